Background: an optimization exercise with open tools, aiming at small area, a short achievable clock period and few clock cycles per item. Do not read the settings as production practice.
Where RTL was checked, it was by simulation tests only, not by an equivalence proof against the original.
Runs are listed by start time; runs that overlapped did not see each other's results, and the first one shown may already differ from the original design.
Not every run is shown, and edits may drop behaviour that the tests do not exercise.
Function not checked in runs 5 to 7, 13 and 16: the RTL went through the layout flow alone.

$ cat design/flow/config.mk
export PLATFORM = sky130hd
export DESIGN_NAME = bunting_aes256
export DESIGN_NICKNAME = bunting_aes256
export VERILOG_FILES = /design/flow/design.v
export SDC_FILE = /design/flow/constraint.sdc
export NUM_CORES = 8
export LEC_CHECK = 0
export CAP_MARGIN = 20
export CORE_MARGIN = 2
export CORE_UTILIZATION = 40
export SLEW_MARGIN = 20
$ cat design/flow/constraint.sdc
create_clock -name core_clock -period 7.0 [get_ports {clk}]
set_input_delay 1.4000 -clock core_clock [delete_from_list [all_inputs] [get_ports {clk}]]
set_output_delay 1.4000 -clock core_clock [all_outputs]
set_load 0.01 [all_outputs]
$ cat design/flow/design.v
module aes_sbox (
    input  wire [7:0] a,
    output reg  [7:0] y
);
    always @(*) begin
        case (a)
            8'h00: y = 8'h63;
            8'h01: y = 8'h7c;
            8'h02: y = 8'h77;
            8'h03: y = 8'h7b;
            8'h04: y = 8'hf2;
            8'h05: y = 8'h6b;
            8'h06: y = 8'h6f;
            8'h07: y = 8'hc5;
            8'h08: y = 8'h30;
            8'h09: y = 8'h01;
            8'h0a: y = 8'h67;
            8'h0b: y = 8'h2b;
            8'h0c: y = 8'hfe;
            8'h0d: y = 8'hd7;
            8'h0e: y = 8'hab;
            8'h0f: y = 8'h76;
            8'h10: y = 8'hca;
            8'h11: y = 8'h82;
            8'h12: y = 8'hc9;
            8'h13: y = 8'h7d;
            8'h14: y = 8'hfa;
            8'h15: y = 8'h59;
            8'h16: y = 8'h47;
            8'h17: y = 8'hf0;
            8'h18: y = 8'had;
            8'h19: y = 8'hd4;
            8'h1a: y = 8'ha2;
            8'h1b: y = 8'haf;
            8'h1c: y = 8'h9c;
            8'h1d: y = 8'ha4;
            8'h1e: y = 8'h72;
            8'h1f: y = 8'hc0;
            8'h20: y = 8'hb7;
            8'h21: y = 8'hfd;
            8'h22: y = 8'h93;
            8'h23: y = 8'h26;
            8'h24: y = 8'h36;
            8'h25: y = 8'h3f;
            8'h26: y = 8'hf7;
            8'h27: y = 8'hcc;
            8'h28: y = 8'h34;
            8'h29: y = 8'ha5;
            8'h2a: y = 8'he5;
            8'h2b: y = 8'hf1;
            8'h2c: y = 8'h71;
            8'h2d: y = 8'hd8;
            8'h2e: y = 8'h31;
            8'h2f: y = 8'h15;
            8'h30: y = 8'h04;
            8'h31: y = 8'hc7;
            8'h32: y = 8'h23;
            8'h33: y = 8'hc3;
            8'h34: y = 8'h18;
            8'h35: y = 8'h96;
            8'h36: y = 8'h05;
            8'h37: y = 8'h9a;
            8'h38: y = 8'h07;
            8'h39: y = 8'h12;
            8'h3a: y = 8'h80;
            8'h3b: y = 8'he2;
            8'h3c: y = 8'heb;
            8'h3d: y = 8'h27;
            8'h3e: y = 8'hb2;
            8'h3f: y = 8'h75;
            8'h40: y = 8'h09;
            8'h41: y = 8'h83;
            8'h42: y = 8'h2c;
            8'h43: y = 8'h1a;
            8'h44: y = 8'h1b;
            8'h45: y = 8'h6e;
            8'h46: y = 8'h5a;
            8'h47: y = 8'ha0;
            8'h48: y = 8'h52;
            8'h49: y = 8'h3b;
            8'h4a: y = 8'hd6;
            8'h4b: y = 8'hb3;
            8'h4c: y = 8'h29;
            8'h4d: y = 8'he3;
            8'h4e: y = 8'h2f;
            8'h4f: y = 8'h84;
            8'h50: y = 8'h53;
            8'h51: y = 8'hd1;
            8'h52: y = 8'h00;
            8'h53: y = 8'hed;
            8'h54: y = 8'h20;
            8'h55: y = 8'hfc;
            8'h56: y = 8'hb1;
            8'h57: y = 8'h5b;
            8'h58: y = 8'h6a;
            8'h59: y = 8'hcb;
            8'h5a: y = 8'hbe;
            8'h5b: y = 8'h39;
            8'h5c: y = 8'h4a;
            8'h5d: y = 8'h4c;
            8'h5e: y = 8'h58;
            8'h5f: y = 8'hcf;
            8'h60: y = 8'hd0;
            8'h61: y = 8'hef;
            8'h62: y = 8'haa;
            8'h63: y = 8'hfb;
            8'h64: y = 8'h43;
            8'h65: y = 8'h4d;
            8'h66: y = 8'h33;
            8'h67: y = 8'h85;
            8'h68: y = 8'h45;
            8'h69: y = 8'hf9;
            8'h6a: y = 8'h02;
            8'h6b: y = 8'h7f;
            8'h6c: y = 8'h50;
            8'h6d: y = 8'h3c;
            8'h6e: y = 8'h9f;
            8'h6f: y = 8'ha8;
            8'h70: y = 8'h51;
            8'h71: y = 8'ha3;
            8'h72: y = 8'h40;
            8'h73: y = 8'h8f;
            8'h74: y = 8'h92;
            8'h75: y = 8'h9d;
            8'h76: y = 8'h38;
            8'h77: y = 8'hf5;
            8'h78: y = 8'hbc;
            8'h79: y = 8'hb6;
            8'h7a: y = 8'hda;
            8'h7b: y = 8'h21;
            8'h7c: y = 8'h10;
            8'h7d: y = 8'hff;
            8'h7e: y = 8'hf3;
            8'h7f: y = 8'hd2;
            8'h80: y = 8'hcd;
            8'h81: y = 8'h0c;
            8'h82: y = 8'h13;
            8'h83: y = 8'hec;
            8'h84: y = 8'h5f;
            8'h85: y = 8'h97;
            8'h86: y = 8'h44;
            8'h87: y = 8'h17;
            8'h88: y = 8'hc4;
            8'h89: y = 8'ha7;
            8'h8a: y = 8'h7e;
            8'h8b: y = 8'h3d;
            8'h8c: y = 8'h64;
            8'h8d: y = 8'h5d;
            8'h8e: y = 8'h19;
            8'h8f: y = 8'h73;
            8'h90: y = 8'h60;
            8'h91: y = 8'h81;
            8'h92: y = 8'h4f;
            8'h93: y = 8'hdc;
            8'h94: y = 8'h22;
            8'h95: y = 8'h2a;
            8'h96: y = 8'h90;
            8'h97: y = 8'h88;
            8'h98: y = 8'h46;
            8'h99: y = 8'hee;
            8'h9a: y = 8'hb8;
            8'h9b: y = 8'h14;
            8'h9c: y = 8'hde;
            8'h9d: y = 8'h5e;
            8'h9e: y = 8'h0b;
            8'h9f: y = 8'hdb;
            8'ha0: y = 8'he0;
            8'ha1: y = 8'h32;
            8'ha2: y = 8'h3a;
            8'ha3: y = 8'h0a;
            8'ha4: y = 8'h49;
            8'ha5: y = 8'h06;
            8'ha6: y = 8'h24;
            8'ha7: y = 8'h5c;
            8'ha8: y = 8'hc2;
            8'ha9: y = 8'hd3;
            8'haa: y = 8'hac;
            8'hab: y = 8'h62;
            8'hac: y = 8'h91;
            8'had: y = 8'h95;
            8'hae: y = 8'he4;
            8'haf: y = 8'h79;
            8'hb0: y = 8'he7;
            8'hb1: y = 8'hc8;
            8'hb2: y = 8'h37;
            8'hb3: y = 8'h6d;
            8'hb4: y = 8'h8d;
            8'hb5: y = 8'hd5;
            8'hb6: y = 8'h4e;
            8'hb7: y = 8'ha9;
            8'hb8: y = 8'h6c;
            8'hb9: y = 8'h56;
            8'hba: y = 8'hf4;
            8'hbb: y = 8'hea;
            8'hbc: y = 8'h65;
            8'hbd: y = 8'h7a;
            8'hbe: y = 8'hae;
            8'hbf: y = 8'h08;
            8'hc0: y = 8'hba;
            8'hc1: y = 8'h78;
            8'hc2: y = 8'h25;
            8'hc3: y = 8'h2e;
            8'hc4: y = 8'h1c;
            8'hc5: y = 8'ha6;
            8'hc6: y = 8'hb4;
            8'hc7: y = 8'hc6;
            8'hc8: y = 8'he8;
            8'hc9: y = 8'hdd;
            8'hca: y = 8'h74;
            8'hcb: y = 8'h1f;
            8'hcc: y = 8'h4b;
            8'hcd: y = 8'hbd;
            8'hce: y = 8'h8b;
            8'hcf: y = 8'h8a;
            8'hd0: y = 8'h70;
            8'hd1: y = 8'h3e;
            8'hd2: y = 8'hb5;
            8'hd3: y = 8'h66;
            8'hd4: y = 8'h48;
            8'hd5: y = 8'h03;
            8'hd6: y = 8'hf6;
            8'hd7: y = 8'h0e;
            8'hd8: y = 8'h61;
            8'hd9: y = 8'h35;
            8'hda: y = 8'h57;
            8'hdb: y = 8'hb9;
            8'hdc: y = 8'h86;
            8'hdd: y = 8'hc1;
            8'hde: y = 8'h1d;
            8'hdf: y = 8'h9e;
            8'he0: y = 8'he1;
            8'he1: y = 8'hf8;
            8'he2: y = 8'h98;
            8'he3: y = 8'h11;
            8'he4: y = 8'h69;
            8'he5: y = 8'hd9;
            8'he6: y = 8'h8e;
            8'he7: y = 8'h94;
            8'he8: y = 8'h9b;
            8'he9: y = 8'h1e;
            8'hea: y = 8'h87;
            8'heb: y = 8'he9;
            8'hec: y = 8'hce;
            8'hed: y = 8'h55;
            8'hee: y = 8'h28;
            8'hef: y = 8'hdf;
            8'hf0: y = 8'h8c;
            8'hf1: y = 8'ha1;
            8'hf2: y = 8'h89;
            8'hf3: y = 8'h0d;
            8'hf4: y = 8'hbf;
            8'hf5: y = 8'he6;
            8'hf6: y = 8'h42;
            8'hf7: y = 8'h68;
            8'hf8: y = 8'h41;
            8'hf9: y = 8'h99;
            8'hfa: y = 8'h2d;
            8'hfb: y = 8'h0f;
            8'hfc: y = 8'hb0;
            8'hfd: y = 8'h54;
            8'hfe: y = 8'hbb;
            8'hff: y = 8'h16;
        endcase
    end
endmodule
module bunting_aes256 (
    input  wire         clk,
    input  wire         rst,         
    input  wire [255:0] key,         
    input  wire         in_valid,
    output wire         in_ready,
    input  wire [127:0] in_block,    
    output reg          out_valid,
    output reg  [127:0] out_block    
);
    reg         busy;
    reg [3:0]   round;               
    reg [127:0] st;                  
    reg [127:0] rk_prev;             
    reg [127:0] rk_cur;              
    reg [7:0]   rcon;
    assign in_ready = !busy;
    wire [127:0] sb;
    genvar i;
    generate
        for (i = 0; i < 16; i = i + 1) begin : g_sub
            aes_sbox u_sbox (.a(st[127 - 8*i -: 8]), .y(sb[127 - 8*i -: 8]));
        end
    endgenerate
    wire [127:0] sr;
    genvar c, r;
    generate
        for (c = 0; c < 4; c = c + 1) begin : g_col
            for (r = 0; r < 4; r = r + 1) begin : g_row
                assign sr[127 - 8*(4*c + r) -: 8] = sb[127 - 8*(4*((c + r) % 4) + r) -: 8];
            end
        end
    endgenerate
    wire [127:0] mc;
    generate
        for (c = 0; c < 4; c = c + 1) begin : g_mix
            wire [7:0] a0 = sr[127 - 32*c      -: 8];
            wire [7:0] a1 = sr[127 - 32*c - 8  -: 8];
            wire [7:0] a2 = sr[127 - 32*c - 16 -: 8];
            wire [7:0] a3 = sr[127 - 32*c - 24 -: 8];
            wire [7:0] d0 = {a0[6:0], 1'b0} ^ (a0[7] ? 8'h1b : 8'h00);
            wire [7:0] d1 = {a1[6:0], 1'b0} ^ (a1[7] ? 8'h1b : 8'h00);
            wire [7:0] d2 = {a2[6:0], 1'b0} ^ (a2[7] ? 8'h1b : 8'h00);
            wire [7:0] d3 = {a3[6:0], 1'b0} ^ (a3[7] ? 8'h1b : 8'h00);
            assign mc[127 - 32*c      -: 8] = d0 ^ d1 ^ a1 ^ a2 ^ a3;
            assign mc[127 - 32*c - 8  -: 8] = a0 ^ d1 ^ d2 ^ a2 ^ a3;
            assign mc[127 - 32*c - 16 -: 8] = a0 ^ a1 ^ d2 ^ d3 ^ a3;
            assign mc[127 - 32*c - 24 -: 8] = d0 ^ a0 ^ a1 ^ a2 ^ d3;
        end
    endgenerate
    wire        rot_step = round[0];
    wire [31:0] last_w   = rk_cur[31:0];
    wire [31:0] sub_in   = rot_step ? {last_w[23:0], last_w[31:24]} : last_w;
    wire [31:0] sub_out;
    generate
        for (i = 0; i < 4; i = i + 1) begin : g_ksub
            aes_sbox u_sbox (.a(sub_in[31 - 8*i -: 8]), .y(sub_out[31 - 8*i -: 8]));
        end
    endgenerate
    wire [31:0]  temp = rot_step ? (sub_out ^ {rcon, 24'd0}) : sub_out;
    wire [31:0]  w0   = rk_prev[127:96] ^ temp;
    wire [31:0]  w1   = rk_prev[95:64]  ^ w0;
    wire [31:0]  w2   = rk_prev[63:32]  ^ w1;
    wire [31:0]  w3   = rk_prev[31:0]   ^ w2;
    wire [127:0] rk_next = {w0, w1, w2, w3};
    wire [7:0]   rcon_next = {rcon[6:0], 1'b0} ^ (rcon[7] ? 8'h1b : 8'h00);
    always @(posedge clk) begin
        if (rst) begin
            busy      <= 1'b0;
            round     <= 4'd0;
            st        <= 128'd0;
            rk_prev   <= 128'd0;
            rk_cur    <= 128'd0;
            rcon      <= 8'd0;
            out_valid <= 1'b0;
            out_block <= 128'd0;
        end else begin
            out_valid <= 1'b0;
            if (!busy) begin
                if (in_valid) begin
                    st      <= in_block ^ key[255:128];
                    rk_prev <= key[255:128];
                    rk_cur  <= key[127:0];
                    rcon    <= 8'h01;
                    round   <= 4'd1;
                    busy    <= 1'b1;
                end
            end else begin
                if (round == 4'd14) begin
                    out_valid <= 1'b1;
                    out_block <= sr ^ rk_cur;
                    busy      <= 1'b0;
                end else begin
                    st      <= mc ^ rk_cur;
                    rk_prev <= rk_cur;
                    rk_cur  <= rk_next;
                    if (rot_step) rcon <= rcon_next;
                    round   <= round + 4'd1;
                end
            end
        end
    end
endmodule
$ cat design/flow/run.sh
#!/bin/bash
# synth_recipe.tcl (not shown) runs the flow's synth.tcl, then flattens the netlist and writes it again
# the make line also repeats each setting of config.mk as NAME=value (left out here)
make -C /OpenROAD-flow-scripts/flow DESIGN_CONFIG=/design/flow/config.mk WORK_HOME=/design/flow/orfs CLKGATE_MAP_FILE= SYNTH_SCRIPT=/design/flow/synth_recipe.tcl finish
==> results of run 1 <==
## metal layers
metal  part of all wire  track usage  vias to the layer above
met2               0.39        0.705                    13300
met4               0.10        0.410                       46
met5            0.00041            0                        -
met1               0.36        0.633                    65000
met3               0.15        0.182                     3322
li1                   -            -                    56400
## sequential cells by signal (all words and copies together) (netlist names)
| register | flops |
|---|---|
| g_mix.a2 | 32 |
| out_valid | 1 |
| busy | 1 |
| rk_prev | 128 |
| rcon | 8 |
| out_block | 128 |
| st | 128 |
| rk_cur | 128 |
| round | 4 |
| g_mix.a0 | 32 |
| g_mix.a1 | 32 |
| g_mix.a3 | 32 |
## cell type report
type	instances	area [sq um]
diodes	34	85.1
clock buffers	122	2610
clock inverters	52	721
fillers	26600	138000
inverters	254	966
multi-input cells	12400	80200
flip-flops and latches	654	13100
well taps	3348	4190
repair buffers	1260	11100
## cells in the mapped netlist (222+ instances only)
| cell | n | area (sq um) |
|---|---|---|
| clkbuf_1 | 1141 | 4280 |
| buf_1 | 229 | 860 |
| nand2_1 | 1473 | 5530 |
| buf_2 | 409 | 2050 |
| nand3_1 | 456 | 2280 |
| dfxtp_1 | 654 | 13100 |
| a31oi_1 | 284 | 1780 |
| a21oi_1 | 1307 | 6540 |
| xnor2_1 | 655 | 5740 |
| o211ai_1 | 369 | 2770 |
| a221oi_1 | 222 | 1940 |
| a211oi_1 | 612 | 4590 |
| mux2i_1 | 341 | 3410 |
| nor3_1 | 536 | 2680 |
| o21ai_0 | 1209 | 6050 |
| nor2_1 | 1552 | 5830 |
## per-stage QoR
step | utilization | cells | hold WS (ns) | instance area (sq um)
detailed placement | 0.436 | 17900 | 0.444 | 110000
finish | 0.450 | 18100 | 0.457 | 113000
global route | 0.449 | 18100 | 0.474 | 113000
CTS | 0.449 | 18100 | 0.458 | 113000
floorplan | - | 15100 | 0.427 | 101000
global placement | 0.436 | 17900 | 0.435 | 110000
## critical path, delay by kind of cell, from the launching register on
| kind | cells | cell delay (ns) |
|---|---|---|
| multiplexers | 1 | 0.27 |
| adder cells (fa/ha/maj) | 2 | 0.73 |
| AO/OA/AOI/OAI | 7 | 1.93 |
| buffers and inverters | 5 | 1.57 |
| AND/OR/NAND/NOR | 2 | 0.79 |
| flip-flops | 1 | 0.68 |
## logic make-up after synthesis
group           Yosys count  synth area share
compound gates         6187             0.417
xor+xnor                961            0.0963
fa+ha+maj               220            0.0272
buf+inv                2085            0.0849
flops                   654             0.129
mux                     413            0.0452
simple gates           4608             0.200
## worst paths after layout
| check | endpoint | slack, ns |
|---|---|---|
| worst max-delay path | g_mix[3].a2[6] | 0.74 |
| worst max register to register | g_mix[3].a2[6] | 0.74 |
| worst min-delay path | st[16] | 0.46 |
| worst min register to register | st[16] | 0.46 |
==> results.cfg, run 1 <==
[synth]
syn_nets = 15700
syn_avg_cell_area_sq_um = 6.69
synth_edf_count = 0
ys_ff_latch = 654
yosys_warnings = 2
synthDistinctLibCells = 114
syn_area_sq_mm = 0.101
async_reset_ff_frac = 0
synthCells = 15100
ys_seq_area_frac = 0.129
synthFlopType = dfxtp_1

[floorplanning]
die_h_microns = 507
fp.dieW_microns = 507
dieArea_sq_mm = 0.257
rows = 184
io_pins = 517
start_util = 0.402
core_area_sq_mm = 0.251

[final_layout]
drive_gt1_frac = 0.0847
area_growth_pct = 11.7
final_common_cell = nor2_1
final_nets = 15300
most-common-layout-cells = nor2_1, nand2_1, a21oi_1, o21ai_0, buf_4

[route]
vias = 138000
drc = 0
first_pass_iters = 10
viasPerCell = 7.62
wirelength_microns = 695000
ant_nets = 0
wire_per_inst_microns = 38.4
first_iter_violations = 30400

[worst_setup_path]
crit_arrival_ns = 6.83
startpoint = round[0]
slowest_delay_ns = 0.73
worstPathCellList = inv_2 > ha_1 > nand4_1 > buf_4 > a21oi_4 > buf_12 > a22oi_1 > o21a_1 > clkinv_1 > ha_1 > buf_4 > nor2_1 > a221oi_1 > a21oi_1 > a21oi_1 > o21ai_0 > mux2i_1
start_kind = flip-flop
path_class = flip-flop to flip-flop
rr_startpoint = round[0]
ff2ff_path_depth = 17
cp_max_fo = 37
slowest_stage = clkinv_1
crit_required_ns = 7.57
critPathCaptureType = flip-flop

[place]
gp_congestion = 1.13
place_ws_ns = 0.773
hpwl_microns = 505000
port_buffers = 516

[clock_tree]
ctsHoldBuffers = 0
cts_buffer_depth = 3
numCtsBuffers = 92
clock_latency_ns = 0.84
cts_resized = 0
clk_pin_slew_ns = 0.06
clock_sinks = 654
post_cts_buffers = 0
root_buffer = clkbuf_16
htreeDepth = 3
cts_tree = done

[timing]
skew_ns = 0.0749
tns_ns = 0
maxSlewViolCount = 0
post-route-min-period_ns = 6.26
setup_viol = 0
clock.fmax_mhz = 160
rsz0062_at_grt = false
post-route-period-util = 0.895
finalHoldViolations = 0
worst_slack_ns = 0.737
timing.slew.headroom = 0.0950
worst_slew_pin_slew_ns = 1.36

[grt]
grt_pass1_wl_microns = 973000
grt_pass1_vias = 124000
grt_usage = 0.510
grt_overflow_total = 0
antenna_found_initial = 64
grt_max_degree = 93

[status]
status = no timing/DRC/antenna violations

[min_path]
hold_depth = 1
worstHoldPathType = flip-flop to flip-flop
min_from = st[16]

[job]
max_cap_violations = 0
Testbench counts, summed over its fixed seeds: cycles 24,008, blocks 1,600.
Power of run 1 is not shown: the default activity estimate is doubtful for this run.
==> run 2: changes to the inputs <==
==> design/flow/design.v (replaced) <==
module g_xor  (input wire a, input wire b, output wire y); assign y = a ^ b;    endmodule
module g_xnor (input wire a, input wire b, output wire y); assign y = ~(a ^ b); endmodule
module g_nand (input wire a, input wire b, output wire y); assign y = ~(a & b); endmodule
module g_nor  (input wire a, input wire b, output wire y); assign y = ~(a | b); endmodule
module aes_sbox (
    input  wire [7:0] a,
    output wire [7:0] y
);
    wire U0 = a[7];
    wire U1 = a[6];
    wire U2 = a[5];
    wire U3 = a[4];
    wire U4 = a[3];
    wire U5 = a[2];
    wire U6 = a[1];
    wire U7 = a[0];
    wire T1, T2, T3, T4, T5, T6, T7, T8, T9, T10, T11, T12, T13, T14, T15, T16, T17, T18, T19, T20, T21, T22, T23, T24, T25, T26, T27, M1, M2, M3, M4, M5, M6, M7, M8, M9, M10, M11, M12, M13, M14, M15, M16, M17, M18, M19, M20, M21, M22, M23, M24, M25, M26, M27, M28, M29, M30, M31, M32, M33, M34, M35, M36, M37, M38, M39, M40, M41, M42, M43, M44, M45, M46, M47, M48, M49, M50, M51, M52, M53, M54, M55, M56, M57, M58, M59, M60, M61, M62, M63, L0, L1, L2, L3, L4, L5, L6, L7, L8, L9, L10, L11, L12, L13, L14, L15, L16, L17, L18, L19, L20, L21, L22, L23, L24, L25, L26, L27, L28, L29;
    g_xor g_T1 (.a(U0), .b(U3), .y(T1));
    g_xor g_T2 (.a(U0), .b(U5), .y(T2));
    g_xor g_T3 (.a(U0), .b(U6), .y(T3));
    g_xor g_T4 (.a(U3), .b(U5), .y(T4));
    g_xor g_T5 (.a(U4), .b(U6), .y(T5));
    g_xor g_T6 (.a(T1), .b(T5), .y(T6));
    g_xor g_T7 (.a(U1), .b(U2), .y(T7));
    g_xor g_T8 (.a(U7), .b(T6), .y(T8));
    g_xor g_T9 (.a(U7), .b(T7), .y(T9));
    g_xor g_T10 (.a(T6), .b(T7), .y(T10));
    g_xor g_T11 (.a(U1), .b(U5), .y(T11));
    g_xor g_T12 (.a(U2), .b(U5), .y(T12));
    g_xor g_T13 (.a(T3), .b(T4), .y(T13));
    g_xor g_T14 (.a(T6), .b(T11), .y(T14));
    g_xor g_T15 (.a(T5), .b(T11), .y(T15));
    g_xor g_T16 (.a(T5), .b(T12), .y(T16));
    g_xor g_T17 (.a(T9), .b(T16), .y(T17));
    g_xor g_T18 (.a(U3), .b(U7), .y(T18));
    g_xor g_T19 (.a(T7), .b(T18), .y(T19));
    g_xor g_T20 (.a(T1), .b(T19), .y(T20));
    g_xor g_T21 (.a(U6), .b(U7), .y(T21));
    g_xor g_T22 (.a(T7), .b(T21), .y(T22));
    g_xor g_T23 (.a(T2), .b(T22), .y(T23));
    g_xor g_T24 (.a(T2), .b(T10), .y(T24));
    g_xor g_T25 (.a(T20), .b(T17), .y(T25));
    g_xor g_T26 (.a(T3), .b(T16), .y(T26));
    g_xor g_T27 (.a(T1), .b(T12), .y(T27));
    g_nand g_M1 (.a(T13), .b(T6), .y(M1));
    g_nand g_M2 (.a(T23), .b(T8), .y(M2));
    g_xnor g_M3 (.a(T14), .b(M1), .y(M3));
    g_nand g_M4 (.a(T19), .b(U7), .y(M4));
    g_xor g_M5 (.a(M4), .b(M1), .y(M5));
    g_nand g_M6 (.a(T3), .b(T16), .y(M6));
    g_nand g_M7 (.a(T22), .b(T9), .y(M7));
    g_xnor g_M8 (.a(T26), .b(M6), .y(M8));
    g_nand g_M9 (.a(T20), .b(T17), .y(M9));
    g_xor g_M10 (.a(M9), .b(M6), .y(M10));
    g_nand g_M11 (.a(T1), .b(T15), .y(M11));
    g_nand g_M12 (.a(T4), .b(T27), .y(M12));
    g_xor g_M13 (.a(M12), .b(M11), .y(M13));
    g_nand g_M14 (.a(T2), .b(T10), .y(M14));
    g_xor g_M15 (.a(M14), .b(M11), .y(M15));
    g_xnor g_M16 (.a(M3), .b(M2), .y(M16));
    g_xor g_M17 (.a(M5), .b(T24), .y(M17));
    g_xnor g_M18 (.a(M8), .b(M7), .y(M18));
    g_xor g_M19 (.a(M10), .b(M15), .y(M19));
    g_xor g_M20 (.a(M16), .b(M13), .y(M20));
    g_xor g_M21 (.a(M17), .b(M15), .y(M21));
    g_xor g_M22 (.a(M18), .b(M13), .y(M22));
    g_xor g_M23 (.a(M19), .b(T25), .y(M23));
    g_xnor g_M24 (.a(M22), .b(M23), .y(M24));
    g_nand g_M25 (.a(M22), .b(M20), .y(M25));
    g_xor g_M26 (.a(M21), .b(M25), .y(M26));
    g_xnor g_M27 (.a(M20), .b(M21), .y(M27));
    g_xor g_M28 (.a(M23), .b(M25), .y(M28));
    g_nor g_M29 (.a(M28), .b(M27), .y(M29));
    g_nor g_M30 (.a(M26), .b(M24), .y(M30));
    g_nand g_M31 (.a(M20), .b(M23), .y(M31));
    g_nor g_M32 (.a(M27), .b(M31), .y(M32));
    g_xor g_M33 (.a(M27), .b(M25), .y(M33));
    g_nand g_M34 (.a(M21), .b(M22), .y(M34));
    g_nor g_M35 (.a(M24), .b(M34), .y(M35));
    g_xor g_M36 (.a(M24), .b(M25), .y(M36));
    g_xor g_M37 (.a(M21), .b(M29), .y(M37));
    g_xor g_M38 (.a(M32), .b(M33), .y(M38));
    g_xor g_M39 (.a(M23), .b(M30), .y(M39));
    g_xor g_M40 (.a(M35), .b(M36), .y(M40));
    g_xor g_M41 (.a(M38), .b(M40), .y(M41));
    g_xor g_M42 (.a(M37), .b(M39), .y(M42));
    g_xor g_M43 (.a(M37), .b(M38), .y(M43));
    g_xor g_M44 (.a(M39), .b(M40), .y(M44));
    g_xor g_M45 (.a(M42), .b(M41), .y(M45));
    g_nand g_M46 (.a(M44), .b(T6), .y(M46));
    g_nand g_M47 (.a(M40), .b(T8), .y(M47));
    g_nand g_M48 (.a(M39), .b(U7), .y(M48));
    g_nand g_M49 (.a(M43), .b(T16), .y(M49));
    g_nand g_M50 (.a(M38), .b(T9), .y(M50));
    g_nand g_M51 (.a(M37), .b(T17), .y(M51));
    g_nand g_M52 (.a(M42), .b(T15), .y(M52));
    g_nand g_M53 (.a(M45), .b(T27), .y(M53));
    g_nand g_M54 (.a(M41), .b(T10), .y(M54));
    g_nand g_M55 (.a(M44), .b(T13), .y(M55));
    g_nand g_M56 (.a(M40), .b(T23), .y(M56));
    g_nand g_M57 (.a(M39), .b(T19), .y(M57));
    g_nand g_M58 (.a(M43), .b(T3), .y(M58));
    g_nand g_M59 (.a(M38), .b(T22), .y(M59));
    g_nand g_M60 (.a(M37), .b(T20), .y(M60));
    g_nand g_M61 (.a(M42), .b(T1), .y(M61));
    g_nand g_M62 (.a(M45), .b(T4), .y(M62));
    g_nand g_M63 (.a(M41), .b(T2), .y(M63));
    g_xor g_L0 (.a(M61), .b(M62), .y(L0));
    g_xor g_L1 (.a(M50), .b(M56), .y(L1));
    g_xor g_L2 (.a(M46), .b(M48), .y(L2));
    g_xor g_L3 (.a(M47), .b(M55), .y(L3));
    g_xor g_L4 (.a(M54), .b(M58), .y(L4));
    g_xor g_L5 (.a(M49), .b(M61), .y(L5));
    g_xnor g_L6 (.a(M62), .b(L5), .y(L6));
    g_xnor g_L7 (.a(M46), .b(L3), .y(L7));
    g_xor g_L8 (.a(M51), .b(M59), .y(L8));
    g_xor g_L9 (.a(M52), .b(M53), .y(L9));
    g_xnor g_L10 (.a(M53), .b(L4), .y(L10));
    g_xnor g_L11 (.a(M60), .b(L2), .y(L11));
    g_xor g_L12 (.a(M48), .b(M51), .y(L12));
    g_xnor g_L13 (.a(M50), .b(L0), .y(L13));
    g_xor g_L14 (.a(M52), .b(M61), .y(L14));
    g_xnor g_L15 (.a(M55), .b(L1), .y(L15));
    g_xnor g_L16 (.a(M56), .b(L0), .y(L16));
    g_xnor g_L17 (.a(M57), .b(L1), .y(L17));
    g_xnor g_L18 (.a(M58), .b(L8), .y(L18));
    g_xnor g_L19 (.a(M63), .b(L4), .y(L19));
    g_xor g_L20 (.a(L0), .b(L1), .y(L20));
    g_xor g_L21 (.a(L1), .b(L7), .y(L21));
    g_xor g_L22 (.a(L3), .b(L12), .y(L22));
    g_xor g_L23 (.a(L18), .b(L2), .y(L23));
    g_xor g_L24 (.a(L15), .b(L9), .y(L24));
    g_xor g_L25 (.a(L6), .b(L10), .y(L25));
    g_xor g_L26 (.a(L7), .b(L9), .y(L26));
    g_xor g_L27 (.a(L8), .b(L10), .y(L27));
    g_xor g_L28 (.a(L11), .b(L14), .y(L28));
    g_xor g_L29 (.a(L11), .b(L17), .y(L29));
    g_xor g_S0 (.a(L6), .b(L24), .y(y[7]));
    g_xnor g_S1 (.a(L16), .b(L26), .y(y[6]));
    g_xnor g_S2 (.a(L19), .b(L28), .y(y[5]));
    g_xor g_S3 (.a(L6), .b(L21), .y(y[4]));
    g_xor g_S4 (.a(L20), .b(L22), .y(y[3]));
    g_xor g_S5 (.a(L25), .b(L29), .y(y[2]));
    g_xnor g_S6 (.a(L13), .b(L27), .y(y[1]));
    g_xnor g_S7 (.a(L6), .b(L23), .y(y[0]));
endmodule
module bunting_aes256 (
    input  wire         clk,
    input  wire         rst,         
    input  wire [255:0] key,         
    input  wire         in_valid,
    output wire         in_ready,
    input  wire [127:0] in_block,    
    output reg          out_valid,
    output wire [127:0] out_block    
);
    reg  [4:0]   cnt;
    reg          edge_q;             
    reg  [3:0]   v;                  
    reg  [127:0] r0, r1, r2, r3;
    reg  [127:0] kx, ky;
    reg  [31:0]  kt;
    assign in_ready  = edge_q;
    assign out_block = r3 ^ kx;
    wire [127:0] s1, m1, s2, m2;
    sub_shift u_s1 (.a(r0), .y(s1));
    mix_ark   u_m1 (.a(r1), .k(ky), .y(m1));
    sub_shift u_s2 (.a(r2), .y(s2));
    mix_ark   u_m2 (.a(r3), .k(kx), .y(m2));
    always @(posedge clk) begin
        r0 <= edge_q ? (in_block ^ key[255:128]) : m2;
        r1 <= s1;
        r2 <= m1;
        r3 <= s2;
    end
    wire [31:0] ks;
    wire [31:0] ks_in = cnt[1] ? kx[31:0] : ky[31:0];
    generate
        genvar i;
        for (i = 0; i < 4; i = i + 1) begin : g_ksub
            aes_sbox u_sbox (.a(ks_in[31 - 8*i -: 8]), .y(ks[31 - 8*i -: 8]));
        end
    endgenerate
    wire [7:0]   rcon = 8'h01 << cnt[4:2];
    wire [31:0]  tx   = {kt[23:16] ^ rcon, kt[15:0], kt[31:24]};
    wire [127:0] bx   = (cnt == 5'd2) ? key[255:128] : kx;
    wire [31:0]  x0   = bx[127:96] ^ tx;
    wire [31:0]  x1   = bx[95:64]  ^ x0;
    wire [31:0]  x2   = bx[63:32]  ^ x1;
    wire [31:0]  x3   = bx[31:0]   ^ x2;
    wire [31:0]  y0   = ky[127:96] ^ kt;
    wire [31:0]  y1   = ky[95:64]  ^ y0;
    wire [31:0]  y2   = ky[63:32]  ^ y1;
    wire [31:0]  y3   = ky[31:0]   ^ y2;
    always @(posedge clk) begin
        kt <= ks;
        if (cnt[1:0] == 2'd2)
            kx <= {x0, x1, x2, x3};
        if (cnt == 5'd0)
            ky <= key[127:0];
        else if (cnt[1:0] == 2'd0)
            ky <= {y0, y1, y2, y3};
    end
    wire       win  = (cnt == 5'd27) || (cnt[4:2] == 3'd0 && cnt[1:0] != 2'd3);
    wire [1:0] slot = cnt[1:0] + 2'd1;       
    reg  [3:0] v_n;
    reg  [4:0] cnt_n;
    always @(*) begin
        v_n = v;
        if (win) v_n[slot] = in_valid;
        if (win && v_n == 4'd0)
            cnt_n = 5'd27;
        else if (cnt == 5'd27)
            cnt_n = 5'd0;
        else
            cnt_n = cnt + 5'd1;
    end
    wire       win_n  = (cnt_n == 5'd27) || (cnt_n[4:2] == 3'd0 && cnt_n[1:0] != 2'd3);
    wire [1:0] slot_n = cnt_n[1:0] + 2'd1;
    always @(posedge clk) begin
        if (rst) begin
            cnt       <= 5'd27;
            edge_q    <= 1'b1;
            v         <= 4'd0;
            out_valid <= 1'b0;
        end else begin
            cnt       <= cnt_n;
            edge_q    <= win_n;
            v         <= v_n;
            out_valid <= win_n && v_n[slot_n];
        end
    end
endmodule
module sub_shift (
    input  wire [127:0] a,
    output wire [127:0] y
);
    wire [127:0] sb;
    genvar i, c, r;
    generate
        for (i = 0; i < 16; i = i + 1) begin : g_sub
            aes_sbox u_sbox (.a(a[127 - 8*i -: 8]), .y(sb[127 - 8*i -: 8]));
        end
        for (c = 0; c < 4; c = c + 1) begin : g_col
            for (r = 0; r < 4; r = r + 1) begin : g_row
                assign y[127 - 8*(4*c + r) -: 8] = sb[127 - 8*(4*((c + r) % 4) + r) -: 8];
            end
        end
    endgenerate
endmodule
module mix_ark (
    input  wire [127:0] a,
    input  wire [127:0] k,
    output wire [127:0] y
);
    genvar c;
    generate
        for (c = 0; c < 4; c = c + 1) begin : g_col
            mix_col u_col (.a(a[127 - 32*c -: 32]), .k(k[127 - 32*c -: 32]), .y(y[127 - 32*c -: 32]));
        end
    endgenerate
endmodule
module mix_col (
    input  wire [31:0] a,            
    input  wire [31:0] k,
    output wire [31:0] y
);
    wire [31:0] b, x, p, q;
    genvar i, j;
    generate
        for (i = 0; i < 4; i = i + 1) begin : g_byte
            for (j = 0; j < 8; j = j + 1) begin : g_bit
                g_xor u_b (.a(a[31 - 8*i - 7 + j]), .b(a[31 - 8*((i + 1) % 4) - 7 + j]), .y(b[31 - 8*i - 7 + j]));
                g_xor u_c (.a(a[31 - 8*((i + 3) % 4) - 7 + j]), .b(k[31 - 8*i - 7 + j]), .y(p[31 - 8*i - 7 + j]));
            end
            wire [7:0] bi = b[31 - 8*i -: 8];
            wire [7:0] xt;
            assign xt[0] = bi[7];
            g_xor u_x1 (.a(bi[0]), .b(bi[7]), .y(xt[1]));
            assign xt[2] = bi[1];
            g_xor u_x3 (.a(bi[2]), .b(bi[7]), .y(xt[3]));
            g_xor u_x4 (.a(bi[3]), .b(bi[7]), .y(xt[4]));
            assign xt[5] = bi[4];
            assign xt[6] = bi[5];
            assign xt[7] = bi[6];
            for (j = 0; j < 8; j = j + 1) begin : g_out
                g_xor u_q (.a(xt[j]), .b(b[31 - 8*((i + 1) % 4) - 7 + j]), .y(q[31 - 8*i - 7 + j]));
                g_xor u_y (.a(q[31 - 8*i - 7 + j]), .b(p[31 - 8*i - 7 + j]), .y(y[31 - 8*i - 7 + j]));
            end
        end
    endgenerate
endmodule
--- a/design/flow/config.mk
+++ b/design/flow/config.mk
@@ -9,3 +9,5 @@
 export CORE_MARGIN = 2
 export CORE_UTILIZATION = 40
 export SLEW_MARGIN = 20
+export SYNTH_HIERARCHICAL = 1
+export SYNTH_MINIMUM_KEEP_SIZE = 0
==> run 2 against run 1 <==
  * Global-route usage is 22 points lower
  * Die area is 27% lower
  * Worst hold slack better by 0.12 ns
  * Synthesized cell count is 46% lower
  * Clock skew is 0.043 ns lower
  * First-iteration DRC count is 85% lower
  * Critical path depth stayed put
  * Setup slack worse by 0.020 ns
  * Count of clock-buffer cells in the layout stayed put
==> results.cfg, run 2 <==
[synth]
syn_avg_cell_area_sq_um = 9.05
ys_ff_latch = 811
syn_area_sq_mm = 0.0734
synth_top_area_share = 0.488
synth_area_leaders = xor2_1, dfxtp_1, xnor2_1, edfxtp_1, nand2_1
async_reset_ff_frac = 0
synthDistinctLibCells = 47
yosys_warnings = 7
synth_largest_area_cell = xor2_1
synth.most_common_cell = xor2_1
synth_fa_ha_area_frac = 0.00119
ys_seq_area_frac = 0.256
synthFlopType = dfxtp_1
synth_comb_area_leader = XOR/XNOR gates
yosys.area_share.simple = 0.0834
synth_compound_gate_area_share = 0.0244
synthMuxAreaShare = 0.0139
netlist_top_cells_count = xor2_1, nand2_1, xnor2_1
syn_nets = 8507
synth_edf_count = 256
synthCells = 8113
synth-xor-area-share = 0.615

[timing]
setup_viol = 0
skew_ns = 0.0323
clock.fmax_mhz = 159
rsz0062_at_grt = false
post-route-min-period_ns = 6.28
finalHoldViolations = 0
worst_slew_pin_slew_ns = 1.24
post-route-period-util = 0.898
tns_ns = 0
timing.slew.headroom = 0.170
maxSlewViolCount = 0

[floorplanning]
dieArea_sq_mm = 0.187
rows = 157
die_h_microns = 432
start_util = 0.402
fp.dieW_microns = 432
core_area_sq_mm = 0.183
io_pins = 517

[place]
gp_congestion = 1.05
hpwl_microns = 241000
dpl.cell_count = 11000
port_buffers = 516

[clock_tree]
cts_buffer_depth = 3
clock_sinks = 811
clock_latency_ns = 0.73
clk_pin_slew_ns = 0.06
root_buffer = clkbuf_16
numCtsBuffers = 95
post_cts_buffers = 0
ctsHoldBuffers = 0
htreeDepth = 3
cts_tree = done
cts_resized = 0

[final_layout]
final_cells = 11200
final_common_cell = xor2_1
area_growth_pct = 15.9
most-common-layout-cells = xor2_1, nand2_1, xnor2_1, dfxtp_1, clkdlybuf4s50_1
final_nets = 9069
fin_util = 0.466
drive_gt1_frac = 0.0309

[worst_setup_path]
start_kind = flip-flop
rr_startpoint = cnt[1]
cp_max_fo = 39
startpoint = cnt[1]
critPathCaptureType = flip-flop
path_class = flip-flop to flip-flop
crit_required_ns = 7.66
crit_arrival_ns = 6.94

[min_path]
worstHoldPathType = flip-flop to flip-flop
min_from = v[2]

[grt]
grt_usage = 0.292
grt_pass1_wl_microns = 392000
antenna_found_initial = 29
grt_overflow_total = 0
grt_max_degree = 105
grt_pass1_vias = 56100

[route]
first_pass_iters = 5
ant_nets = 0
first_iter_violations = 4441
viasPerCell = 4.99
wirelength_microns = 282000
drc = 0
wire_per_inst_microns = 25.3
vias = 55700

[job]
max_cap_violations = 0

[status]
status = no timing/DRC/antenna violations
## run 2: cell types whose count changed after synthesis, moves of 369 or more
| cell | change |
|---|---|
| xnor2_1 | +406 |
| a21oi_1 | -1020 |
| nand3_1 | -452 |
| o21ai_0 | -1168 |
| buf_2 | -390 |
| nor3_1 | -533 |
| nor2_1 | -1118 |
| xor2_1 | +3883 |
| o211ai_1 | -369 |
| clkbuf_1 | -1083 |
| a211oi_1 | -610 |
## run 2: logic make-up (layout without fill, tap and decap cells)
group	count (synthesis)	in the layout
fa+ha+maj	7	7
compound gates	344	344
simple gates	1599	1599
buf+inv	102	746
flops	811	811
other cells	0	11
xor+xnor	5152	5152
mux	98	98
## run 2: worst max-delay path: stages, from the launching register on
cell	delay (ns)
dfxtp_2	1.02
mux2_2	0.47
xor2_1	0.46
xor2_1	0.56
xor2_1	0.37
nand2_1	0.11
xor2_1	0.26
xor2_1	0.20
xor2_1	0.43
xnor2_1	0.24
xor2_1	0.21
xor2_1	0.39
xor2_1	0.33
xor2_1	0.21
nand2_1	0.12
xnor2_1	0.45
xor2_1	0.22
xor2_1	0.16
## run 2: final cells by class
type	instances	area [sq um]
Clock inverter	57	653
Clock buffer	122	2850
Inverter	13	48.8
Multi-Input combinational cell	7200	54300
Antenna cell	11	27.5
Fill cell	17700	97600
Timing Repair Buffer	554	5460
Tap cell	2385	2980
Sequential cell	811	18800
## run 2: stage by stage
step | hold WS [ns] | instance area [sq um] | worst slack, ns
after CTS | 0.542 | 85000 | 0.767
after global routing | 0.613 | 85100 | 0.254
final | 0.572 | 85100 | 0.717
after global placement | 0.507 | 81500 | 0.811
after detailed placement | 0.522 | 81500 | 0.781
after floorplan | 0.475 | 73400 | 1.68
## run 2: Yosys stat by module, one instance, submodules excluded, a selection
module,cell area (sq um),copies in the design
g_xnor,8.76,720
bunting_aes256,29400,1
g_nand,3.75,1080
g_nor,3.75,144
g_xor,8.76,3784
## run 2: path summary, 6_finish.rpt
kind / to / slack [ns] / cells after the start
setup / recovery: kt[10] / 0.72 / 17
hold / removal: v[2] / 0.57 / 2
setup reg to reg: kt[10] / 0.72 / 17
hold reg to reg: v[2] / 0.57 / 2
## run 2: per-layer routing
layer | track usage | up-vias | part of all wire
met5 | 0 | - | 0.00019
li1 | - | 26400 | -
met4 | 0.207 | 8 | 0.082
met1 | 0.347 | 27100 | 0.39
met3 | 0.0369 | 522 | 0.054
met2 | 0.486 | 1737 | 0.47
Testbench counts for the RTL of run 2, summed over its fixed seeds: cycles 11,232, blocks 1,600.
Power of run 2 is left out: the tool's default activity adds up to more than one toggle a clock period on the data nets, which glitch-free logic cannot reach.
==> run 3: changes to the inputs <==
--- a/design/flow/config.mk
+++ b/design/flow/config.mk
@@ -8,6 +8,7 @@
 export CAP_MARGIN = 20
 export CORE_MARGIN = 2
 export CORE_UTILIZATION = 40
+export SETUP_SLACK_MARGIN = 3
 export SLEW_MARGIN = 20
 export SYNTH_HIERARCHICAL = 1
 export SYNTH_MINIMUM_KEEP_SIZE = 0
==> run 3 against run 2 <==
  * Routed wire length increased by 28%
  * Count of clock-buffer cells in the layout increased by 11
  * Sequential share of layout area decreased by 6.6 points
  * Sequential cell count unchanged
  * Die area unchanged
  * Synthesized cell count unchanged
  * Global-route usage increased by 2.9 points
  * Non-clock buffer count increased by 1526
  * Worst hold slack got worse by 0.051 ns
  * First-iteration DRC count increased by 39%
  * Utilization increased by 23 points
  * Area after synthesis unchanged
  * Critical path type unchanged
  * Highest routed layer unchanged
==> results.cfg, run 3 <==
[worst_setup_path]
path_class = flip-flop to flip-flop
slowest_delay_ns = 0.38
critPathCaptureType = flip-flop
start_kind = flip-flop
worst-path-buf-inv = 3
slowest_stage = dfxtp_4
worstPathCellList = buf_12 > buf_6 > buf_12 > mux2_4 > xor2_4 > xor2_4 > xor2_4 > xor2_1 > xor2_2 > xor2_4 > xnor2_2 > xor2_2 > xor2_2 > xor2_2 > xor2_2 > nand2_4 > xor2_4 > xor2_1 > xor2_1
crit_required_ns = 7.69
cp_max_fo = 4
path_delay_family = XOR/XNOR gates
crit_arrival_ns = 5.71

[final_layout]
final_nets = 10600
area_growth_pct = 72.4
most-common-layout-cells = xor2_1, buf_4, xor2_2, nand2_1, xor2_4
drive_gt1_frac = 0.463
final_common_cell = xor2_1

[synth]
synth.most_common_cell = xor2_1
ys_seq_area_frac = 0.256
yosys_warnings = 7
syn_avg_cell_area_sq_um = 9.05
async_reset_ff_frac = 0
synthCells = 8113
synth_top_area_share = 0.488
synthFlopType = dfxtp_1
netlist_top_cells_count = xor2_1, nand2_1, xnor2_1
syn_area_sq_mm = 0.0734
syn_nets = 8507
synth_edf_count = 256
ys_ff_latch = 811
synth_area_leaders = xor2_1, dfxtp_1, xnor2_1, edfxtp_1, nand2_1
synthDistinctLibCells = 47
synth_largest_area_cell = xor2_1

[clock_tree]
clock_sinks = 811
htreeDepth = 3
root_buffer = clkbuf_16
numCtsBuffers = 96
clock_latency_ns = 0.77
cts_tree = done
cts_buffer_depth = 3
clk_pin_slew_ns = 0.06
ctsHoldBuffers = 0

[route]
wire_per_inst_microns = 28.4
dr.max_layer_used = met5
wl_met2_microns = 174000
first_iter_violations = 6173
met1_length_microns = 124000
ant_nets = 0
drc = 0
wirelength_microns = 361000
vias = 66200
first_pass_iters = 5
viasPerCell = 5.22
routed-wl-met3_microns = 23700

[floorplanning]
start_util = 0.402
dieArea_sq_mm = 0.187
fp.dieW_microns = 432
rows = 157
die_h_microns = 432
io_pins = 517
core_area_sq_mm = 0.183

[grt]
antenna_found_initial = 27
grt_usage = 0.320
grt_pass1_vias = 63700
grt_overflow_total = 0
grt_pass1_wl_microns = 433000
grt_max_degree = 130

[timing]
skew_ns = 0.0449
post-route-period-util = 0.717
maxSlewViolCount = 0
rsz0062_at_grt = true
post-route-min-period_ns = 5.02
worst_slew_pin_slew_ns = 1.43
timing.slew.headroom = 0.0415
tns_ns = 0
clock.fmax_mhz = 199
setup_viol = 0
finalHoldViolations = 0

[job]
max_cap_violations = 0

[place]
port_buffers = 516
gp_congestion = 1.01
hpwl_microns = 237000

[status]
status = no timing/DRC/antenna violations

[min_path]
worstHoldPathType = flip-flop to flip-flop
run 3: cell counts after synthesis:
Identical to the previous run, type by type.
run 3: path summary, 6_finish.rpt:
kind          start    end  slack (ns)  cells past startpoint
max          cnt[1]  kt[3]        1.98                     19
min            v[2]   v[2]        0.52                      2
max reg2reg  cnt[1]  kt[3]        1.98                     19
min reg2reg    v[2]   v[2]        0.52                      2
run 3: worst register-to-register path, stage by stage, from the launching register on:
cell     delay [ns]
dfxtp_4        0.38
buf_12         0.14
buf_6          0.11
buf_12         0.12
mux2_4         0.34
xor2_4         0.32
xor2_4         0.30
xor2_4         0.25
xor2_1         0.30
xor2_2         0.28
xor2_4         0.13
xnor2_2        0.31
xor2_2         0.36
xor2_2         0.29
xor2_2         0.25
xor2_2         0.26
nand2_4        0.13
xor2_4         0.27
xor2_1         0.23
xor2_1         0.17
run 3: per-stage QoR:
step / area (sq um) / util / hold slack, ns / std cells / setup slack [ns]
final: 127000 / 0.693 / 0.521 / 12700 / 1.98
after global routing: 127000 / 0.693 / 0.549 / 12700 / 1.81
after CTS: 108000 / 0.590 / 0.522 / 12000 / 2.38
after detailed placement: 83700 / 0.458 / 0.508 / 11000 / 1.36
after global placement: 83700 / 0.458 / 0.507 / 11000 / 1.45
after floorplan: 75600 / - / 0.475 / 8113 / 2.47
run 3: final cells by class:
cell class / instances / area (sq um)
Antenna cell: 10 / 25.0
Multi-Input combinational cell: 7200 / 81500
Inverter: 13 / 48.8
Sequential cell: 811 / 19600
Timing Repair Buffer: 2080 / 19100
Tap cell: 2385 / 2980
Fill cell: 11700 / 56100
Clock buffer: 133 / 2850
Clock inverter: 49 / 517
run 3: kinds of logic (layout without fill, tap and decap cells):
group | after synthesis | in the layout | synth area share
fa+ha+maj | 7 | 7 | 0.00119
other cells | 0 | 10 | 0
compound gates | 344 | 344 | 0.0244
xor+xnor | 5152 | 5152 | 0.615
simple gates | 1599 | 1599 | 0.0834
mux | 98 | 98 | 0.0139
flops | 811 | 811 | 0.256
buf+inv | 102 | 2275 | 0.00595
run 3: modules after synthesis, one instance, submodules excluded, a selection:
module / copies in the design / area (sq um) / flip-flops and latches
g_xnor: 720 / 8.76 / 0
g_nor: 144 / 3.75 / 0
g_nand: 1080 / 3.75 / 0
bunting_aes256: 1 / 29400 / 811
g_xor: 3784 / 8.76 / 0
run 3: per-layer routing:
| layer | GRT usage | vias to the layer above |
|---|---|---|
| li1 | - | 27900 |
| met1 | 0.383 | 33500 |
| met2 | 0.525 | 3408 |
| met3 | 0.0412 | 1330 |
| met4 | 0.245 | 14 |
| met5 | 0 | - |
run 3: what timing repair did:
item / in CTS / in global routing
setup endpoints to repair: 317 / 289
resized for setup: 2049 / 1958
pin swaps: 1010 / 1358
setup buffers: 863 / 659
Power of run 3 is left out for the same reason.
==> run 4: changes to the inputs <==
--- a/design/flow/config.mk
+++ b/design/flow/config.mk
@@ -8,7 +8,7 @@
 export CAP_MARGIN = 20
 export CORE_MARGIN = 2
 export CORE_UTILIZATION = 40
-export SETUP_SLACK_MARGIN = 3
+export SETUP_SLACK_MARGIN = 4
 export SLEW_MARGIN = 20
 export SYNTH_HIERARCHICAL = 1
 export SYNTH_MINIMUM_KEEP_SIZE = 0
==> run 4 against run 3 <==
  * Synthesized cell count is the same
  * Global-route usage is 3.2 points higher
  * Setup slack better by 0.26 ns
  * Utilization rose by 3.3 points
  * Area after synthesis stayed put
  * Critical path depth increased by 3
  * Highest routed layer unchanged
==> results.cfg, run 4 <==
[grt]
grt_usage = 0.353
grt_pass1_vias = 66900
grt_max_degree = 90
grt_pass1_wl_microns = 471000
antenna_found_initial = 26
grt_overflow_total = 0

[timing]
maxSlewViolCount = 0
tns_ns = 0
post-route-period-util = 0.679
worst_slew_pin_slew_ns = 1.27
timing.slew.headroom = 0.149
clock.fmax_mhz = 210
post-route-min-period_ns = 4.76
skew_ns = 0.0326
setup_viol = 0
rsz0062_at_grt = true
finalHoldViolations = 0

[synth]
synth_area_leaders = xor2_1, dfxtp_1, xnor2_1, edfxtp_1, nand2_1
synthFlopType = dfxtp_1
synth_top_area_share = 0.488
synth_edf_count = 256
netlist_top_cells_count = xor2_1, nand2_1, xnor2_1
synthCells = 8113
synth_largest_area_cell = xor2_1
synth.most_common_cell = xor2_1
syn_avg_cell_area_sq_um = 9.05
async_reset_ff_frac = 0
yosys_warnings = 7
ys_seq_area_frac = 0.256
ys_ff_latch = 811
synthDistinctLibCells = 47
syn_area_sq_mm = 0.0734
syn_nets = 8507

[min_path]
min_from = v[3]
worstHoldPathType = flip-flop to flip-flop
hold_depth = 2
whs_endpoint = v[3]

[place]
placed_cell_area_sq_mm = 0.0881
port_buffers = 516
hpwl_microns = 249000
gp_congestion = 1.01

[floorplanning]
start_util = 0.402
die_h_microns = 432
dieArea_sq_mm = 0.187
rows = 157
io_pins = 517
core_area_sq_mm = 0.183
fp.dieW_microns = 432

[route]
viasPerCell = 5.19
wire_per_inst_microns = 29.2
drc = 0
wirelength_microns = 380000
vias = 67400
first_pass_iters = 6
ant_nets = 0
first_iter_violations = 6247

[worst_setup_path]
critPathCaptureType = flip-flop
crit_required_ns = 7.63
slowest_delay_ns = 0.38
worstPathCellList = buf_12 > buf_4 > buf_6 > mux2_4 > xor2_4 > xor2_4 > buf_4 > xor2_1 > nand2_1 > xnor2_2 > xor2_2 > buf_4 > xnor2_4 > xor2_2 > xor2_2 > buf_4 > xor2_2 > nand2_1 > xor2_2 > xnor2_4 > xor2_1 > xor2_1
timing.rr.end = kt[2]
ff2ff_path_depth = 22
cp_max_fo = 4
path_class = flip-flop to flip-flop
slowest_stage = dfxtp_4
rr_startpoint = cnt[1]
crit_arrival_ns = 5.39
rrSetupSlack_ns = 2.24
start_kind = flip-flop
critPathMostFrequentCell = xor2_2

[final_layout]
drive_gt1_frac = 0.518
seq_area_sq_mm = 0.0198
most-common-layout-cells = xor2_1, buf_4, xor2_2, xor2_4, nand2_1
area_growth_pct = 80.7
final_cell_area_sq_mm = 0.133
final_nets = 10900
fillers = 11200
final_common_cell = xor2_1
multi_input_area_sq_mm = 0.0847

[clock_tree]
clk_pin_slew_ns = 0.07
ctsHoldBuffers = 0
clock_latency_ns = 0.73
root_buffer = clkbuf_16
cts_tree = done
htreeDepth = 3
cts_buffer_depth = 3
numCtsBuffers = 100
clock_sinks = 811

[job]
max_cap_violations = 0

[status]
status = no timing/DRC/antenna violations
run 4: final cells by class:
class | count | share of cell area
multi-input combinational | 7202 | 0.638
timing repair buffer | 2390 | 0.163
sequential | 811 | 0.149
tap | 2385 | 0.0225
clock buffer | 138 | 0.0222
clock inverter | 51 | 0.00398
inverter | 13 | 0.000368
antenna | 12 | 0.000226
run 4: Yosys stat by module (local to each module, per instance), excerpt:
module	flops+latches	cell area, sq um	cells inside	times used
g_xnor	0	8.76	1	720
g_nand	0	3.75	1	1080
g_xor	0	8.76	1	3784
bunting_aes256	811	29400	2385	1
g_nor	0	3.75	1	144
run 4: per-stage QoR:
stage	setup WS [ns]	util	hold WS [ns]	cells
floorplan	2.50	-	0.475	8113
global placement	1.27	0.482	0.504	11000
detailed placement	1.25	0.482	0.519	11000
CTS	2.30	0.642	0.536	12400
global route	2.03	0.726	0.598	13000
finish	2.24	0.726	0.539	13000
run 4: how the worst max path moves through the flow:
stage	from	to	slack, ns	depth (start not counted)
2_1_floorplan	cnt[1]	kt[10]	2.50	19
3_3_place_gp	cnt[1]	kt[2]	1.27	17
3_5_place_dp	cnt[1]	kt[1]	1.25	17
4_1_cts	cnt[1]	kt[2]	2.30	21
5_1_grt	cnt[1]	kt[2]	2.03	23
6_report	cnt[1]	kt[2]	2.24	22
run 4: worst max-delay path, delay by kind of cell, from the launching register on:
kind                      cells  cell delay, ns
muxes                         1            0.35
DFF                           1            0.38
xor gates and xnor gates     13            2.71
buffers and inverters         6            0.95
and+or+nand+nor               2            0.24
run 4: repair_timing:
| action | CTS | global route |
|---|---|---|
| gates resized for setup | 2921 | 1527 |
| pin swaps | 1367 | 1244 |
| setup buffers | 1274 | 567 |
| gates cloned | 4 | 0 |
| endpoints found under the setup margin | 797 | 390 |
run 4: per-layer routing:
| metal | vias to the layer above | wire length [microns] | track usage |
|---|---|---|---|
| met3 | 1229 | 24200 | 0.0435 |
| met5 | - | 121 | 0 |
| met2 | 3218 | 184000 | 0.584 |
| met1 | 34500 | 135000 | 0.424 |
| met4 | 18 | 36800 | 0.254 |
| li1 | 28500 | - | - |
run 4: cell families (layout without fill, tap and decap cells):
kind of cell    after synthesis  after routing  share of synthesized area
fa+ha+maj                     7              7                    0.00119
xor+xnor                   5152           5152                      0.615
simple gates               1599           1601                     0.0834
buf+inv                     102           2592                    0.00595
flops                       811            811                      0.256
compound gates              344            344                     0.0244
other cells                   0             12                          0
mux                          98             98                     0.0139
Power of run 4 is left out for the same reason.
==> run 5: changes to the inputs <==
--- a/design/flow/design.v
+++ b/design/flow/design.v
@@ -144,6 +144,190 @@
     g_xnor g_S6 (.a(L13), .b(L27), .y(y[1]));
     g_xnor g_S7 (.a(L6), .b(L23), .y(y[0]));
 endmodule
+module sbox_top (
+    input  wire [7:0] a,
+    output wire [3:0] m,
+    output wire [7:0] t
+);
+    wire U0 = a[7];
+    wire U1 = a[6];
+    wire U2 = a[5];
+    wire U3 = a[4];
+    wire U4 = a[3];
+    wire U5 = a[2];
+    wire U6 = a[1];
+    wire U7 = a[0];
+    wire T1, T2, T3, T4, T5, T6, T7, T8, T9, T10, T11, T12, T13, T14, T15, T16, T17, T18, T19, T20, T21, T22, T23, T24, T25, T26, T27, M1, M2, M3, M4, M5, M6, M7, M8, M9, M10, M11, M12, M13, M14, M15, M16, M17, M18, M19, M20, M21, M22, M23;
+    g_xor g_T1 (.a(U0), .b(U3), .y(T1));
+    g_xor g_T2 (.a(U0), .b(U5), .y(T2));
+    g_xor g_T3 (.a(U0), .b(U6), .y(T3));
+    g_xor g_T4 (.a(U3), .b(U5), .y(T4));
+    g_xor g_T5 (.a(U4), .b(U6), .y(T5));
+    g_xor g_T6 (.a(T1), .b(T5), .y(T6));
+    g_xor g_T7 (.a(U1), .b(U2), .y(T7));
+    g_xor g_T8 (.a(U7), .b(T6), .y(T8));
+    g_xor g_T9 (.a(U7), .b(T7), .y(T9));
+    g_xor g_T10 (.a(T6), .b(T7), .y(T10));
+    g_xor g_T11 (.a(U1), .b(U5), .y(T11));
+    g_xor g_T12 (.a(U2), .b(U5), .y(T12));
+    g_xor g_T13 (.a(T3), .b(T4), .y(T13));
+    g_xor g_T14 (.a(T6), .b(T11), .y(T14));
+    g_xor g_T15 (.a(T5), .b(T11), .y(T15));
+    g_xor g_T16 (.a(T5), .b(T12), .y(T16));
+    g_xor g_T17 (.a(T9), .b(T16), .y(T17));
+    g_xor g_T18 (.a(U3), .b(U7), .y(T18));
+    g_xor g_T19 (.a(T7), .b(T18), .y(T19));
+    g_xor g_T20 (.a(T1), .b(T19), .y(T20));
+    g_xor g_T21 (.a(U6), .b(U7), .y(T21));
+    g_xor g_T22 (.a(T7), .b(T21), .y(T22));
+    g_xor g_T23 (.a(T2), .b(T22), .y(T23));
+    g_xor g_T24 (.a(T2), .b(T10), .y(T24));
+    g_xor g_T25 (.a(T20), .b(T17), .y(T25));
+    g_xor g_T26 (.a(T3), .b(T16), .y(T26));
+    g_xor g_T27 (.a(T1), .b(T12), .y(T27));
+    g_nand g_M1 (.a(T13), .b(T6), .y(M1));
+    g_nand g_M2 (.a(T23), .b(T8), .y(M2));
+    g_xnor g_M3 (.a(T14), .b(M1), .y(M3));
+    g_nand g_M4 (.a(T19), .b(U7), .y(M4));
+    g_xor g_M5 (.a(M4), .b(M1), .y(M5));
+    g_nand g_M6 (.a(T3), .b(T16), .y(M6));
+    g_nand g_M7 (.a(T22), .b(T9), .y(M7));
+    g_xnor g_M8 (.a(T26), .b(M6), .y(M8));
+    g_nand g_M9 (.a(T20), .b(T17), .y(M9));
+    g_xor g_M10 (.a(M9), .b(M6), .y(M10));
+    g_nand g_M11 (.a(T1), .b(T15), .y(M11));
+    g_nand g_M12 (.a(T4), .b(T27), .y(M12));
+    g_xor g_M13 (.a(M12), .b(M11), .y(M13));
+    g_nand g_M14 (.a(T2), .b(T10), .y(M14));
+    g_xor g_M15 (.a(M14), .b(M11), .y(M15));
+    g_xnor g_M16 (.a(M3), .b(M2), .y(M16));
+    g_xor g_M17 (.a(M5), .b(T24), .y(M17));
+    g_xnor g_M18 (.a(M8), .b(M7), .y(M18));
+    g_xor g_M19 (.a(M10), .b(M15), .y(M19));
+    g_xor g_M20 (.a(M16), .b(M13), .y(M20));
+    g_xor g_M21 (.a(M17), .b(M15), .y(M21));
+    g_xor g_M22 (.a(M18), .b(M13), .y(M22));
+    g_xor g_M23 (.a(M19), .b(T25), .y(M23));
+    assign m[0] = M20;
+    assign m[1] = M21;
+    assign m[2] = M22;
+    assign m[3] = M23;
+    assign t[0] = T1;
+    assign t[1] = T10;
+    assign t[2] = T13;
+    assign t[3] = T15;
+    assign t[4] = T16;
+    assign t[5] = T17;
+    assign t[6] = T19;
+    assign t[7] = T2;
+endmodule
+module sbox_bot (
+    input  wire [3:0] m,
+    input  wire [7:0] t,
+    output wire [7:0] y
+);
+    wire M20 = m[0];
+    wire M21 = m[1];
+    wire M22 = m[2];
+    wire M23 = m[3];
+    wire T1 = t[0];
+    wire T10 = t[1];
+    wire T13 = t[2];
+    wire T15 = t[3];
+    wire T16 = t[4];
+    wire T17 = t[5];
+    wire T19 = t[6];
+    wire T2 = t[7];
+    wire T20, T23, T22, T27, T3, T4, T6, T9, T8, U7, M24, M25, M26, M27, M28, M29, M30, M31, M32, M33, M34, M35, M36, M37, M38, M39, M40, M41, M42, M43, M44, M45, M46, M47, M48, M49, M50, M51, M52, M53, M54, M55, M56, M57, M58, M59, M60, M61, M62, M63, L0, L1, L2, L3, L4, L5, L6, L7, L8, L9, L10, L11, L12, L13, L14, L15, L16, L17, L18, L19, L20, L21, L22, L23, L24, L25, L26, L27, L28, L29;
+    g_xor g_T20 (.a(T1), .b(T19), .y(T20));
+    g_xor g_T23 (.a(T13), .b(T19), .y(T23));
+    g_xor g_T22 (.a(T2), .b(T23), .y(T22));
+    g_xor g_T27 (.a(T10), .b(T15), .y(T27));
+    g_xor g_T3 (.a(T20), .b(T22), .y(T3));
+    g_xor g_T4 (.a(T1), .b(T2), .y(T4));
+    g_xor g_T6 (.a(T16), .b(T27), .y(T6));
+    g_xor g_T9 (.a(T16), .b(T17), .y(T9));
+    g_xor g_T8 (.a(T10), .b(T9), .y(T8));
+    g_xor g_U7 (.a(T15), .b(T17), .y(U7));
+    g_xnor g_M24 (.a(M22), .b(M23), .y(M24));
+    g_nand g_M25 (.a(M22), .b(M20), .y(M25));
+    g_xor g_M26 (.a(M21), .b(M25), .y(M26));
+    g_xnor g_M27 (.a(M20), .b(M21), .y(M27));
+    g_xor g_M28 (.a(M23), .b(M25), .y(M28));
+    g_nor g_M29 (.a(M28), .b(M27), .y(M29));
+    g_nor g_M30 (.a(M26), .b(M24), .y(M30));
+    g_nand g_M31 (.a(M20), .b(M23), .y(M31));
+    g_nor g_M32 (.a(M27), .b(M31), .y(M32));
+    g_xor g_M33 (.a(M27), .b(M25), .y(M33));
+    g_nand g_M34 (.a(M21), .b(M22), .y(M34));
+    g_nor g_M35 (.a(M24), .b(M34), .y(M35));
+    g_xor g_M36 (.a(M24), .b(M25), .y(M36));
+    g_xor g_M37 (.a(M21), .b(M29), .y(M37));
+    g_xor g_M38 (.a(M32), .b(M33), .y(M38));
+    g_xor g_M39 (.a(M23), .b(M30), .y(M39));
+    g_xor g_M40 (.a(M35), .b(M36), .y(M40));
+    g_xor g_M41 (.a(M38), .b(M40), .y(M41));
+    g_xor g_M42 (.a(M37), .b(M39), .y(M42));
+    g_xor g_M43 (.a(M37), .b(M38), .y(M43));
+    g_xor g_M44 (.a(M39), .b(M40), .y(M44));
+    g_xor g_M45 (.a(M42), .b(M41), .y(M45));
+    g_nand g_M46 (.a(M44), .b(T6), .y(M46));
+    g_nand g_M47 (.a(M40), .b(T8), .y(M47));
+    g_nand g_M48 (.a(M39), .b(U7), .y(M48));
+    g_nand g_M49 (.a(M43), .b(T16), .y(M49));
+    g_nand g_M50 (.a(M38), .b(T9), .y(M50));
+    g_nand g_M51 (.a(M37), .b(T17), .y(M51));
+    g_nand g_M52 (.a(M42), .b(T15), .y(M52));
+    g_nand g_M53 (.a(M45), .b(T27), .y(M53));
+    g_nand g_M54 (.a(M41), .b(T10), .y(M54));
+    g_nand g_M55 (.a(M44), .b(T13), .y(M55));
+    g_nand g_M56 (.a(M40), .b(T23), .y(M56));
+    g_nand g_M57 (.a(M39), .b(T19), .y(M57));
+    g_nand g_M58 (.a(M43), .b(T3), .y(M58));
+    g_nand g_M59 (.a(M38), .b(T22), .y(M59));
+    g_nand g_M60 (.a(M37), .b(T20), .y(M60));
+    g_nand g_M61 (.a(M42), .b(T1), .y(M61));
+    g_nand g_M62 (.a(M45), .b(T4), .y(M62));
+    g_nand g_M63 (.a(M41), .b(T2), .y(M63));
+    g_xor g_L0 (.a(M61), .b(M62), .y(L0));
+    g_xor g_L1 (.a(M50), .b(M56), .y(L1));
+    g_xor g_L2 (.a(M46), .b(M48), .y(L2));
+    g_xor g_L3 (.a(M47), .b(M55), .y(L3));
+    g_xor g_L4 (.a(M54), .b(M58), .y(L4));
+    g_xor g_L5 (.a(M49), .b(M61), .y(L5));
+    g_xnor g_L6 (.a(M62), .b(L5), .y(L6));
+    g_xnor g_L7 (.a(M46), .b(L3), .y(L7));
+    g_xor g_L8 (.a(M51), .b(M59), .y(L8));
+    g_xor g_L9 (.a(M52), .b(M53), .y(L9));
+    g_xnor g_L10 (.a(M53), .b(L4), .y(L10));
+    g_xnor g_L11 (.a(M60), .b(L2), .y(L11));
+    g_xor g_L12 (.a(M48), .b(M51), .y(L12));
+    g_xnor g_L13 (.a(M50), .b(L0), .y(L13));
+    g_xor g_L14 (.a(M52), .b(M61), .y(L14));
+    g_xnor g_L15 (.a(M55), .b(L1), .y(L15));
+    g_xnor g_L16 (.a(M56), .b(L0), .y(L16));
+    g_xnor g_L17 (.a(M57), .b(L1), .y(L17));
+    g_xnor g_L18 (.a(M58), .b(L8), .y(L18));
+    g_xnor g_L19 (.a(M63), .b(L4), .y(L19));
+    g_xor g_L20 (.a(L0), .b(L1), .y(L20));
+    g_xor g_L21 (.a(L1), .b(L7), .y(L21));
+    g_xor g_L22 (.a(L3), .b(L12), .y(L22));
+    g_xor g_L23 (.a(L18), .b(L2), .y(L23));
+    g_xor g_L24 (.a(L15), .b(L9), .y(L24));
+    g_xor g_L25 (.a(L6), .b(L10), .y(L25));
+    g_xor g_L26 (.a(L7), .b(L9), .y(L26));
+    g_xor g_L27 (.a(L8), .b(L10), .y(L27));
+    g_xor g_L28 (.a(L11), .b(L14), .y(L28));
+    g_xor g_L29 (.a(L11), .b(L17), .y(L29));
+    g_xor g_S0 (.a(L6), .b(L24), .y(y[7]));
+    g_xnor g_S1 (.a(L16), .b(L26), .y(y[6]));
+    g_xnor g_S2 (.a(L19), .b(L28), .y(y[5]));
+    g_xor g_S3 (.a(L6), .b(L21), .y(y[4]));
+    g_xor g_S4 (.a(L20), .b(L22), .y(y[3]));
+    g_xor g_S5 (.a(L25), .b(L29), .y(y[2]));
+    g_xnor g_S6 (.a(L13), .b(L27), .y(y[1]));
+    g_xnor g_S7 (.a(L6), .b(L23), .y(y[0]));
+endmodule
 module bunting_aes256 (
     input  wire         clk,
     input  wire         rst,         
@@ -154,36 +338,43 @@
     output reg          out_valid,
     output wire [127:0] out_block    
 );
-    reg  [4:0]   cnt;
-    reg          edge_q;             
-    reg  [3:0]   v;                  
-    reg  [127:0] r0, r1, r2, r3;
+    reg  [2:0]   p, ph;
+    reg          win_q;              
+    reg          ksel;               
+    reg  [5:0]   v;                  
+    reg  [127:0] r0, r2, r3, r5;
+    reg  [191:0] r1, r4;
     reg  [127:0] kx, ky;
     reg  [31:0]  kt;
-    assign in_ready  = edge_q;
-    assign out_block = r3 ^ kx;
+    assign in_ready  = win_q;
+    assign out_block = r5 ^ kx;
+    wire [191:0] t1, t2;
     wire [127:0] s1, m1, s2, m2;
-    sub_shift u_s1 (.a(r0), .y(s1));
-    mix_ark   u_m1 (.a(r1), .k(ky), .y(m1));
-    sub_shift u_s2 (.a(r2), .y(s2));
-    mix_ark   u_m2 (.a(r3), .k(kx), .y(m2));
+    sub_top   u_t1 (.a(r0), .y(t1));
+    sub_bot   u_b1 (.a(r1), .y(s1));
+    mix_ark   u_m1 (.a(r2), .k(ky), .y(m1));
+    sub_top   u_t2 (.a(r3), .y(t2));
+    sub_bot   u_b2 (.a(r4), .y(s2));
+    mix_ark   u_m2 (.a(r5), .k(kx), .y(m2));
     always @(posedge clk) begin
-        r0 <= edge_q ? (in_block ^ key[255:128]) : m2;
-        r1 <= s1;
-        r2 <= m1;
-        r3 <= s2;
+        r0 <= win_q ? (in_block ^ key[255:128]) : m2;
+        r1 <= t1;
+        r2 <= s1;
+        r3 <= m1;
+        r4 <= t2;
+        r5 <= s2;
     end
     wire [31:0] ks;
-    wire [31:0] ks_in = cnt[1] ? kx[31:0] : ky[31:0];
+    wire [31:0] ks_in = ksel ? kx[31:0] : ky[31:0];
     generate
         genvar i;
         for (i = 0; i < 4; i = i + 1) begin : g_ksub
             aes_sbox u_sbox (.a(ks_in[31 - 8*i -: 8]), .y(ks[31 - 8*i -: 8]));
         end
     endgenerate
-    wire [7:0]   rcon = 8'h01 << cnt[4:2];
+    wire [7:0]   rcon = 8'h01 << p;
     wire [31:0]  tx   = {kt[23:16] ^ rcon, kt[15:0], kt[31:24]};
-    wire [127:0] bx   = (cnt == 5'd2) ? key[255:128] : kx;
+    wire [127:0] bx   = (p == 3'd0) ? key[255:128] : kx;
     wire [31:0]  x0   = bx[127:96] ^ tx;
     wire [31:0]  x1   = bx[95:64]  ^ x0;
     wire [31:0]  x2   = bx[63:32]  ^ x1;
@@ -194,52 +385,67 @@
     wire [31:0]  y3   = ky[31:0]   ^ y2;
     always @(posedge clk) begin
         kt <= ks;
-        if (cnt[1:0] == 2'd2)
+        if (ph == 3'd4)
             kx <= {x0, x1, x2, x3};
-        if (cnt == 5'd0)
-            ky <= key[127:0];
-        else if (cnt[1:0] == 2'd0)
-            ky <= {y0, y1, y2, y3};
+        if (ph == 3'd1)
+            ky <= (p == 3'd0) ? key[127:0] : {y0, y1, y2, y3};
     end
-    wire       win  = (cnt == 5'd27) || (cnt[4:2] == 3'd0 && cnt[1:0] != 2'd3);
-    wire [1:0] slot = cnt[1:0] + 2'd1;       
-    reg  [3:0] v_n;
-    reg  [4:0] cnt_n;
+    wire       last = (p == 3'd6) && (ph == 3'd5);
+    wire       win  = last || (p == 3'd0 && ph != 3'd5);
+    wire [2:0] slot = last ? 3'd0 : ph + 3'd1;    
+    reg  [5:0] v_n;
+    reg  [2:0] p_n, ph_n;
     always @(*) begin
         v_n = v;
         if (win) v_n[slot] = in_valid;
-        if (win && v_n == 4'd0)
-            cnt_n = 5'd27;
-        else if (cnt == 5'd27)
-            cnt_n = 5'd0;
-        else
-            cnt_n = cnt + 5'd1;
+        if (win && v_n == 6'd0) begin
+            p_n = 3'd6; ph_n = 3'd5;
+        end else if (ph == 3'd5) begin
+            p_n = last ? 3'd0 : p + 3'd1; ph_n = 3'd0;
+        end else begin
+            p_n = p; ph_n = ph + 3'd1;
+        end
     end
-    wire       win_n  = (cnt_n == 5'd27) || (cnt_n[4:2] == 3'd0 && cnt_n[1:0] != 2'd3);
-    wire [1:0] slot_n = cnt_n[1:0] + 2'd1;
+    wire       last_n = (p_n == 3'd6) && (ph_n == 3'd5);
+    wire       win_n  = last_n || (p_n == 3'd0 && ph_n != 3'd5);
+    wire [2:0] slot_n = last_n ? 3'd0 : ph_n + 3'd1;
     always @(posedge clk) begin
+        ksel <= (ph_n == 3'd0);
         if (rst) begin
-            cnt       <= 5'd27;
-            edge_q    <= 1'b1;
-            v         <= 4'd0;
+            p         <= 3'd6;
+            ph        <= 3'd5;
+            win_q     <= 1'b1;
+            v         <= 6'd0;
             out_valid <= 1'b0;
         end else begin
-            cnt       <= cnt_n;
-            edge_q    <= win_n;
+            p         <= p_n;
+            ph        <= ph_n;
+            win_q     <= win_n;
             v         <= v_n;
             out_valid <= win_n && v_n[slot_n];
         end
     end
 endmodule
-module sub_shift (
+module sub_top (
     input  wire [127:0] a,
+    output wire [191:0] y
+);
+    genvar i;
+    generate
+        for (i = 0; i < 16; i = i + 1) begin : g_sub
+            sbox_top u_sbox (.a(a[127 - 8*i -: 8]), .m(y[191 - 12*i -: 4]), .t(y[187 - 12*i -: 8]));
+        end
+    endgenerate
+endmodule
+module sub_bot (
+    input  wire [191:0] a,
     output wire [127:0] y
 );
     wire [127:0] sb;
     genvar i, c, r;
     generate
         for (i = 0; i < 16; i = i + 1) begin : g_sub
-            aes_sbox u_sbox (.a(a[127 - 8*i -: 8]), .y(sb[127 - 8*i -: 8]));
+            sbox_bot u_sbox (.m(a[191 - 12*i -: 4]), .t(a[187 - 12*i -: 8]), .y(sb[127 - 8*i -: 8]));
         end
         for (c = 0; c < 4; c = c + 1) begin : g_col
             for (r = 0; r < 4; r = r + 1) begin : g_row
--- a/design/flow/config.mk
+++ b/design/flow/config.mk
@@ -8,7 +8,6 @@
 export CAP_MARGIN = 20
 export CORE_MARGIN = 2
 export CORE_UTILIZATION = 40
-export SETUP_SLACK_MARGIN = 4
 export SLEW_MARGIN = 20
 export SYNTH_HIERARCHICAL = 1
 export SYNTH_MINIMUM_KEEP_SIZE = 0
==> run 5 against run 4 <==
  * Register-to-register slack worse by 1.3 ns
  * First-iteration DRC count down 26%
  * Count of clock-buffer cells in the layout up 63
  * Sequential cell count up 388
  * Worst hold slack better by 0.050 ns
  * Critical endpoint is now kt[26]
  * Setup slack worse by 1.3 ns
  * Critical path depth down 4
  * Clock skew about the same
  * Cell area down 27%
  * Die area up 17%
==> results.cfg, run 5 <==
[synth]
syn_area_sq_mm = 0.0860
netlist_top_cells_count = xor2_1, nand2_1, xnor2_1
synthFlopType = dfxtp_1
synthDistinctLibCells = 52
synthCells = 9051
syn_nets = 9452
ys_ff_latch = 1199
synth_top_area_share = 0.441
synth.most_common_cell = xor2_1
yosys_warnings = 7
synth_area_leaders = xor2_1, dfxtp_1, xnor2_1, edfxtp_1, nand2_1
async_reset_ff_frac = 0
ys_seq_area_frac = 0.309
synth_edf_count = 256
syn_avg_cell_area_sq_um = 9.51
synth_largest_area_cell = xor2_1

[timing]
clock.fmax_mhz = 166
maxSlewViolCount = 0
worst_slack_ns = 0.987
finalHoldViolations = 0
timing.slew.headroom = 0.0913
worst_slew_pin_slew_ns = 1.36
post-route-period-util = 0.859
tns_ns = 0
rsz0062_at_grt = false
post-route-min-period_ns = 6.01
setup_viol = 0
skew_ns = 0.0324

[grt]
grt_pass1_wl_microns = 439000
antenna_found_initial = 21
grt_max_degree = 135
grt_pass1_vias = 59800
grt_usage = 0.284
grt_overflow_total = 0

[clock_tree]
clock_latency_ns = 0.81
numCtsBuffers = 143
htreeDepth = 4
ctsHoldBuffers = 0
root_buffer = clkbuf_16
clk_pin_slew_ns = 0.06
cts_tree = done
cts_buffer_depth = 3
post_cts_buffers = 0
cts_resized = 0
clock_sinks = 1199

[floorplanning]
rows = 170
start_util = 0.402
dieArea_sq_mm = 0.219
core_area_sq_mm = 0.214
fp.dieW_microns = 468
die_h_microns = 468
io_pins = 517

[worst_setup_path]
path_delay_family = XOR/XNOR gates
critPathCaptureType = flip-flop
slowest_delay_ns = 0.61
start_kind = flip-flop
crit_arrival_ns = 6.75
slowest_stage = dfxtp_2
worst-path-buf-inv = 1
cp_max_fo = 18
critPathMostFrequentCell = xor2_1
path_class = flip-flop to flip-flop
worstPathCellList = buf_12 > mux2_2 > xor2_1 > xor2_1 > xor2_1 > nand2_1 > xor2_1 > xor2_1 > xor2_1 > xnor2_1 > xor2_1 > xor2_1 > xor2_1 > xor2_1 > nand2_1 > xnor2_1 > xor2_1 > xor2_1
rrSetupSlack_ns = 0.99
crit_required_ns = 7.74

[final_layout]
drive_gt1_frac = 0.0331
reg_top3 = r1: 192 flops, r4: 192 flops
most-common-layout-cells = xor2_1, nand2_1, xnor2_1, dfxtp_1, clkdlybuf4s50_1
fin_util = 0.452
final_nets = 9682
fillers = 20500
area_growth_pct = 12.5
final_cell_area_sq_mm = 0.0968
final_common_cell = xor2_1

[place]
gp_congestion = 0.991
placed_cell_area_sq_mm = 0.0919
place_ws_ns = 1.06
port_buffers = 516
hpwl_microns = 272000

[route]
first_pass_iters = 5
first_iter_violations = 4618
wire_per_inst_microns = 26.2
drc = 0
vias = 59300
viasPerCell = 4.84
wirelength_microns = 321000
ant_nets = 0

[job]
max_cap_violations = 0

[status]
status = no timing/DRC/antenna violations

[min_path]
worstHoldPathType = flip-flop to flip-flop
run 5: layout make-up:
cell class | instances | area [sq um] | share of cell area
clock buffer | 201 | 4200 | 0.0434
clock inverter | 57 | 678 | 0.00701
multi-input combinational | 7377 | 56300 | 0.581
tap | 2838 | 3550 | 0.0367
timing repair buffer | 549 | 5460 | 0.0564
inverter | 11 | 41.3 | 0.000427
antenna | 5 | 12.5 | 0.000129
sequential | 1199 | 26600 | 0.274
run 5: path summary, 6_finish.rpt:
path                               end  cells after the start  start
worst min-delay path              v[3]                      2   v[3]
worst min register to register    v[3]                      2   v[3]
worst max-delay path            kt[26]                     18   ksel
worst max register to register  kt[26]                     18   ksel
run 5: layer usage:
metal,up-vias,wire length [microns],global-route usage
met5,-,41,0
met4,6,23600,0.180
met3,515,16900,0.0370
met2,1906,146000,0.459
met1,28600,135000,0.357
li1,28200,-,-
run 5: metrics by stage:
stage                     instances  hold slack, ns
after floorplan                9051           0.456
after global placement        12000           0.542
after detailed placement      12000           0.557
after CTS                     12200           0.571
after global routing          12200           0.598
final                         12200           0.589
run 5: Yosys stat by module, one instance, submodules excluded, excerpt:
module          area, sq um  flip-flops and latches  cells inside
g_nand                 3.75                       0             1
sbox_top               90.1                       0            12
g_nor                  3.75                       0             1
g_xnor                 8.76                       0             1
g_xor                  8.76                       0             1
bunting_aes256        36300                    1199          2619
run 5: worst min-delay path, stage by stage, from the launching register on:
cell and delay (ns):
dfxtp_1 0.36, a22oi_2 0.11, nor2_1 0.08
run 5: cells by family (layout without fill, tap and decap cells):
group	after synthesis	in the layout	share of synthesized area
AO/OA/AOI/OAI	302	302	0.0189
other	0	5	0
AND/OR/NAND/NOR	1556	1556	0.0695
XOR/XNOR	5343	5343	0.544
adder cells (fa/ha/maj)	14	14	0.00204
multiplexers	162	162	0.0193
flip-flops	1199	1199	0.309
buffers and inverters	475	818	0.0377
Power of run 5 is left out for the same reason.
==> run 6: changes to the inputs <==
--- a/design/flow/design.v
+++ b/design/flow/design.v
@@ -340,11 +340,13 @@
 );
     reg  [2:0]   p, ph;
     reg          win_q;              
+    reg  [5:0]   sl_q;               
     reg          ksel;               
     reg  [5:0]   v;                  
     reg  [127:0] r0, r2, r3, r5;
     reg  [191:0] r1, r4;
     reg  [127:0] kx, ky;
+    reg  [47:0]  kt1;
     reg  [31:0]  kt;
     assign in_ready  = win_q;
     assign out_block = r5 ^ kx;
@@ -364,65 +366,68 @@
         r4 <= t2;
         r5 <= s2;
     end
-    wire [31:0] ks;
     wire [31:0] ks_in = ksel ? kx[31:0] : ky[31:0];
+    wire [47:0] ks1;
+    wire [31:0] ks;
     generate
         genvar i;
         for (i = 0; i < 4; i = i + 1) begin : g_ksub
-            aes_sbox u_sbox (.a(ks_in[31 - 8*i -: 8]), .y(ks[31 - 8*i -: 8]));
+            sbox_top u_top (.a(ks_in[31 - 8*i -: 8]), .m(ks1[47 - 12*i -: 4]), .t(ks1[43 - 12*i -: 8]));
+            sbox_bot u_bot (.m(kt1[47 - 12*i -: 4]), .t(kt1[43 - 12*i -: 8]), .y(ks[31 - 8*i -: 8]));
         end
     endgenerate
     wire [7:0]   rcon = 8'h01 << p;
     wire [31:0]  tx   = {kt[23:16] ^ rcon, kt[15:0], kt[31:24]};
     wire [127:0] bx   = (p == 3'd0) ? key[255:128] : kx;
+    wire [31:0]  bx01 = bx[127:96] ^ bx[95:64];
+    wire [31:0]  by01 = ky[127:96] ^ ky[95:64];
     wire [31:0]  x0   = bx[127:96] ^ tx;
-    wire [31:0]  x1   = bx[95:64]  ^ x0;
-    wire [31:0]  x2   = bx[63:32]  ^ x1;
-    wire [31:0]  x3   = bx[31:0]   ^ x2;
+    wire [31:0]  x1   = bx01 ^ tx;
+    wire [31:0]  x2   = (bx01 ^ bx[63:32]) ^ tx;
+    wire [31:0]  x3   = (bx01 ^ (bx[63:32] ^ bx[31:0])) ^ tx;
     wire [31:0]  y0   = ky[127:96] ^ kt;
-    wire [31:0]  y1   = ky[95:64]  ^ y0;
-    wire [31:0]  y2   = ky[63:32]  ^ y1;
-    wire [31:0]  y3   = ky[31:0]   ^ y2;
+    wire [31:0]  y1   = by01 ^ kt;
+    wire [31:0]  y2   = (by01 ^ ky[63:32]) ^ kt;
+    wire [31:0]  y3   = (by01 ^ (ky[63:32] ^ ky[31:0])) ^ kt;
     always @(posedge clk) begin
-        kt <= ks;
+        kt1 <= ks1;
+        kt  <= ks;
         if (ph == 3'd4)
             kx <= {x0, x1, x2, x3};
         if (ph == 3'd1)
             ky <= (p == 3'd0) ? key[127:0] : {y0, y1, y2, y3};
     end
-    wire       last = (p == 3'd6) && (ph == 3'd5);
-    wire       win  = last || (p == 3'd0 && ph != 3'd5);
-    wire [2:0] slot = last ? 3'd0 : ph + 3'd1;    
-    reg  [5:0] v_n;
-    reg  [2:0] p_n, ph_n;
-    always @(*) begin
-        v_n = v;
-        if (win) v_n[slot] = in_valid;
-        if (win && v_n == 6'd0) begin
-            p_n = 3'd6; ph_n = 3'd5;
-        end else if (ph == 3'd5) begin
-            p_n = last ? 3'd0 : p + 3'd1; ph_n = 3'd0;
-        end else begin
-            p_n = p; ph_n = ph + 3'd1;
-        end
-    end
-    wire       last_n = (p_n == 3'd6) && (ph_n == 3'd5);
-    wire       win_n  = last_n || (p_n == 3'd0 && ph_n != 3'd5);
-    wire [2:0] slot_n = last_n ? 3'd0 : ph_n + 3'd1;
+    wire       wrap  = (ph == 3'd5);
+    wire [2:0] p1    = wrap ? ((p == 3'd6) ? 3'd0 : p + 3'd1) : p;
+    wire [2:0] ph1   = wrap ? 3'd0 : ph + 3'd1;
+    wire       win1  = (p1 == 3'd6 && ph1 == 3'd5) || (p1 == 3'd0 && ph1 != 3'd5);
+    wire [5:0] sl1   = (p1 == 3'd6) ? 6'b000001 : (6'b000010 << ph1);
+    wire [5:0] v_oth = v & ~sl_q;
+    wire       idle  = win_q && (v_oth == 6'd0) && !in_valid;
     always @(posedge clk) begin
-        ksel <= (ph_n == 3'd0);
+        ksel <= idle ? 1'b0 : (ph1 == 3'd5);
         if (rst) begin
             p         <= 3'd6;
             ph        <= 3'd5;
             win_q     <= 1'b1;
+            sl_q      <= 6'b000001;
             v         <= 6'd0;
             out_valid <= 1'b0;
         end else begin
-            p         <= p_n;
-            ph        <= ph_n;
-            win_q     <= win_n;
-            v         <= v_n;
-            out_valid <= win_n && v_n[slot_n];
+            if (win_q) v <= v_oth | (in_valid ? sl_q : 6'd0);
+            if (idle) begin
+                p         <= 3'd6;
+                ph        <= 3'd5;
+                win_q     <= 1'b1;
+                sl_q      <= 6'b000001;
+                out_valid <= 1'b0;
+            end else begin
+                p         <= p1;
+                ph        <= ph1;
+                win_q     <= win1;
+                sl_q      <= sl1;
+                out_valid <= win1 && ((v & sl1) != 6'd0);
+            end
         end
     end
 endmodule
--- a/design/flow/config.mk
+++ b/design/flow/config.mk
@@ -8,6 +8,7 @@
 export CAP_MARGIN = 20
 export CORE_MARGIN = 2
 export CORE_UTILIZATION = 40
+export SETUP_SLACK_MARGIN = 3.5
 export SLEW_MARGIN = 20
 export SYNTH_HIERARCHICAL = 1
 export SYNTH_MINIMUM_KEEP_SIZE = 0
==> run 6 against run 5 <==
  * Now fails the layout checks on antenna violations
  * Worst hold slack lost 0.11 ns
  * Cell area is 5.5% higher
  * Sequential share of layout area fell by 0.20 points
  * Synthesized cell count increased by 3.2%
  * Via count rose by 4.0%
  * Clock skew down 0.0028 ns
  * Setup slack gained 2.6 ns
  * Critical endpoint is now out_block[31]
==> results.cfg, run 6 <==
[floorplanning]
die_h_microns = 475
dieArea_sq_mm = 0.226
core_area_sq_mm = 0.222
start_util = 0.401
io_pins = 517
fp.dieW_microns = 475
rows = 173

[final_layout]
drive_gt1_frac = 0.0731
final_common_cell = xor2_1
reg_top3 = r1: 192 flops, r4: 192 flops
final_cell_area_sq_mm = 0.102
final_nets = 10000
area_growth_pct = 14.9
most-common-layout-cells = xor2_1, nand2_1, xnor2_1, dfxtp_1, nor2_1

[worst_setup_path]
path_delay_family = flip-flops
worstPathCellList = xor2_4 > dlygate4sd2_1
path_class = flip-flop to output port
crit_required_ns = 5.60
slowest_stage = edfxtp_1
slowest_delay_ns = 0.56
start_kind = flip-flop
rrSetupSlack_ns = 3.71
cp_max_fo = 2
crit_arrival_ns = 2.04
worst-path-buf-inv = 1
critPathCaptureType = output port

[clock_tree]
numCtsBuffers = 150
cts_buffer_depth = 3
cts_tree = done
clk_pin_slew_ns = 0.06
root_buffer = clkbuf_16
clock_sinks = 1253
ctsHoldBuffers = 0
clock_latency_ns = 0.80
htreeDepth = 4

[synth]
ys_ff_latch = 1253
synthFlopType = dfxtp_1
synth.most_common_cell = xor2_1
synth_top_area_share = 0.437
netlist_top_cells_count = xor2_1, nand2_1, xnor2_1
synth_area_leaders = xor2_1, dfxtp_1, xnor2_1, edfxtp_1, nand2_1
synth_largest_area_cell = xor2_1
synthDistinctLibCells = 48
synthCells = 9343
syn_avg_cell_area_sq_um = 9.51
async_reset_ff_frac = 0
syn_area_sq_mm = 0.0889
syn_nets = 9732
yosys_warnings = 7
ys_seq_area_frac = 0.311
synth_edf_count = 256

[timing]
post-route-period-util = 0.492
post-route-min-period_ns = 3.44
maxSlewViolCount = 0
clock.fmax_mhz = 290
setup_viol = 0
worst_slack_ns = 3.56
tns_ns = 0
timing.slew.headroom = 0.0952
timing.hold.ws_ns = 0.482
finalHoldViolations = 0
skew_ns = 0.0296
rsz0062_at_grt = false
worst_slew_pin_slew_ns = 1.35

[route]
first_iter_violations = 4517
first_pass_iters = 6
vias = 61600
wire_per_inst_microns = 25.3
viasPerCell = 4.82
ant_nets = 1
wirelength_microns = 323000
drc = 0

[grt]
grt_pass1_vias = 62700
grt_usage = 0.279
busiest_layer = met2
met2_usage = 0.442
grt_use_met1 = 0.363
antenna_found_initial = 38
grt_max_degree = 136
use_met3 = 0.0322
grt_pass1_wl_microns = 448000
grt_overflow_total = 0

[min_path]
worstHoldPathType = flip-flop to flip-flop

[status]
status = failed layout checks
violations = antenna violations

[place]
port_buffers = 516
placed_cell_area_sq_mm = 0.0944
place_ws_ns = 3.31
gp_congestion = 0.996
hpwl_microns = 265000

[job]
max_cap_violations = 0
run 6: cell types whose count changed in the layout (fill, tap and decap cells not counted), moves of 30 or more:
cell,previous run,this run
dfxtp_2,1,83
clkdlybuf4s50_1,516,401
buf_4,29,160
dfxtp_1,941,894
mux2i_1,130,64
xnor2_2,0,30
xor2_4,0,43
dlygate4sd2_1,0,113
xor2_2,4,56
a21oi_1,235,272
nor2_1,392,433
run 6: final cells by class:
class | count | area (sq um)
clock buffer | 208 | 4540
fill | 21200 | 120000
timing repair buffer | 684 | 6400
clock inverter | 67 | 748
sequential | 1253 | 27800
multi-input combinational | 7559 | 58800
inverter | 7 | 30.0
tap | 2975 | 3720
antenna | 26 | 65.1
run 6: metrics by stage:
step | std cells | utilization
final | 12800 | 0.461
after global placement | 12300 | 0.426
after CTS | 12800 | 0.460
after floorplan | 9343 | -
after global routing | 12800 | 0.460
after detailed placement | 12300 | 0.426
run 6: layer usage:
layer,vias to the layer above,part of all wire
met5,-,0.000096
met4,4,0.069
li1,29100,-
met3,537,0.051
met1,30000,0.43
met2,1944,0.45
run 6: path summary, 6_finish.rpt:
check,end,start,cells past startpoint
setup / recovery,out_block[31],kx[31],2
hold / removal,flip-flop,flip-flop,2
setup reg to reg,kx[24],p[2],5
hold reg to reg,flip-flop,flip-flop,2
run 6: logic make-up after synthesis:
logic type	after synthesis	synth area share
mux	97	0.0115
flops	1253	0.311
xor+xnor	5500	0.545
fa+ha+maj	2	0.000282
buf+inv	531	0.0415
compound gates	349	0.0216
simple gates	1611	0.0693
run 6: worst reg2reg max path: cells and delay by family (launching register included):
| family | cells | cell delay, ns |
|---|---|---|
| AOI/OAI and AO/OA | 1 | 0.16 |
| xor gates and xnor gates | 2 | 0.66 |
| buffers and inverters | 1 | 0.42 |
| DFF | 1 | 0.90 |
| and+or+nand+nor | 1 | 0.89 |
run 6: per-module statistics from Yosys, one instance, submodules excluded, excerpt:
module	cells inside	copies in the design	flops+latches	cell area (sq um)
g_xor	1	4144	0	8.76
g_nand	1	1080	0	3.75
bunting_aes256	2823	1	1253	38400
sbox_top	12	36	0	90.1
g_nor	1	144	0	3.75
g_xnor	1	720	0	8.76
run 6: repair_timing:
item,4_1_cts,5_1_grt
setup buffers,139,0
resized for setup,365,6
cloned,0,0
endpoints found under the setup margin,129,5
pin swaps,76,1
Power of run 6 is left out for the same reason.
==> run 7: changes to the inputs <==
--- a/design/flow/config.mk
+++ b/design/flow/config.mk
@@ -8,7 +8,7 @@
 export CAP_MARGIN = 20
 export CORE_MARGIN = 2
 export CORE_UTILIZATION = 40
-export SETUP_SLACK_MARGIN = 3.5
+export SETUP_SLACK_MARGIN = 4.0
 export SLEW_MARGIN = 20
 export SYNTH_HIERARCHICAL = 1
 export SYNTH_MINIMUM_KEEP_SIZE = 0
==> run 7 against run 6 <==
  * Count of clock-buffer cells in the layout is 1 higher
  * Cell area is 1.8% higher
  * Now clean on timing, DRC and antenna
  * Area after synthesis stayed put
  * Via count is 0.40% higher
  * Sequential share of layout area is 0.40 points lower
  * Critical path type unchanged
  * Utilization is 0.82 points higher
==> results.cfg, run 7 <==
[place]
hpwl_microns = 265000
place_ws_ns = 3.22
port_buffers = 516
gp_congestion = 1.02
placed_cell_area_sq_mm = 0.0944

[worst_setup_path]
cp_max_fo = 2
rrSetupSlack_ns = 3.94
slowest_delay_ns = 0.41
path_delay_family = flip-flops
rr_startpoint = kt[4]
crit_arrival_ns = 1.87
startpoint = kx[25]
worstPathCellList = buf_12 > xor2_4 > buf_2
path_class = flip-flop to output port
slowest_stage = edfxtp_1
critPathCaptureType = output port
start_kind = flip-flop
ff2ff_path_depth = 5
worst-path-buf-inv = 2
crit_required_ns = 5.60
critPathCapture = out_block[25]
path_depth = 3
timing.rr.end = ky[4]

[clock_tree]
clk_pin_slew_ns = 0.06
cts_buffer_depth = 3
numCtsBuffers = 148
htreeDepth = 4
root_buffer = clkbuf_16
clock_latency_ns = 0.83
clock_sinks = 1253
cts_tree = done

[final_layout]
most-common-layout-cells = xor2_1, nand2_1, xnor2_1, dfxtp_1, nor2_1
reg_top3 = r1: 192 flops, r4: 192 flops
area_growth_pct = 16.9
final_nets = 10100
fillers = 21100
drive_gt1_frac = 0.110
final_common_cell = xor2_1
final_cell_area_sq_mm = 0.104

[job]
max_cap_violations = 0

[synth]
synth_largest_area_cell = xor2_1
synth_fa_ha_area_frac = 0.000282
synth.most_common_cell = xor2_1
synth_edf_count = 256
synth_comb_area_leader = XOR/XNOR gates
synth_compound_gate_area_share = 0.0216
synth-xor-area-share = 0.545
async_reset_ff_frac = 0
synthFlopType = dfxtp_1
netlist_top_cells_count = xor2_1, nand2_1, xnor2_1
synth_top_area_share = 0.437
syn_area_sq_mm = 0.0889
synthCells = 9343
synthDistinctLibCells = 48
synth_area_leaders = xor2_1, dfxtp_1, xnor2_1, edfxtp_1, nand2_1
syn_avg_cell_area_sq_um = 9.51
syn_nets = 9732
ys_ff_latch = 1253
yosys_warnings = 7
yosys.area_share.simple = 0.0693
ys_seq_area_frac = 0.311
synthMuxAreaShare = 0.0115

[timing]
post-route-min-period_ns = 3.27
rsz0062_at_grt = true
setup_viol = 0
post-route-period-util = 0.467
skew_ns = 0.0360
timing.slew.headroom = 0.0802
timing.hold.ws_ns = 0.484
tns_ns = 0
worst_slew_pin_slew_ns = 1.38
maxSlewViolCount = 0
worst_slack_ns = 3.73
finalHoldViolations = 0
clock.fmax_mhz = 306

[grt]
antenna_found_initial = 28
grt_pass1_vias = 62300
grt_overflow_total = 0
grt_pass1_wl_microns = 449000
grt_usage = 0.280
grt_max_degree = 144

[status]
status = no timing/DRC/antenna violations

[route]
wire_per_inst_microns = 25.5
drc = 0
first_pass_iters = 5
ant_nets = 0
first_iter_violations = 5151
vias = 61900
viasPerCell = 4.82
wirelength_microns = 327000

[floorplanning]
core_area_sq_mm = 0.222
start_util = 0.401
dieArea_sq_mm = 0.226
die_h_microns = 475
fp.dieW_microns = 475
rows = 173
io_pins = 517

[min_path]
worstHoldPathType = flip-flop to flip-flop
[run 7: changes by cell type in the layout (fill, tap and decap cells not counted), moves of 15 or more]
| cell | delta |
|---|---|
| dlygate4sd2_1 | -111 |
| buf_6 | +63 |
| xor2_1 | -126 |
| clkbuf_1 | +18 |
| xor2_2 | +117 |
| clkdlybuf4s50_1 | -15 |
| xnor2_1 | -54 |
| buf_4 | +29 |
| dfxtp_4 | +23 |
| xnor2_2 | +44 |
| buf_2 | +94 |
[run 7: cells by family after synthesis]
logic type               Yosys count
adder cells (fa/ha/maj)            2
AO/OA/AOI/OAI                    349
XOR/XNOR                        5500
flip-flops                      1253
multiplexers                      97
buffers and inverters            531
AND/OR/NAND/NOR                 1611
[run 7: how the worst min path moves through the flow]
stage,slack (ns),endpoint,start,cells after the start
floorplan,0.44,flip-flop,flip-flop,2
global placement,0.48,flip-flop,flip-flop,2
detailed placement,0.46,flip-flop,flip-flop,2
CTS,0.48,flip-flop,flip-flop,2
global route,0.51,flip-flop,flip-flop,2
finish,0.48,flip-flop,flip-flop,2
[run 7: stage by stage]
stage,utilization,instances
finish,0.469,12800
floorplan,-,9343
detailed placement,0.426,12300
CTS,0.461,12800
global route,0.469,12800
global placement,0.426,12300
[run 7: layout make-up]
class / count / area [sq um] / area share
antenna: 14 / 35.0 / 0.000337
clock buffer: 209 / 4320 / 0.0416
clock inverter: 66 / 846 / 0.00814
inverter: 7 / 30.0 / 0.000289
multi-input combinational: 7561 / 60400 / 0.581
sequential: 1253 / 27900 / 0.268
tap: 2975 / 3720 / 0.0358
timing repair buffer: 745 / 6700 / 0.0645
[run 7: per-module statistics from Yosys (local to each module, per instance), excerpt]
module	cells	flops+latches	cell area [sq um]	copies in the design
g_xor	1	0	8.76	4144
g_xnor	1	0	8.76	720
g_nand	1	0	3.75	1080
g_nor	1	0	3.75	144
sbox_top	12	0	90.1	36
bunting_aes256	2823	1253	38400	1
[run 7: worst register-to-register path, delay by kind of cell, from the launching register on]
kind	cells	cell delay, ns
xor+xnor	4	1.89
flops	1	0.81
compound gates	1	0.08
[run 7: repair_timing]
item / CTS / global route
gates resized for setup: 888 / 194
hold buffers: 0 / 0
setup buffers: 156 / 38
setup endpoints to repair: 253 / 251
gates cloned: 1 / 2
pin swaps: 110 / 22
[run 7: layer usage]
layer | global-route usage | wire length [microns] | share of wire
met3 | 0.0400 | 18900 | 0.058
met4 | 0.173 | 22600 | 0.069
met1 | 0.361 | 139000 | 0.42
met2 | 0.442 | 147000 | 0.45
met5 | 0 | 31 | 0.000095
Power of run 7 is left out for the same reason.
==> run 8: changes to the inputs <==
--- a/design/flow/design.v
+++ b/design/flow/design.v
@@ -336,7 +336,7 @@
     output wire         in_ready,
     input  wire [127:0] in_block,    
     output reg          out_valid,
-    output wire [127:0] out_block    
+    output reg  [127:0] out_block    
 );
     reg  [2:0]   p, ph;
     reg          win_q;              
@@ -348,8 +348,8 @@
     reg  [127:0] kx, ky;
     reg  [47:0]  kt1;
     reg  [31:0]  kt;
+    reg          ov;                 
     assign in_ready  = win_q;
-    assign out_block = r5 ^ kx;
     wire [191:0] t1, t2;
     wire [127:0] s1, m1, s2, m2;
     sub_top   u_t1 (.a(r0), .y(t1));
@@ -365,6 +365,7 @@
         r3 <= m1;
         r4 <= t2;
         r5 <= s2;
+        out_block <= r5 ^ kx;
     end
     wire [31:0] ks_in = ksel ? kx[31:0] : ky[31:0];
     wire [47:0] ks1;
@@ -383,12 +384,12 @@
     wire [31:0]  by01 = ky[127:96] ^ ky[95:64];
     wire [31:0]  x0   = bx[127:96] ^ tx;
     wire [31:0]  x1   = bx01 ^ tx;
-    wire [31:0]  x2   = (bx01 ^ bx[63:32]) ^ tx;
-    wire [31:0]  x3   = (bx01 ^ (bx[63:32] ^ bx[31:0])) ^ tx;
+    wire [31:0]  x2   = bx[63:32] ^ x1;
+    wire [31:0]  x3   = bx[31:0] ^ x2;
     wire [31:0]  y0   = ky[127:96] ^ kt;
     wire [31:0]  y1   = by01 ^ kt;
-    wire [31:0]  y2   = (by01 ^ ky[63:32]) ^ kt;
-    wire [31:0]  y3   = (by01 ^ (ky[63:32] ^ ky[31:0])) ^ kt;
+    wire [31:0]  y2   = ky[63:32] ^ y1;
+    wire [31:0]  y3   = ky[31:0] ^ y2;
     always @(posedge clk) begin
         kt1 <= ks1;
         kt  <= ks;
@@ -412,21 +413,23 @@
             win_q     <= 1'b1;
             sl_q      <= 6'b000001;
             v         <= 6'd0;
+            ov        <= 1'b0;
             out_valid <= 1'b0;
         end else begin
+            out_valid <= ov;
             if (win_q) v <= v_oth | (in_valid ? sl_q : 6'd0);
             if (idle) begin
                 p         <= 3'd6;
                 ph        <= 3'd5;
                 win_q     <= 1'b1;
                 sl_q      <= 6'b000001;
-                out_valid <= 1'b0;
+                ov        <= 1'b0;
             end else begin
                 p         <= p1;
                 ph        <= ph1;
                 win_q     <= win1;
                 sl_q      <= sl1;
-                out_valid <= win1 && ((v & sl1) != 6'd0);
+                ov        <= win1 && ((v & sl1) != 6'd0);
             end
         end
     end
==> run 8 against run 7 <==
  * Final cell count grew 0.32%
  * Critical path depth is 2 higher
  * First-iteration DRC count down 18%
  * Die area increased by 3.8%
==> results.cfg, run 8 <==
[status]
status = no timing/DRC/antenna violations

[job]
max_cap_violations = 0

[min_path]
whs_endpoint = out_valid
hold_depth = 1
worstHoldPathType = flip-flop to flip-flop
min_from = ov

[final_layout]
drive_gt1_frac = 0.0670
area_growth_pct = 14.0
fin_util = 0.458
final_cells = 12900
final_nets = 10100
most-common-layout-cells = xor2_1, nand2_1, dfxtp_1, xnor2_1, nor2_1
final_common_cell = xor2_1
final_cell_area_sq_mm = 0.105
reg_top3 = r1: 192 flops, r4: 192 flops

[synth]
synth_edf_count = 256
yosys_warnings = 7
synthDistinctLibCells = 54
synthFlopType = dfxtp_1
netlist_top_cells_count = xor2_1, nand2_1, dfxtp_1
synthCells = 9481
ys_seq_area_frac = 0.327
ys_ff_latch = 1382
syn_nets = 9870
synth_largest_area_cell = xor2_1
synth_top_area_share = 0.421
synth.most_common_cell = xor2_1
synth_area_leaders = xor2_1, dfxtp_1, xnor2_1, edfxtp_1, nand2_1
syn_avg_cell_area_sq_um = 9.74
async_reset_ff_frac = 0
syn_area_sq_mm = 0.0923

[worst_setup_path]
crit_arrival_ns = 3.63
critPathCaptureType = flip-flop
critPathMostFrequentCell = xor2_1
slowest_stage = xor2_1
worstPathCellList = xnor2_1 > xor2_1 > xor2_1 > xor2_1 > a21oi_1
start_kind = flip-flop
rr_startpoint = kt[28]
cp_max_fo = 3
path_class = flip-flop to flip-flop
crit_required_ns = 7.59
slowest_delay_ns = 1.02
ff2ff_path_depth = 5
timing.rr.end = ky[28]
rrSetupSlack_ns = 3.95

[clock_tree]
numCtsBuffers = 163
ctsHoldBuffers = 0
clk_pin_slew_ns = 0.06
clock_sinks = 1382
cts_tree = done
root_buffer = clkbuf_16
cts_buffer_depth = 3
htreeDepth = 4
clock_latency_ns = 0.85

[floorplanning]
rows = 176
die_h_microns = 484
dieArea_sq_mm = 0.235
start_util = 0.402
core_area_sq_mm = 0.230
fp.dieW_microns = 484
io_pins = 517

[grt]
antenna_found_initial = 22
grt_pass1_vias = 62700
grt_pass1_wl_microns = 436000
grt_usage = 0.256
grt_max_degree = 178
grt_overflow_total = 0

[route]
vias = 61100
viasPerCell = 4.75
wire_per_inst_microns = 24.1
first_iter_violations = 4220
wirelength_microns = 310000
first_pass_iters = 5
ant_nets = 0
drc = 0

[timing]
finalHoldViolations = 0
rsz0062_at_grt = true
clock.fmax_mhz = 328
timing.slew.headroom = 0.114
post-route-min-period_ns = 3.05
skew_ns = 0.0530
maxSlewViolCount = 0
tns_ns = 0
worst_slew_pin_slew_ns = 1.32
post-route-period-util = 0.435
setup_viol = 0

[place]
hpwl_microns = 259000
placed_cell_area_sq_mm = 0.0979
gp_congestion = 0.994
port_buffers = 516
dpl.cell_count = 12500
-- run 8: cell count changes after synthesis, sizes merged, moves of 4 or more --
cell	change
dfxtp	+129
clkbuf	-18
buf	+16
nor2	+7
nor2b	-5
o21ai	+5
xor2	+5
xnor3	+4
-- run 8: timing repair --
item | in CTS | in global routing
endpoints found under the setup margin | 210 | 218
setup buffers | 2 | 19
gates resized for setup | 149 | 196
pin swaps | 0 | 20
-- run 8: logic make-up (layout without fill, tap and decap cells) --
logic type                 count (synthesis)  count (layout)  synth area share
DFF                                     1382            1382             0.327
other                                      0               9                 0
buffers and inverters                    530             885            0.0410
muxes                                     94              94            0.0108
AOI/OAI and AO/OA                        351             351            0.0228
and+or+nand+nor                         1616            1616            0.0691
adders and majority gates                  2               2          0.000271
xor gates and xnor gates                5506            5506             0.529
-- run 8: layer usage --
layer	GRT usage	vias up	part of all wire
met4	0.152	2	0.067
met5	0	-	0.000029
met3	0.0328	448	0.047
met2	0.416	1717	0.46
li1	-	29300	-
met1	0.325	29600	0.43
-- run 8: worst max path at each step --
stage          slack (ns)       end  depth (start not counted)      from
3_5_place_dp         3.10    kx[26]                          6  key[250]
2_1_floorplan        2.47        ov                          6     ph[0]
4_1_cts              3.96  in_ready                          1     win_q
5_1_grt              3.91    r2[27]                          9    r1[45]
3_3_place_gp         3.12    kx[26]                          6  key[250]
6_report             3.95    ky[28]                          5    kt[28]
-- run 8: critical path: cells and delay by family, from the launching register on --
family,cells,cell delay [ns]
xor gates and xnor gates,4,1.91
DFF,1,0.78
AOI/OAI and AO/OA,1,0.08
-- run 8: metrics by stage --
step / setup slack [ns] / hold WS [ns]
2_1_floorplan: 2.47 / 0.414
6_report: 3.95 / 0.477
4_1_cts: 3.96 / 0.480
3_3_place_gp: 3.12 / 0.465
3_5_place_dp: 3.10 / 0.472
5_1_grt: 3.91 / 0.485
-- run 8: area by class of cell --
| cell class | count | area (sq um) |
|---|---|---|
| multi-input combinational | 7569 | 59900 |
| tap | 3026 | 3790 |
| sequential | 1382 | 30200 |
| fill | 21700 | 124000 |
| timing repair buffer | 574 | 5520 |
| clock inverter | 77 | 1010 |
| clock buffer | 226 | 4720 |
| inverter | 8 | 33.8 |
| antenna | 9 | 22.5 |
-- run 8: modules after synthesis (local to each module, per instance), excerpt --
| module | flops+latches | cells inside | area, sq um | times used |
|---|---|---|---|---|
| bunting_aes256 | 1382 | 2961 | 41900 | 1 |
| g_nand | 0 | 1 | 3.75 | 1080 |
| g_nor | 0 | 1 | 3.75 | 144 |
| g_xnor | 0 | 1 | 8.76 | 720 |
| g_xor | 0 | 1 | 8.76 | 4144 |
| sbox_top | 0 | 12 | 90.1 | 36 |
Testbench counts for the RTL of run 8, summed over its fixed seeds: cycles 11,448, blocks 1,600.
Power of run 8 is left out for the same reason.
==> run 9: changes to the inputs <==
--- a/design/flow/config.mk
+++ b/design/flow/config.mk
@@ -7,7 +7,7 @@
 export LEC_CHECK = 0
 export CAP_MARGIN = 20
 export CORE_MARGIN = 2
-export CORE_UTILIZATION = 40
+export CORE_UTILIZATION = 55
 export SETUP_SLACK_MARGIN = 4.0
 export SLEW_MARGIN = 20
 export SYNTH_HIERARCHICAL = 1
==> run 9 against run 8 <==
  * Via count rose by 0.76%
  * Sequential share of layout area grew 0.42 points
  * Maximum frequency up 1.8%
  * First-iteration DRC count up 17%
  * Area after synthesis unchanged
  * Still clean
  * Worst hold slack about the same
  * Final cell count is 6.6% lower
  * Setup slack improved by 0.055 ns
  * Critical path type unchanged
  * Non-clock buffer count down 25
  * Utilization up 16 points
  * Routed wire length down 5.5%
==> results.cfg, run 9 <==
[synth]
synth.most_common_cell = xor2_1
synth_edf_count = 256
synth-xor-area-share = 0.529
async_reset_ff_frac = 0
synthCells = 9481
synthMuxAreaShare = 0.0108
synth_fa_ha_area_frac = 0.000271
netlist_top_cells_count = xor2_1, nand2_1, dfxtp_1
synth_largest_area_cell = xor2_1
synth_compound_gate_area_share = 0.0228
synthFlopType = dfxtp_1
synth_area_leaders = xor2_1, dfxtp_1, xnor2_1, edfxtp_1, nand2_1
syn_avg_cell_area_sq_um = 9.74
syn_nets = 9870
yosys_warnings = 7
yosys.area_share.simple = 0.0691
synth_comb_area_leader = XOR/XNOR gates
ys_seq_area_frac = 0.327
synth_top_area_share = 0.421
synthDistinctLibCells = 54
ys_ff_latch = 1382
syn_area_sq_mm = 0.0923

[grt]
grt_pass1_wl_microns = 410000
grt_max_degree = 179
antenna_found_initial = 25
grt_overflow_total = 0
grt_pass1_vias = 61800
grt_usage = 0.333

[timing]
worst_slew_pin_slew_ns = 1.24
skew_ns = 0.0242
post-route-min-period_ns = 2.99
clock.fmax_mhz = 334
tns_ns = 0
setup_viol = 0
finalHoldViolations = 0
timing.slew.headroom = 0.168
rsz0062_at_grt = true
post-route-period-util = 0.428
maxSlewViolCount = 0

[status]
status = no timing/DRC/antenna violations

[route]
ant_nets = 0
first_iter_violations = 4955
viasPerCell = 5.12
wire_per_inst_microns = 24.4
first_pass_iters = 6
vias = 61600
drc = 0
wirelength_microns = 293000

[clock_tree]
clock_latency_ns = 0.82
cts_tree = done
cts_buffer_depth = 3
clk_pin_slew_ns = 0.06
htreeDepth = 4
clock_sinks = 1382
root_buffer = clkbuf_16
numCtsBuffers = 158

[final_layout]
most-common-layout-cells = xor2_1, nand2_1, dfxtp_1, xnor2_1, nor2_1
final_common_cell = xor2_1
final_nets = 10100
area_growth_pct = 12.3
reg_top3 = r1: 192 flops, r4: 192 flops
fillers = 14300
multi_input_area_sq_mm = 0.0598
drive_gt1_frac = 0.0661
seq_area_sq_mm = 0.0302

[worst_setup_path]
crit_required_ns = 7.67
path_class = flip-flop to flip-flop
crit_arrival_ns = 3.66
cp_max_fo = 4
start_kind = flip-flop
critPathCaptureType = flip-flop

[min_path]
worstHoldPathType = flip-flop to flip-flop

[floorplanning]
core_area_sq_mm = 0.167
fp.dieW_microns = 414
die_h_microns = 414
io_pins = 517
dieArea_sq_mm = 0.171
start_util = 0.553
rows = 150

[place]
hpwl_microns = 242000
gp_congestion = 1.03
port_buffers = 516

[job]
max_cap_violations = 0
-- run 9: cell count changes in the layout (fill, tap and decap cells not counted), moves of 6 or more --
| cell | delta |
|---|---|
| dfxtp_2 | +8 |
| clkbuf_1 | -12 |
| inv_6 | +8 |
| diode_2 | +10 |
| xnor2_2 | +7 |
| dfxtp_1 | -7 |
| buf_4 | -25 |
| clkinvlp_4 | +6 |
| clkinv_2 | +12 |
| clkbuf_16 | -6 |
| xor2_2 | -7 |
-- run 9: area by class of cell --
type / count / share of cell area
diodes: 19 / 0.000458
clock buffers: 205 / 0.0432
clock inverters: 90 / 0.00959
inverters: 8 / 0.000326
multi-input cells: 7570 / 0.577
flip-flops and latches: 1382 / 0.292
well taps: 2204 / 0.0266
repair buffers: 549 / 0.0511
-- run 9: layer usage --
layer,vias to the layer above,GRT usage,routed length [microns]
met1,29700,0.420,121000
li1,29300,-,-
met5,-,0,7
met4,2,0.202,20200
met3,609,0.0460,17400
met2,2012,0.538,135000
-- run 9: final timing paths --
| path | cells past startpoint | from | slack (ns) | endpoint |
|---|---|---|---|---|
| setup / recovery | 11 | r4[176] | 4.01 | r5[17] |
| hold / removal | 1 | ov | 0.48 | out_valid |
| setup reg to reg | 11 | r4[176] | 4.01 | r5[17] |
| hold reg to reg | 1 | ov | 0.48 | out_valid |
-- run 9: per-stage QoR --
stage / worst slack [ns] / instance area (sq um) / util / instances / hold WS (ns)
after global placement: 3.10 / 96600 / 0.579 / 11700 / 0.458
after detailed placement: 3.13 / 96600 / 0.579 / 11700 / 0.462
after global routing: 3.84 / 104000 / 0.621 / 12000 / 0.485
final: 4.01 / 104000 / 0.622 / 12000 / 0.478
after floorplan: 2.47 / 92300 / - / 9481 / 0.414
after CTS: 3.78 / 102000 / 0.612 / 12000 / 0.476
-- run 9: cell families (layout without fill, tap and decap cells) --
| logic type | Yosys count | count (layout) |
|---|---|---|
| AND/OR/NAND/NOR | 1616 | 1617 |
| multiplexers | 94 | 94 |
| other | 0 | 19 |
| adder cells (fa/ha/maj) | 2 | 2 |
| flip-flops | 1382 | 1382 |
| AO/OA/AOI/OAI | 351 | 351 |
| buffers and inverters | 530 | 852 |
| XOR/XNOR | 5506 | 5506 |
-- run 9: what timing repair did --
| item | CTS | global route |
|---|---|---|
| setup buffers | 4 | 11 |
| pin swaps | 1 | 15 |
| endpoints found under the setup margin | 203 | 120 |
| resized for setup | 162 | 185 |
| gates cloned | 1 | 0 |
| hold buffers | 0 | 0 |
-- run 9: per-module statistics from Yosys, one instance, submodules excluded, a selection --
module          copies in the design  flip-flops and latches  cell area [sq um]
bunting_aes256                     1                    1382              41900
g_nand                          1080                       0               3.75
g_nor                            144                       0               3.75
g_xnor                           720                       0               8.76
g_xor                           4144                       0               8.76
sbox_top                          36                       0               90.1
-- run 9: worst max-delay path: stages, from the launching register on --
cell	delay, ns
dfxtp_1	0.40
nand2_1	0.19
xor2_1	0.22
nor2_1	0.21
xor2_2	0.27
buf_4	0.17
xor2_1	0.21
nand2_1	0.17
xor2_2	0.30
xnor2_2	0.14
xor2_1	0.20
xnor2_2	0.38
Power of run 9 is left out for the same reason.
==> run 10: changes to the inputs <==
--- a/design/flow/design.v
+++ b/design/flow/design.v
@@ -338,98 +338,89 @@
     output reg          out_valid,
     output reg  [127:0] out_block    
 );
-    reg  [2:0]   p, ph;
-    reg          win_q;              
-    reg  [5:0]   sl_q;               
-    reg          ksel;               
-    reg  [5:0]   v;                  
-    reg  [127:0] r0, r2, r3, r5;
-    reg  [191:0] r1, r4;
-    reg  [127:0] kx, ky;
-    reg  [47:0]  kt1;
-    reg  [31:0]  kt;
-    reg          ov;                 
-    assign in_ready  = win_q;
-    wire [191:0] t1, t2;
-    wire [127:0] s1, m1, s2, m2;
-    sub_top   u_t1 (.a(r0), .y(t1));
-    sub_bot   u_b1 (.a(r1), .y(s1));
-    mix_ark   u_m1 (.a(r2), .k(ky), .y(m1));
-    sub_top   u_t2 (.a(r3), .y(t2));
-    sub_bot   u_b2 (.a(r4), .y(s2));
-    mix_ark   u_m2 (.a(r5), .k(kx), .y(m2));
+    localparam NU = 7;
+    reg  [3:0]        q;
+    reg  [1:0]        r;
+    reg               win_q;         
+    reg  [3*NU-1:0]   vr;            
+    reg  [128*NU-1:0] ra, rc;        
+    reg  [192*NU-1:0] rb;
+    reg  [128*NU-1:0] ku;            
+    reg  [127:0]      kp, kc;
+    reg  [47:0]       kt1;
+    reg  [31:0]       kt;
+    assign in_ready = win_q;
+    wire [192*NU-1:0] ta;
+    wire [128*NU-1:0] sb, mk;
+    genvar j;
+    generate
+        for (j = 0; j < NU; j = j + 1) begin : g_unit
+            sub_top u_a (.a(ra[128*j +: 128]), .y(ta[192*j +: 192]));
+            sub_bot u_b (.a(rb[192*j +: 192]), .y(sb[128*j +: 128]));
+            mix_ark u_c (.a(rc[128*j +: 128]), .k(ku[128*j +: 128]), .y(mk[128*j +: 128]));
+        end
+    endgenerate
     always @(posedge clk) begin
-        r0 <= win_q ? (in_block ^ key[255:128]) : m2;
-        r1 <= t1;
-        r2 <= s1;
-        r3 <= m1;
-        r4 <= t2;
-        r5 <= s2;
-        out_block <= r5 ^ kx;
+        ra        <= {mk[128*NU-129:0], win_q ? (in_block ^ key[255:128]) : mk[128*NU-1 -: 128]};
+        rb        <= ta;
+        rc        <= sb;
+        out_block <= rc[128*NU-1 -: 128] ^ ku[128*NU-1 -: 128];
     end
-    wire [31:0] ks_in = ksel ? kx[31:0] : ky[31:0];
     wire [47:0] ks1;
     wire [31:0] ks;
     generate
         genvar i;
         for (i = 0; i < 4; i = i + 1) begin : g_ksub
-            sbox_top u_top (.a(ks_in[31 - 8*i -: 8]), .m(ks1[47 - 12*i -: 4]), .t(ks1[43 - 12*i -: 8]));
+            sbox_top u_top (.a(kc[31 - 8*i -: 8]), .m(ks1[47 - 12*i -: 4]), .t(ks1[43 - 12*i -: 8]));
             sbox_bot u_bot (.m(kt1[47 - 12*i -: 4]), .t(kt1[43 - 12*i -: 8]), .y(ks[31 - 8*i -: 8]));
         end
     endgenerate
-    wire [7:0]   rcon = 8'h01 << p;
-    wire [31:0]  tx   = {kt[23:16] ^ rcon, kt[15:0], kt[31:24]};
-    wire [127:0] bx   = (p == 3'd0) ? key[255:128] : kx;
-    wire [31:0]  bx01 = bx[127:96] ^ bx[95:64];
-    wire [31:0]  by01 = ky[127:96] ^ ky[95:64];
-    wire [31:0]  x0   = bx[127:96] ^ tx;
-    wire [31:0]  x1   = bx01 ^ tx;
-    wire [31:0]  x2   = bx[63:32] ^ x1;
-    wire [31:0]  x3   = bx[31:0] ^ x2;
-    wire [31:0]  y0   = ky[127:96] ^ kt;
-    wire [31:0]  y1   = by01 ^ kt;
-    wire [31:0]  y2   = ky[63:32] ^ y1;
-    wire [31:0]  y3   = ky[31:0] ^ y2;
+    wire [7:0]   rcon = 8'h01 << q[3:1];
+    wire [31:0]  tx   = q[0] ? {kt[23:16] ^ rcon, kt[15:0], kt[31:24]} : kt;
+    wire [31:0]  p01  = kp[127:96] ^ kp[95:64];
+    wire [31:0]  n0   = kp[127:96] ^ tx;
+    wire [31:0]  n1   = p01 ^ tx;
+    wire [31:0]  n2   = kp[63:32] ^ n1;
+    wire [31:0]  n3   = kp[31:0] ^ n2;
+    wire [127:0] nk   = {n0, n1, n2, n3};
+    wire [2:0]   qu   = (q >= 4'd7) ? q[2:0] + 3'd1 : q[2:0];
     always @(posedge clk) begin
         kt1 <= ks1;
         kt  <= ks;
-        if (ph == 3'd4)
-            kx <= {x0, x1, x2, x3};
-        if (ph == 3'd1)
-            ky <= (p == 3'd0) ? key[127:0] : {y0, y1, y2, y3};
+        if (r == 2'd1) begin
+            kp <= (q == 4'd0) ? key[255:128] : kc;
+            kc <= (q == 4'd0) ? key[127:0] : nk;
+        end
     end
-    wire       wrap  = (ph == 3'd5);
-    wire [2:0] p1    = wrap ? ((p == 3'd6) ? 3'd0 : p + 3'd1) : p;
-    wire [2:0] ph1   = wrap ? 3'd0 : ph + 3'd1;
-    wire       win1  = (p1 == 3'd6 && ph1 == 3'd5) || (p1 == 3'd0 && ph1 != 3'd5);
-    wire [5:0] sl1   = (p1 == 3'd6) ? 6'b000001 : (6'b000010 << ph1);
-    wire [5:0] v_oth = v & ~sl_q;
-    wire       idle  = win_q && (v_oth == 6'd0) && !in_valid;
+    generate
+        for (j = 0; j < NU; j = j + 1) begin : g_key
+            always @(posedge clk)
+                if (r == 2'd1 && qu == j)
+                    ku[128*j +: 128] <= (j == 0 && q == 4'd0) ? key[127:0] : nk;
+        end
+    endgenerate
+    wire [3:0] q1   = (r == 2'd2) ? ((q == 4'd13) ? 4'd0 : q + 4'd1) : q;
+    wire [1:0] r1   = (r == 2'd2) ? 2'd0 : r + 2'd1;
+    wire       win1 = (q1 == 4'd13 && r1 == 2'd2) || (q1 <= 4'd5) || (q1 == 4'd6 && r1 != 2'd2);
+    wire       idle = win_q && (vr[3*NU-2:0] == 0) && !in_valid;
     always @(posedge clk) begin
-        ksel <= idle ? 1'b0 : (ph1 == 3'd5);
         if (rst) begin
-            p         <= 3'd6;
-            ph        <= 3'd5;
+            q         <= 4'd13;
+            r         <= 2'd2;
             win_q     <= 1'b1;
-            sl_q      <= 6'b000001;
-            v         <= 6'd0;
-            ov        <= 1'b0;
+            vr        <= 0;
             out_valid <= 1'b0;
         end else begin
-            out_valid <= ov;
-            if (win_q) v <= v_oth | (in_valid ? sl_q : 6'd0);
+            vr        <= {vr[3*NU-2:0], win_q ? in_valid : vr[3*NU-1]};
+            out_valid <= win_q && vr[3*NU-1];
             if (idle) begin
-                p         <= 3'd6;
-                ph        <= 3'd5;
-                win_q     <= 1'b1;
-                sl_q      <= 6'b000001;
-                ov        <= 1'b0;
+                q     <= 4'd13;
+                r     <= 2'd2;
+                win_q <= 1'b1;
             end else begin
-                p         <= p1;
-                ph        <= ph1;
-                win_q     <= win1;
-                sl_q      <= sl1;
-                ov        <= win1 && ((v & sl1) != 6'd0);
+                q     <= q1;
+                r     <= r1;
+                win_q <= win1;
             end
         end
     end
==> run 10 against run 9 <==
  * Worst hold slack lost 0.042 ns
  * Sequential share of layout area grew 4.2 points
  * First-iteration DRC count grew to 3.1 times the previous value
  * Final cell count grew to 2.9 times the previous value
  * Critical path depth shrank 6
  * Still clean
  * Maximum frequency shrank 4.0%
  * Utilization shrank 1.0 points
  * Cell area grew to 3.0 times the previous value
  * Register-to-register slack lost 0.13 ns
  * Global-route usage grew 1.5 points
  * Non-clock buffer count grew 215
==> results.cfg, run 10 <==
[worst_setup_path]
startpoint = rc[820]
start_kind = flip-flop
crit_required_ns = 7.89
slowest_stage = xor2_1
critPathMostFrequentCell = xor2_1
worstPathCellList = xor2_1 > xor2_1 > xor2_1 > nor2_1 > a21oi_1
crit_arrival_ns = 4.01
cp_max_fo = 4
slowest_delay_ns = 0.77
path_class = flip-flop to flip-flop
rr_startpoint = rc[820]
critPathCaptureType = flip-flop

[grt]
busiest_layer = met2
use_met3 = 0.0532
grt_max_degree = 151
met2_usage = 0.547
grt_pass1_vias = 172000
grt_usage = 0.347
grt_use_met1 = 0.438
grt_overflow_total = 0
antenna_found_initial = 205
grt_pass1_wl_microns = 1250000

[synth]
yosys_warnings = 7
ys_ff_latch = 4525
syn_avg_cell_area_sq_um = 10.1
synthDistinctLibCells = 46
syn_nets = 27800
synth_top_area_share = 0.438
syn_area_sq_mm = 0.277
netlist_top_cells_count = xor2_1, nand2_1, dfxtp_1
ys_seq_area_frac = 0.369
synth_edf_count = 1152
synth_largest_area_cell = xor2_1
synthCells = 27400
synth_area_leaders = xor2_1, dfxtp_1, edfxtp_1, xnor2_1, nand2_1
synth.most_common_cell = xor2_1
async_reset_ff_frac = 0
synthFlopType = dfxtp_1

[floorplanning]
start_util = 0.552
fp.dieW_microns = 714
rows = 260
dieArea_sq_mm = 0.509
die_h_microns = 714
core_area_sq_mm = 0.502
io_pins = 517

[route]
wirelength_microns = 920000
vias = 175000
drc = 0
viasPerCell = 5.03
first_pass_iters = 8
ant_nets = 0
first_iter_violations = 15500
wire_per_inst_microns = 26.5

[place]
gp_congestion = 1.00
port_buffers = 516
place_ws_ns = 3.16
hpwl_microns = 758000
placed_cell_area_sq_mm = 0.282

[timing]
worst_slew_pin_slew_ns = 1.33
maxSlewViolCount = 0
clock.fmax_mhz = 321
setup_viol = 0
worst_slack_ns = 3.88
skew_ns = 0.0413
rsz0062_at_grt = true
timing.slew.headroom = 0.110
post-route-period-util = 0.446
finalHoldViolations = 0
post-route-min-period_ns = 3.12
timing.hold.ws_ns = 0.436

[final_layout]
final_cell_area_sq_mm = 0.307
fin_util = 0.611
drive_gt1_frac = 0.0761
final_nets = 27600
seq_area_sq_mm = 0.102
final_common_cell = xor2_1
multi_input_area_sq_mm = 0.170
largest-register = rb
area_growth_pct = 10.7
largest_register_ffs = 1344
most-common-layout-cells = xor2_1, nand2_1, dfxtp_1, xnor2_1, edfxtp_1
fillers = 42600

[clock_tree]
root_buffer = clkbuf_16
clk_pin_slew_ns = 0.06
clock_latency_ns = 1.10
clock_sinks = 4525
cts_tree = done
ctsHoldBuffers = 0
htreeDepth = 6
numCtsBuffers = 522
cts_buffer_depth = 4

[min_path]
worstHoldPathType = flip-flop to flip-flop
min_from = r[0]

[status]
status = no timing/DRC/antenna violations

[job]
max_cap_violations = 0
[run 10: routing by layer]
metal / vias up / part of all wire / wire length, microns
met2: 6065 / 0.45 / 410000
met5: - / 0.00021 / 196
li1: 82900 / - / -
met3: 1594 / 0.069 / 63600
met1: 84100 / 0.40 / 371000
met4: 30 / 0.082 / 75200
[run 10: final cells by class]
class	instances	area share
multi-input combinational	21400	0.556
antenna	386	0.00315
tap	6681	0.0273
clock inverter	245	0.00916
timing repair buffer	764	0.0232
inverter	4	0.0000490
sequential	4525	0.333
clock buffer	720	0.0484
[run 10: modules after synthesis, one instance, submodules excluded, a selection]
module          cells inside  copies in the design  cell area (sq um)
g_xnor                     1                  2320               8.76
g_xor                      1                 13700               8.76
g_nor                      1                   464               3.75
g_nand                     1                  3480               3.75
bunting_aes256          6108                     1             112000
sbox_top                  12                   116               90.1
[run 10: logic make-up after synthesis]
family | Yosys count | synth area share
flip-flops | 4525 | 0.369
AO/OA/AOI/OAI | 163 | 0.00327
buffers and inverters | 1490 | 0.0392
multiplexers | 80 | 0.00315
adder cells (fa/ha/maj) | 3 | 0.000136
AND/OR/NAND/NOR | 4748 | 0.0649
XOR/XNOR | 16400 | 0.521
[run 10: per-stage QoR]
step                      setup TNS (ns)  cells
after floorplan                  -702.09  27400
after global placement                 0  33300
after detailed placement               0  33300
after CTS                              0  34300
after global routing                   0  34600
final                                  0  34700
[run 10: timing repair]
| item | 4_1_cts | 5_1_grt |
|---|---|---|
| setup endpoints to repair | 1363 | 1241 |
| hold endpoints to repair | 0 | 0 |
| setup buffers | 28 | 61 |
| gates resized for setup | 717 | 603 |
| pin swaps | 21 | 86 |
| gates cloned | 4 | 3 |
[run 10: path summary, 6_finish.rpt]
kind,endpoint,slack [ns],cells past startpoint
hold / removal,r[0],0.44,1
setup / recovery,ra[53],3.88,5
setup reg to reg,ra[53],3.88,5
hold reg to reg,r[0],0.44,1
[run 10: critical path, delay by kind of cell (launching register included)]
kind                      cells  cell delay [ns]
and+or+nand+nor               1             0.32
xor gates and xnor gates      3             1.31
AOI/OAI and AO/OA             1             0.70
DFF                           1             0.57
Testbench counts for the RTL of run 10, summed over its fixed seeds: cycles 3,456, blocks 1,600.
Power of run 10 is left out for the same reason.
==> run 11: changes to the inputs <==
==> design/flow/design.v: back to that of run 8 <==
--- a/design/flow/config.mk
+++ b/design/flow/config.mk
@@ -8,6 +8,8 @@
 export CAP_MARGIN = 20
 export CORE_MARGIN = 2
 export CORE_UTILIZATION = 55
+export CTS_BUF_LIST = sky130_fd_sc_hd__clkbuf_4 sky130_fd_sc_hd__clkbuf_8
+export CTS_CLUSTER_SIZE = 30
 export SETUP_SLACK_MARGIN = 4.0
 export SLEW_MARGIN = 20
 export SYNTH_HIERARCHICAL = 1
==> run 11 against run 10 <==
  * Global-route usage fell by 1.5 points
  * Worst hold slack better by 0.040 ns
  * Utilization is 1.2 points higher
  * Sequential cell count down 3143
  * Largest cell class unchanged
  * Critical path type unchanged
  * Still clean
  * Via count fell by 65%
==> results.cfg, run 11 <==
[status]
status = no timing/DRC/antenna violations

[timing]
setup_viol = 0
worst_slew_pin_slew_ns = 1.27
post-route-period-util = 0.427
post-route-min-period_ns = 2.99
rsz0062_at_grt = true
clock.fmax_mhz = 335
skew_ns = 0.0435
maxSlewViolCount = 0
timing.hold.ws_ns = 0.476
timing.slew.headroom = 0.150
worst_slack_ns = 4.01
tns_ns = 0
finalHoldViolations = 0

[route]
wirelength_microns = 294000
vias = 61900
ant_nets = 0
drc = 0
wire_per_inst_microns = 24.1
first_iter_violations = 4929
viasPerCell = 5.09
first_pass_iters = 5

[synth]
synth_area_leaders = xor2_1, dfxtp_1, xnor2_1, edfxtp_1, nand2_1
synthDistinctLibCells = 54
syn_avg_cell_area_sq_um = 9.74
yosys_warnings = 7
netlist_top_cells_count = xor2_1, nand2_1, dfxtp_1
synth.most_common_cell = xor2_1
syn_area_sq_mm = 0.0923
synth_top_area_share = 0.421
synthFlopType = dfxtp_1
synth_edf_count = 256
ys_seq_area_frac = 0.327
synth_largest_area_cell = xor2_1
syn_nets = 9870
ys_ff_latch = 1382
async_reset_ff_frac = 0
synthCells = 9481

[floorplanning]
io_pins = 517
die_h_microns = 414
rows = 150
core_area_sq_mm = 0.167
dieArea_sq_mm = 0.171
fp.dieW_microns = 414
start_util = 0.553

[worst_setup_path]
crit_required_ns = 7.86
crit_arrival_ns = 3.84
critPathMostFrequentCell = xor2_1
start_kind = flip-flop
path_class = flip-flop to flip-flop
slowest_delay_ns = 0.42
slowest_stage = dfxtp_1
worstPathCellList = nand2_1 > xor2_1 > nor2_1 > xor2_2 > buf_4 > xor2_1 > nand2_1 > xor2_2 > xnor2_2 > xor2_1 > xnor2_1
cp_max_fo = 4
critPathCaptureType = flip-flop

[min_path]
worstHoldPathType = flip-flop to flip-flop

[place]
place_ws_ns = 3.13
port_buffers = 516
hpwl_microns = 242000
gp_congestion = 1.03

[grt]
grt_overflow_total = 0
grt_pass1_vias = 62300
grt_usage = 0.333
grt_max_degree = 179
grt_pass1_wl_microns = 411000
antenna_found_initial = 33

[clock_tree]
cts_buffer_depth = 3
root_buffer = clkbuf_8
htreeDepth = 4
clock_latency_ns = 0.99
clock_sinks = 1382
cts_tree = done
ctsHoldBuffers = 0
clk_pin_slew_ns = 0.06
numCtsBuffers = 230

[final_layout]
final_nets = 10100
final_common_cell = xor2_1
most-common-layout-cells = xor2_1, nand2_1, dfxtp_1, xnor2_1, nor2_1
fin_util = 0.623
drive_gt1_frac = 0.0969
reg_top3 = r1: 192 flops, r4: 192 flops
area_growth_pct = 12.6

[job]
max_cap_violations = 0
run 11: final timing paths:
path	from	endpoint	slack, ns	depth (start not counted)
max	r1[94]	r2[57]	4.01	11
min	ov	out_valid	0.48	1
max reg2reg	r1[94]	r2[57]	4.01	11
min reg2reg	ov	out_valid	0.48	1
run 11: timing repair:
action	CTS	global route
pin swaps	2	17
gates cloned	1	0
resized for setup	521	197
endpoints found under the setup margin	205	126
setup buffers	6	8
hold endpoints to repair	0	0
run 11: cells by family after synthesis:
group,count (synthesis),synth area share
flops,1382,0.327
simple gates,1616,0.0691
compound gates,351,0.0228
buf+inv,530,0.0410
xor+xnor,5506,0.529
fa+ha+maj,2,0.000271
mux,94,0.0108
run 11: Yosys stat by module (local to each module, per instance), excerpt:
module          flops+latches  cells  cell area [sq um]
g_xnor                      0      1               8.76
sbox_top                    0     12               90.1
g_nor                       0      1               3.75
g_nand                      0      1               3.75
bunting_aes256           1382   2961              41900
g_xor                       0      1               8.76
run 11: final cells by class:
cell class	count	area [sq um]
Fill cell	14200	62900
Antenna cell	21	52.6
Clock buffer	347	4440
Timing Repair Buffer	548	5170
Clock inverter	94	1200
Sequential cell	1382	30300
Multi-Input combinational cell	7570	59900
Tap cell	2204	2760
Inverter	8	33.8
run 11: per-layer routing:
| layer | routed length (microns) | vias up | track usage |
|---|---|---|---|
| met2 | 135000 | 2037 | 0.535 |
| met3 | 17300 | 590 | 0.0499 |
| met4 | 20200 | 2 | 0.207 |
| met1 | 121000 | 29800 | 0.419 |
| met5 | 11 | - | 0 |
| li1 | - | 29500 | - |
run 11: worst max-delay path: cells and delay by family, from the launching register on:
family | cells | cell delay [ns]
xor+xnor | 7 | 1.67
simple gates | 3 | 0.60
flops | 1 | 0.42
buf+inv | 1 | 0.18
run 11: metrics by stage:
| step | cell area (sq um) | cells |
|---|---|---|
| after floorplan | 92300 | 9481 |
| after global placement | 96600 | 11700 |
| after detailed placement | 96600 | 11700 |
| after CTS | 102000 | 12100 |
| after global routing | 104000 | 12200 |
| final | 104000 | 12200 |
Testbench counts for the RTL of run 11, summed over its fixed seeds: cycles 11,448, blocks 1,600.
Power of run 11 is left out for the same reason.
==> run 12: changes to the inputs <==
--- a/design/flow/config.mk
+++ b/design/flow/config.mk
@@ -8,8 +8,8 @@
 export CAP_MARGIN = 20
 export CORE_MARGIN = 2
 export CORE_UTILIZATION = 55
-export CTS_BUF_LIST = sky130_fd_sc_hd__clkbuf_4 sky130_fd_sc_hd__clkbuf_8
-export CTS_CLUSTER_SIZE = 30
+export CTS_CLUSTER_DIAMETER = 60
+export CTS_CLUSTER_SIZE = 40
 export SETUP_SLACK_MARGIN = 4.0
 export SLEW_MARGIN = 20
 export SYNTH_HIERARCHICAL = 1
==> run 12 against run 11 <==
  * First-iteration DRC count is 1.7% lower
  * Global-route usage is 0.081 points lower
  * Cell area is 0.69% lower
  * Sequential share of layout area is 0.14 points higher
  * Synthesized cell count stayed put
  * Worst hold slack better by 0.0040 ns
  * Setup slack better by 0.038 ns
  * Count of clock-buffer cells in the layout is 194 lower
  * Routed wire length is 0.56% lower
  * Register-to-register slack better by 0.04 ns
  * Critical path type unchanged
==> results.cfg, run 12 <==
[place]
place_ws_ns = 3.13
gp_congestion = 1.03
port_buffers = 516
hpwl_microns = 242000

[timing]
clock.fmax_mhz = 339
tns_ns = 0
worst_slack_ns = 4.05
post-route-min-period_ns = 2.95
rsz0062_at_grt = true
post-route-period-util = 0.421
worst_slew_pin_slew_ns = 1.23
skew_ns = 0.0440
setup_viol = 0
maxSlewViolCount = 0
finalHoldViolations = 0
timing.slew.headroom = 0.179

[synth]
synth.most_common_cell = xor2_1
synth_comb_area_leader = XOR/XNOR gates
synthFlopType = dfxtp_1
syn_avg_cell_area_sq_um = 9.74
yosys_warnings = 7
synth_compound_gate_area_share = 0.0228
synth_edf_count = 256
async_reset_ff_frac = 0
ys_ff_latch = 1382
ys_seq_area_frac = 0.327
synth_fa_ha_area_frac = 0.000271
synthCells = 9481
syn_nets = 9870
synthDistinctLibCells = 54
synth_largest_area_cell = xor2_1
synth_top_area_share = 0.421
synth_area_leaders = xor2_1, dfxtp_1, xnor2_1, edfxtp_1, nand2_1
netlist_top_cells_count = xor2_1, nand2_1, dfxtp_1
synthMuxAreaShare = 0.0108
yosys.area_share.simple = 0.0691
syn_area_sq_mm = 0.0923
synth-xor-area-share = 0.529

[worst_setup_path]
crit_arrival_ns = 3.61
crit_required_ns = 7.66
path_class = flip-flop to flip-flop
critPathCaptureType = flip-flop
cp_max_fo = 4
start_kind = flip-flop

[route]
vias = 61300
first_pass_iters = 6
drc = 0
wirelength_microns = 292000
viasPerCell = 5.12
ant_nets = 0
wire_per_inst_microns = 24.4
first_iter_violations = 4846

[job]
max_cap_violations = 0

[floorplanning]
die_h_microns = 414
dieArea_sq_mm = 0.171
io_pins = 517
core_area_sq_mm = 0.167
fp.dieW_microns = 414
rows = 150
start_util = 0.553

[status]
status = no timing/DRC/antenna violations

[grt]
grt_pass1_vias = 61400
grt_pass1_wl_microns = 409000
grt_max_degree = 179
grt_usage = 0.332
grt_overflow_total = 0
antenna_found_initial = 30

[clock_tree]
clock_latency_ns = 0.82
cts_buffer_depth = 3
numCtsBuffers = 133
clk_pin_slew_ns = 0.07
htreeDepth = 4
ctsHoldBuffers = 0
root_buffer = clkbuf_16
clock_sinks = 1382
cts_tree = done

[min_path]
worstHoldPathType = flip-flop to flip-flop

[final_layout]
most-common-layout-cells = xor2_1, nand2_1, dfxtp_1, xnor2_1, nor2_1
final_common_cell = xor2_1
drive_gt1_frac = 0.0628
final_nets = 10000
area_growth_pct = 11.8
reg_top3 = r1: 192 flops, r4: 192 flops
-- run 12: cell counts after synthesis --
Identical to the previous run, type by type.
-- run 12: final timing paths --
| path | to | from | slack, ns | depth (start not counted) |
|---|---|---|---|---|
| setup / recovery | r5[121] | r4[190] | 4.05 | 10 |
| setup reg to reg | r5[121] | r4[190] | 4.05 | 10 |
| hold / removal | out_valid | ov | 0.48 | 1 |
| hold reg to reg | out_valid | ov | 0.48 | 1 |
-- run 12: through the flow --
stage	instance area, sq um	instances	hold slack (ns)	utilization
after detailed placement	96600	11700	0.462	0.579
final	103000	12000	0.480	0.619
after floorplan	92300	9481	0.414	-
after CTS	102000	11900	0.479	0.609
after global routing	103000	12000	0.490	0.618
after global placement	96600	11700	0.458	0.579
-- run 12: logic make-up (layout without fill, tap and decap cells) --
family / count (synthesis) / in the layout
other: 0 / 18
muxes: 94 / 94
buffers and inverters: 530 / 799
xor gates and xnor gates: 5506 / 5506
adders and majority gates: 2 / 2
and+or+nand+nor: 1616 / 1617
AOI/OAI and AO/OA: 351 / 351
DFF: 1382 / 1382
-- run 12: what timing repair did --
action,in CTS,in global routing
setup buffers,4,10
cloned,1,0
gates resized for setup,166,189
hold endpoints to repair,0,0
pin swaps,1,19
setup endpoints to repair,202,123
-- run 12: modules after synthesis, one instance, submodules excluded, excerpt --
module / flops+latches / cells
g_nor: 0 / 1
sbox_top: 0 / 12
bunting_aes256: 1382 / 2961
g_xor: 0 / 1
g_xnor: 0 / 1
g_nand: 0 / 1
-- run 12: layer usage --
metal | part of all wire | GRT usage | vias to the layer above
met5 | 0.00013 | 0 | -
met1 | 0.41 | 0.419 | 29500
met4 | 0.072 | 0.215 | 6
met3 | 0.059 | 0.0464 | 590
met2 | 0.46 | 0.531 | 1929
li1 | - | - | 29200
-- run 12: area by class of cell --
class | instances | area [sq um]
fillers | 14300 | 63600
multi-input cells | 7570 | 59900
inverters | 8 | 33.8
diodes | 18 | 45.0
well taps | 2204 | 2760
clock inverters | 90 | 1290
flip-flops and latches | 1382 | 30300
clock buffers | 153 | 3640
repair buffers | 548 | 5300
-- run 12: worst max-delay path, cell delays in order, from the launching register on --
cell and delay [ns]:
dfxtp_1 0.39, nand2_1 0.17, xor2_1 0.20, nor2_1 0.21
xor2_2 0.35, xor2_2 0.25, xor2_1 0.22, nand2_1 0.18
xor2_2 0.31, xnor2_1 0.17, xnor2_2 0.36
Power of run 12 is left out for the same reason.
==> run 13: changes to the inputs <==
--- a/design/flow/design.v
+++ b/design/flow/design.v
@@ -338,98 +338,89 @@
     output reg          out_valid,
     output reg  [127:0] out_block    
 );
-    reg  [2:0]   p, ph;
-    reg          win_q;              
-    reg  [5:0]   sl_q;               
-    reg          ksel;               
-    reg  [5:0]   v;                  
-    reg  [127:0] r0, r2, r3, r5;
-    reg  [191:0] r1, r4;
-    reg  [127:0] kx, ky;
-    reg  [47:0]  kt1;
-    reg  [31:0]  kt;
-    reg          ov;                 
-    assign in_ready  = win_q;
-    wire [191:0] t1, t2;
-    wire [127:0] s1, m1, s2, m2;
-    sub_top   u_t1 (.a(r0), .y(t1));
-    sub_bot   u_b1 (.a(r1), .y(s1));
-    mix_ark   u_m1 (.a(r2), .k(ky), .y(m1));
-    sub_top   u_t2 (.a(r3), .y(t2));
-    sub_bot   u_b2 (.a(r4), .y(s2));
-    mix_ark   u_m2 (.a(r5), .k(kx), .y(m2));
+    localparam NU = 7;
+    reg  [3:0]        q;
+    reg  [1:0]        r;
+    reg               win_q;         
+    reg  [3*NU-1:0]   vr;            
+    reg  [128*NU-1:0] ra, rc;        
+    reg  [192*NU-1:0] rb;
+    reg  [128*NU-1:0] ku;            
+    reg  [127:0]      kp, kc;
+    reg  [47:0]       kt1;
+    reg  [31:0]       kt;
+    assign in_ready = win_q;
+    wire [192*NU-1:0] ta;
+    wire [128*NU-1:0] sb, mk;
+    genvar j;
+    generate
+        for (j = 0; j < NU; j = j + 1) begin : g_unit
+            sub_top u_a (.a(ra[128*j +: 128]), .y(ta[192*j +: 192]));
+            sub_bot u_b (.a(rb[192*j +: 192]), .y(sb[128*j +: 128]));
+            mix_ark u_c (.a(rc[128*j +: 128]), .k(ku[128*j +: 128]), .y(mk[128*j +: 128]));
+        end
+    endgenerate
     always @(posedge clk) begin
-        r0 <= win_q ? (in_block ^ key[255:128]) : m2;
-        r1 <= t1;
-        r2 <= s1;
-        r3 <= m1;
-        r4 <= t2;
-        r5 <= s2;
-        out_block <= r5 ^ kx;
+        ra        <= {mk[128*NU-129:0], win_q ? (in_block ^ key[255:128]) : mk[128*NU-1 -: 128]};
+        rb        <= ta;
+        rc        <= sb;
+        out_block <= rc[128*NU-1 -: 128] ^ ku[128*NU-1 -: 128];
     end
-    wire [31:0] ks_in = ksel ? kx[31:0] : ky[31:0];
     wire [47:0] ks1;
     wire [31:0] ks;
     generate
         genvar i;
         for (i = 0; i < 4; i = i + 1) begin : g_ksub
-            sbox_top u_top (.a(ks_in[31 - 8*i -: 8]), .m(ks1[47 - 12*i -: 4]), .t(ks1[43 - 12*i -: 8]));
+            sbox_top u_top (.a(kc[31 - 8*i -: 8]), .m(ks1[47 - 12*i -: 4]), .t(ks1[43 - 12*i -: 8]));
             sbox_bot u_bot (.m(kt1[47 - 12*i -: 4]), .t(kt1[43 - 12*i -: 8]), .y(ks[31 - 8*i -: 8]));
         end
     endgenerate
-    wire [7:0]   rcon = 8'h01 << p;
-    wire [31:0]  tx   = {kt[23:16] ^ rcon, kt[15:0], kt[31:24]};
-    wire [127:0] bx   = (p == 3'd0) ? key[255:128] : kx;
-    wire [31:0]  bx01 = bx[127:96] ^ bx[95:64];
-    wire [31:0]  by01 = ky[127:96] ^ ky[95:64];
-    wire [31:0]  x0   = bx[127:96] ^ tx;
-    wire [31:0]  x1   = bx01 ^ tx;
-    wire [31:0]  x2   = bx[63:32] ^ x1;
-    wire [31:0]  x3   = bx[31:0] ^ x2;
-    wire [31:0]  y0   = ky[127:96] ^ kt;
-    wire [31:0]  y1   = by01 ^ kt;
-    wire [31:0]  y2   = ky[63:32] ^ y1;
-    wire [31:0]  y3   = ky[31:0] ^ y2;
+    wire [7:0]   rcon = 8'h01 << q[3:1];
+    wire [31:0]  tx   = q[0] ? {kt[23:16] ^ rcon, kt[15:0], kt[31:24]} : kt;
+    wire [31:0]  p01  = kp[127:96] ^ kp[95:64];
+    wire [31:0]  n0   = kp[127:96] ^ tx;
+    wire [31:0]  n1   = p01 ^ tx;
+    wire [31:0]  n2   = kp[63:32] ^ n1;
+    wire [31:0]  n3   = kp[31:0] ^ n2;
+    wire [127:0] nk   = {n0, n1, n2, n3};
+    wire [2:0]   qu   = (q >= 4'd7) ? q[2:0] + 3'd1 : q[2:0];
     always @(posedge clk) begin
         kt1 <= ks1;
         kt  <= ks;
-        if (ph == 3'd4)
-            kx <= {x0, x1, x2, x3};
-        if (ph == 3'd1)
-            ky <= (p == 3'd0) ? key[127:0] : {y0, y1, y2, y3};
+        if (r == 2'd1) begin
+            kp <= (q == 4'd0) ? key[255:128] : kc;
+            kc <= (q == 4'd0) ? key[127:0] : nk;
+        end
     end
-    wire       wrap  = (ph == 3'd5);
-    wire [2:0] p1    = wrap ? ((p == 3'd6) ? 3'd0 : p + 3'd1) : p;
-    wire [2:0] ph1   = wrap ? 3'd0 : ph + 3'd1;
-    wire       win1  = (p1 == 3'd6 && ph1 == 3'd5) || (p1 == 3'd0 && ph1 != 3'd5);
-    wire [5:0] sl1   = (p1 == 3'd6) ? 6'b000001 : (6'b000010 << ph1);
-    wire [5:0] v_oth = v & ~sl_q;
-    wire       idle  = win_q && (v_oth == 6'd0) && !in_valid;
+    generate
+        for (j = 0; j < NU; j = j + 1) begin : g_key
+            always @(posedge clk)
+                if (r == 2'd1 && qu == j)
+                    ku[128*j +: 128] <= (j == 0 && q == 4'd0) ? key[127:0] : nk;
+        end
+    endgenerate
+    wire [3:0] q1   = (r == 2'd2) ? ((q == 4'd13) ? 4'd0 : q + 4'd1) : q;
+    wire [1:0] r1   = (r == 2'd2) ? 2'd0 : r + 2'd1;
+    wire       win1 = (q1 == 4'd13 && r1 == 2'd2) || (q1 <= 4'd5) || (q1 == 4'd6 && r1 != 2'd2);
+    wire       idle = win_q && (vr[3*NU-2:0] == 0) && !in_valid;
     always @(posedge clk) begin
-        ksel <= idle ? 1'b0 : (ph1 == 3'd5);
         if (rst) begin
-            p         <= 3'd6;
-            ph        <= 3'd5;
+            q         <= 4'd13;
+            r         <= 2'd2;
             win_q     <= 1'b1;
-            sl_q      <= 6'b000001;
-            v         <= 6'd0;
-            ov        <= 1'b0;
+            vr        <= 0;
             out_valid <= 1'b0;
         end else begin
-            out_valid <= ov;
-            if (win_q) v <= v_oth | (in_valid ? sl_q : 6'd0);
+            vr        <= {vr[3*NU-2:0], win_q ? in_valid : vr[3*NU-1]};
+            out_valid <= win_q && vr[3*NU-1];
             if (idle) begin
-                p         <= 3'd6;
-                ph        <= 3'd5;
-                win_q     <= 1'b1;
-                sl_q      <= 6'b000001;
-                ov        <= 1'b0;
+                q     <= 4'd13;
+                r     <= 2'd2;
+                win_q <= 1'b1;
             end else begin
-                p         <= p1;
-                ph        <= ph1;
-                win_q     <= win1;
-                sl_q      <= sl1;
-                ov        <= win1 && ((v & sl1) != 6'd0);
+                q     <= q1;
+                r     <= r1;
+                win_q <= win1;
             end
         end
     end
@@ -479,28 +470,142 @@
     input  wire [31:0] k,
     output wire [31:0] y
 );
-    wire [31:0] b, x, p, q;
+    wire [31:0] x;    
     genvar i, j;
     generate
-        for (i = 0; i < 4; i = i + 1) begin : g_byte
+        for (i = 0; i < 4; i = i + 1) begin : g_in
             for (j = 0; j < 8; j = j + 1) begin : g_bit
-                g_xor u_b (.a(a[31 - 8*i - 7 + j]), .b(a[31 - 8*((i + 1) % 4) - 7 + j]), .y(b[31 - 8*i - 7 + j]));
-                g_xor u_c (.a(a[31 - 8*((i + 3) % 4) - 7 + j]), .b(k[31 - 8*i - 7 + j]), .y(p[31 - 8*i - 7 + j]));
-            end
-            wire [7:0] bi = b[31 - 8*i -: 8];
-            wire [7:0] xt;
-            assign xt[0] = bi[7];
-            g_xor u_x1 (.a(bi[0]), .b(bi[7]), .y(xt[1]));
-            assign xt[2] = bi[1];
-            g_xor u_x3 (.a(bi[2]), .b(bi[7]), .y(xt[3]));
-            g_xor u_x4 (.a(bi[3]), .b(bi[7]), .y(xt[4]));
-            assign xt[5] = bi[4];
-            assign xt[6] = bi[5];
-            assign xt[7] = bi[6];
-            for (j = 0; j < 8; j = j + 1) begin : g_out
-                g_xor u_q (.a(xt[j]), .b(b[31 - 8*((i + 1) % 4) - 7 + j]), .y(q[31 - 8*i - 7 + j]));
-                g_xor u_y (.a(q[31 - 8*i - 7 + j]), .b(p[31 - 8*i - 7 + j]), .y(y[31 - 8*i - 7 + j]));
+                assign x[8*i + j] = a[31 - 8*i - 7 + j];
             end
         end
     endgenerate
+    wire w0, w1, w2, w3, w4, w5, w6, w7, w8, w9, w10, w11, w12, w13, w14, w15, w16, w17, w18, w19, w20, w21, w22, w23, w24, w25, w26, w27, w28, w29, w30, w31, w32, w33, w34, w35, w36, w37, w38, w39, w40, w41, w42, w43, w44, w45, w46, w47, w48, w49, w50, w51, w52, w53, w54, w55, w56, w57, w58, w59, w60, w61, w62, w63, w64, w65, w66, w67, w68, w69, w70, w71, w72, w73, w74, w75, w76, w77, w78, w79, w80, w81, w82, w83, w84, w85, w86, w87, w88, w89, w90, w91, w92, w93, w94, w95;
+    g_xor u_w0 (.a(x[7]), .b(x[15]), .y(w0));
+    g_xor u_w1 (.a(x[23]), .b(x[31]), .y(w1));
+    g_xor u_w2 (.a(x[7]), .b(x[31]), .y(w2));
+    g_xor u_w3 (.a(x[15]), .b(x[23]), .y(w3));
+    g_xor u_w4 (.a(x[0]), .b(x[24]), .y(w4));
+    g_xor u_w5 (.a(x[8]), .b(x[16]), .y(w5));
+    g_xor u_w6 (.a(x[6]), .b(x[30]), .y(w6));
+    g_xor u_w7 (.a(x[14]), .b(x[22]), .y(w7));
+    g_xor u_w8 (.a(x[5]), .b(x[13]), .y(w8));
+    g_xor u_w9 (.a(x[21]), .b(x[29]), .y(w9));
+    g_xor u_w10 (.a(x[18]), .b(x[26]), .y(w10));
+    g_xor u_w11 (.a(x[9]), .b(x[17]), .y(w11));
+    g_xor u_w12 (.a(x[1]), .b(x[25]), .y(w12));
+    g_xor u_w13 (.a(x[2]), .b(x[10]), .y(w13));
+    g_xor u_w14 (.a(x[4]), .b(x[28]), .y(w14));
+    g_xor u_w15 (.a(x[19]), .b(x[27]), .y(w15));
+    g_xor u_w16 (.a(x[12]), .b(x[20]), .y(w16));
+    g_xor u_w17 (.a(x[3]), .b(x[11]), .y(w17));
+    g_xor u_w18 (.a(x[7]), .b(w7), .y(w18));
+    g_xor u_w19 (.a(w1), .b(w18), .y(w19));
+    g_xor u_w20 (.a(x[22]), .b(w0), .y(w20));
+    g_xor u_w21 (.a(x[30]), .b(w20), .y(w21));
+    g_xor u_w22 (.a(x[31]), .b(w21), .y(w22));
+    g_xor u_w23 (.a(w9), .b(w16), .y(w23));
+    g_xor u_w24 (.a(x[5]), .b(w23), .y(w24));
+    g_xor u_w25 (.a(x[20]), .b(w8), .y(w25));
+    g_xor u_w26 (.a(x[24]), .b(w0), .y(w26));
+    g_xor u_w27 (.a(x[8]), .b(w4), .y(w27));
+    g_xor u_w28 (.a(w3), .b(w5), .y(w28));
+    g_xor u_w29 (.a(w1), .b(w27), .y(w29));
+    g_xor u_w30 (.a(x[0]), .b(w5), .y(w30));
+    g_xor u_w31 (.a(w2), .b(w30), .y(w31));
+    g_xor u_w32 (.a(w27), .b(w28), .y(w32));
+    g_xor u_w33 (.a(w5), .b(w26), .y(w33));
+    g_xor u_w34 (.a(w8), .b(w14), .y(w34));
+    g_xor u_w35 (.a(x[21]), .b(w34), .y(w35));
+    g_xor u_w36 (.a(x[29]), .b(w25), .y(w36));
+    g_xor u_w37 (.a(x[28]), .b(w36), .y(w37));
+    g_xor u_w38 (.a(x[4]), .b(w25), .y(w38));
+    g_xor u_w39 (.a(w24), .b(w38), .y(w39));
+    g_xor u_w40 (.a(w12), .b(w28), .y(w40));
+    g_xor u_w41 (.a(x[17]), .b(w40), .y(w41));
+    g_xor u_w42 (.a(x[2]), .b(w10), .y(w42));
+    g_xor u_w43 (.a(w11), .b(w42), .y(w43));
+    g_xor u_w44 (.a(x[17]), .b(w13), .y(w44));
+    g_xor u_w45 (.a(w12), .b(w13), .y(w45));
+    g_xor u_w46 (.a(x[18]), .b(w45), .y(w46));
+    g_xor u_w47 (.a(w43), .b(w44), .y(w47));
+    g_xor u_w48 (.a(x[1]), .b(w47), .y(w48));
+    g_xor u_w49 (.a(w3), .b(w6), .y(w49));
+    g_xor u_w50 (.a(x[7]), .b(w49), .y(w50));
+    g_xor u_w51 (.a(x[30]), .b(w7), .y(w51));
+    g_xor u_w52 (.a(w8), .b(w51), .y(w52));
+    g_xor u_w53 (.a(x[13]), .b(w6), .y(w53));
+    g_xor u_w54 (.a(x[25]), .b(w44), .y(w54));
+    g_xor u_w55 (.a(x[26]), .b(w54), .y(w55));
+    g_xor u_w56 (.a(x[29]), .b(w53), .y(w56));
+    g_xor u_w57 (.a(w52), .b(w56), .y(w57));
+    g_xor u_w58 (.a(x[14]), .b(w9), .y(w58));
+    g_xor u_w59 (.a(w6), .b(w58), .y(w59));
+    g_xor u_w60 (.a(x[21]), .b(x[22]), .y(w60));
+    g_xor u_w61 (.a(w53), .b(w60), .y(w61));
+    g_xor u_w62 (.a(x[6]), .b(w19), .y(w62));
+    g_xor u_w63 (.a(w20), .b(w62), .y(w63));
+    g_xor u_w64 (.a(x[1]), .b(w2), .y(w64));
+    g_xor u_w65 (.a(w4), .b(w64), .y(w65));
+    g_xor u_w66 (.a(w11), .b(w65), .y(w66));
+    g_xor u_w67 (.a(w29), .b(w30), .y(w67));
+    g_xor u_w68 (.a(x[9]), .b(w12), .y(w68));
+    g_xor u_w69 (.a(w67), .b(w68), .y(w69));
+    g_xor u_w70 (.a(w66), .b(w67), .y(w70));
+    g_xor u_w71 (.a(w40), .b(w70), .y(w71));
+    g_xor u_w72 (.a(w13), .b(w15), .y(w72));
+    g_xor u_w73 (.a(w0), .b(w72), .y(w73));
+    g_xor u_w74 (.a(x[11]), .b(w73), .y(w74));
+    g_xor u_w75 (.a(w16), .b(w17), .y(w75));
+    g_xor u_w76 (.a(x[28]), .b(w75), .y(w76));
+    g_xor u_w77 (.a(x[11]), .b(w14), .y(w77));
+    g_xor u_w78 (.a(w0), .b(w76), .y(w78));
+    g_xor u_w79 (.a(w3), .b(w77), .y(w79));
+    g_xor u_w80 (.a(x[27]), .b(w1), .y(w80));
+    g_xor u_w81 (.a(w78), .b(w80), .y(w81));
+    g_xor u_w82 (.a(w79), .b(w81), .y(w82));
+    g_xor u_w83 (.a(w17), .b(w80), .y(w83));
+    g_xor u_w84 (.a(x[10]), .b(w3), .y(w84));
+    g_xor u_w85 (.a(w10), .b(w83), .y(w85));
+    g_xor u_w86 (.a(x[18]), .b(w84), .y(w86));
+    g_xor u_w87 (.a(x[20]), .b(w79), .y(w87));
+    g_xor u_w88 (.a(x[19]), .b(w87), .y(w88));
+    g_xor u_w89 (.a(x[3]), .b(w15), .y(w89));
+    g_xor u_w90 (.a(w86), .b(w89), .y(w90));
+    g_xor u_w91 (.a(w73), .b(w85), .y(w91));
+    g_xor u_w92 (.a(w86), .b(w91), .y(w92));
+    g_xor u_w93 (.a(x[12]), .b(w14), .y(w93));
+    g_xor u_w94 (.a(x[19]), .b(w93), .y(w94));
+    g_xor u_w95 (.a(w80), .b(w94), .y(w95));
+    g_xor u_y0 (.a(w33), .b(k[24]), .y(y[24]));
+    g_xor u_y1 (.a(w71), .b(k[25]), .y(y[25]));
+    g_xor u_y2 (.a(w48), .b(k[26]), .y(y[26]));
+    g_xor u_y3 (.a(w74), .b(k[27]), .y(y[27]));
+    g_xor u_y4 (.a(w78), .b(k[28]), .y(y[28]));
+    g_xor u_y5 (.a(w39), .b(k[29]), .y(y[29]));
+    g_xor u_y6 (.a(w52), .b(k[30]), .y(y[30]));
+    g_xor u_y7 (.a(w63), .b(k[31]), .y(y[31]));
+    g_xor u_y8 (.a(w32), .b(k[16]), .y(y[16]));
+    g_xor u_y9 (.a(w41), .b(k[17]), .y(y[17]));
+    g_xor u_y10 (.a(w43), .b(k[18]), .y(y[18]));
+    g_xor u_y11 (.a(w90), .b(k[19]), .y(y[19]));
+    g_xor u_y12 (.a(w88), .b(k[20]), .y(y[20]));
+    g_xor u_y13 (.a(w24), .b(k[21]), .y(y[21]));
+    g_xor u_y14 (.a(w61), .b(k[22]), .y(y[22]));
+    g_xor u_y15 (.a(w19), .b(k[23]), .y(y[23]));
+    g_xor u_y16 (.a(w29), .b(k[8]), .y(y[8]));
+    g_xor u_y17 (.a(w69), .b(k[9]), .y(y[9]));
+    g_xor u_y18 (.a(w55), .b(k[10]), .y(y[10]));
+    g_xor u_y19 (.a(w85), .b(k[11]), .y(y[11]));
+    g_xor u_y20 (.a(w95), .b(k[12]), .y(y[12]));
+    g_xor u_y21 (.a(w37), .b(k[13]), .y(y[13]));
+    g_xor u_y22 (.a(w59), .b(k[14]), .y(y[14]));
+    g_xor u_y23 (.a(w22), .b(k[15]), .y(y[15]));
+    g_xor u_y24 (.a(w31), .b(k[0]), .y(y[0]));
+    g_xor u_y25 (.a(w66), .b(k[1]), .y(y[1]));
+    g_xor u_y26 (.a(w46), .b(k[2]), .y(y[2]));
+    g_xor u_y27 (.a(w92), .b(k[3]), .y(y[3]));
+    g_xor u_y28 (.a(w82), .b(k[4]), .y(y[4]));
+    g_xor u_y29 (.a(w35), .b(k[5]), .y(y[5]));
+    g_xor u_y30 (.a(w57), .b(k[6]), .y(y[6]));
+    g_xor u_y31 (.a(w50), .b(k[7]), .y(y[7]));
 endmodule
--- a/design/flow/config.mk
+++ b/design/flow/config.mk
@@ -9,7 +9,7 @@
 export CORE_MARGIN = 2
 export CORE_UTILIZATION = 55
 export CTS_CLUSTER_DIAMETER = 60
-export CTS_CLUSTER_SIZE = 40
+export CTS_CLUSTER_SIZE = 30
 export SETUP_SLACK_MARGIN = 4.0
 export SLEW_MARGIN = 20
 export SYNTH_HIERARCHICAL = 1
==> run 13 against run 12 <==
  * Die area increased to 2.9 times the previous value
  * Area after synthesis increased to 3.0 times the previous value
  * Critical path depth decreased by 3
  * Setup slack got worse by 0.23 ns
  * Via count increased to 2.8 times the previous value
  * Synthesized cell count increased to 2.9 times the previous value
  * Sequential share of layout area increased by 4.4 points
  * Global-route usage increased by 1.7 points
  * Routed wire length increased to 3.1 times the previous value
  * Critical path type unchanged
  * Highest routed layer unchanged
==> results.cfg, run 13 <==
[timing]
post-route-min-period_ns = 3.18
worst_slack_ns = 3.82
maxSlewViolCount = 0
post-route-period-util = 0.454
clock.fmax_mhz = 314
rsz0062_at_grt = true
finalHoldViolations = 0
setup_viol = 0
skew_ns = 0.0574
worst_slew_pin_slew_ns = 1.31
timing.slew.headroom = 0.127

[worst_setup_path]
rr_startpoint = rc[764]
slowest_delay_ns = 0.76
slowest_stage = xor2_1
rrSetupSlack_ns = 3.82
path_delay_family = XOR/XNOR gates
path_class = flip-flop to flip-flop
critPathMostFrequentCell = xor2_1
worst-path-buf-inv = 1
crit_arrival_ns = 4.14
critPathCaptureType = flip-flop
start_kind = flip-flop
worstPathCellList = xor2_1 > xor2_1 > xor2_1 > xor2_1 > xor2_1 > xor2_1 > buf_4
crit_required_ns = 7.96
cp_max_fo = 10
ff2ff_path_depth = 7
timing.rr.end = ra[884]

[clock_tree]
clock_latency_ns = 1.07
root_buffer = clkbuf_16
clock_sinks = 4525
ctsHoldBuffers = 0
htreeDepth = 5
clk_pin_slew_ns = 0.09
numCtsBuffers = 420
cts_tree = done
cts_buffer_depth = 4

[min_path]
worstHoldPathType = flip-flop to flip-flop
whs_endpoint = ra[876]
min_from = ku[748]
hold_depth = 1

[synth]
synthFlopType = dfxtp_1
netlist_top_cells_count = xor2_1, nand2_1, dfxtp_1
syn_avg_cell_area_sq_um = 10.1
synthDistinctLibCells = 46
synth_largest_area_cell = xor2_1
syn_area_sq_mm = 0.274
synth_area_leaders = xor2_1, dfxtp_1, edfxtp_1, xnor2_1, nand2_1
async_reset_ff_frac = 0
ys_seq_area_frac = 0.373
synth_top_area_share = 0.432
syn_nets = 27500
synth.most_common_cell = xor2_1
synth_edf_count = 1152
yosys_warnings = 7
ys_ff_latch = 4525
synthCells = 27100

[grt]
grt_pass1_vias = 169000
grt_usage = 0.349
grt_pass1_wl_microns = 1240000
grt_max_degree = 166
grt_overflow_total = 0
antenna_found_initial = 157

[place]
gp_congestion = 1.04
place_ws_ns = 3.29
hpwl_microns = 761000
port_buffers = 516

[route]
wirelength_microns = 911000
ant_nets = 0
first_iter_violations = 15900
drc = 0
first_pass_iters = 6
viasPerCell = 5.05
vias = 172000
wire_per_inst_microns = 26.7

[final_layout]
drive_gt1_frac = 0.0848
most-common-layout-cells = xor2_1, nand2_1, dfxtp_1, xnor2_1, edfxtp_1
final_common_cell = xor2_1
final_nets = 27200
area_growth_pct = 10.5
largest-register = rb
largest_register_ffs = 1344
fin_util = 0.609

[status]
status = no timing/DRC/antenna violations

[job]
max_cap_violations = 0

[floorplanning]
core_area_sq_mm = 0.497
dieArea_sq_mm = 0.504
rows = 259
die_h_microns = 710
io_pins = 517
fp.dieW_microns = 710
start_util = 0.552
run 13: changes by cell type in the layout (fill, tap and decap cells not counted), sizes merged, moves of 133 or more:
cell and delta:
dfxtp +2247, xor2 +9077, nor2 +245, a21oi -153, edfxtp +896, xnor2 +1497
nand2 +2879, diode +200, buf +392, clkbuf +299, inv +133
run 13: Yosys stat by module (local to each module, per instance), a selection:
module / area (sq um) / copies in the design
bunting_aes256: 112000 / 1
g_nand: 3.75 / 3480
g_nor: 3.75 / 464
g_xnor: 8.76 / 2320
g_xor: 8.76 / 13300
sbox_top: 90.1 / 116
run 13: final cells by class:
class	instances	area [sq um]
fill	42300	194000
inverter	4	15.0
clock buffer	453	10900
timing repair buffer	811	7160
clock inverter	340	4490
sequential	4525	102000
tap	6655	8330
multi-input combinational	21100	169000
antenna	218	546
run 13: how the worst max path moves through the flow:
stage	endpoint	depth (start not counted)	from	slack (ns)
after floorplan	ku[0]	3	r[0]	-0.88
after global placement	rc[103]	9	rb[10]	3.31
after CTS	rc[738]	10	rb[968]	3.74
final	ra[884]	7	rc[764]	3.82
after global routing	rc[103]	10	rb[10]	3.83
after detailed placement	kc[16]	6	q[0]	3.29
run 13: cells by family after synthesis:
kind of cell             after synthesis  synth area share
flip-flops                          4525             0.373
adder cells (fa/ha/maj)                3          0.000137
AND/OR/NAND/NOR                     4748            0.0656
AO/OA/AOI/OAI                        163           0.00331
multiplexers                          80           0.00318
buffers and inverters               1490            0.0396
XOR/XNOR                           16100             0.516
run 13: per-stage QoR:
step / setup TNS (ns) / hold WS (ns) / std cells / area, sq um
3_5_place_dp: 0 / 0.424 / 32900 / 279000
6_report: 0 / 0.425 / 34100 / 303000
5_1_grt: 0 / 0.441 / 34000 / 303000
3_3_place_gp: 0 / 0.412 / 32900 / 279000
2_1_floorplan: -702.09 / 0.402 / 27100 / 274000
4_1_cts: 0 / 0.425 / 33700 / 296000
run 13: repair_timing:
| action | in CTS | in global routing |
|---|---|---|
| endpoints found under the setup margin | 1150 | 808 |
| setup buffers | 63 | 117 |
| gates resized for setup | 812 | 722 |
| cloned | 1 | 0 |
| pin swaps | 65 | 190 |
run 13: per-layer routing:
metal	routed length, microns	GRT usage
met4	65000	0.212
met1	374000	0.453
met3	65300	0.0542
met2	406000	0.549
met5	172	0
Power of run 13 is left out for the same reason.
==> run 14: changes to the inputs <==
==> design/flow/design.v: back to that of run 8 <==
--- a/design/flow/config.mk
+++ b/design/flow/config.mk
@@ -9,8 +9,8 @@
 export CORE_MARGIN = 2
 export CORE_UTILIZATION = 55
 export CTS_CLUSTER_DIAMETER = 60
-export CTS_CLUSTER_SIZE = 30
-export SETUP_SLACK_MARGIN = 4.0
+export CTS_CLUSTER_SIZE = 40
+export SETUP_SLACK_MARGIN = 4.3
 export SLEW_MARGIN = 20
 export SYNTH_HIERARCHICAL = 1
 export SYNTH_MINIMUM_KEEP_SIZE = 0
==> run 14 against run 13 <==
  * Still clean on timing, DRC and antenna
  * Routed wire length is 67% lower
  * Register-to-register slack better by 0.31 ns
  * Area after synthesis is 66% lower
  * Via count is 63% lower
  * Final cell count is 64% lower
  * Setup slack better by 0.31 ns
  * Sequential share of layout area is 6.4 points lower
  * Sequential cell count is 3143 lower
  * Critical path type unchanged
  * Highest routed layer unchanged
==> results.cfg, run 14 <==
[synth]
synthCells = 9481
synth_largest_area_cell = xor2_1
synth_top_area_share = 0.421
synthFlopType = dfxtp_1
ys_ff_latch = 1382
netlist_top_cells_count = xor2_1, nand2_1, dfxtp_1
ys_seq_area_frac = 0.327
syn_nets = 9870
async_reset_ff_frac = 0
syn_avg_cell_area_sq_um = 9.74
synth.most_common_cell = xor2_1
syn_area_sq_mm = 0.0923
synth_edf_count = 256
synth_area_leaders = xor2_1, dfxtp_1, xnor2_1, edfxtp_1, nand2_1
synthDistinctLibCells = 54
yosys_warnings = 7

[timing]
timing.slew.headroom = 0.180
post-route-period-util = 0.410
finalHoldViolations = 0
post-route-min-period_ns = 2.87
tns_ns = 0
rsz0062_at_grt = true
clock.fmax_mhz = 348
setup_viol = 0
skew_ns = 0.0468
maxSlewViolCount = 0
worst_slew_pin_slew_ns = 1.23

[floorplanning]
io_pins = 517
start_util = 0.553
rows = 150
die_h_microns = 414
core_area_sq_mm = 0.167
fp.dieW_microns = 414
dieArea_sq_mm = 0.171

[place]
port_buffers = 516
hpwl_microns = 243000
gp_congestion = 1.02

[grt]
grt_overflow_total = 0
grt_pass1_wl_microns = 420000
grt_pass1_vias = 62500
grt_max_degree = 133
antenna_found_initial = 29
grt_usage = 0.340

[route]
met1_length_microns = 125000
wirelength_microns = 305000
dr.max_layer_used = met5
vias = 63000
routed-wl-met3_microns = 19600
ant_nets = 0
wl_met2_microns = 140000
viasPerCell = 5.15
first_iter_violations = 5351
first_pass_iters = 7
drc = 0
wire_per_inst_microns = 24.9

[worst_setup_path]
rrSetupSlack_ns = 4.13
slowest_stage = a21oi_1
crit_required_ns = 7.62
start_kind = flip-flop
cp_max_fo = 5
rr_startpoint = r5[119]
crit_arrival_ns = 3.49
worstPathCellList = xor2_2 > xor2_1 > xor2_1 > xor2_1 > nor2_1 > a21oi_1
critPathCapture = r0[115]
timing.rr.end = r0[115]
critPathMostFrequentCell = xor2_1
startpoint = r5[119]
ff2ff_path_depth = 6
critPathCaptureType = flip-flop
path_class = flip-flop to flip-flop
slowest_delay_ns = 0.71

[min_path]
hold_depth = 1
worstHoldPathType = flip-flop to flip-flop

[clock_tree]
htreeDepth = 3
root_buffer = clkbuf_16
clock_sinks = 1382
cts_tree = done
numCtsBuffers = 120
clk_pin_slew_ns = 0.10
ctsHoldBuffers = 0
cts_buffer_depth = 3
clock_latency_ns = 0.80

[job]
max_cap_violations = 0

[final_layout]
multi_input_area_sq_mm = 0.0662
most-common-layout-cells = xor2_1, nand2_1, dfxtp_1, xnor2_1, xor2_2
fillers = 13200
seq_area_sq_mm = 0.0305
area_growth_pct = 20.7
final_nets = 10300
drive_gt1_frac = 0.190
reg_top3 = r1: 192 flops, r4: 192 flops
final_common_cell = xor2_1

[status]
status = no timing/DRC/antenna violations
-- run 14: cell types whose count changed after synthesis, sizes merged, moves of 896 or more --
cell    change
buf       -916
edfxtp    -896
xor2     -9077
dfxtp    -2247
xnor2    -1497
nand2    -2879
-- run 14: critical path, delay by kind of cell (launching register included) --
family | cells | cell delay [ns]
DFF | 1 | 0.70
AOI/OAI and AO/OA | 1 | 0.71
and+or+nand+nor | 1 | 0.05
xor gates and xnor gates | 4 | 1.23
-- run 14: how the worst min path moves through the flow --
stage              start   endpoint  slack [ns]
6_report              ov  out_valid        0.48
2_1_floorplan         ov  out_valid        0.41
4_1_cts        flip-flop  flip-flop        0.49
3_3_place_gp   flip-flop  flip-flop        0.47
5_1_grt               ov  out_valid        0.50
3_5_place_dp          ov  out_valid        0.47
-- run 14: routing by layer --
layer,track usage,up-vias
met4,0.194,12
met2,0.538,2097
li1,-,29400
met1,0.444,30900
met5,0,-
met3,0.0474,547
-- run 14: per-module statistics from Yosys, one instance, submodules excluded, excerpt --
module | cells | cell area, sq um | flip-flops and latches | copies in the design
g_nor | 1 | 3.75 | 0 | 144
g_nand | 1 | 3.75 | 0 | 1080
g_xor | 1 | 8.76 | 0 | 4144
g_xnor | 1 | 8.76 | 0 | 720
bunting_aes256 | 2961 | 41900 | 1382 | 1
sbox_top | 12 | 90.1 | 0 | 36
-- run 14: layout make-up --
type / instances / share of cell area
tap: 2204 / 0.0247
antenna: 13 / 0.000292
inverter: 8 / 0.000303
timing repair buffer: 823 / 0.0658
sequential: 1382 / 0.274
clock inverter: 102 / 0.0130
multi-input combinational: 7571 / 0.594
clock buffer: 128 / 0.0281
-- run 14: cell families after synthesis --
kind of cell | after synthesis | synth area share
compound gates | 351 | 0.0228
xor+xnor | 5506 | 0.529
fa+ha+maj | 2 | 0.000271
buf+inv | 530 | 0.0410
flops | 1382 | 0.327
mux | 94 | 0.0108
simple gates | 1616 | 0.0691
-- run 14: what timing repair did --
action                                  CTS  global route
setup buffers                            98           189
cloned                                    3             0
resized for setup                      1024           818
pin swaps                               145           332
setup endpoints to repair               474           323
endpoints found under the hold margin     0             0
-- run 14: metrics by stage --
| stage | setup slack (ns) | utilization | area [sq um] | hold WS (ns) | instances |
|---|---|---|---|---|---|
| 6_report | 4.13 | 0.668 | 111000 | 0.483 | 12200 |
| 5_1_grt | 4.15 | 0.668 | 111000 | 0.496 | 12200 |
| 4_1_cts | 4.13 | 0.629 | 105000 | 0.487 | 12000 |
| 3_5_place_dp | 3.15 | 0.581 | 96900 | 0.472 | 11700 |
| 3_3_place_gp | 3.14 | 0.581 | 96900 | 0.468 | 11700 |
| 2_1_floorplan | 2.47 | - | 92500 | 0.414 | 9481 |
Testbench counts for the RTL of run 14, summed over its fixed seeds: cycles 11,448, blocks 1,600.
Power of run 14 is left out for the same reason.
==> run 15: changes to the inputs <==
==> design/flow/design.v: back to that of run 10 <==
--- a/design/flow/config.mk
+++ b/design/flow/config.mk
@@ -9,8 +9,8 @@
 export CORE_MARGIN = 2
 export CORE_UTILIZATION = 55
 export CTS_CLUSTER_DIAMETER = 60
-export CTS_CLUSTER_SIZE = 40
-export SETUP_SLACK_MARGIN = 4.3
+export CTS_CLUSTER_SIZE = 30
+export SETUP_SLACK_MARGIN = 4.0
 export SLEW_MARGIN = 20
 export SYNTH_HIERARCHICAL = 1
 export SYNTH_MINIMUM_KEEP_SIZE = 0
==> run 15 against run 14 <==
  * Still clean
  * Synthesized cell count grew to 2.9 times the previous value
  * Global-route usage grew 0.61 points
  * Cell area rose to 2.7 times the previous value
  * Area after synthesis grew to 3.0 times the previous value
  * Die area grew to 3.0 times the previous value
  * Critical path depth fell by 1
  * Routed wire length rose to 3.0 times the previous value
  * Via count rose to 2.8 times the previous value
  * Sequential share of layout area rose by 6.1 points
  * Utilization decreased by 6.0 points
  * Critical endpoint is now ra[53]
  * Largest cell class unchanged
  * Highest routed layer unchanged
==> results.cfg, run 15 <==
[final_layout]
final_common_cell = xor2_1
fillers = 42700
largest-register = rb
most-common-layout-cells = xor2_1, nand2_1, dfxtp_1, xnor2_1, edfxtp_1
seq_area_sq_mm = 0.102
multi_input_area_sq_mm = 0.171
final_nets = 27500
largest_register_ffs = 1344
area_growth_pct = 10.2
drive_gt1_frac = 0.0766
final_cells = 34600

[floorplanning]
core_area_sq_mm = 0.502
die_h_microns = 714
dieArea_sq_mm = 0.509
io_pins = 517
rows = 260
fp.dieW_microns = 714
start_util = 0.552

[timing]
setup_viol = 0
timing.slew.headroom = 0.0562
post-route-min-period_ns = 3.13
skew_ns = 0.0558
post-route-period-util = 0.448
rsz0062_at_grt = true
worst_slew_pin_slew_ns = 1.41
clock.fmax_mhz = 319
finalHoldViolations = 0
maxSlewViolCount = 0

[route]
first_iter_violations = 15600
vias = 174000
wire_per_inst_microns = 26.5
drc = 0
wirelength_microns = 918000
ant_nets = 0
first_pass_iters = 6
viasPerCell = 5.03

[worst_setup_path]
critPathMostFrequentCell = xor2_1
path_class = flip-flop to flip-flop
slowest_delay_ns = 0.80
slowest_stage = xor2_1
crit_arrival_ns = 4.01
worst-path-buf-inv = 0
path_delay_family = XOR/XNOR gates
cp_max_fo = 4
critPathCaptureType = flip-flop
start_kind = flip-flop
worstPathCellList = xor2_1 > xor2_1 > xor2_1 > nor2_1 > a21oi_1
crit_required_ns = 7.88

[synth]
synth_area_leaders = xor2_1, dfxtp_1, edfxtp_1, xnor2_1, nand2_1
async_reset_ff_frac = 0
netlist_top_cells_count = xor2_1, nand2_1, dfxtp_1
synthFlopType = dfxtp_1
yosys_warnings = 7
synthCells = 27400
synth_edf_count = 1152
ys_ff_latch = 4525
synth_top_area_share = 0.438
synth.most_common_cell = xor2_1
syn_nets = 27800
syn_area_sq_mm = 0.277
syn_avg_cell_area_sq_um = 10.1
synthDistinctLibCells = 46
synth_largest_area_cell = xor2_1
ys_seq_area_frac = 0.369

[place]
port_buffers = 516
gp_congestion = 1.00
dpl.cell_count = 33300
hpwl_microns = 758000

[grt]
grt_pass1_wl_microns = 1250000
grt_max_degree = 151
grt_pass1_vias = 171000
grt_overflow_total = 0
grt_usage = 0.346
antenna_found_initial = 204

[clock_tree]
htreeDepth = 5
root_buffer = clkbuf_16
cts_buffer_depth = 4
clk_pin_slew_ns = 0.08
clock_latency_ns = 1.05
numCtsBuffers = 436
clock_sinks = 4525
cts_tree = done

[status]
status = no timing/DRC/antenna violations

[min_path]
worstHoldPathType = flip-flop to flip-flop

[job]
max_cap_violations = 0
## run 15: layout make-up
class,count,area share
antenna,388,0.00318
clock buffer,471,0.0375
clock inverter,358,0.0159
inverter,4,0.0000492
multi-input combinational,21400,0.559
sequential,4525,0.335
tap,6681,0.0274
timing repair buffer,757,0.0227
## run 15: kinds of logic after synthesis
family	count (synthesis)	share of synthesized area
xor+xnor	16400	0.521
simple gates	4748	0.0649
flops	4525	0.369
buf+inv	1490	0.0392
compound gates	163	0.00327
mux	80	0.00315
fa+ha+maj	3	0.000136
## run 15: worst reg2reg max path, cell delays in order, from the launching register on
cell	delay, ns
dfxtp_1	0.59
xor2_1	0.36
xor2_1	0.20
xor2_1	0.80
nor2_1	0.34
a21oi_1	0.67
## run 15: repair_timing
item,4_1_cts,5_1_grt
gates resized for setup,692,616
pin swaps,20,98
setup buffers,27,54
cloned,4,4
hold buffers,0,0
endpoints found under the hold margin,0,0
endpoints found under the setup margin,1392,1151
## run 15: Yosys stat by module (local to each module, per instance), excerpt
module / flops+latches / cells inside / cell area [sq um] / times used
g_xnor: 0 / 1 / 8.76 / 2320
g_nand: 0 / 1 / 3.75 / 3480
bunting_aes256: 4525 / 6108 / 112000 / 1
g_xor: 0 / 1 / 8.76 / 13700
sbox_top: 0 / 12 / 90.1 / 116
g_nor: 0 / 1 / 3.75 / 464
## run 15: stage by stage
stage          TNS, ns  setup slack (ns)  cell area (sq um)  utilization  hold WS [ns]
2_1_floorplan  -702.09            -0.876             277000            -         0.402
3_3_place_gp         0              3.24             282000        0.562         0.423
3_5_place_dp         0              3.16             282000        0.562         0.424
4_1_cts              0              3.91             299000        0.596         0.431
5_1_grt              0              3.85             305000        0.608         0.459
6_report             0              3.87             305000        0.609         0.438
## run 15: routing by layer
layer	global-route usage	share of wire
met1	0.440	0.41
met2	0.543	0.45
met3	0.0491	0.066
met4	0.242	0.080
met5	0	0.00020
## run 15: final timing paths
path / slack (ns) / start / depth (start not counted) / to
setup / recovery: 3.87 / rc[820] / 5 / ra[53]
hold / removal: 0.44 / r[0] / 1 / r[0]
hold reg to reg: 0.44 / r[0] / 1 / r[0]
setup reg to reg: 3.87 / rc[820] / 5 / ra[53]
Testbench counts for the RTL of run 15, summed over its fixed seeds: cycles 3,456, blocks 1,600.
Power of run 15 is left out for the same reason.
==> run 16: changes to the inputs <==
--- a/design/flow/design.v
+++ b/design/flow/design.v
@@ -2,6 +2,7 @@
 module g_xnor (input wire a, input wire b, output wire y); assign y = ~(a ^ b); endmodule
 module g_nand (input wire a, input wire b, output wire y); assign y = ~(a & b); endmodule
 module g_nor  (input wire a, input wire b, output wire y); assign y = ~(a | b); endmodule
+module g_mux  (input wire s, input wire a, input wire b, output wire y); assign y = s ? b : a; endmodule
 module aes_sbox (
     input  wire [7:0] a,
     output wire [7:0] y
@@ -353,15 +354,21 @@
     wire [192*NU-1:0] ta;
     wire [128*NU-1:0] sb, mk;
     genvar j;
+    wire [127:0]      m7;            
     generate
         for (j = 0; j < NU; j = j + 1) begin : g_unit
             sub_top u_a (.a(ra[128*j +: 128]), .y(ta[192*j +: 192]));
             sub_bot u_b (.a(rb[192*j +: 192]), .y(sb[128*j +: 128]));
-            mix_ark u_c (.a(rc[128*j +: 128]), .k(ku[128*j +: 128]), .y(mk[128*j +: 128]));
+            if (j < NU - 1) begin : g_mix
+                mix_ark u_c (.a(rc[128*j +: 128]), .k(ku[128*j +: 128]), .y(mk[128*j +: 128]));
+            end else begin : g_last
+                mix_ark_in u_c (.a(rc[128*j +: 128]), .k(ku[128*j +: 128]), .sel(win_q),
+                                .d(in_block ^ key[255:128]), .y(m7));
+            end
         end
     endgenerate
     always @(posedge clk) begin
-        ra        <= {mk[128*NU-129:0], win_q ? (in_block ^ key[255:128]) : mk[128*NU-1 -: 128]};
+        ra        <= {mk[128*NU-129:0], m7};
         rb        <= ta;
         rc        <= sb;
         out_block <= rc[128*NU-1 -: 128] ^ ku[128*NU-1 -: 128];
@@ -494,4 +501,53 @@
             end
         end
     endgenerate
+endmodule
+module mix_ark_in (
+    input  wire [127:0] a,
+    input  wire [127:0] k,
+    input  wire         sel,
+    input  wire [127:0] d,
+    output wire [127:0] y
+);
+    genvar c;
+    generate
+        for (c = 0; c < 4; c = c + 1) begin : g_col
+            mix_col_in u_col (.a(a[127 - 32*c -: 32]), .k(k[127 - 32*c -: 32]), .sel(sel),
+                              .d(d[127 - 32*c -: 32]), .y(y[127 - 32*c -: 32]));
+        end
+    endgenerate
+endmodule
+module mix_col_in (
+    input  wire [31:0] a,            
+    input  wire [31:0] k,
+    input  wire        sel,
+    input  wire [31:0] d,
+    output wire [31:0] y
+);
+    wire [31:0] b, p, pd, qn, qg;
+    genvar i, j;
+    generate
+        for (i = 0; i < 4; i = i + 1) begin : g_byte
+            for (j = 0; j < 8; j = j + 1) begin : g_bit
+                g_xor u_b (.a(a[31 - 8*i - 7 + j]), .b(a[31 - 8*((i + 1) % 4) - 7 + j]), .y(b[31 - 8*i - 7 + j]));
+                g_xor u_c (.a(a[31 - 8*((i + 3) % 4) - 7 + j]), .b(k[31 - 8*i - 7 + j]), .y(p[31 - 8*i - 7 + j]));
+                g_mux u_d (.s(sel), .a(p[31 - 8*i - 7 + j]), .b(d[31 - 8*i - 7 + j]), .y(pd[31 - 8*i - 7 + j]));
+            end
+            wire [7:0] bi = b[31 - 8*i -: 8];
+            wire [7:0] xt;
+            assign xt[0] = bi[7];
+            g_xor u_x1 (.a(bi[0]), .b(bi[7]), .y(xt[1]));
+            assign xt[2] = bi[1];
+            g_xor u_x3 (.a(bi[2]), .b(bi[7]), .y(xt[3]));
+            g_xor u_x4 (.a(bi[3]), .b(bi[7]), .y(xt[4]));
+            assign xt[5] = bi[4];
+            assign xt[6] = bi[5];
+            assign xt[7] = bi[6];
+            for (j = 0; j < 8; j = j + 1) begin : g_out
+                g_xnor u_q (.a(xt[j]), .b(b[31 - 8*((i + 1) % 4) - 7 + j]), .y(qn[31 - 8*i - 7 + j]));
+                g_nor  u_g (.a(qn[31 - 8*i - 7 + j]), .b(sel), .y(qg[31 - 8*i - 7 + j]));
+                g_xor  u_y (.a(qg[31 - 8*i - 7 + j]), .b(pd[31 - 8*i - 7 + j]), .y(y[31 - 8*i - 7 + j]));
+            end
+        end
+    endgenerate
 endmodule
==> run 16 against run 15 <==
  * Now fails the layout checks on antenna violations
  * Maximum frequency shrank 0.74%
  * Worst hold slack gained 0.0058 ns
  * Final cell count shrank 1.3%
  * Utilization shrank 0.29 points
  * Cell area grew 0.10%
  * Count of clock-buffer cells in the layout shrank 13
  * Critical path depth shrank 1
  * Sequential cell count is the same
  * Non-clock buffer count shrank 8
  * Setup slack lost 0.023 ns
==> results.cfg, run 16 <==
[synth]
synth_area_leaders = xor2_1, dfxtp_1, edfxtp_1, xnor2_1, nand2_1
netlist_top_cells_count = xor2_1, nand2_1, dfxtp_1
async_reset_ff_frac = 0
synthDistinctLibCells = 45
synth_top_area_share = 0.436
syn_area_sq_mm = 0.278
syn_avg_cell_area_sq_um = 10.3
synth_largest_area_cell = xor2_1
synthCells = 27000
ys_ff_latch = 4525
synthFlopType = dfxtp_1
synth.most_common_cell = xor2_1
ys_seq_area_frac = 0.367
synth_edf_count = 1152
syn_nets = 27400
yosys_warnings = 7

[place]
hpwl_microns = 762000
gp_congestion = 1.03
port_buffers = 516

[final_layout]
largest_register_ffs = 1344
most-common-layout-cells = xor2_1, nand2_1, dfxtp_1, xnor2_1, edfxtp_1
drive_gt1_frac = 0.0859
area_growth_pct = 9.90
largest-register = rb
fin_util = 0.606
final_nets = 27100
final_common_cell = xor2_1

[clock_tree]
clock_sinks = 4525
root_buffer = clkbuf_16
cts_tree = done
cts_buffer_depth = 4
ctsHoldBuffers = 0
htreeDepth = 5
clock_latency_ns = 1.08
numCtsBuffers = 436
clk_pin_slew_ns = 0.07

[grt]
grt_pass1_vias = 170000
grt_usage = 0.349
grt_overflow_total = 0
grt_max_degree = 129
grt_pass1_wl_microns = 1260000
antenna_found_initial = 201

[job]
max_cap_violations = 0

[timing]
post-route-min-period_ns = 3.16
clock.fmax_mhz = 317
maxSlewViolCount = 0
finalHoldViolations = 0
rsz0062_at_grt = true
setup_viol = 0
timing.hold.ws_ns = 0.444
skew_ns = 0.0708
worst_slew_pin_slew_ns = 1.38
tns_ns = 0
timing.slew.headroom = 0.0808
post-route-period-util = 0.451

[route]
wire_per_inst_microns = 27.0
met1_length_microns = 378000
wl_met2_microns = 411000
ant_nets = 1
vias = 172000
viasPerCell = 5.05
routed-wl-met3_microns = 66400
first_iter_violations = 15900
wirelength_microns = 922000
drc = 0
dr.max_layer_used = met5
first_pass_iters = 6

[floorplanning]
core_area_sq_mm = 0.505
io_pins = 517
start_util = 0.551
dieArea_sq_mm = 0.511
fp.dieW_microns = 715
rows = 261
die_h_microns = 715

[worst_setup_path]
start_kind = flip-flop
critPathCaptureType = flip-flop
crit_arrival_ns = 4.01
path_class = flip-flop to flip-flop
cp_max_fo = 5
rrSetupSlack_ns = 3.84
crit_required_ns = 7.85

[status]
violations = antenna violations
status = failed layout checks

[min_path]
worstHoldPathType = flip-flop to flip-flop
[run 16: cell types whose count changed after synthesis, sizes merged]
cell    previous run  this run
mux2              54       383
nor4               6         5
buf             1410      1411
clkbuf            76        23
o41a               0         1
o21ai              8         9
or3b               1         0
a21oi            140        11
nand2           4015      3487
nand3b             1         2
and2               1         0
nor2             685       610
[run 16: final cells by class]
class                           count  area [sq um]
Inverter                            4          15.0
Sequential cell                  4525        102000
Clock buffer                      458         11300
Clock inverter                    368          4950
Tap cell                         6706          8390
Antenna cell                      326           816
Fill cell                       42700        199000
Multi-Input combinational cell  21000        171000
Timing Repair Buffer              749          6800
[run 16: final timing paths]
kind                              start      end  cells after the start
worst min register to register     r[0]     r[0]                      1
worst max register to register  rc[655]  ra[788]                      4
worst max-delay path            rc[655]  ra[788]                      4
worst min-delay path               r[0]     r[0]                      1
[run 16: per-layer routing]
layer | up-vias | GRT usage
met4 | 36 | 0.215
met5 | - | 0
met2 | 5683 | 0.546
met1 | 83400 | 0.448
met3 | 1497 | 0.0605
li1 | 81600 | -
[run 16: Yosys stat by module, one instance, submodules excluded, a selection]
module	times used	flip-flops and latches	cell area [sq um]	cells
sbox_top	116	0	90.1	12
g_xor	13500	0	8.76	1
g_nand	3480	0	3.75	1
bunting_aes256	1	4525	110000	5397
g_nor	592	0	3.75	1
g_xnor	2448	0	8.76	1
g_mux	128	0	15.0	1
[run 16: logic make-up after synthesis]
kind of cell	count (synthesis)	synth area share
AND/OR/NAND/NOR	4143	0.0565
adder cells (fa/ha/maj)	3	0.000135
buffers and inverters	1438	0.0383
XOR/XNOR	16400	0.519
multiplexers	409	0.0182
AO/OA/AOI/OAI	36	0.000994
flip-flops	4525	0.367
[run 16: worst max-delay path: stages, from the launching register on]
cell and delay (ns):
dfxtp_1 0.95, xor2_1 0.60, xor2_1 0.24, xor2_1 0.27, xor2_1 0.86
[run 16: metrics by stage]
step / instance area (sq um) / setup slack [ns] / instances
final: 306000 / 3.84 / 34100
after CTS: 300000 / 3.89 / 33800
after global routing: 305000 / 3.85 / 34100
after floorplan: 278000 / -0.890 / 27000
after detailed placement: 284000 / 3.25 / 32900
after global placement: 283000 / 3.25 / 32900
[run 16: repair_timing]
item | in CTS | in global routing
gates resized for setup | 625 | 548
pin swaps | 19 | 78
endpoints found under the setup margin | 1234 | 1295
setup buffers | 33 | 50
gates cloned | 4 | 1
Power of run 16 is left out for the same reason.
==> run 17: changes to the inputs <==
--- a/design/flow/design.v
+++ b/design/flow/design.v
@@ -389,21 +389,20 @@
     wire [31:0]  n1   = p01 ^ tx;
     wire [31:0]  n2   = kp[63:32] ^ n1;
     wire [31:0]  n3   = kp[31:0] ^ n2;
-    wire [127:0] nk   = {n0, n1, n2, n3};
     wire [2:0]   qu   = (q >= 4'd7) ? q[2:0] + 3'd1 : q[2:0];
     always @(posedge clk) begin
         kt1 <= ks1;
         kt  <= ks;
-        if (r == 2'd1) begin
+        if (r == 2'd0) begin
             kp <= (q == 4'd0) ? key[255:128] : kc;
-            kc <= (q == 4'd0) ? key[127:0] : nk;
+            kc <= (q == 4'd0) ? key[127:0] : {n0, n1, n2, n3};
         end
     end
     generate
         for (j = 0; j < NU; j = j + 1) begin : g_key
             always @(posedge clk)
                 if (r == 2'd1 && qu == j)
-                    ku[128*j +: 128] <= (j == 0 && q == 4'd0) ? key[127:0] : nk;
+                    ku[128*j +: 128] <= kc;
         end
     endgenerate
     wire [3:0] q1   = (r == 2'd2) ? ((q == 4'd13) ? 4'd0 : q + 4'd1) : q;
==> run 17 against run 16 <==
  * The run now finishes clean
  * Die area down 0.10%
  * Maximum frequency up 4.4%
  * First-iteration DRC count down 2.0%
  * Sequential cell count unchanged
  * Sequential share of layout area up 0.18 points
  * Via count up 0.91%
  * Register-to-register slack better by 0.13 ns
  * Global-route usage up 0.74 points
  * Worst hold slack better by 0.024 ns
  * Count of clock-buffer cells in the layout up 7
  * Critical path depth up 5
  * Final cell count about the same
  * Critical path type unchanged
  * Critical endpoint is now rc[372]
==> results.cfg, run 17 <==
[final_layout]
most-common-layout-cells = xor2_1, nand2_1, dfxtp_1, xnor2_1, edfxtp_1
drive_gt1_frac = 0.0780
final_common_cell = xor2_1
final_nets = 27200
largest-register = rb
area_growth_pct = 9.46
final_cells = 34200
largest_register_ffs = 1344

[clock_tree]
clock_latency_ns = 1.07
clock_sinks = 4525
root_buffer = clkbuf_16
htreeDepth = 5
cts_tree = done
numCtsBuffers = 430
cts_buffer_depth = 4
clk_pin_slew_ns = 0.09

[route]
first_iter_violations = 15600
ant_nets = 0
wirelength_microns = 938000
drc = 0
viasPerCell = 5.09
vias = 174000
wire_per_inst_microns = 27.4
first_pass_iters = 6

[grt]
antenna_found_initial = 216
grt_pass1_vias = 173000
grt_max_degree = 141
grt_pass1_wl_microns = 1280000
grt_overflow_total = 0
grt_usage = 0.356

[worst_setup_path]
cp_max_fo = 4
critPathCaptureType = flip-flop
path_class = flip-flop to flip-flop
critPathCapture = rc[372]
startpoint = rb[514]
rr_startpoint = rb[514]
ff2ff_path_depth = 9
start_kind = flip-flop
crit_required_ns = 7.86
timing.rr.end = rc[372]
rrSetupSlack_ns = 3.98
crit_arrival_ns = 3.88

[floorplanning]
fp.dieW_microns = 715
io_pins = 517
start_util = 0.551
dieArea_sq_mm = 0.511
die_h_microns = 715
core_area_sq_mm = 0.504
rows = 261

[synth]
synth_area_leaders = xor2_1, dfxtp_1, edfxtp_1, xnor2_1, nand2_1
synthCells = 27100
syn_avg_cell_area_sq_um = 10.3
yosys_warnings = 7
netlist_top_cells_count = xor2_1, nand2_1, dfxtp_1
synth_top_area_share = 0.437
synthDistinctLibCells = 46
ys_ff_latch = 4525
synth_edf_count = 1152
synth.most_common_cell = xor2_1
syn_nets = 27500
async_reset_ff_frac = 0
syn_area_sq_mm = 0.278
ys_seq_area_frac = 0.368
synth_largest_area_cell = xor2_1
synthFlopType = dfxtp_1

[timing]
rsz0062_at_grt = true
timing.hold.ws_ns = 0.468
clock.fmax_mhz = 331
setup_viol = 0
post-route-min-period_ns = 3.02
tns_ns = 0
maxSlewViolCount = 0
timing.slew.headroom = 0.114
finalHoldViolations = 0
worst_slew_pin_slew_ns = 1.33
post-route-period-util = 0.432
skew_ns = 0.0567

[place]
dpl.cell_count = 33000
hpwl_microns = 773000
port_buffers = 516
gp_congestion = 1.08

[job]
max_cap_violations = 0

[status]
status = no timing/DRC/antenna violations

[min_path]
worstHoldPathType = flip-flop to flip-flop
[run 17: area by class of cell]
class / count / area, sq um
Fill cell: 42700 / 200000
Multi-Input combinational cell: 21100 / 170000
Sequential cell: 4525 / 102000
Clock buffer: 465 / 11200
Tap cell: 6706 / 8390
Timing Repair Buffer: 761 / 6890
Clock inverter: 351 / 5060
Antenna cell: 269 / 673
Inverter: 3 / 13.8
[run 17: worst min-delay path by stage]
| stage | start | endpoint | cells past startpoint |
|---|---|---|---|
| global placement | vr[6] | vr[7] | 1 |
| detailed placement | vr[19] | vr[20] | 1 |
| finish | vr[19] | vr[20] | 1 |
| floorplan | vr[12] | vr[13] | 1 |
| global route | vr[14] | vr[15] | 1 |
| CTS | vr[14] | vr[15] | 1 |
[run 17: per-module statistics from Yosys (local to each module, per instance), excerpt]
module / times used / flops+latches / cell area (sq um)
g_xnor: 2448 / 0 / 8.76
g_mux: 128 / 0 / 15.0
g_nor: 592 / 0 / 3.75
g_xor: 13500 / 0 / 8.76
g_nand: 3480 / 0 / 3.75
sbox_top: 116 / 0 / 90.1
bunting_aes256: 1 / 4525 / 110000
[run 17: cell families after synthesis]
family / count (synthesis) / share of synthesized area
flops: 4525 / 0.368
xor+xnor: 16400 / 0.518
compound gates: 136 / 0.00287
buf+inv: 1448 / 0.0387
fa+ha+maj: 4 / 0.000171
simple gates: 4258 / 0.0581
mux: 307 / 0.0141
[run 17: critical path, stage by stage (launching register included)]
cell and delay [ns]:
dfxtp_1 0.37, nand2_1 0.16, xor2_1 0.19, nor2_1 0.12, xor2_1 0.38, xor2_1 0.30
nand2_1 0.17, xor2_1 0.20, xnor2_1 0.48, xor2_1 0.47
[run 17: routing by layer]
| metal | GRT usage | part of all wire |
|---|---|---|
| met5 | 0 | 0.00019 |
| met4 | 0.270 | 0.090 |
| met3 | 0.0510 | 0.063 |
| met2 | 0.589 | 0.47 |
| met1 | 0.420 | 0.38 |
[run 17: stage by stage]
stage                     instance area, sq um  setup slack [ns]   util
after floorplan                         278000              2.47      -
after global placement                  282000              2.91  0.560
after detailed placement                282000              2.90  0.560
after CTS                               299000              3.97  0.592
after global routing                    304000              3.84  0.603
final                                   304000              3.98  0.603
[run 17: timing repair]
item	CTS	global route
gates cloned	3	1
endpoints found under the hold margin	0	0
gates resized for setup	641	576
endpoints found under the setup margin	1154	1185
setup buffers	9	50
hold buffers	0	0
pin swaps	4	72
Testbench counts for the RTL of run 17, summed over its fixed seeds: cycles 3,456, blocks 1,600.
Power of run 17 is left out for the same reason.
==> run 18: changes to the inputs <==
--- a/design/flow/config.mk
+++ b/design/flow/config.mk
@@ -7,10 +7,10 @@
 export LEC_CHECK = 0
 export CAP_MARGIN = 20
 export CORE_MARGIN = 2
-export CORE_UTILIZATION = 55
+export CORE_UTILIZATION = 60
 export CTS_CLUSTER_DIAMETER = 60
 export CTS_CLUSTER_SIZE = 30
-export SETUP_SLACK_MARGIN = 4.0
+export SETUP_SLACK_MARGIN = 4.2
 export SLEW_MARGIN = 20
 export SYNTH_HIERARCHICAL = 1
 export SYNTH_MINIMUM_KEEP_SIZE = 0
==> run 18 against run 17 <==
  * Still clean on timing, DRC and antenna
  * Non-clock buffer count grew 357
  * Count of clock-buffer cells in the layout is 27 lower
  * Critical path depth shrank 8
  * Clock skew increased by 0.016 ns
  * Utilization grew 8.4 points
  * Register-to-register slack better by 0.14 ns
  * Via count is 2.2% higher
  * Sequential cell count stayed put
  * Setup slack improved by 0.050 ns
  * Global-route usage grew 2.1 points
  * Worst hold slack got worse by 0.0084 ns
  * Cell area increased by 4.1%
  * Highest routed layer unchanged
==> results.cfg, run 18 <==
[route]
wirelength_microns = 924000
first_pass_iters = 6
viasPerCell = 5.24
first_iter_violations = 16900
drc = 0
vias = 178000
wire_per_inst_microns = 27.2
ant_nets = 0

[timing]
tns_ns = 0
finalHoldViolations = 0
maxSlewViolCount = 0
post-route-min-period_ns = 2.97
timing.hold.ws_ns = 0.459
rsz0062_at_grt = true
post-route-period-util = 0.425
worst_slew_pin_slew_ns = 1.32
clock.fmax_mhz = 336
skew_ns = 0.0729
setup_viol = 0
timing.slew.headroom = 0.123

[clock_tree]
ctsHoldBuffers = 0
cts_buffer_depth = 4
clk_pin_slew_ns = 0.09
cts_tree = done
clock_latency_ns = 1.07
clock_sinks = 4525
htreeDepth = 5
numCtsBuffers = 406
root_buffer = clkbuf_16

[worst_setup_path]
rrSetupSlack_ns = 4.12
worst-path-buf-inv = 1
cp_max_fo = 1
slowest_delay_ns = 0.38
path_delay_family = flip-flops
crit_arrival_ns = 1.57
slowest_stage = dfxtp_2
worstPathCellList = buf_6
crit_required_ns = 5.60
start_kind = flip-flop
critPathCaptureType = output port
path_class = flip-flop to output port

[synth]
synthDistinctLibCells = 46
synthFlopType = dfxtp_1
syn_avg_cell_area_sq_um = 10.3
synth_area_leaders = xor2_1, dfxtp_1, edfxtp_1, xnor2_1, nand2_1
netlist_top_cells_count = xor2_1, nand2_1, dfxtp_1
synth.most_common_cell = xor2_1
synth_largest_area_cell = xor2_1
synth_edf_count = 1152
yosys_warnings = 7
ys_ff_latch = 4525
async_reset_ff_frac = 0
synthCells = 27100
ys_seq_area_frac = 0.368
syn_nets = 27500
syn_area_sq_mm = 0.278
synth_top_area_share = 0.437

[grt]
grt_pass1_vias = 174000
grt_max_degree = 162
grt_pass1_wl_microns = 1260000
grt_usage = 0.377
grt_overflow_total = 0
antenna_found_initial = 231

[floorplanning]
rows = 249
core_area_sq_mm = 0.460
start_util = 0.603
io_pins = 517
dieArea_sq_mm = 0.468
die_h_microns = 684
fp.dieW_microns = 684

[final_layout]
final_nets = 27500
most-common-layout-cells = xor2_1, nand2_1, dfxtp_1, xnor2_1, xor2_2
final_common_cell = xor2_1
fillers = 35400
largest_register_ffs = 1344
largest-register = rb
drive_gt1_frac = 0.148
area_growth_pct = 13.9

[min_path]
worstHoldPathType = flip-flop to flip-flop

[status]
status = no timing/DRC/antenna violations

[place]
gp_congestion = 1.03
port_buffers = 516
hpwl_microns = 741000

[job]
max_cap_violations = 0
[run 18: cell types whose count changed in the layout (fill, tap and decap cells not counted), sizes merged]
cell	previous run	this run
bufinv	9	12
diode	269	244
clkbuf	466	440
nor2	616	618
bufbuf	2	5
clkinvlp	11	13
inv	214	188
buf	372	725
[run 18: cells by family after synthesis]
family	after synthesis	synth area share
AOI/OAI and AO/OA	136	0.00287
xor gates and xnor gates	16400	0.518
adders and majority gates	4	0.000171
buffers and inverters	1448	0.0387
DFF	4525	0.368
muxes	307	0.0141
and+or+nand+nor	4258	0.0581
[run 18: repair_timing]
action                                  4_1_cts  5_1_grt
gates resized for setup                    1199     1845
endpoints found under the setup margin     1395     1558
setup buffers                                38      402
cloned                                        7        3
pin swaps                                    93      665
[run 18: routing by layer]
| metal | GRT usage | vias up | part of all wire |
|---|---|---|---|
| li1 | - | 81800 | - |
| met1 | 0.446 | 86200 | 0.37 |
| met2 | 0.609 | 7507 | 0.46 |
| met3 | 0.0576 | 2147 | 0.073 |
| met4 | 0.305 | 50 | 0.095 |
| met5 | 0 | - | 0.00036 |
[run 18: cell type report]
type / count / area, sq um / area share
multi-input cells: 21100 / 180000 / 0.570
flip-flops and latches: 4525 / 103000 / 0.324
clock buffers: 438 / 10600 / 0.0336
repair buffers: 1118 / 10100 / 0.0320
well taps: 6149 / 7690 / 0.0243
clock inverters: 330 / 4480 / 0.0142
diodes: 244 / 611 / 0.00193
inverters: 3 / 13.8 / 0.0000435
[run 18: path summary, 6_finish.rpt]
path                        end  cells after the start          start
setup / recovery  out_block[60]                      1  out_block[60]
hold / removal            vr[6]                      1          vr[5]
setup reg to reg         kc[24]                      5         kp[88]
hold reg to reg           vr[6]                      1          vr[5]
[run 18: modules after synthesis, one instance, submodules excluded, a selection]
module          flops+latches  copies in the design  cell area (sq um)  cells
g_xor                       0                 13500               8.76      1
sbox_top                    0                   116               90.1     12
g_mux                       0                   128               15.0      1
g_xnor                      0                  2448               8.76      1
bunting_aes256           4525                     1             110000   5496
g_nor                       0                   592               3.75      1
g_nand                      0                  3480               3.75      1
[run 18: per-stage QoR]
step | setup WS [ns] | utilization | area (sq um) | cells
after detailed placement | 3.16 | 0.611 | 281000 | 32400
after global routing | 4.01 | 0.686 | 316000 | 33800
after global placement | 3.12 | 0.611 | 281000 | 32400
final | 4.03 | 0.687 | 316000 | 33900
after floorplan | 2.47 | - | 278000 | 27100
after CTS | 4.00 | 0.653 | 301000 | 33300
Power of run 18 is left out for the same reason.
==> run 19: changes to the inputs <==
--- a/design/flow/config.mk
+++ b/design/flow/config.mk
@@ -7,7 +7,7 @@
 export LEC_CHECK = 0
 export CAP_MARGIN = 20
 export CORE_MARGIN = 2
-export CORE_UTILIZATION = 60
+export CORE_UTILIZATION = 68
 export CTS_CLUSTER_DIAMETER = 60
 export CTS_CLUSTER_SIZE = 30
 export SETUP_SLACK_MARGIN = 4.2
==> run 19 against run 18 <==
  * Now fails the layout checks on max-capacitance violations, max-slew violations
  * Final cell count fell by 2.2%
  * Synthesized cell count did not move
  * Critical path type is now flip-flop to flip-flop
  * Register-to-register slack got worse by 0.29 ns
==> results.cfg, run 19 <==
[place]
port_buffers = 516
hpwl_microns = 704000
gp_congestion = 1.09

[floorplanning]
start_util = 0.684
dieArea_sq_mm = 0.414
rows = 234
core_area_sq_mm = 0.406
fp.dieW_microns = 643
io_pins = 517
die_h_microns = 643

[route]
wirelength_microns = 900000
vias = 181000
first_iter_violations = 20900
drc = 0
ant_nets = 0
wire_per_inst_microns = 27.2
first_pass_iters = 6
viasPerCell = 5.45

[synth]
syn_avg_cell_area_sq_um = 10.3
synthFlopType = dfxtp_1
synth_area_leaders = xor2_1, dfxtp_1, edfxtp_1, xnor2_1, nand2_1
ys_seq_area_frac = 0.368
synth.most_common_cell = xor2_1
synthDistinctLibCells = 46
synthCells = 27100
netlist_top_cells_count = xor2_1, nand2_1, dfxtp_1
synth_edf_count = 1152
syn_nets = 27500
synth_largest_area_cell = xor2_1
async_reset_ff_frac = 0
synth_top_area_share = 0.437
yosys_warnings = 7
syn_area_sq_mm = 0.278
ys_ff_latch = 4525

[clock_tree]
clock_latency_ns = 1.04
cts_tree = done
cts_buffer_depth = 4
numCtsBuffers = 372
clock_sinks = 4525
ctsHoldBuffers = 0
root_buffer = clkbuf_16
htreeDepth = 5
clk_pin_slew_ns = 0.09

[min_path]
whs_endpoint = vr[2]
min_from = vr[1]
worstHoldPathType = flip-flop to flip-flop
hold_depth = 1

[timing]
rsz0062_at_grt = true
post-route-period-util = 0.452
worst_slew_pin_slew_ns = 1.51
skew_ns = 0.0602
maxSlewViolCount = 2
setup_viol = 0
finalHoldViolations = 0
clock.fmax_mhz = 316
post-route-min-period_ns = 3.17
timing.slew.headroom = -0.00730
tns_ns = 0

[worst_setup_path]
timing.rr.end = rb[23]
slowest_delay_ns = 1.20
path_class = flip-flop to flip-flop
worstPathCellList = xor2_1 > xor2_1 > xor2_1 > nand2_1 > xor2_1 > xor2_1 > xor2_1
cp_max_fo = 4
ff2ff_path_depth = 7
critPathCaptureType = flip-flop
worst-path-buf-inv = 0
path_delay_family = XOR/XNOR gates
start_kind = flip-flop
critPathMostFrequentCell = xor2_1
rrSetupSlack_ns = 3.83
crit_arrival_ns = 4.13
slowest_stage = dfxtp_1
rr_startpoint = ra[9]
crit_required_ns = 7.96

[final_layout]
area_growth_pct = 12.8
final_nets = 27500
largest-register = rb
final_common_cell = xor2_1
largest_register_ffs = 1344
drive_gt1_frac = 0.139
most-common-layout-cells = xor2_1, nand2_1, dfxtp_1, xnor2_1, edfxtp_1

[grt]
grt_overflow_total = 0
antenna_found_initial = 233
grt_max_degree = 136
grt_usage = 0.413
grt_pass1_wl_microns = 1220000
grt_pass1_vias = 174000

[status]
violations = max-capacitance violations, max-slew violations
status = failed layout checks

[job]
max_cap_violations = 1
==> run 19: cell counts after synthesis <==
No cell type changed its count.
==> run 19: worst register-to-register path: cells and delay by family (launching register included) <==
| family | cells | cell delay (ns) |
|---|---|---|
| xor+xnor | 6 | 1.80 |
| flops | 1 | 1.20 |
| simple gates | 1 | 0.11 |
==> run 19: area by class of cell <==
class	instances	area (sq um)
clock inverters	290	4080
clock buffers	407	9850
fillers	27500	93100
flip-flops and latches	4525	102000
well taps	5428	6790
diodes	320	801
multi-input cells	21100	179000
inverters	3	13.8
repair buffers	1087	9960
==> run 19: metal layers <==
layer  up-vias  track usage  wire, microns
li1      81700            -              -
met2      9007        0.633         397000
met5         -            0            320
met1     87100        0.490         322000
met3      2680       0.0842          83100
met4        50        0.374          98600
==> run 19: cells by family (layout without fill, tap and decap cells) <==
logic type / after synthesis / count (layout) / synth area share
adder cells (fa/ha/maj): 4 / 4 / 0.000171
XOR/XNOR: 16400 / 16400 / 0.518
AO/OA/AOI/OAI: 136 / 136 / 0.00287
other: 0 / 320 / 0
buffers and inverters: 1448 / 1787 / 0.0387
multiplexers: 307 / 307 / 0.0141
AND/OR/NAND/NOR: 4258 / 4259 / 0.0581
flip-flops: 4525 / 4525 / 0.368
==> run 19: per-module statistics from Yosys (local to each module, per instance), a selection <==
module	cells	copies in the design
bunting_aes256	5496	1
g_nor	1	592
sbox_top	12	116
g_mux	1	128
g_xor	1	13500
g_xnor	1	2448
g_nand	1	3480
==> run 19: worst max-delay path by stage <==
stage                        from  cells past startpoint  slack, ns            end
floorplan                    r[1]                      1       2.47          kc[0]
global placement             q[1]                      6       3.31         ku[85]
detailed placement           q[1]                      6       3.27         ku[85]
CTS                 out_block[67]                      1       4.01  out_block[67]
global route                ra[9]                      7       3.76         rb[23]
finish                      ra[9]                      7       3.83         rb[23]
==> run 19: timing repair <==
| action | CTS | global route |
|---|---|---|
| endpoints found under the setup margin | 1411 | 1612 |
| pin swaps | 53 | 596 |
| gates cloned | 5 | 3 |
| resized for setup | 1076 | 1781 |
| setup buffers | 18 | 395 |
==> run 19: per-stage QoR <==
| stage | setup slack [ns] | utilization | area (sq um) | instances | hold WS, ns |
|---|---|---|---|---|---|
| final | 3.83 | 0.771 | 313000 | 33200 | 0.464 |
| after global routing | 3.76 | 0.770 | 313000 | 33000 | 0.479 |
| after CTS | 4.01 | 0.732 | 297000 | 32400 | 0.468 |
| after detailed placement | 3.27 | 0.690 | 280000 | 31700 | 0.458 |
| after global placement | 3.31 | 0.690 | 280000 | 31700 | 0.453 |
| after floorplan | 2.47 | - | 278000 | 27100 | 0.438 |
Power of run 19 is left out for the same reason.

[separate check: timing with driven ports]
The results above use ideal ports. As a check the final layouts listed here were re-extracted and re-timed, cells and wires unchanged. Step 1, drivers: a clkbuf_16 drives clk and a buf_2 each remaining input, both assumed. Step 2 adds t to the input delays and takes it off the output delays; t is the mean of the earliest and latest rising clock arrival at the registers after step 1. Input paths then give back, and output paths get back, about the clock's delay inside the block. Slacks: ideal / step 1 / step 2; pairs: ideal / step 1.
run | t, ns | slack for setup (ns) | pins driven straight from the clock port
run 1 | 0.886 | 0.737 / 0.737 / 0.262 | 1
run 2 | 0.791 | 0.717 / 0.717 / 0.717 | 1
run 3 | 0.843 | 1.982 / 1.982 / 1.982 | 1
run 4 | 0.808 | 2.244 / 2.244 / 2.244 | 1
run 5 | 0.885 | 0.987 / 0.987 / 0.987 | 1
run 6 | 0.874 | 3.556 / 3.466 / 3.262 | 1
run 7 | 0.899 | 3.728 / 3.638 / 3.298 | 1
run 8 | 0.919 | 3.952 / 3.952 / 3.279 | 1
run 9 | 0.883 | 4.007 / 3.996 / 3.337 | 1
run 10 | 1.213 | 3.881 / 3.810 / 3.656 | 1
run 11 | 1.052 | 4.014 / 3.982 / 3.182 | 1
run 12 | 0.873 | 4.052 / 4.008 / 3.283 | 1
run 13 | 1.178 | 3.820 / 3.820 / 3.663 | 1
run 14 | 0.859 | 4.129 / 4.129 / 3.511 | 1
run 15 | 1.162 | 3.867 / 3.835 / 3.768 | 1
run 16 | 1.188 | 3.844 / 3.833 / 3.699 | 1
run 17 | 1.186 | 3.977 / 3.890 / 3.193 | 1
run 18 | 1.175 | 4.027 / 3.890 / 3.558 | 1
run 19 | 1.145 | 3.833 / 3.833 / 3.434 | 1
For run 11, which loses most, drivers alone change the setup slack by -0.032 ns; drivers and shift together by -0.832 ns.
